This is an optimization exercise on Yosys and OpenROAD, whose aim is small area, a short achievable clock period and few clock cycles, not a production implementation.
At most, simulation tests tie the RTL to the original design; equivalence was not proved.
Runs are listed by start time; runs that overlapped did not see each other's results, and the first one shown may already differ from the original design.
Not every run is shown, and edits may drop behaviour that the tests do not exercise.
The RTL of runs 2, 4, 6 and 7 was laid out without a check of its function.
Power figures rest on the tool's default switching activity, not on a simulated workload.

<file path="design/flow/design.v">
module digest_unit (
    input  wire        clk,
    input  wire        rst,
    input  wire        in_valid,
    output wire        in_ready,
    input  wire [63:0] in_data,
    input  wire [3:0]  in_nbytes,
    input  wire        in_last,
    input  wire [1:0]  in_alg,
    input  wire        in_expect,
    input  wire [63:0] in_cmp,
    output reg         out_valid,
    output reg  [63:0] out_digest,
    output reg         out_match,
    output reg         out_empty
);
    localparam [1:0] ALG_CRC32C = 2'd0;
    localparam [1:0] ALG_CRC64  = 2'd1;
    localparam [31:0] CRC32C_POLY_REFL = 32'h82F63B78;
    localparam [63:0] CRC64_POLY       = 64'h42F0E1EBA9EA3693;
    localparam [63:0] TH_INIT          = 64'h5D3A91C427E8B06F;
    localparam [63:0] TH_M1            = 64'h0000020000002001;
    localparam [63:0] TH_M2            = 64'h0080000020000081;
    localparam [2:0] S_IDLE = 3'd0;    
    localparam [2:0] S_BYTE = 3'd1;    
    localparam [2:0] S_PAD  = 3'd2;    
    localparam [2:0] S_FIN1 = 3'd3;    
    localparam [2:0] S_FIN2 = 3'd4;    
    localparam [2:0] S_DONE = 3'd5;    
    function [31:0] crc32c_byte(input [31:0] crc, input [7:0] b);
        integer k;
        reg [31:0] c;
        begin
            c = crc ^ {24'd0, b};
            for (k = 0; k < 8; k = k + 1)
                c = c[0] ? ((c >> 1) ^ CRC32C_POLY_REFL) : (c >> 1);
            crc32c_byte = c;
        end
    endfunction
    function [63:0] crc64_byte(input [63:0] crc, input [7:0] b);
        integer k;
        reg [63:0] c;
        begin
            c = crc ^ {b, 56'd0};
            for (k = 0; k < 8; k = k + 1)
                c = c[63] ? ((c << 1) ^ CRC64_POLY) : (c << 1);
            crc64_byte = c;
        end
    endfunction
    function [63:0] th64_mix(input [63:0] h, input [63:0] w);
        reg [63:0] p;
        begin
            p = (h ^ w) * TH_M1;
            th64_mix = {p[34:0], p[63:35]};    
        end
    endfunction
    reg [2:0]  state;
    reg [1:0]  alg;
    reg        expect_r;
    reg [63:0] cmp_r;
    reg [63:0] beat_data;      
    reg [3:0]  beat_left;      
    reg        beat_last;      
    reg        in_chain;       
    reg [63:0] crc;            
    reg [63:0] h;              
    reg [63:0] wbuf;           
    reg [2:0]  wcnt;           
    reg [63:0] n;              
    assign in_ready = (state == S_IDLE);
    wire       fire     = in_valid && in_ready;
    wire [7:0] cur_byte = beat_data[7:0];
    wire [63:0] wnext = wbuf | ({56'd0, cur_byte} << {wcnt, 3'b000});
    wire [63:0] f1a = h ^ n;
    wire [63:0] f1b = f1a ^ (f1a >> 31);
    wire [63:0] f1  = f1b * TH_M2;
    wire [63:0] f2a = h ^ (h >> 27);
    wire [63:0] f2b = f2a * TH_M1;
    wire [63:0] f2  = f2b ^ (f2b >> 33);
    reg [63:0] result;
    always @(*) begin
        case (alg)
            ALG_CRC32C: result = {32'd0, crc[31:0] ^ 32'hFFFFFFFF};
            ALG_CRC64:  result = crc;
            default:    result = h;
        endcase
    end
    always @(posedge clk) begin
        if (rst) begin
            state      <= S_IDLE;
            alg        <= 2'd0;
            expect_r   <= 1'b0;
            cmp_r      <= 64'd0;
            beat_data  <= 64'd0;
            beat_left  <= 4'd0;
            beat_last  <= 1'b0;
            in_chain   <= 1'b0;
            crc        <= 64'd0;
            h          <= 64'd0;
            wbuf       <= 64'd0;
            wcnt       <= 3'd0;
            n          <= 64'd0;
            out_valid  <= 1'b0;
            out_digest <= 64'd0;
            out_match  <= 1'b0;
            out_empty  <= 1'b0;
        end else begin
            out_valid <= 1'b0;
            case (state)
                S_IDLE: begin
                    if (fire) begin
                        if (!in_chain) begin
                            alg  <= in_alg;
                            crc  <= (in_alg == ALG_CRC32C) ? 64'h00000000FFFFFFFF : 64'd0;
                            h    <= TH_INIT;
                            wbuf <= 64'd0;
                            wcnt <= 3'd0;
                            n    <= 64'd0;
                        end
                        in_chain  <= 1'b1;
                        expect_r  <= in_expect;
                        cmp_r     <= in_cmp;
                        beat_data <= in_data;
                        beat_left <= in_nbytes;
                        beat_last <= in_last;
                        state     <= S_BYTE;
                    end
                end
                S_BYTE: begin
                    if (beat_left == 4'd0) begin
                        state <= beat_last ? S_PAD : S_IDLE;
                    end else begin
                        case (alg)
                            ALG_CRC32C: crc <= {32'd0, crc32c_byte(crc[31:0], cur_byte)};
                            ALG_CRC64:  crc <= crc64_byte(crc, cur_byte);
                            default: begin
                                if (wcnt == 3'd7) begin
                                    h    <= th64_mix(h, wnext);
                                    wbuf <= 64'd0;
                                end else begin
                                    wbuf <= wnext;
                                end
                                wcnt <= wcnt + 3'd1;
                            end
                        endcase
                        n         <= n + 64'd1;
                        beat_data <= beat_data >> 8;
                        beat_left <= beat_left - 4'd1;
                        if (beat_left == 4'd1)
                            state <= beat_last ? S_PAD : S_IDLE;
                    end
                end
                S_PAD: begin
                    if (wcnt != 3'd0)
                        h <= th64_mix(h, wbuf);
                    state <= S_FIN1;
                end
                S_FIN1: begin
                    h     <= f1;
                    state <= S_FIN2;
                end
                S_FIN2: begin
                    h     <= f2;
                    state <= S_DONE;
                end
                S_DONE: begin
                    out_valid  <= 1'b1;
                    out_digest <= result;
                    out_empty  <= (n == 64'd0);
                    out_match  <= expect_r && (n != 64'd0) && (result == cmp_r);
                    in_chain   <= 1'b0;
                    state      <= S_IDLE;
                end
                default: state <= S_IDLE;
            endcase
        end
    end
endmodule
</file>
<file path="design/flow/run.sh">
#!/bin/bash
# synth_recipe.tcl (not shown) runs the flow's synth.tcl, then flattens the netlist and writes it again
# the make line also repeats each setting of config.mk as NAME=value (left out here)
make -C /OpenROAD-flow-scripts/flow DESIGN_CONFIG=/design/flow/config.mk WORK_HOME=/design/flow/orfs CLKGATE_MAP_FILE= SYNTH_SCRIPT=/design/flow/synth_recipe.tcl finish
</file>
<file path="design/flow/config.mk">
export PLATFORM = sky130hd
export DESIGN_NAME = digest_unit
export DESIGN_NICKNAME = digest_unit
export VERILOG_FILES = /design/flow/design.v
export SDC_FILE = /design/flow/constraint.sdc
export NUM_CORES = 4
export LEC_CHECK = 0
export CAP_MARGIN = 20
export CORE_MARGIN = 2
export CORE_UTILIZATION = 40
export SLEW_MARGIN = 20
</file>
<file path="design/flow/constraint.sdc">
create_clock -name core_clock -period 10.0 [get_ports {clk}]
set_input_delay 2.0000 -clock core_clock [delete_from_list [all_inputs] [get_ports {clk}]]
set_output_delay 2.0000 -clock core_clock [all_outputs]
set_load 0.01 [all_outputs]
</file>
==> results of run 1 <==
-- stage by stage --
| stage | power (mW) | utilization | hold slack (ps) |
|---|---|---|---|
| 5_1_grt | 9.54 | 0.453 | 472 |
| 4_1_cts | 9.07 | 0.453 | 453 |
| 2_1_floorplan | 5.23 | - | 432 |
| 3_3_place_gp | 6.88 | 0.435 | 439 |
| 3_5_place_dp | 6.86 | 0.435 | 447 |
| 6_report | 9.17 | 0.453 | 452 |
-- flip-flops by register name, summed over array words and instances (netlist names), 2 cells and up --
name / flops
wcnt: 3
beat_data: 64
h: 64
cmp_r: 64
wbuf: 64
out_digest: 64
crc: 64
alg: 2
n: 64
beat_left: 4
state: 3
-- cell usage in the layout, fill, tap and decap left out, types with 12 or more instances in the layout --
master           Yosys  routed
nand2_1            503     500
o31ai_1             16      15
o221ai_1            18      18
nand2b_1            24      24
ha_1               613     613
xnor2_1            464     458
nand3_1             74      74
nor2_1             498     496
xnor2_2             11      17
and4_1              18      18
o21bai_1            41      40
and2_1              24      23
nor4_1              38      35
and3_1              24      24
o22ai_1             12      12
nor2b_1             35      33
clkdlybuf4s50_1      0     205
nand4_1             83      83
a311oi_1            59      59
or3_1               20      20
dfxtp_1            466     464
a31oi_1             29      29
clkbuf_1           319      12
fa_1               107     107
o21ai_0            190     189
o211ai_1            19      19
inv_1              311     311
o21ai_1             13      14
a21oi_1            566     565
xor2_1             352     351
a21o_1             114     114
a22oi_1             84      84
o21a_1              26      25
a221oi_1            42      42
mux2i_1             13      13
buf_4                3     113
a211oi_1           102     102
clkbuf_16            0      55
nor3_1              99      96
-- power groups by stage --
stage / logic (mW) / registers, mW / clock network (mW)
after global placement: 4.72 / 2.16 / 0
final: 4.85 / 2.12 / 2.20
after CTS: 4.74 / 2.12 / 2.22
after floorplan: 3.14 / 2.08 / 0
after global routing: 5.12 / 2.13 / 2.28
after detailed placement: 4.70 / 2.16 / 0
-- tightest hold or removal path: cells and delay by family (launching register included) --
| family | cells | cell delay [ps] |
|---|---|---|
| DFF | 1 | 310 |
| AOI/OAI and AO/OA | 1 | 50 |
| and+or+nand+nor | 1 | 50 |
-- per-layer routing --
metal	global-route usage	vias up
met5	0.00613	-
met4	0.206	30
met3	0.105	547
met2	0.541	2319
met1	0.481	21200
li1	-	19700
-- kinds of logic (layout without fill, tap and decap cells) --
kind of cell,Yosys count,count (layout)
and+or+nand+nor,1474,1474
AOI/OAI and AO/OA,1436,1436
xor gates and xnor gates,848,848
adders and majority gates,720,720
buffers and inverters,686,736
DFF,466,466
muxes,15,15
other,0,3
-- worst paths after layout --
path,start,end,slack (ps)
worst max-delay path,h[35],h[56],3280
worst min-delay path,beat_data[58],beat_data[58],450
worst max register to register,h[35],h[56],3280
worst min register to register,beat_data[58],beat_data[58],450
-- area by class of cell --
class | instances | area [um2]
diodes | 3 | 7.51
clock buffers | 75 | 1530
clock inverters | 26 | 397
fillers | 11300 | 61600
inverters | 312 | 1170
multi-input cells | 4493 | 33700
flip-flops and latches | 466 | 9330
well taps | 1500 | 1880
repair buffers | 323 | 2970
==> flow_summary.yaml, run 1 <==
outcome:
  outcome: "finished clean"
power_and_ir_drop:
  clockPowerShare: 0.240
  p_comb_frac: 0.529
  power_frac_seq: 0.232
  power_density_nw_per_um2: 180
  p_sw_mw: 4.19
  power.leakage_nw: 22.9
  vdd_drop_max_v: 0.000308
  switching_share: 0.457
  internal_power_mw: 4.98
synth:
  synth_flop_cell: "dfxtp_1"
  synth_edf_count: 0
  synth-compound-area-share: 0.201
  synthMuxAreaShare: 0.00335
  synth_top_area_frac: 0.205
  synth.cells.most_frequent: "ha_1, a21oi_1, nand2_1"
  ys_warn_count: 1
  yosysMostFrequentCell: "ha_1"
  async_flop_share: 0
  synthSimpleGateAreaFrac: 0.145
  yosysUniqueCellTypes: 90
  syn-cell-area_um2: 45500
  synth_area_leaders: "dfxtp_1, ha_1, xnor2_1"
  synth-seq-cells: 466
  syn_inst: 5645
  synth_fa_ha_area_frac: 0.216
  synth_comb_area_leader: "adder cells"
  synth_area_leader_cell: "dfxtp_1"
  seq_area_frac_synth: 0.205
  synth_area_per_cell_um2: 8.06
  synth_nets: 6504
  synthXorXnorAreaFrac: 0.172
run:
  maxCapViolCount: 0
setup_path:
  crit_chain: "xor2_1, xnor2_2, ha_1, fa_1, ha_1, ha_1, nand2_1, or3_1, or2_2, o21ai_0, o21ai_1, o21a_1, nor2_1, mux2i_1, a221oi_1, a221oi_1"
  worst-endpoint-required_ps: 10470
  max_stage_delay_ps: 840
  critPathBufInv: 0
  cp_common_cell: "ha_1"
  reg2reg_depth: 16
  crit_cells: 16
  arrival_ps: 7190
  start_kind: "flop"
  critPathTopFamily: "compound AO/OA/AOI/OAI gates"
  slowest_stage: "xor2_1"
  crit_type: "reg2reg"
  critPathMaxFanout: 7
  endpoint_kind: "flop"
grt:
  antenna_found_initial: 18
  grt_pass1_vias: 41000
  gr-total-overflow: 0
  track_usage: 0.368
  grt_pass1_wl_mm: 309
  grt_start_max_net_pins: 174
route:
  wl_per_cell_um: 30.8
  postRouteAntennaNets: 0
  vias: 43800
  wl_met2_mm: 92.1
  dr.max_layer_used: "met5"
  met1_length_mm: 89.9
  vias_per_cell: 6.09
  wl_mm: 221
  drtIter0Drc: 5684
  dr.pass1.iters: 8
  drc: 0
  dr_wl_met3_mm: 24.5
timing:
  setup_viol: 0
  hold_viol: 0
  slew_headroom: 0.138
  period_share: 0.672
  fmax_mhz: 149
  rsz0062_at_grt: "no"
  worst_slack_ps: 3280
  worst_pin_slew_ps: 1280
  period_minus_slack_ps: 6720
  drv_slew: 0
  skew_ps: 41.4
  tns_ps: 0
hold_path:
  hold_path_class: "reg2reg"
  hold_depth: 2
clock_tree:
  clkSlewWorstSetupHoldPaths_ps: 80
  htreeDepth: 2
  cts_setup_buffers: 0
  postCtsHoldBufs: 0
  cts_tree: "built"
  ctsRootBufferMaster: "clkbuf_16"
  clock_latency_ps: 650
  cts.sinks: 466
  cts.repair.resized: 0
  cts_inserted_buffers: 55
  clock_path_buffers: 3
floorplanning:
  start_util: 0.404
  rows: 123
  die_w_um: 341
  ioPinCount: 207
  core_area_um2: 113000
  die-area_um2: 117000
  die_h_um: 341
finish:
  design_area_um2: 51000
  drive_above_1_share: 0.0529
  syn_to_final_growth_pct: 12.1
  nNetsFinal: 6510
  final_cells: 7198
placement:
  io_buffers: 206
  postPlaceCellArea_um2: 49100
  dp_hpwl_mm: 176
  pre_cts_slack_ps: 3550
  dp.cells: 7093
  gp_congestion: 1.12
Testbench counts, summed over its fixed seeds: cycles 80,859.
==> run 2: changes to the inputs <==
==> design/flow/design.v (replaced) <==
module digest_unit (
    input  wire        clk,
    input  wire        rst,
    input  wire        in_valid,
    output wire        in_ready,
    input  wire [63:0] in_data,
    input  wire [3:0]  in_nbytes,
    input  wire        in_last,
    input  wire [1:0]  in_alg,
    input  wire        in_expect,
    input  wire [63:0] in_cmp,
    output reg         out_valid,
    output reg  [63:0] out_digest,
    output reg         out_match,
    output reg         out_empty
);
    localparam [63:0] TH_INIT = 64'h5D3A91C427E8B06F;
    function [63:0] byterev(input [63:0] x);
        integer j;
        begin
            for (j = 0; j < 8; j = j + 1)
                byterev[8*j +: 8] = x[8*(7-j) +: 8];
        end
    endfunction
    function [63:0] rotl_bytes(input [63:0] x, input [2:0] a);
        begin
            rotl_bytes = x;
            if (a[0]) rotl_bytes = {rotl_bytes[55:0], rotl_bytes[63:56]};
            if (a[1]) rotl_bytes = {rotl_bytes[47:0], rotl_bytes[63:48]};
            if (a[2]) rotl_bytes = {rotl_bytes[31:0], rotl_bytes[63:32]};
        end
    endfunction
    function [7:0] ge_mask(input [2:0] x);
        integer j;
        begin
            for (j = 0; j < 8; j = j + 1)
                ge_mask[j] = (j >= x);
        end
    endfunction
    localparam [2:0] F_IDLE = 3'd0, F_S1 = 3'd1, F_ROT = 3'd2, F_WAIT = 3'd3,
                     F_TH2 = 3'd4, F_TH3 = 3'd5, F_TH4 = 3'd6;
    reg        rdy;
    reg [31:0] n;              
    reg [1:0]  alg_r;          
    reg [2:0]  fstate;
    reg [63:0] d_r;
    reg [7:0]  hi_r;           
    reg        op_c32, op_c64, op_th, op_x, op_m2, op_m1, op_clr, op_out;
    reg [63:0] cmp_q;
    reg        exp_q, empty_q;
    reg [63:0] s;
    assign in_ready = rdy;
    wire fire = in_valid & rdy;
    wire [2:0] o      = n[2:0];
    wire [3:0] o_plus = {1'b0, o} + in_nbytes;
    wire       kz     = (in_nbytes == 4'd0);
    wire       first  = (n == 32'd0);
    wire [2:0] ra     = 3'd0 - o;                 
    reg [63:0] data_m;
    integer i;
    always @(*) begin
        for (i = 0; i < 8; i = i + 1)
            data_m[8*i +: 8] = in_data[8*i +: 8] & {8{in_nbytes > i}};
    end
    reg [63:0] init;
    always @(*) begin
        case (in_alg)
            2'd0:    init = 64'h00000000FFFFFFFF;
            2'd1:    init = 64'd0;
            default: init = TH_INIT;
        endcase
    end
    wire        rot_s   = (fstate == F_ROT);
    wire [63:0] rot_out = rotl_bytes(rot_s ? s : data_m, rot_s ? ra : o);
    always @(posedge clk) begin
        if (rst) begin
            rdy     <= 1'b1;
            n       <= 32'd0;
            alg_r   <= 2'd0;
            fstate  <= F_IDLE;
            hi_r    <= 8'hFF;
            op_c32  <= 1'b0;
            op_c64  <= 1'b0;
            op_th   <= 1'b0;
            op_x    <= 1'b0;
            op_m2   <= 1'b0;
            op_m1   <= 1'b0;
            op_clr  <= 1'b1;
            op_out  <= 1'b0;
            cmp_q   <= 64'd0;
            exp_q   <= 1'b0;
            empty_q <= 1'b0;
        end else begin
            op_c32 <= 1'b0;
            op_c64 <= 1'b0;
            op_th  <= 1'b0;
            op_x   <= 1'b0;
            op_m2  <= 1'b0;
            op_m1  <= 1'b0;
            op_clr <= 1'b0;
            op_out <= 1'b0;
            hi_r   <= 8'hFF;
            case (fstate)
                F_IDLE: if (fire) begin
                    hi_r   <= o_plus[3] ? ge_mask(o) : 8'hFF;
                    op_c32 <= !kz && o_plus[3] && in_alg == 2'd0;
                    op_c64 <= !kz && o_plus[3] && in_alg == 2'd1;
                    op_th  <= !kz && o_plus[3] && in_alg == 2'd2;
                    op_x   <= !kz && !o_plus[3];
                    n      <= n + {28'd0, in_nbytes};
                    alg_r  <= in_alg;
                    if (in_last) begin
                        rdy     <= 1'b0;
                        cmp_q   <= in_cmp;
                        exp_q   <= in_expect;
                        empty_q <= first && kz;
                        fstate  <= F_S1;
                    end
                end
                F_S1: begin
                    if (empty_q || (alg_r != 2'd2 && o == 3'd0)) begin
                        op_out <= 1'b1;
                        op_clr <= 1'b1;
                        rdy    <= 1'b1;
                        n      <= 32'd0;
                        fstate <= F_IDLE;
                    end else if (alg_r != 2'd2) begin
                        op_clr <= 1'b1;
                        fstate <= F_ROT;
                    end else begin
                        hi_r   <= 8'h00;
                        op_th  <= (o != 3'd0);
                        op_x   <= (o == 3'd0);
                        fstate <= F_TH2;
                    end
                end
                F_ROT: begin
                    hi_r   <= ge_mask(ra);
                    op_c32 <= (alg_r == 2'd0);
                    op_c64 <= (alg_r == 2'd1);
                    fstate <= F_WAIT;
                end
                F_TH2: begin
                    op_m2  <= 1'b1;
                    fstate <= F_TH3;
                end
                F_TH3: begin
                    op_m1  <= 1'b1;
                    fstate <= F_TH4;
                end
                default: begin      
                    op_out <= 1'b1;
                    op_clr <= 1'b1;
                    rdy    <= 1'b1;
                    n      <= 32'd0;
                    fstate <= F_IDLE;
                end
            endcase
        end
    end
    always @(posedge clk) begin
        if (rot_s)
            d_r <= rot_out;
        else if (fstate == F_S1)
            d_r <= {32'd0, n};
        else if (fstate == F_IDLE)
            d_r <= rot_out ^ (first ? init : 64'd0);
        else
            d_r <= 64'd0;
    end
    reg [63:0] hi64;
    always @(*) begin
        for (i = 0; i < 8; i = i + 1)
            hi64[8*i +: 8] = {8{hi_r[i]}};
    end
    wire [63:0] x = s ^ (d_r & hi64);
    wire [63:0] q = d_r & ~hi64;
    wire [31:0] f32;
    wire [63:0] f64;
    wire p32_t64 = x[38] ^ x[55];
    wire p32_t65 = x[14] ^ x[18];
    wire p32_t66 = x[34] ^ x[57];
    wire p32_t67 = x[33] ^ x[52];
    wire p32_t68 = x[12] ^ x[30];
    wire p32_t69 = x[11] ^ x[47];
    wire p32_t70 = x[53] ^ x[54];
    wire p32_t71 = x[42] ^ x[58];
    wire p32_t72 = x[36] ^ x[45];
    wire p32_t73 = x[32] ^ x[51];
    wire p32_t74 = x[31] ^ x[50];
    wire p32_t75 = x[29] ^ x[48];
    wire p32_t76 = x[15] ^ x[62];
    wire p32_t77 = x[13] ^ x[60];
    wire p32_t78 = x[1] ^ x[59];
    wire p32_t79 = x[40] ^ x[49];
    wire p32_t80 = x[37] ^ x[46];
    wire p32_t81 = x[25] ^ x[44];
    wire p32_t82 = x[24] ^ x[43];
    wire p32_t83 = x[16] ^ x[28];
    wire p32_t84 = x[61] ^ p32_t65;
    wire p32_t85 = x[27] ^ x[41];
    wire p32_t86 = x[22] ^ x[35];
    wire p32_t87 = x[4] ^ x[63];
    wire p32_t88 = x[0] ^ p32_t69;
    wire p32_t89 = x[10] ^ x[21];
    wire p32_t90 = x[6] ^ x[39];
    wire p32_t91 = x[26] ^ p32_t72;
    wire p32_t92 = x[17] ^ x[56];
    wire p32_t93 = x[7] ^ x[23];
    wire p32_t94 = p32_t68 ^ p32_t82;
    wire p32_t95 = p32_t64 ^ p32_t66;
    wire p32_t96 = x[5] ^ p32_t83;
    wire p32_t97 = x[3] ^ p32_t71;
    wire p32_t98 = x[2] ^ p32_t77;
    wire p32_t99 = x[19] ^ x[20];
    wire p32_t100 = p32_t80 ^ p32_t85;
    wire p32_t101 = p32_t67 ^ p32_t70;
    wire p32_t102 = x[9] ^ p32_t81;
    wire p32_t103 = p32_t78 ^ p32_t79;
    wire p32_t104 = p32_t76 ^ p32_t87;
    wire p32_t105 = p32_t86 ^ p32_t90;
    wire p32_t106 = p32_t75 ^ p32_t93;
    wire p32_t107 = x[41] ^ p32_t74;
    wire p32_t108 = x[15] ^ p32_t73;
    wire p32_t109 = p32_t88 ^ p32_t96;
    wire p32_t110 = x[55] ^ p32_t91;
    wire p32_t111 = x[13] ^ p32_t101;
    wire p32_t112 = x[23] ^ x[53];
    wire p32_t113 = x[18] ^ x[35];
    wire p32_t114 = x[8] ^ x[32];
    wire p32_t115 = p32_t75 ^ p32_t89;
    wire p32_t116 = p32_t64 ^ p32_t78;
    wire p32_t117 = x[21] ^ p32_t99;
    wire p32_t118 = x[0] ^ p32_t76;
    wire p32_t119 = p32_t84 ^ p32_t97;
    wire p32_t120 = x[61] ^ p32_t98;
    wire p32_t121 = x[56] ^ p32_t84;
    wire p32_t122 = x[38] ^ p32_t88;
    wire p32_t123 = x[26] ^ p32_t94;
    wire p32_t124 = x[8] ^ p32_t95;
    wire p32_t125 = p32_t79 ^ p32_t111;
    wire p32_t126 = x[54] ^ x[57];
    wire p32_t127 = x[39] ^ x[58];
    wire p32_t128 = x[33] ^ x[47];
    wire p32_t129 = x[25] ^ x[46];
    wire p32_t130 = x[22] ^ x[36];
    wire p32_t131 = x[17] ^ x[63];
    wire p32_t132 = x[9] ^ x[27];
    wire p32_t133 = p32_t66 ^ p32_t99;
    wire p32_t134 = x[56] ^ p32_t77;
    wire p32_t135 = x[49] ^ p32_t67;
    wire p32_t136 = x[34] ^ p32_t65;
    wire p32_t137 = x[31] ^ p32_t81;
    wire p32_t138 = x[29] ^ p32_t112;
    wire p32_t139 = x[23] ^ p32_t73;
    wire p32_t140 = x[12] ^ p32_t92;
    wire p32_t141 = x[11] ^ p32_t90;
    wire p32_t142 = x[10] ^ p32_t129;
    wire p32_t143 = p32_t103 ^ p32_t117;
    wire p32_t144 = p32_t100 ^ p32_t115;
    wire p32_t145 = p32_t86 ^ p32_t108;
    wire p32_t146 = p32_t74 ^ p32_t102;
    wire p32_t147 = p32_t68 ^ p32_t105;
    wire p32_t148 = x[48] ^ p32_t104;
    wire p32_t149 = x[60] ^ p32_t122;
    wire p32_t150 = x[28] ^ p32_t124;
    wire p32_t151 = x[62] ^ x[63];
    wire p32_t152 = x[51] ^ x[62];
    wire p32_t153 = x[44] ^ x[59];
    wire p32_t154 = x[31] ^ x[52];
    wire p32_t155 = x[20] ^ x[50];
    wire p32_t156 = x[18] ^ x[43];
    wire p32_t157 = x[17] ^ x[42];
    wire p32_t158 = x[16] ^ x[45];
    wire p32_t159 = x[16] ^ x[35];
    wire p32_t160 = x[12] ^ x[14];
    wire p32_t161 = x[10] ^ x[24];
    wire p32_t162 = x[8] ^ x[29];
    wire p32_t163 = x[2] ^ x[30];
    wire p32_t164 = x[2] ^ x[3];
    wire p32_t165 = x[1] ^ x[42];
    wire p32_t166 = x[1] ^ x[40];
    wire p32_t167 = p32_t113 ^ p32_t126;
    wire p32_t168 = p32_t92 ^ p32_t127;
    wire p32_t169 = p32_t89 ^ p32_t132;
    wire p32_t170 = p32_t89 ^ p32_t93;
    wire p32_t171 = p32_t87 ^ p32_t152;
    wire p32_t172 = p32_t85 ^ p32_t128;
    wire p32_t173 = p32_t82 ^ p32_t162;
    wire p32_t174 = p32_t80 ^ p32_t83;
    wire p32_t175 = p32_t75 ^ p32_t92;
    wire p32_t176 = p32_t74 ^ p32_t131;
    wire p32_t177 = p32_t70 ^ p32_t166;
    wire p32_t178 = p32_t69 ^ p32_t164;
    wire p32_t179 = x[59] ^ p32_t130;
    wire p32_t180 = x[58] ^ p32_t72;
    wire p32_t181 = x[24] ^ p32_t73;
    wire p32_t182 = x[6] ^ p32_t64;
    wire p32_t183 = x[5] ^ p32_t80;
    wire p32_t184 = p32_t141 ^ p32_t142;
    wire p32_t185 = p32_t138 ^ p32_t155;
    wire p32_t186 = p32_t116 ^ p32_t174;
    wire p32_t187 = p32_t106 ^ p32_t154;
    wire p32_t188 = p32_t105 ^ p32_t136;
    wire p32_t189 = p32_t102 ^ p32_t116;
    wire p32_t190 = p32_t100 ^ p32_t114;
    wire p32_t191 = p32_t97 ^ p32_t107;
    wire p32_t192 = p32_t95 ^ p32_t156;
    wire p32_t193 = p32_t94 ^ p32_t165;
    wire p32_t194 = p32_t87 ^ p32_t91;
    wire p32_t195 = p32_t84 ^ p32_t176;
    wire p32_t196 = p32_t74 ^ p32_t96;
    wire p32_t197 = p32_t71 ^ p32_t140;
    wire p32_t198 = p32_t67 ^ p32_t134;
    wire p32_t199 = x[43] ^ p32_t103;
    wire p32_t200 = x[37] ^ p32_t102;
    wire p32_t201 = x[21] ^ p32_t98;
    wire p32_t202 = x[13] ^ p32_t139;
    wire p32_t203 = x[11] ^ p32_t118;
    wire p32_t204 = p32_t143 ^ p32_t151;
    wire p32_t205 = p32_t123 ^ p32_t158;
    wire p32_t206 = p32_t121 ^ p32_t137;
    wire p32_t207 = p32_t119 ^ p32_t133;
    wire p32_t208 = p32_t110 ^ p32_t184;
    wire p32_t209 = p32_t110 ^ p32_t113;
    wire p32_t210 = p32_t109 ^ p32_t179;
    wire p32_t211 = p32_t109 ^ p32_t161;
    wire p32_t212 = p32_t100 ^ p32_t145;
    wire p32_t213 = p32_t70 ^ p32_t146;
    wire p32_t214 = x[30] ^ p32_t191;
    wire p32_t215 = x[19] ^ p32_t148;
    wire p32_u152 = x[19] ^ p32_t67;
    wire p32_u153 = p32_t168 ^ p32_t98;
    wire p32_u154 = p32_u152 ^ p32_t144;
    wire p32_u155 = p32_t192 ^ p32_u153;
    wire p32_u156 = p32_t210 ^ p32_u154;
    assign f32[0] = p32_u155 ^ p32_u156;
    wire p32_u157 = x[28] ^ x[37];
    wire p32_u158 = x[44] ^ p32_t112;
    wire p32_u159 = p32_u157 ^ p32_t103;
    wire p32_u160 = p32_t175 ^ p32_u158;
    wire p32_u161 = p32_t147 ^ p32_u159;
    wire p32_u162 = p32_u160 ^ p32_t149;
    wire p32_u163 = p32_t207 ^ p32_u161;
    assign f32[1] = p32_u162 ^ p32_u163;
    wire p32_u164 = x[38] ^ x[4];
    wire p32_u165 = p32_t127 ^ p32_t72;
    wire p32_u166 = p32_u164 ^ p32_t106;
    wire p32_u167 = p32_t107 ^ p32_t118;
    wire p32_u168 = p32_t167 ^ p32_t94;
    wire p32_u169 = p32_u165 ^ p32_t120;
    wire p32_u170 = p32_t143 ^ p32_u166;
    wire p32_u171 = p32_u167 ^ p32_u168;
    wire p32_u172 = p32_u169 ^ p32_u170;
    assign f32[2] = p32_u171 ^ p32_u172;
    wire p32_u173 = x[14] ^ x[16];
    wire p32_u174 = x[39] ^ x[55];
    wire p32_u175 = x[8] ^ p32_t130;
    wire p32_u176 = p32_t81 ^ p32_u173;
    wire p32_u177 = p32_u174 ^ p32_t181;
    wire p32_u178 = p32_t183 ^ p32_u175;
    wire p32_u179 = p32_u176 ^ p32_t120;
    wire p32_u180 = p32_u177 ^ p32_u178;
    wire p32_u181 = p32_t204 ^ p32_t214;
    wire p32_u182 = p32_u179 ^ p32_u180;
    assign f32[3] = p32_u181 ^ p32_u182;
    wire p32_u183 = x[40] ^ p32_t132;
    wire p32_u184 = p32_t75 ^ p32_t104;
    wire p32_u185 = p32_u183 ^ p32_t196;
    wire p32_u186 = p32_t202 ^ p32_u184;
    wire p32_u187 = p32_t207 ^ p32_t208;
    wire p32_u188 = p32_u185 ^ p32_u186;
    assign f32[4] = p32_u187 ^ p32_u188;
    wire p32_u189 = x[0] ^ x[20];
    wire p32_u190 = x[26] ^ x[36];
    wire p32_u191 = x[7] ^ p32_t65;
    wire p32_u192 = p32_t79 ^ p32_u189;
    wire p32_u193 = p32_u190 ^ p32_t181;
    wire p32_u194 = p32_t95 ^ p32_t98;
    wire p32_u195 = p32_u191 ^ p32_u192;
    wire p32_u196 = p32_t147 ^ p32_t148;
    wire p32_u197 = p32_u193 ^ p32_u194;
    wire p32_u198 = p32_u195 ^ p32_u196;
    assign f32[5] = p32_u197 ^ p32_u198;
    wire p32_u199 = x[15] ^ x[60];
    wire p32_u200 = p32_t86 ^ p32_u199;
    wire p32_u201 = p32_t106 ^ p32_t142;
    wire p32_u202 = p32_t178 ^ p32_u200;
    wire p32_u203 = p32_t195 ^ p32_t199;
    wire p32_u204 = p32_u201 ^ p32_u202;
    wire p32_u205 = p32_t150 ^ p32_u203;
    assign f32[6] = p32_u204 ^ p32_u205;
    wire p32_u206 = x[17] ^ x[3];
    wire p32_u207 = x[4] ^ x[50];
    wire p32_u208 = x[61] ^ p32_t153;
    wire p32_u209 = p32_t76 ^ p32_t86;
    wire p32_u210 = p32_u206 ^ p32_u207;
    wire p32_u211 = p32_t135 ^ p32_t169;
    wire p32_u212 = p32_t183 ^ p32_u208;
    wire p32_u213 = p32_u209 ^ p32_u210;
    wire p32_u214 = p32_t123 ^ p32_t202;
    wire p32_u215 = p32_u211 ^ p32_u212;
    wire p32_u216 = p32_u213 ^ p32_t150;
    wire p32_u217 = p32_u214 ^ p32_u215;
    assign f32[7] = p32_u216 ^ p32_u217;
    wire p32_u218 = x[27] ^ x[38];
    wire p32_u219 = p32_u218 ^ p32_t138;
    wire p32_u220 = p32_t171 ^ p32_t180;
    wire p32_u221 = p32_t146 ^ p32_t188;
    wire p32_u222 = p32_t198 ^ p32_u219;
    wire p32_u223 = p32_u220 ^ p32_t211;
    wire p32_u224 = p32_u221 ^ p32_u222;
    assign f32[8] = p32_u223 ^ p32_u224;
    wire p32_u225 = x[25] ^ x[58];
    wire p32_u226 = x[63] ^ p32_t93;
    wire p32_u227 = p32_u225 ^ p32_t172;
    wire p32_u228 = p32_t177 ^ p32_t182;
    wire p32_u229 = p32_u226 ^ p32_t121;
    wire p32_u230 = p32_t145 ^ p32_t201;
    wire p32_u231 = p32_u227 ^ p32_u228;
    wire p32_u232 = p32_t205 ^ p32_u229;
    wire p32_u233 = p32_u230 ^ p32_u231;
    assign f32[9] = p32_u232 ^ p32_u233;
    wire p32_u234 = x[26] ^ x[37];
    wire p32_u235 = x[54] ^ x[5];
    wire p32_u236 = p32_t76 ^ p32_u234;
    wire p32_u237 = p32_u235 ^ p32_t137;
    wire p32_u238 = p32_t170 ^ p32_t173;
    wire p32_u239 = p32_u236 ^ p32_t119;
    wire p32_u240 = p32_u237 ^ p32_u238;
    wire p32_u241 = p32_t149 ^ p32_u239;
    assign f32[10] = p32_u240 ^ p32_u241;
    wire p32_u242 = x[0] ^ x[22];
    wire p32_u243 = x[27] ^ x[61];
    wire p32_u244 = p32_t114 ^ p32_u242;
    wire p32_u245 = p32_u243 ^ p32_t141;
    wire p32_u246 = p32_u244 ^ p32_t189;
    wire p32_u247 = p32_u245 ^ p32_t205;
    wire p32_u248 = p32_t215 ^ p32_u246;
    assign f32[11] = p32_u247 ^ p32_u248;
    wire p32_u249 = x[12] ^ x[22];
    wire p32_u250 = x[41] ^ x[58];
    wire p32_u251 = p32_u249 ^ p32_u250;
    wire p32_u252 = p32_t88 ^ p32_t91;
    wire p32_u253 = p32_u251 ^ p32_t187;
    wire p32_u254 = p32_t192 ^ p32_t200;
    wire p32_u255 = p32_u252 ^ p32_t204;
    wire p32_u256 = p32_u253 ^ p32_u254;
    assign f32[12] = p32_u255 ^ p32_u256;
    wire p32_u257 = x[44] ^ p32_t114;
    wire p32_u258 = p32_t131 ^ p32_t66;
    wire p32_u259 = p32_t135 ^ p32_u257;
    wire p32_u260 = p32_u258 ^ p32_t109;
    wire p32_u261 = p32_t185 ^ p32_t193;
    wire p32_u262 = p32_u259 ^ p32_t209;
    wire p32_u263 = p32_u260 ^ p32_u261;
    assign f32[13] = p32_u262 ^ p32_u263;
    wire p32_u264 = x[45] ^ x[51];
    wire p32_u265 = x[52] ^ x[57];
    wire p32_u266 = x[60] ^ p32_t70;
    wire p32_u267 = p32_u264 ^ p32_u265;
    wire p32_u268 = p32_t107 ^ p32_u266;
    wire p32_u269 = p32_u267 ^ p32_t147;
    wire p32_u270 = p32_t189 ^ p32_u268;
    wire p32_u271 = p32_t211 ^ p32_u269;
    assign f32[14] = p32_u270 ^ p32_u271;
    wire p32_u272 = p32_t73 ^ p32_t177;
    wire p32_u273 = p32_t120 ^ p32_t187;
    wire p32_u274 = p32_t197 ^ p32_u272;
    wire p32_u275 = p32_t208 ^ p32_u273;
    assign f32[15] = p32_u274 ^ p32_u275;
    wire p32_u276 = x[55] ^ x[57];
    wire p32_u277 = x[59] ^ x[62];
    wire p32_u278 = x[7] ^ p32_u276;
    wire p32_u279 = p32_u277 ^ p32_t178;
    wire p32_u280 = p32_u278 ^ p32_t121;
    wire p32_u281 = p32_t123 ^ p32_t190;
    wire p32_u282 = p32_u279 ^ p32_t125;
    wire p32_u283 = p32_u280 ^ p32_u281;
    assign f32[16] = p32_u282 ^ p32_u283;
    wire p32_u284 = p32_t160 ^ p32_t134;
    wire p32_u285 = p32_t172 ^ p32_t97;
    wire p32_u286 = p32_u284 ^ p32_u285;
    wire p32_u287 = p32_t150 ^ p32_t213;
    wire p32_u288 = p32_t215 ^ p32_u286;
    assign f32[17] = p32_u287 ^ p32_u288;
    wire p32_u289 = x[2] ^ x[54];
    wire p32_u290 = x[9] ^ p32_t157;
    wire p32_u291 = p32_u289 ^ p32_t117;
    wire p32_u292 = p32_t135 ^ p32_t84;
    wire p32_u293 = p32_u290 ^ p32_t194;
    wire p32_u294 = p32_u291 ^ p32_u292;
    wire p32_u295 = p32_t149 ^ p32_t212;
    wire p32_u296 = p32_u293 ^ p32_u294;
    assign f32[18] = p32_u295 ^ p32_u296;
    wire p32_u297 = x[41] ^ x[57];
    wire p32_u298 = p32_t78 ^ p32_u297;
    wire p32_u299 = p32_t140 ^ p32_t97;
    wire p32_u300 = p32_u298 ^ p32_t120;
    wire p32_u301 = p32_t185 ^ p32_t203;
    wire p32_u302 = p32_u299 ^ p32_u300;
    assign f32[19] = p32_u301 ^ p32_u302;
    wire p32_u303 = x[0] ^ x[16];
    wire p32_u304 = p32_t126 ^ p32_t78;
    wire p32_u305 = p32_u303 ^ p32_t171;
    wire p32_u306 = p32_t94 ^ p32_u304;
    wire p32_u307 = p32_t119 ^ p32_t201;
    wire p32_u308 = p32_u305 ^ p32_u306;
    assign f32[20] = p32_u307 ^ p32_u308;
    wire p32_u309 = x[1] ^ x[33];
    wire p32_u310 = x[36] ^ x[39];
    wire p32_u311 = x[3] ^ p32_t66;
    wire p32_u312 = p32_t83 ^ p32_u309;
    wire p32_u313 = p32_u310 ^ p32_t104;
    wire p32_u314 = p32_u311 ^ p32_u312;
    wire p32_u315 = p32_t122 ^ p32_t144;
    wire p32_u316 = p32_u313 ^ p32_u314;
    wire p32_u317 = p32_t206 ^ p32_u315;
    assign f32[21] = p32_u316 ^ p32_u317;
    wire p32_u318 = x[32] ^ x[42];
    wire p32_u319 = x[46] ^ p32_t68;
    wire p32_u320 = p32_t85 ^ p32_t89;
    wire p32_u321 = p32_u318 ^ p32_t104;
    wire p32_u322 = p32_u319 ^ p32_u320;
    wire p32_u323 = p32_t198 ^ p32_t199;
    wire p32_u324 = p32_u321 ^ p32_u322;
    wire p32_u325 = p32_t209 ^ p32_u323;
    assign f32[22] = p32_u324 ^ p32_u325;
    wire p32_u326 = x[39] ^ x[52];
    wire p32_u327 = x[53] ^ p32_t153;
    wire p32_u328 = p32_t64 ^ p32_t71;
    wire p32_u329 = p32_u326 ^ p32_t115;
    wire p32_u330 = p32_u327 ^ p32_u328;
    wire p32_u331 = p32_t195 ^ p32_u329;
    assign f32[23] = p32_u330 ^ p32_u331;
    wire p32_u332 = x[17] ^ x[47];
    wire p32_u333 = p32_t163 ^ p32_t73;
    wire p32_u334 = p32_u332 ^ p32_t118;
    wire p32_u335 = p32_t180 ^ p32_t95;
    wire p32_u336 = p32_t96 ^ p32_u333;
    wire p32_u337 = p32_t144 ^ p32_u334;
    wire p32_u338 = p32_u335 ^ p32_u336;
    wire p32_u339 = p32_t125 ^ p32_u337;
    assign f32[24] = p32_u338 ^ p32_u339;
    wire p32_u340 = x[49] ^ x[63];
    wire p32_u341 = p32_t69 ^ p32_u340;
    wire p32_u342 = p32_t101 ^ p32_t175;
    wire p32_u343 = p32_u341 ^ p32_t186;
    wire p32_u344 = p32_t188 ^ p32_u342;
    wire p32_u345 = p32_t214 ^ p32_u343;
    assign f32[25] = p32_u344 ^ p32_u345;
    wire p32_u346 = x[11] ^ x[4];
    wire p32_u347 = p32_t68 ^ p32_t71;
    wire p32_u348 = p32_u346 ^ p32_t170;
    wire p32_u349 = p32_u347 ^ p32_t196;
    wire p32_u350 = p32_u348 ^ p32_t125;
    wire p32_u351 = p32_t212 ^ p32_u349;
    assign f32[26] = p32_u350 ^ p32_u351;
    wire p32_u352 = x[34] ^ p32_t157;
    wire p32_u353 = p32_t160 ^ p32_t107;
    wire p32_u354 = p32_t139 ^ p32_t173;
    wire p32_u355 = p32_t182 ^ p32_u352;
    wire p32_u356 = p32_t111 ^ p32_u353;
    wire p32_u357 = p32_u354 ^ p32_u355;
    wire p32_u358 = p32_t210 ^ p32_u356;
    assign f32[27] = p32_u357 ^ p32_u358;
    wire p32_u359 = x[35] ^ x[55];
    wire p32_u360 = p32_t77 ^ p32_t90;
    wire p32_u361 = p32_t92 ^ p32_u359;
    wire p32_u362 = p32_t101 ^ p32_t106;
    wire p32_u363 = p32_t108 ^ p32_t136;
    wire p32_u364 = p32_u360 ^ p32_u361;
    wire p32_u365 = p32_t193 ^ p32_t200;
    wire p32_u366 = p32_u362 ^ p32_u363;
    wire p32_u367 = p32_u364 ^ p32_u365;
    assign f32[28] = p32_u366 ^ p32_u367;
    wire p32_u368 = x[10] ^ x[15];
    wire p32_u369 = x[19] ^ x[7];
    wire p32_u370 = p32_t159 ^ p32_t163;
    wire p32_u371 = p32_t82 ^ p32_u368;
    wire p32_u372 = p32_u369 ^ p32_t91;
    wire p32_u373 = p32_u370 ^ p32_u371;
    wire p32_u374 = p32_t124 ^ p32_u372;
    wire p32_u375 = p32_u373 ^ p32_t125;
    wire p32_u376 = p32_t206 ^ p32_u374;
    assign f32[29] = p32_u375 ^ p32_u376;
    wire p32_u377 = x[14] ^ x[3];
    wire p32_u378 = p32_t159 ^ p32_u377;
    wire p32_u379 = p32_t133 ^ p32_t168;
    wire p32_u380 = p32_u378 ^ p32_t110;
    wire p32_u381 = p32_t190 ^ p32_t203;
    wire p32_u382 = p32_u379 ^ p32_t213;
    wire p32_u383 = p32_u380 ^ p32_u381;
    assign f32[30] = p32_u382 ^ p32_u383;
    wire p32_u384 = x[20] ^ x[40];
    wire p32_u385 = p32_t128 ^ p32_u384;
    wire p32_u386 = p32_t108 ^ p32_t167;
    wire p32_u387 = p32_t169 ^ p32_u385;
    wire p32_u388 = p32_t186 ^ p32_t194;
    wire p32_u389 = p32_t197 ^ p32_u386;
    wire p32_u390 = p32_u387 ^ p32_u388;
    assign f32[31] = p32_u389 ^ p32_u390;
    wire p64_t64 = x[32] ^ x[60];
    wire p64_t65 = x[7] ^ x[63];
    wire p64_t66 = x[42] ^ x[51];
    wire p64_t67 = x[41] ^ x[52];
    wire p64_t68 = x[40] ^ x[61];
    wire p64_t69 = x[18] ^ x[29];
    wire p64_t70 = x[15] ^ x[44];
    wire p64_t71 = x[14] ^ x[43];
    wire p64_t72 = x[17] ^ x[28];
    wire p64_t73 = x[49] ^ x[53];
    wire p64_t74 = x[47] ^ x[59];
    wire p64_t75 = x[46] ^ x[58];
    wire p64_t76 = x[21] ^ x[39];
    wire p64_t77 = x[20] ^ x[38];
    wire p64_t78 = x[19] ^ x[37];
    wire p64_t79 = x[3] ^ x[57];
    wire p64_t80 = x[48] ^ x[55];
    wire p64_t81 = x[36] ^ x[56];
    wire p64_t82 = x[2] ^ x[11];
    wire p64_t83 = x[27] ^ x[50];
    wire p64_t84 = x[13] ^ x[54];
    wire p64_t85 = x[1] ^ x[26];
    wire p64_t86 = x[0] ^ x[25];
    wire p64_t87 = x[23] ^ x[24];
    wire p64_t88 = x[22] ^ x[45];
    wire p64_t89 = x[10] ^ x[30];
    wire p64_t90 = x[31] ^ x[62];
    wire p64_t91 = x[8] ^ p64_t67;
    wire p64_t92 = p64_t68 ^ p64_t73;
    wire p64_t93 = x[35] ^ p64_t72;
    wire p64_t94 = x[16] ^ p64_t74;
    wire p64_t95 = x[12] ^ p64_t65;
    wire p64_t96 = x[9] ^ p64_t79;
    wire p64_t97 = p64_t71 ^ p64_t76;
    wire p64_t98 = p64_t69 ^ p64_t81;
    wire p64_t99 = p64_t70 ^ p64_t87;
    wire p64_t100 = p64_t77 ^ p64_t84;
    wire p64_t101 = p64_t64 ^ p64_t86;
    wire p64_t102 = x[34] ^ p64_t83;
    wire p64_t103 = p64_t82 ^ p64_t91;
    wire p64_t104 = x[33] ^ p64_t78;
    wire p64_t105 = x[22] ^ p64_t66;
    wire p64_t106 = x[4] ^ p64_t75;
    wire p64_t107 = x[6] ^ x[12];
    wire p64_t108 = x[5] ^ x[24];
    wire p64_t109 = x[54] ^ p64_t89;
    wire p64_t110 = x[53] ^ p64_t80;
    wire p64_t111 = x[42] ^ x[61];
    wire p64_t112 = x[34] ^ x[45];
    wire p64_t113 = x[0] ^ x[26];
    wire p64_t114 = x[44] ^ p64_t85;
    wire p64_t115 = x[41] ^ p64_t71;
    wire p64_t116 = x[29] ^ p64_t88;
    wire p64_t117 = x[9] ^ p64_t90;
    wire p64_t118 = x[50] ^ x[57];
    wire p64_t119 = x[32] ^ x[40];
    wire p64_t120 = x[19] ^ x[31];
    wire p64_t121 = x[17] ^ x[35];
    wire p64_t122 = x[10] ^ x[62];
    wire p64_t123 = x[2] ^ x[23];
    wire p64_t124 = p64_t69 ^ p64_t70;
    wire p64_t125 = p64_t65 ^ p64_t72;
    wire p64_t126 = p64_t64 ^ p64_t80;
    wire p64_t127 = x[3] ^ p64_t82;
    wire p64_t128 = p64_t66 ^ p64_t96;
    wire p64_t129 = x[8] ^ p64_t93;
    wire p64_t130 = x[1] ^ p64_t92;
    wire p64_t131 = x[36] ^ x[37];
    wire p64_t132 = x[33] ^ x[46];
    wire p64_t133 = x[28] ^ x[63];
    wire p64_t134 = x[27] ^ x[48];
    wire p64_t135 = x[20] ^ x[56];
    wire p64_t136 = x[16] ^ x[55];
    wire p64_t137 = x[13] ^ x[47];
    wire p64_t138 = x[10] ^ x[58];
    wire p64_t139 = x[8] ^ x[41];
    wire p64_t140 = x[49] ^ p64_t68;
    wire p64_t141 = x[30] ^ p64_t112;
    wire p64_t142 = x[11] ^ p64_t76;
    wire p64_t143 = p64_t95 ^ p64_t98;
    wire p64_t144 = p64_t84 ^ p64_t94;
    wire p64_t145 = x[59] ^ p64_t100;
    wire p64_t146 = x[40] ^ x[43];
    wire p64_t147 = x[39] ^ x[60];
    wire p64_t148 = x[21] ^ x[25];
    wire p64_t149 = x[13] ^ x[45];
    wire p64_t150 = x[11] ^ x[25];
    wire p64_t151 = x[4] ^ x[7];
    wire p64_t152 = p64_t78 ^ p64_t81;
    wire p64_t153 = p64_t77 ^ p64_t85;
    wire p64_t154 = p64_t73 ^ p64_t88;
    wire p64_t155 = p64_t65 ^ p64_t74;
    wire p64_t156 = p64_t64 ^ p64_t68;
    wire p64_t157 = x[49] ^ p64_t119;
    wire p64_t158 = x[36] ^ p64_t137;
    wire p64_t159 = x[14] ^ p64_t90;
    wire p64_t160 = x[14] ^ p64_t85;
    wire p64_t161 = x[5] ^ p64_t89;
    wire p64_t162 = x[3] ^ p64_t66;
    wire p64_t163 = p64_t102 ^ p64_t113;
    wire p64_t164 = p64_t97 ^ p64_t106;
    wire p64_t165 = p64_t94 ^ p64_t109;
    wire p64_t166 = p64_t93 ^ p64_t116;
    wire p64_t167 = p64_t91 ^ p64_t96;
    wire p64_t168 = p64_t75 ^ p64_t105;
    wire p64_t169 = x[16] ^ p64_t101;
    wire p64_t170 = x[6] ^ p64_t124;
    wire p64_t171 = p64_t87 ^ p64_t103;
    wire p64_t172 = x[52] ^ x[63];
    wire p64_t173 = x[43] ^ x[47];
    wire p64_t174 = x[34] ^ x[62];
    wire p64_t175 = x[33] ^ x[48];
    wire p64_t176 = x[27] ^ x[39];
    wire p64_t177 = x[23] ^ x[60];
    wire p64_t178 = x[18] ^ x[20];
    wire p64_t179 = x[15] ^ x[31];
    wire p64_t180 = x[15] ^ x[17];
    wire p64_t181 = x[7] ^ x[19];
    wire p64_t182 = x[4] ^ x[46];
    wire p64_t183 = x[1] ^ x[56];
    wire p64_t184 = p64_t86 ^ p64_t147;
    wire p64_t185 = p64_t80 ^ p64_t120;
    wire p64_t186 = p64_t79 ^ p64_t139;
    wire p64_t187 = p64_t78 ^ p64_t134;
    wire p64_t188 = p64_t77 ^ p64_t83;
    wire p64_t189 = p64_t73 ^ p64_t111;
    wire p64_t190 = p64_t64 ^ p64_t89;
    wire p64_t191 = x[59] ^ p64_t123;
    wire p64_t192 = x[57] ^ p64_t70;
    wire p64_t193 = x[51] ^ p64_t133;
    wire p64_t194 = x[38] ^ p64_t69;
    wire p64_t195 = x[33] ^ p64_t77;
    wire p64_t196 = x[29] ^ p64_t148;
    wire p64_t197 = x[28] ^ p64_t70;
    wire p64_t198 = x[23] ^ p64_t107;
    wire p64_t199 = x[21] ^ p64_t75;
    wire p64_t200 = x[18] ^ p64_t131;
    wire p64_t201 = x[6] ^ p64_t122;
    wire p64_t202 = p64_t117 ^ p64_t118;
    wire p64_t203 = p64_t114 ^ p64_t132;
    wire p64_t204 = p64_t99 ^ p64_t126;
    wire p64_t205 = p64_t98 ^ p64_t109;
    wire p64_t206 = p64_t88 ^ p64_t97;
    wire p64_t207 = p64_t81 ^ p64_t92;
    wire p64_t208 = x[42] ^ p64_t110;
    wire p64_t209 = x[16] ^ p64_t106;
    wire p64_t210 = x[13] ^ p64_t110;
    wire p64_t211 = x[6] ^ p64_t95;
    wire p64_t212 = x[2] ^ p64_t97;
    wire p64_t213 = p64_t115 ^ p64_t128;
    wire p64_t214 = x[26] ^ p64_t143;
    wire p64_t215 = x[12] ^ p64_t130;
    wire p64_t216 = x[48] ^ x[52];
    wire p64_t217 = x[35] ^ x[61];
    wire p64_t218 = x[34] ^ x[61];
    wire p64_t219 = x[30] ^ x[40];
    wire p64_t220 = x[27] ^ x[55];
    wire p64_t221 = x[26] ^ x[38];
    wire p64_t222 = x[24] ^ x[52];
    wire p64_t223 = x[24] ^ x[30];
    wire p64_t224 = x[22] ^ x[47];
    wire p64_t225 = x[20] ^ x[44];
    wire p64_t226 = x[9] ^ x[50];
    wire p64_t227 = x[9] ^ x[17];
    wire p64_t228 = x[4] ^ x[58];
    wire p64_t229 = x[2] ^ x[29];
    wire p64_t230 = x[1] ^ x[42];
    wire p64_t231 = x[0] ^ x[24];
    wire p64_t232 = p64_t172 ^ p64_t219;
    wire p64_t233 = p64_t150 ^ p64_t179;
    wire p64_t234 = p64_t146 ^ p64_t228;
    wire p64_t235 = p64_t122 ^ p64_t151;
    wire p64_t236 = p64_t108 ^ p64_t221;
    wire p64_t237 = p64_t107 ^ p64_t182;
    wire p64_t238 = p64_t107 ^ p64_t111;
    wire p64_t239 = p64_t90 ^ p64_t149;
    wire p64_t240 = p64_t90 ^ p64_t108;
    wire p64_t241 = p64_t84 ^ p64_t135;
    wire p64_t242 = p64_t83 ^ p64_t138;
    wire p64_t243 = p64_t83 ^ p64_t121;
    wire p64_t244 = p64_t79 ^ p64_t121;
    wire p64_t245 = p64_t76 ^ p64_t86;
    wire p64_t246 = p64_t76 ^ p64_t83;
    wire p64_t247 = p64_t75 ^ p64_t135;
    wire p64_t248 = p64_t67 ^ p64_t151;
    wire p64_t249 = p64_t67 ^ p64_t75;
    wire p64_t250 = p64_t67 ^ p64_t71;
    wire p64_t251 = x[63] ^ p64_t66;
    wire p64_t252 = x[56] ^ p64_t118;
    wire p64_t253 = x[51] ^ p64_t65;
    wire p64_t254 = x[43] ^ p64_t74;
    wire p64_t255 = x[31] ^ p64_t108;
    wire p64_t256 = x[21] ^ p64_t183;
    wire p64_t257 = x[16] ^ p64_t80;
    wire p64_t258 = x[11] ^ p64_t217;
    wire p64_t259 = x[10] ^ p64_t120;
    wire p64_t260 = x[5] ^ p64_t79;
    wire p64_t261 = x[0] ^ p64_t176;
    wire p64_t262 = p64_t188 ^ p64_t256;
    wire p64_t263 = p64_t185 ^ p64_t199;
    wire p64_t264 = p64_t177 ^ p64_t186;
    wire p64_t265 = p64_t173 ^ p64_t193;
    wire p64_t266 = p64_t158 ^ p64_t192;
    wire p64_t267 = p64_t154 ^ p64_t227;
    wire p64_t268 = p64_t152 ^ p64_t191;
    wire p64_t269 = p64_t138 ^ p64_t152;
    wire p64_t270 = p64_t127 ^ p64_t190;
    wire p64_t271 = p64_t125 ^ p64_t216;
    wire p64_t272 = p64_t125 ^ p64_t156;
    wire p64_t273 = p64_t119 ^ p64_t194;
    wire p64_t274 = p64_t117 ^ p64_t142;
    wire p64_t275 = p64_t111 ^ p64_t141;
    wire p64_t276 = p64_t105 ^ p64_t201;
    wire p64_t277 = p64_t104 ^ p64_t155;
    wire p64_t278 = p64_t102 ^ p64_t257;
    wire p64_t279 = p64_t102 ^ p64_t136;
    wire p64_t280 = p64_t101 ^ p64_t244;
    wire p64_t281 = p64_t101 ^ p64_t178;
    wire p64_t282 = p64_t100 ^ p64_t127;
    wire p64_t283 = p64_t99 ^ p64_t239;
    wire p64_t284 = p64_t96 ^ p64_t114;
    wire p64_t285 = p64_t95 ^ p64_t136;
    wire p64_t286 = p64_t94 ^ p64_t196;
    wire p64_t287 = p64_t93 ^ p64_t187;
    wire p64_t288 = p64_t88 ^ p64_t140;
    wire p64_t289 = p64_t82 ^ p64_t92;
    wire p64_t290 = p64_t79 ^ p64_t200;
    wire p64_t291 = p64_t78 ^ p64_t105;
    wire p64_t292 = p64_t74 ^ p64_t198;
    wire p64_t293 = p64_t72 ^ p64_t115;
    wire p64_t294 = p64_t72 ^ p64_t104;
    wire p64_t295 = p64_t66 ^ p64_t159;
    wire p64_t296 = x[60] ^ p64_t116;
    wire p64_t297 = x[55] ^ p64_t153;
    wire p64_t298 = x[51] ^ p64_t99;
    wire p64_t299 = x[50] ^ p64_t160;
    wire p64_t300 = x[46] ^ p64_t250;
    wire p64_t301 = x[45] ^ p64_t197;
    wire p64_t302 = x[32] ^ p64_t110;
    wire p64_t303 = x[13] ^ p64_t142;
    wire p64_t304 = x[11] ^ p64_t155;
    wire p64_t305 = x[9] ^ p64_t92;
    wire p64_t306 = x[8] ^ p64_t162;
    wire p64_t307 = x[5] ^ p64_t115;
    wire p64_t308 = x[2] ^ p64_t141;
    wire p64_t309 = p64_t170 ^ p64_t264;
    wire p64_t310 = p64_t168 ^ p64_t212;
    wire p64_t311 = p64_t166 ^ p64_t298;
    wire p64_t312 = p64_t163 ^ p64_t207;
    wire p64_t313 = p64_t161 ^ p64_t210;
    wire p64_t314 = p64_t144 ^ p64_t157;
    wire p64_t315 = p64_t143 ^ p64_t249;
    wire p64_t316 = p64_t113 ^ p64_t208;
    wire p64_t317 = p64_t106 ^ p64_t275;
    wire p64_t318 = p64_t104 ^ p64_t272;
    wire p64_t319 = p64_t103 ^ p64_t146;
    wire p64_t320 = p64_t86 ^ p64_t164;
    wire p64_t321 = x[45] ^ p64_t165;
    wire p64_t322 = x[12] ^ p64_t167;
    wire p64_u259 = x[30] ^ x[53];
    wire p64_u260 = p64_t175 ^ p64_u259;
    wire p64_u261 = p64_t102 ^ p64_t158;
    wire p64_u262 = p64_t99 ^ p64_u260;
    wire p64_u263 = p64_t273 ^ p64_u261;
    wire p64_u264 = p64_u262 ^ p64_t310;
    wire p64_u265 = p64_t322 ^ p64_u263;
    assign f64[0] = p64_u264 ^ p64_u265;
    wire p64_u266 = x[40] ^ p64_t74;
    wire p64_u267 = p64_t184 ^ p64_t99;
    wire p64_u268 = p64_u266 ^ p64_t103;
    wire p64_u269 = p64_t287 ^ p64_t295;
    wire p64_u270 = p64_u267 ^ p64_t214;
    wire p64_u271 = p64_u268 ^ p64_u269;
    assign f64[1] = p64_u270 ^ p64_u271;
    wire p64_u272 = x[15] ^ x[36];
    wire p64_u273 = x[43] ^ p64_t133;
    wire p64_u274 = p64_t149 ^ p64_t223;
    wire p64_u275 = p64_t69 ^ p64_u272;
    wire p64_u276 = p64_t153 ^ p64_t187;
    wire p64_u277 = p64_t189 ^ p64_u273;
    wire p64_u278 = p64_u274 ^ p64_u275;
    wire p64_u279 = p64_t169 ^ p64_u276;
    wire p64_u280 = p64_u277 ^ p64_u278;
    wire p64_u281 = p64_t322 ^ p64_u279;
    assign f64[2] = p64_u280 ^ p64_u281;
    wire p64_u282 = x[48] ^ p64_t229;
    wire p64_u283 = p64_t83 ^ p64_t89;
    wire p64_u284 = p64_t100 ^ p64_t114;
    wire p64_u285 = p64_t117 ^ p64_t189;
    wire p64_u286 = p64_u282 ^ p64_u283;
    wire p64_u287 = p64_t294 ^ p64_u284;
    wire p64_u288 = p64_u285 ^ p64_u286;
    wire p64_u289 = p64_t320 ^ p64_u287;
    assign f64[3] = p64_u288 ^ p64_u289;
    wire p64_u290 = x[49] ^ p64_t102;
    wire p64_u291 = p64_t124 ^ p64_t127;
    wire p64_u292 = p64_t193 ^ p64_t240;
    wire p64_u293 = p64_t165 ^ p64_t206;
    wire p64_u294 = p64_t297 ^ p64_u290;
    wire p64_u295 = p64_u291 ^ p64_u292;
    wire p64_u296 = p64_u293 ^ p64_u294;
    assign f64[4] = p64_u295 ^ p64_u296;
    wire p64_u297 = p64_t127 ^ p64_t185;
    wire p64_u298 = p64_t232 ^ p64_t237;
    wire p64_u299 = p64_t246 ^ p64_t169;
    wire p64_u300 = p64_u297 ^ p64_u298;
    wire p64_u301 = p64_t311 ^ p64_u299;
    assign f64[5] = p64_u300 ^ p64_u301;
    wire p64_u302 = x[10] ^ x[1];
    wire p64_u303 = x[27] ^ x[54];
    wire p64_u304 = x[5] ^ p64_t218;
    wire p64_u305 = p64_u302 ^ p64_u303;
    wire p64_u306 = p64_t117 ^ p64_t247;
    wire p64_u307 = p64_u304 ^ p64_u305;
    wire p64_u308 = p64_t169 ^ p64_t265;
    wire p64_u309 = p64_u306 ^ p64_u307;
    wire p64_u310 = p64_t171 ^ p64_u308;
    assign f64[6] = p64_u309 ^ p64_u310;
    wire p64_u311 = x[33] ^ p64_t122;
    wire p64_u312 = p64_t172 ^ p64_t82;
    wire p64_u313 = p64_t238 ^ p64_u311;
    wire p64_u314 = p64_u312 ^ p64_t129;
    wire p64_u315 = p64_t284 ^ p64_t286;
    wire p64_u316 = p64_t302 ^ p64_u313;
    wire p64_u317 = p64_u314 ^ p64_u315;
    assign f64[7] = p64_u316 ^ p64_u317;
    wire p64_u318 = x[37] ^ x[9];
    wire p64_u319 = p64_t118 ^ p64_t67;
    wire p64_u320 = p64_t84 ^ p64_u318;
    wire p64_u321 = p64_t201 ^ p64_u319;
    wire p64_u322 = p64_u320 ^ p64_t164;
    wire p64_u323 = p64_t296 ^ p64_u321;
    wire p64_u324 = p64_t316 ^ p64_u322;
    assign f64[8] = p64_u323 ^ p64_u324;
    wire p64_u325 = x[38] ^ x[5];
    wire p64_u326 = p64_t220 ^ p64_t71;
    wire p64_u327 = p64_u325 ^ p64_t109;
    wire p64_u328 = p64_t99 ^ p64_u326;
    wire p64_u329 = p64_t130 ^ p64_t168;
    wire p64_u330 = p64_t304 ^ p64_u327;
    wire p64_u331 = p64_u328 ^ p64_u329;
    assign f64[9] = p64_u330 ^ p64_u331;
    wire p64_u332 = x[39] ^ x[50];
    wire p64_u333 = x[54] ^ p64_t80;
    wire p64_u334 = p64_t90 ^ p64_u332;
    wire p64_u335 = p64_t101 ^ p64_u333;
    wire p64_u336 = p64_u334 ^ p64_t292;
    wire p64_u337 = p64_t301 ^ p64_u335;
    wire p64_u338 = p64_t319 ^ p64_u336;
    assign f64[10] = p64_u337 ^ p64_u338;
    wire p64_u339 = x[29] ^ p64_t139;
    wire p64_u340 = p64_t149 ^ p64_t231;
    wire p64_u341 = p64_t64 ^ p64_t162;
    wire p64_u342 = p64_u339 ^ p64_u340;
    wire p64_u343 = p64_t203 ^ p64_t285;
    wire p64_u344 = p64_t305 ^ p64_u341;
    wire p64_u345 = p64_u342 ^ p64_u343;
    assign f64[11] = p64_u344 ^ p64_u345;
    wire p64_u346 = x[3] ^ p64_t150;
    wire p64_u347 = p64_t224 ^ p64_t64;
    wire p64_u348 = p64_t189 ^ p64_u346;
    wire p64_u349 = p64_u347 ^ p64_t299;
    wire p64_u350 = p64_u348 ^ p64_t315;
    assign f64[12] = p64_u349 ^ p64_u350;
    wire p64_u351 = x[34] ^ x[50];
    wire p64_u352 = p64_t138 ^ p64_t177;
    wire p64_u353 = p64_t180 ^ p64_t78;
    wire p64_u354 = p64_u351 ^ p64_t98;
    wire p64_u355 = p64_u352 ^ p64_u353;
    wire p64_u356 = p64_t128 ^ p64_t288;
    wire p64_u357 = p64_t304 ^ p64_u354;
    wire p64_u358 = p64_u355 ^ p64_u356;
    assign f64[13] = p64_u357 ^ p64_u358;
    wire p64_u359 = x[46] ^ p64_t121;
    wire p64_u360 = p64_t123 ^ p64_t104;
    wire p64_u361 = p64_t116 ^ p64_t253;
    wire p64_u362 = p64_u359 ^ p64_t145;
    wire p64_u363 = p64_t167 ^ p64_u360;
    wire p64_u364 = p64_u361 ^ p64_t312;
    wire p64_u365 = p64_u362 ^ p64_u363;
    assign f64[14] = p64_u364 ^ p64_u365;
    wire p64_u366 = x[23] ^ x[37];
    wire p64_u367 = p64_t132 ^ p64_t137;
    wire p64_u368 = p64_t66 ^ p64_u366;
    wire p64_u369 = p64_t157 ^ p64_t252;
    wire p64_u370 = p64_t95 ^ p64_t97;
    wire p64_u371 = p64_u367 ^ p64_u368;
    wire p64_u372 = p64_t103 ^ p64_t166;
    wire p64_u373 = p64_t297 ^ p64_u369;
    wire p64_u374 = p64_u370 ^ p64_u371;
    wire p64_u375 = p64_u372 ^ p64_u373;
    assign f64[15] = p64_u374 ^ p64_u375;
    wire p64_u376 = x[26] ^ x[35];
    wire p64_u377 = x[37] ^ x[57];
    wire p64_u378 = p64_u376 ^ p64_u377;
    wire p64_u379 = p64_t140 ^ p64_t141;
    wire p64_u380 = p64_t233 ^ p64_t241;
    wire p64_u381 = p64_u378 ^ p64_t285;
    wire p64_u382 = p64_t300 ^ p64_u379;
    wire p64_u383 = p64_u380 ^ p64_u381;
    assign f64[16] = p64_u382 ^ p64_u383;
    wire p64_u384 = x[12] ^ x[16];
    wire p64_u385 = x[38] ^ x[40];
    wire p64_u386 = x[41] ^ p64_u384;
    wire p64_u387 = p64_u385 ^ p64_t159;
    wire p64_u388 = p64_t199 ^ p64_t243;
    wire p64_u389 = p64_u386 ^ p64_t266;
    wire p64_u390 = p64_u387 ^ p64_u388;
    wire p64_u391 = p64_t316 ^ p64_u389;
    assign f64[17] = p64_u390 ^ p64_u391;
    wire p64_u392 = x[15] ^ x[1];
    wire p64_u393 = x[58] ^ p64_t88;
    wire p64_u394 = p64_u392 ^ p64_t200;
    wire p64_u395 = p64_t251 ^ p64_t261;
    wire p64_u396 = p64_u393 ^ p64_t293;
    wire p64_u397 = p64_u394 ^ p64_u395;
    wire p64_u398 = p64_t314 ^ p64_u396;
    assign f64[18] = p64_u397 ^ p64_u398;
    wire p64_u399 = x[0] ^ x[2];
    wire p64_u400 = x[50] ^ x[59];
    wire p64_u401 = p64_t230 ^ p64_u399;
    wire p64_u402 = p64_u400 ^ p64_t194;
    wire p64_u403 = p64_u401 ^ p64_t204;
    wire p64_u404 = p64_t294 ^ p64_t300;
    wire p64_u405 = p64_u402 ^ p64_u403;
    assign f64[19] = p64_u404 ^ p64_u405;
    wire p64_u406 = x[19] ^ p64_t173;
    wire p64_u407 = p64_t124 ^ p64_t184;
    wire p64_u408 = p64_t195 ^ p64_u406;
    wire p64_u409 = p64_t130 ^ p64_t306;
    wire p64_u410 = p64_t308 ^ p64_u407;
    wire p64_u411 = p64_u408 ^ p64_u409;
    assign f64[20] = p64_u410 ^ p64_u411;
    wire p64_u412 = x[22] ^ x[60];
    wire p64_u413 = p64_t175 ^ p64_t225;
    wire p64_u414 = p64_t231 ^ p64_u412;
    wire p64_u415 = p64_t243 ^ p64_t259;
    wire p64_u416 = p64_u413 ^ p64_u414;
    wire p64_u417 = p64_t130 ^ p64_t303;
    wire p64_u418 = p64_u415 ^ p64_u416;
    wire p64_u419 = p64_t315 ^ p64_u417;
    assign f64[21] = p64_u418 ^ p64_u419;
    wire p64_u420 = x[4] ^ p64_t135;
    wire p64_u421 = p64_t85 ^ p64_t87;
    wire p64_u422 = p64_t242 ^ p64_u420;
    wire p64_u423 = p64_u421 ^ p64_t286;
    wire p64_u424 = p64_u422 ^ p64_t213;
    wire p64_u425 = p64_t318 ^ p64_u423;
    assign f64[22] = p64_u424 ^ p64_u425;
    wire p64_u426 = x[5] ^ p64_t148;
    wire p64_u427 = p64_t91 ^ p64_t95;
    wire p64_u428 = p64_u426 ^ p64_t128;
    wire p64_u429 = p64_t145 ^ p64_t207;
    wire p64_u430 = p64_t301 ^ p64_u427;
    wire p64_u431 = p64_u428 ^ p64_u429;
    assign f64[23] = p64_u430 ^ p64_u431;
    wire p64_u432 = x[58] ^ x[8];
    wire p64_u433 = p64_t134 ^ p64_t224;
    wire p64_u434 = p64_u432 ^ p64_t104;
    wire p64_u435 = p64_t235 ^ p64_t241;
    wire p64_u436 = p64_u433 ^ p64_t280;
    wire p64_u437 = p64_t289 ^ p64_u434;
    wire p64_u438 = p64_u435 ^ p64_u436;
    assign f64[24] = p64_u437 ^ p64_u438;
    wire p64_u439 = x[57] ^ x[7];
    wire p64_u440 = p64_t68 ^ p64_u439;
    wire p64_u441 = p64_t191 ^ p64_u440;
    wire p64_u442 = p64_t262 ^ p64_t293;
    wire p64_u443 = p64_t296 ^ p64_u441;
    wire p64_u444 = p64_t313 ^ p64_u442;
    assign f64[25] = p64_u443 ^ p64_u444;
    wire p64_u445 = x[28] ^ x[30];
    wire p64_u446 = x[54] ^ p64_t76;
    wire p64_u447 = p64_t82 ^ p64_u445;
    wire p64_u448 = p64_t140 ^ p64_t159;
    wire p64_u449 = p64_u446 ^ p64_u447;
    wire p64_u450 = p64_t168 ^ p64_u448;
    wire p64_u451 = p64_u449 ^ p64_t309;
    assign f64[26] = p64_u450 ^ p64_u451;
    wire p64_u452 = x[18] ^ x[33];
    wire p64_u453 = x[42] ^ p64_t180;
    wire p64_u454 = p64_u452 ^ p64_t126;
    wire p64_u455 = p64_t259 ^ p64_u453;
    wire p64_u456 = p64_t144 ^ p64_u454;
    wire p64_u457 = p64_u455 ^ p64_t171;
    wire p64_u458 = p64_t312 ^ p64_u456;
    assign f64[27] = p64_u457 ^ p64_u458;
    wire p64_u459 = x[11] ^ x[54];
    wire p64_u460 = x[62] ^ p64_u459;
    wire p64_u461 = p64_t104 ^ p64_u460;
    wire p64_u462 = p64_t129 ^ p64_t279;
    wire p64_u463 = p64_t281 ^ p64_u461;
    wire p64_u464 = p64_t213 ^ p64_t215;
    wire p64_u465 = p64_u462 ^ p64_u463;
    assign f64[28] = p64_u464 ^ p64_u465;
    wire p64_u466 = x[30] ^ p64_t181;
    wire p64_u467 = p64_t67 ^ p64_t126;
    wire p64_u468 = p64_t154 ^ p64_t162;
    wire p64_u469 = p64_t197 ^ p64_t258;
    wire p64_u470 = p64_u466 ^ p64_t262;
    wire p64_u471 = p64_u467 ^ p64_u468;
    wire p64_u472 = p64_u469 ^ p64_u470;
    assign f64[29] = p64_u471 ^ p64_u472;
    wire p64_u473 = x[18] ^ x[23];
    wire p64_u474 = x[31] ^ x[61];
    wire p64_u475 = p64_u473 ^ p64_u474;
    wire p64_u476 = p64_t190 ^ p64_t247;
    wire p64_u477 = p64_u475 ^ p64_t128;
    wire p64_u478 = p64_t163 ^ p64_t271;
    wire p64_u479 = p64_t303 ^ p64_u476;
    wire p64_u480 = p64_u477 ^ p64_u478;
    assign f64[30] = p64_u479 ^ p64_u480;
    wire p64_u481 = x[21] ^ p64_t120;
    wire p64_u482 = p64_t222 ^ p64_t81;
    wire p64_u483 = p64_t156 ^ p64_t160;
    wire p64_u484 = p64_t253 ^ p64_t96;
    wire p64_u485 = p64_u481 ^ p64_u482;
    wire p64_u486 = p64_t129 ^ p64_t144;
    wire p64_u487 = p64_t308 ^ p64_u483;
    wire p64_u488 = p64_u484 ^ p64_u485;
    wire p64_u489 = p64_u486 ^ p64_u487;
    assign f64[31] = p64_u488 ^ p64_u489;
    wire p64_u490 = p64_t182 ^ p64_t71;
    wire p64_u491 = p64_t77 ^ p64_t86;
    wire p64_u492 = p64_t105 ^ p64_t161;
    wire p64_u493 = p64_t258 ^ p64_u490;
    wire p64_u494 = p64_u491 ^ p64_t167;
    wire p64_u495 = p64_t278 ^ p64_u492;
    wire p64_u496 = p64_u493 ^ p64_t214;
    wire p64_u497 = p64_u494 ^ p64_u495;
    assign f64[32] = p64_u496 ^ p64_u497;
    wire p64_u498 = x[52] ^ p64_t66;
    wire p64_u499 = p64_t73 ^ p64_t85;
    wire p64_u500 = p64_t161 ^ p64_t198;
    wire p64_u501 = p64_t234 ^ p64_u498;
    wire p64_u502 = p64_u499 ^ p64_t266;
    wire p64_u503 = p64_t274 ^ p64_t287;
    wire p64_u504 = p64_u500 ^ p64_u501;
    wire p64_u505 = p64_u502 ^ p64_u503;
    assign f64[33] = p64_u504 ^ p64_u505;
    wire p64_u506 = x[0] ^ x[16];
    wire p64_u507 = x[28] ^ x[32];
    wire p64_u508 = x[44] ^ p64_t131;
    wire p64_u509 = p64_t69 ^ p64_t71;
    wire p64_u510 = p64_u506 ^ p64_u507;
    wire p64_u511 = p64_t154 ^ p64_t242;
    wire p64_u512 = p64_t255 ^ p64_u508;
    wire p64_u513 = p64_u509 ^ p64_u510;
    wire p64_u514 = p64_t103 ^ p64_t145;
    wire p64_u515 = p64_t211 ^ p64_u511;
    wire p64_u516 = p64_u512 ^ p64_u513;
    wire p64_u517 = p64_u514 ^ p64_u515;
    assign f64[34] = p64_u516 ^ p64_u517;
    wire p64_u518 = x[18] ^ x[25];
    wire p64_u519 = x[38] ^ p64_t133;
    wire p64_u520 = p64_t70 ^ p64_t85;
    wire p64_u521 = p64_u518 ^ p64_t157;
    wire p64_u522 = p64_u519 ^ p64_u520;
    wire p64_u523 = p64_t164 ^ p64_t268;
    wire p64_u524 = p64_t276 ^ p64_t279;
    wire p64_u525 = p64_u521 ^ p64_u522;
    wire p64_u526 = p64_u523 ^ p64_u524;
    assign f64[35] = p64_u525 ^ p64_u526;
    wire p64_u527 = x[48] ^ p64_t113;
    wire p64_u528 = p64_t147 ^ p64_t188;
    wire p64_u529 = p64_t260 ^ p64_u527;
    wire p64_u530 = p64_t277 ^ p64_u528;
    wire p64_u531 = p64_u529 ^ p64_t311;
    wire p64_u532 = p64_t319 ^ p64_u530;
    assign f64[36] = p64_u531 ^ p64_u532;
    wire p64_u533 = x[43] ^ x[56];
    wire p64_u534 = p64_t68 ^ p64_u533;
    wire p64_u535 = p64_t100 ^ p64_t125;
    wire p64_u536 = p64_t245 ^ p64_u534;
    wire p64_u537 = p64_t203 ^ p64_t276;
    wire p64_u538 = p64_u535 ^ p64_u536;
    wire p64_u539 = p64_t171 ^ p64_u537;
    assign f64[37] = p64_u538 ^ p64_u539;
    wire p64_u540 = x[25] ^ x[27];
    wire p64_u541 = x[47] ^ p64_t174;
    wire p64_u542 = p64_t69 ^ p64_u540;
    wire p64_u543 = p64_t95 ^ p64_u541;
    wire p64_u544 = p64_u542 ^ p64_t206;
    wire p64_u545 = p64_t208 ^ p64_t284;
    wire p64_u546 = p64_u543 ^ p64_t171;
    wire p64_u547 = p64_u544 ^ p64_u545;
    assign f64[38] = p64_u546 ^ p64_u547;
    wire p64_u548 = x[42] ^ x[60];
    wire p64_u549 = p64_t132 ^ p64_t150;
    wire p64_u550 = p64_t174 ^ p64_t181;
    wire p64_u551 = p64_u548 ^ p64_t98;
    wire p64_u552 = p64_t99 ^ p64_u549;
    wire p64_u553 = p64_u550 ^ p64_t129;
    wire p64_u554 = p64_u551 ^ p64_u552;
    assign f64[39] = p64_u553 ^ p64_u554;
    wire p64_u555 = x[3] ^ p64_t107;
    wire p64_u556 = p64_t123 ^ p64_t181;
    wire p64_u557 = p64_t246 ^ p64_u555;
    wire p64_u558 = p64_u556 ^ p64_t165;
    wire p64_u559 = p64_t203 ^ p64_t281;
    wire p64_u560 = p64_t288 ^ p64_u557;
    wire p64_u561 = p64_u558 ^ p64_u559;
    assign f64[40] = p64_u560 ^ p64_u561;
    wire p64_u562 = x[20] ^ p64_t139;
    wire p64_u563 = p64_t226 ^ p64_t87;
    wire p64_u564 = p64_u562 ^ p64_u563;
    wire p64_u565 = p64_t205 ^ p64_t263;
    wire p64_u566 = p64_t265 ^ p64_u564;
    wire p64_u567 = p64_t215 ^ p64_u565;
    assign f64[41] = p64_u566 ^ p64_u567;
    wire p64_u568 = p64_t225 ^ p64_t80;
    wire p64_u569 = p64_t89 ^ p64_t196;
    wire p64_u570 = p64_u568 ^ p64_t103;
    wire p64_u571 = p64_t202 ^ p64_t291;
    wire p64_u572 = p64_u569 ^ p64_t314;
    wire p64_u573 = p64_u570 ^ p64_u571;
    assign f64[42] = p64_u572 ^ p64_u573;
    wire p64_u574 = x[21] ^ p64_t123;
    wire p64_u575 = p64_t100 ^ p64_t248;
    wire p64_u576 = p64_t98 ^ p64_u574;
    wire p64_u577 = p64_t278 ^ p64_t295;
    wire p64_u578 = p64_u575 ^ p64_u576;
    assign f64[43] = p64_u577 ^ p64_u578;
    wire p64_u579 = x[15] ^ p64_t136;
    wire p64_u580 = p64_t73 ^ p64_t232;
    wire p64_u581 = p64_t260 ^ p64_t97;
    wire p64_u582 = p64_u579 ^ p64_t129;
    wire p64_u583 = p64_t291 ^ p64_u580;
    wire p64_u584 = p64_u581 ^ p64_u582;
    assign f64[44] = p64_u583 ^ p64_u584;
    wire p64_u585 = x[49] ^ x[56];
    wire p64_u586 = p64_t67 ^ p64_u585;
    wire p64_u587 = p64_t195 ^ p64_u586;
    wire p64_u588 = p64_t163 ^ p64_t211;
    wire p64_u589 = p64_t270 ^ p64_t283;
    wire p64_u590 = p64_u587 ^ p64_u588;
    assign f64[45] = p64_u589 ^ p64_u590;
    wire p64_u591 = p64_t85 ^ p64_t140;
    wire p64_u592 = p64_t129 ^ p64_t169;
    wire p64_u593 = p64_t202 ^ p64_t205;
    wire p64_u594 = p64_u591 ^ p64_t310;
    wire p64_u595 = p64_u592 ^ p64_u593;
    assign f64[46] = p64_u594 ^ p64_u595;
    wire p64_u596 = x[31] ^ x[51];
    wire p64_u597 = p64_t112 ^ p64_t78;
    wire p64_u598 = p64_u596 ^ p64_t248;
    wire p64_u599 = p64_t252 ^ p64_u597;
    wire p64_u600 = p64_t144 ^ p64_t204;
    wire p64_u601 = p64_u598 ^ p64_u599;
    wire p64_u602 = p64_t215 ^ p64_u600;
    assign f64[47] = p64_u601 ^ p64_u602;
    wire p64_u603 = x[37] ^ p64_t142;
    wire p64_u604 = p64_t186 ^ p64_t235;
    wire p64_u605 = p64_t238 ^ p64_t145;
    wire p64_u606 = p64_t204 ^ p64_t299;
    wire p64_u607 = p64_u603 ^ p64_u604;
    wire p64_u608 = p64_u605 ^ p64_u606;
    assign f64[48] = p64_u607 ^ p64_u608;
    wire p64_u609 = x[14] ^ p64_t180;
    wire p64_u610 = p64_t218 ^ p64_t236;
    wire p64_u611 = p64_t245 ^ p64_u609;
    wire p64_u612 = p64_t205 ^ p64_t302;
    wire p64_u613 = p64_t306 ^ p64_u610;
    wire p64_u614 = p64_u611 ^ p64_u612;
    assign f64[49] = p64_u613 ^ p64_u614;
    wire p64_u615 = x[1] ^ x[39];
    wire p64_u616 = p64_t112 ^ p64_t179;
    wire p64_u617 = p64_t222 ^ p64_t229;
    wire p64_u618 = p64_u615 ^ p64_u616;
    wire p64_u619 = p64_u617 ^ p64_t210;
    wire p64_u620 = p64_t211 ^ p64_t269;
    wire p64_u621 = p64_t280 ^ p64_u618;
    wire p64_u622 = p64_u619 ^ p64_u620;
    assign f64[50] = p64_u621 ^ p64_u622;
    wire p64_u623 = x[35] ^ x[7];
    wire p64_u624 = p64_t175 ^ p64_t223;
    wire p64_u625 = p64_t86 ^ p64_u623;
    wire p64_u626 = p64_t160 ^ p64_u624;
    wire p64_u627 = p64_u625 ^ p64_t145;
    wire p64_u628 = p64_t209 ^ p64_t289;
    wire p64_u629 = p64_t290 ^ p64_u626;
    wire p64_u630 = p64_u627 ^ p64_u628;
    assign f64[51] = p64_u629 ^ p64_u630;
    wire p64_u631 = x[41] ^ p64_t183;
    wire p64_u632 = p64_t226 ^ p64_t233;
    wire p64_u633 = p64_u631 ^ p64_t206;
    wire p64_u634 = p64_t273 ^ p64_t277;
    wire p64_u635 = p64_u632 ^ p64_t313;
    wire p64_u636 = p64_u633 ^ p64_u634;
    assign f64[52] = p64_u635 ^ p64_u636;
    wire p64_u637 = x[17] ^ x[19];
    wire p64_u638 = x[53] ^ x[6];
    wire p64_u639 = p64_t65 ^ p64_t77;
    wire p64_u640 = p64_u637 ^ p64_u638;
    wire p64_u641 = p64_t261 ^ p64_t98;
    wire p64_u642 = p64_u639 ^ p64_u640;
    wire p64_u643 = p64_t209 ^ p64_t283;
    wire p64_u644 = p64_u641 ^ p64_u642;
    wire p64_u645 = p64_t213 ^ p64_u643;
    assign f64[53] = p64_u644 ^ p64_u645;
    wire p64_u646 = x[8] ^ p64_t108;
    wire p64_u647 = p64_t178 ^ p64_t230;
    wire p64_u648 = p64_t78 ^ p64_t192;
    wire p64_u649 = p64_u646 ^ p64_u647;
    wire p64_u650 = p64_t271 ^ p64_u648;
    wire p64_u651 = p64_u649 ^ p64_t320;
    wire p64_u652 = p64_t321 ^ p64_u650;
    assign f64[54] = p64_u651 ^ p64_u652;
    wire p64_u653 = p64_t108 ^ p64_t82;
    wire p64_u654 = p64_t101 ^ p64_t153;
    wire p64_u655 = p64_t254 ^ p64_u653;
    wire p64_u656 = p64_t170 ^ p64_t263;
    wire p64_u657 = p64_t267 ^ p64_u654;
    wire p64_u658 = p64_u655 ^ p64_u656;
    assign f64[55] = p64_u657 ^ p64_u658;
    wire p64_u659 = x[33] ^ p64_t134;
    wire p64_u660 = p64_t174 ^ p64_t84;
    wire p64_u661 = p64_t234 ^ p64_u659;
    wire p64_u662 = p64_u660 ^ p64_t267;
    wire p64_u663 = p64_t270 ^ p64_u661;
    wire p64_u664 = p64_t214 ^ p64_u662;
    assign f64[56] = p64_u663 ^ p64_u664;
    wire p64_u665 = x[26] ^ x[44];
    wire p64_u666 = x[53] ^ x[55];
    wire p64_u667 = x[7] ^ p64_t75;
    wire p64_u668 = p64_u665 ^ p64_u666;
    wire p64_u669 = p64_t156 ^ p64_u667;
    wire p64_u670 = p64_u668 ^ p64_t166;
    wire p64_u671 = p64_t202 ^ p64_t268;
    wire p64_u672 = p64_t307 ^ p64_u669;
    wire p64_u673 = p64_u670 ^ p64_u671;
    assign f64[57] = p64_u672 ^ p64_u673;
    wire p64_u674 = x[27] ^ x[62];
    wire p64_u675 = p64_t131 ^ p64_t68;
    wire p64_u676 = p64_t75 ^ p64_u674;
    wire p64_u677 = p64_t195 ^ p64_t251;
    wire p64_u678 = p64_u675 ^ p64_u676;
    wire p64_u679 = p64_u677 ^ p64_u678;
    wire p64_u680 = p64_t309 ^ p64_t321;
    assign f64[58] = p64_u679 ^ p64_u680;
    wire p64_u681 = x[0] ^ x[38];
    wire p64_u682 = p64_t78 ^ p64_u681;
    wire p64_u683 = p64_t125 ^ p64_t126;
    wire p64_u684 = p64_t254 ^ p64_t91;
    wire p64_u685 = p64_u682 ^ p64_t274;
    wire p64_u686 = p64_u683 ^ p64_u684;
    wire p64_u687 = p64_t317 ^ p64_u685;
    assign f64[59] = p64_u686 ^ p64_u687;
    wire p64_u688 = x[7] ^ p64_t121;
    wire p64_u689 = p64_t176 ^ p64_t81;
    wire p64_u690 = p64_t114 ^ p64_t255;
    wire p64_u691 = p64_t94 ^ p64_u688;
    wire p64_u692 = p64_u689 ^ p64_t282;
    wire p64_u693 = p64_u690 ^ p64_u691;
    wire p64_u694 = p64_t317 ^ p64_u692;
    assign f64[60] = p64_u693 ^ p64_u694;
    wire p64_u695 = x[25] ^ x[45];
    wire p64_u696 = p64_t220 ^ p64_t64;
    wire p64_u697 = p64_u695 ^ p64_t237;
    wire p64_u698 = p64_t240 ^ p64_t93;
    wire p64_u699 = p64_t94 ^ p64_u696;
    wire p64_u700 = p64_t212 ^ p64_t290;
    wire p64_u701 = p64_u697 ^ p64_u698;
    wire p64_u702 = p64_u699 ^ p64_u700;
    assign f64[61] = p64_u701 ^ p64_u702;
    wire p64_u703 = x[22] ^ x[25];
    wire p64_u704 = x[3] ^ p64_u703;
    wire p64_u705 = p64_t158 ^ p64_t236;
    wire p64_u706 = p64_u704 ^ p64_t170;
    wire p64_u707 = p64_t209 ^ p64_u705;
    wire p64_u708 = p64_t318 ^ p64_u706;
    assign f64[62] = p64_u707 ^ p64_u708;
    wire p64_u709 = x[22] ^ x[63];
    wire p64_u710 = p64_u709 ^ p64_t184;
    wire p64_u711 = p64_t269 ^ p64_t282;
    wire p64_u712 = p64_t292 ^ p64_t305;
    wire p64_u713 = p64_t307 ^ p64_u710;
    wire p64_u714 = p64_u711 ^ p64_u712;
    assign f64[63] = p64_u713 ^ p64_u714;
    wire [63:0] mp = x + (x << 13) + (x << 41);               
    wire [63:0] fa = s ^ (s >> 31);
    wire [63:0] fc = fa + (fa << 7) + (fa << 29) + (fa << 55);  
    wire [63:0] fsel = ({64{op_c32}} & {32'd0, f32})
                     | ({64{op_c64}} & f64)
                     | ({64{op_th}}  & {mp[34:0], mp[63:35]})
                     | ({64{op_x}}   & x)
                     | ({64{op_m2}}  & (fc ^ (fc >> 27)))
                     | ({64{op_m1}}  & mp);
    wire s_en = op_c32 | op_c64 | op_th | op_x | op_m2 | op_m1 | op_clr;
    always @(posedge clk) begin
        if (s_en)
            s <= fsel ^ q;
    end
    reg [63:0] fdig;
    always @(*) begin
        case (alg_r)
            2'd0:    fdig = {32'd0, ~s[31:0]};
            2'd1:    fdig = byterev(s);
            default: fdig = s ^ (s >> 33);
        endcase
    end
    always @(posedge clk) begin
        if (rst) begin
            out_valid  <= 1'b0;
            out_digest <= 64'd0;
            out_match  <= 1'b0;
            out_empty  <= 1'b0;
        end else begin
            out_valid <= op_out;
            if (op_out) begin
                out_digest <= fdig;
                out_empty  <= empty_q;
                out_match  <= exp_q && !empty_q && (fdig == cmp_q);
            end
        end
    end
endmodule
--- a/design/flow/config.mk
+++ b/design/flow/config.mk
@@ -5,6 +5,7 @@
 export SDC_FILE = /design/flow/constraint.sdc
 export NUM_CORES = 4
 export LEC_CHECK = 0
+export ABC_CLOCK_PERIOD_IN_PS = 3000
 export CAP_MARGIN = 20
 export CORE_MARGIN = 2
 export CORE_UTILIZATION = 40
==> run 2 against run 1 <==
Effect of this change: die area fell by 8.6%; worst setup slack worse by 65 ps; hold slack improved by 4.9 ps; critical endpoint is now s[11]; non-clock buffer count increased by 48; final area shrank 7.9%; synthesized cell count fell by 14%; global-route usage rose by 7.5 points; maximum frequency fell by 0.96%.
==> flow_summary.yaml, run 2 <==
setup_path:
  reg2reg_depth: 17
  critPathMaxFanout: 16
  reg2reg_to: "s[11]"
  crit_end: "s[11]"
  crit_chain: "nand2_1, xnor2_4, inv_2, ha_1, ha_1, inv_1, fa_1, nor2b_1, o31a_1, o311ai_2, a21oi_1, a21oi_1, o21ai_0, a21oi_1, xnor2_1, a221oi_1, xnor2_1"
  start_kind: "flop"
  slowest_stage: "xnor2_1"
  endpoint_kind: "flop"
  rrSetupSlack_ps: 3210
  cp-startpoint: "hi_r[1]"
  max_stage_delay_ps: 950
  arrival_ps: 7070
  crit_type: "reg2reg"
  cp_common_cell: "a21oi_1"
  worst-endpoint-required_ps: 10290
  reg2reg_from: "hi_r[1]"
route:
  wl_per_cell_um: 38.6
  drtIter0Drc: 6749
  drc: 0
  vias_per_cell: 6.33
  dr.pass1.iters: 10
  vias: 40300
  wl_mm: 245
  postRouteAntennaNets: 0
placement:
  gp_congestion: 1.10
  dp_hpwl_mm: 196
  dp.cells: 6286
  io_buffers: 206
  pre_cts_slack_ps: 3630
floorplanning:
  core_area_um2: 103000
  die-area_um2: 106000
  die_w_um: 326
  ioPinCount: 207
  start_util: 0.403
  die_h_um: 326
  rows: 118
finish:
  final_cells: 6363
  drive_above_1_share: 0.0846
  fillers: 10300
  syn_to_final_growth_pct: 13.1
  layout_common_cells: "xnor2_1, nand2_1, xor2_1"
  final_common_cell: "xnor2_1"
  nNetsFinal: 5339
timing:
  period_minus_slack_ps: 6790
  skew_ps: 30.3
  drv_slew: 0
  period_share: 0.679
  setup_viol: 0
  slew_headroom: 0.116
  rsz0062_at_grt: "no"
  worst_pin_slew_ps: 1320
  fmax_mhz: 147
  worst_slack_ps: 3210
  hold_viol: 0
  tns_ps: 0
clock_tree:
  cts.sinks: 315
  cts_tree: "built"
  cts_inserted_buffers: 37
  clock_latency_ps: 580
  htreeDepth: 2
  cts_setup_buffers: 0
  cts.repair.resized: 0
  ctsRootBufferMaster: "clkbuf_16"
  postCtsHoldBufs: 0
  clock_path_buffers: 3
  clkSlewWorstSetupHoldPaths_ps: 70
synth:
  seq_area_frac_synth: 0.167
  synthSimpleGateAreaFrac: 0.109
  synth_comb_area_leader: "XOR/XNOR gates"
  synth-compound-area-share: 0.156
  syn_inst: 4843
  ys_warn_count: 1
  syn-cell-area_um2: 41500
  synth_area_leaders: "xnor2_1, dfxtp_1, xor2_1"
  synth_nets: 5234
  synth.cells.most_frequent: "xnor2_1, nand2_1, xor2_1"
  yosysMostFrequentCell: "xnor2_1"
  synth-seq-cells: 315
  synth_area_per_cell_um2: 8.58
  synth_flop_cell: "dfxtp_1"
  async_flop_share: 0
  yosysUniqueCellTypes: 86
  synth_edf_count: 64
  synth_area_leader_cell: "xnor2_1"
  synth_fa_ha_area_frac: 0.0835
  synthMuxAreaShare: 0.0589
  synthXorXnorAreaFrac: 0.382
  synth_top_area_frac: 0.243
grt:
  grt_start_max_net_pins: 103
  gr-total-overflow: 0
  grt_pass1_wl_mm: 324
  grt_pass1_vias: 37000
  track_usage: 0.443
  antenna_found_initial: 7
outcome:
  outcome: "finished clean"
run:
  maxCapViolCount: 0
hold_path:
  hold_path_class: "reg2reg"
[run 2: cell count changes after synthesis, moves of 69 or more]
cell	before	now
mux2i_1	13	241
nor3_1	99	30
nor2_1	498	283
clkbuf_1	319	195
xnor2_1	464	1155
o21ai_0	190	95
ha_1	613	211
inv_1	311	143
dfxtp_1	466	251
nand2_1	503	352
a21oi_1	566	276
[run 2: per-stage QoR]
step	utilization	hold slack, ps	cell area [um2]
2_1_floorplan	-	437	41500
3_3_place_gp	0.442	449	45600
3_5_place_dp	0.442	453	45600
4_1_cts	0.454	460	46900
5_1_grt	0.455	483	47000
6_report	0.455	457	47000
[run 2: worst min path at each step]
stage | from | endpoint | slack [ps] | depth (start not counted)
2_1_floorplan | exp_q | exp_q | 440 | 2
3_3_place_gp | exp_q | exp_q | 450 | 2
3_5_place_dp | exp_q | exp_q | 450 | 2
4_1_cts | exp_q | exp_q | 460 | 2
5_1_grt | cmp_q[60] | cmp_q[60] | 480 | 2
6_report | exp_q | exp_q | 460 | 2
[run 2: critical path: cells and delay by family (launching register included)]
| kind | cells | cell delay (ps) |
|---|---|---|
| flops | 1 | 700 |
| buf+inv | 2 | 420 |
| compound gates | 7 | 2170 |
| simple gates | 2 | 430 |
| fa+ha+maj | 3 | 1050 |
| xor+xnor | 3 | 1710 |
[run 2: cell families after synthesis]
group,count (synthesis)
adders and majority gates,253
muxes,244
and+or+nand+nor,984
buffers and inverters,459
xor gates and xnor gates,1642
AOI/OAI and AO/OA,946
DFF,315
[run 2: routing by layer]
layer,vias up,global-route usage,share of wire
met2,2958,0.597,0.38
met5,-,0,0.00015
li1,16800,-,-
met1,19900,0.614,0.42
met3,626,0.162,0.14
met4,6,0.219,0.061
[run 2: layout make-up]
cell class	instances	area, um2	share of cell area
diodes	6	15.0	0.000320
clock buffers	56	1130	0.0240
clock inverters	12	123	0.00261
inverters	154	578	0.0123
multi-input cells	4069	33100	0.705
flip-flops and latches	315	6960	0.148
well taps	1380	1730	0.0368
repair buffers	371	3320	0.0706
Power of run 2 is left out: the tool's default activity adds up to more than one toggle a clock period on the data nets, which glitch-free logic cannot reach.
==> run 3: changes to the inputs <==
--- a/design/flow/design.v
+++ b/design/flow/design.v
@@ -30,32 +30,41 @@
             if (a[2]) rotl_bytes = {rotl_bytes[31:0], rotl_bytes[63:32]};
         end
     endfunction
-    function [7:0] ge_mask(input [2:0] x);
+    function [63:0] ge_mask(input [2:0] x);
         integer j;
         begin
             for (j = 0; j < 8; j = j + 1)
-                ge_mask[j] = (j >= x);
+                ge_mask[8*j +: 8] = {8{j >= x}};
         end
     endfunction
-    localparam [2:0] F_IDLE = 3'd0, F_S1 = 3'd1, F_ROT = 3'd2, F_WAIT = 3'd3,
-                     F_TH2 = 3'd4, F_TH3 = 3'd5, F_TH4 = 3'd6;
+    localparam [2:0] F_IDLE = 3'd0,    
+                     F_OUT  = 3'd1,    
+                     F_WAIT = 3'd2,    
+                     F_ROT  = 3'd3,    
+                     F_PAD  = 3'd4,    
+                     F_A    = 3'd5,    
+                     F_B    = 3'd6,    
+                     F_C    = 3'd7;    
     reg        rdy;
     reg [31:0] n;              
     reg [1:0]  alg_r;          
     reg [2:0]  fstate;
-    reg [63:0] d_r;
-    reg [7:0]  hi_r;           
-    reg        op_c32, op_c64, op_th, op_x, op_m2, op_m1, op_clr, op_out;
+    reg [63:0] d_r;            
+    reg [63:0] wbuf;           
+    reg        op_c32, op_c64, op_th, op_a, op_b, op_m1, op_clr, op_out;
     reg [63:0] cmp_q;
     reg        exp_q, empty_q;
     reg [63:0] s;
     assign in_ready = rdy;
     wire fire = in_valid & rdy;
-    wire [2:0] o      = n[2:0];
-    wire [3:0] o_plus = {1'b0, o} + in_nbytes;
-    wire       kz     = (in_nbytes == 4'd0);
-    wire       first  = (n == 32'd0);
-    wire [2:0] ra     = 3'd0 - o;                 
+    wire [2:0]  o      = n[2:0];
+    wire [3:0]  o_plus = {1'b0, o} + in_nbytes;
+    wire        cmpl   = o_plus[3];               
+    wire        ovf    = o_plus[3] && (o_plus[2:0] != 3'd0);
+    wire        kz     = (in_nbytes == 4'd0);
+    wire        first  = (n == 32'd0);
+    wire        is_th  = (in_alg == 2'd2);
+    wire        th_r   = (alg_r == 2'd2);
     reg [63:0] data_m;
     integer i;
     always @(*) begin
@@ -70,20 +79,24 @@
             default: init = TH_INIT;
         endcase
     end
-    wire        rot_s   = (fstate == F_ROT);
-    wire [63:0] rot_out = rotl_bytes(rot_s ? s : data_m, rot_s ? ra : o);
+    wire        rot_s = (fstate == F_ROT);
+    wire [2:0]  ra    = rot_s ? (3'd0 - o) : o;
+    wire [63:0] rot   = rotl_bytes(rot_s ? (s ^ wbuf) : data_m, ra);
+    wire [63:0] him   = ge_mask(ra);
+    wire [63:0] base  = first ? init : wbuf;
+    wire [63:0] word  = base ^ (rot & him);       
+    wire [63:0] part  = base ^ rot;               
     always @(posedge clk) begin
         if (rst) begin
             rdy     <= 1'b1;
             n       <= 32'd0;
             alg_r   <= 2'd0;
             fstate  <= F_IDLE;
-            hi_r    <= 8'hFF;
             op_c32  <= 1'b0;
             op_c64  <= 1'b0;
             op_th   <= 1'b0;
-            op_x    <= 1'b0;
-            op_m2   <= 1'b0;
+            op_a    <= 1'b0;
+            op_b    <= 1'b0;
             op_m1   <= 1'b0;
             op_clr  <= 1'b1;
             op_out  <= 1'b0;
@@ -94,87 +107,99 @@
             op_c32 <= 1'b0;
             op_c64 <= 1'b0;
             op_th  <= 1'b0;
-            op_x   <= 1'b0;
-            op_m2  <= 1'b0;
+            op_a   <= 1'b0;
+            op_b   <= 1'b0;
             op_m1  <= 1'b0;
             op_clr <= 1'b0;
             op_out <= 1'b0;
-            hi_r   <= 8'hFF;
             case (fstate)
                 F_IDLE: if (fire) begin
-                    hi_r   <= o_plus[3] ? ge_mask(o) : 8'hFF;
-                    op_c32 <= !kz && o_plus[3] && in_alg == 2'd0;
-                    op_c64 <= !kz && o_plus[3] && in_alg == 2'd1;
-                    op_th  <= !kz && o_plus[3] && in_alg == 2'd2;
-                    op_x   <= !kz && !o_plus[3];
-                    n      <= n + {28'd0, in_nbytes};
-                    alg_r  <= in_alg;
-                    if (in_last) begin
+                    n     <= n + {28'd0, in_nbytes};
+                    alg_r <= in_alg;
+                    if (!in_last) begin
+                        op_c32 <= cmpl && in_alg == 2'd0;
+                        op_c64 <= cmpl && in_alg == 2'd1;
+                        op_th  <= cmpl && is_th;
+                    end else begin
                         rdy     <= 1'b0;
                         cmp_q   <= in_cmp;
                         exp_q   <= in_expect;
                         empty_q <= first && kz;
-                        fstate  <= F_S1;
+                        if (first && kz) begin
+                            fstate <= F_OUT;
+                        end else if (!is_th) begin
+                            op_c32 <= cmpl && in_alg == 2'd0;
+                            op_c64 <= cmpl && in_alg == 2'd1;
+                            if (o_plus[2:0] == 3'd0) begin
+                                fstate <= F_OUT;
+                            end else if (ovf) begin
+                                fstate <= F_WAIT;
+                            end else begin
+                                op_clr <= 1'b1;
+                                fstate <= F_ROT;
+                            end
+                        end else begin
+                            op_th  <= cmpl || (o_plus[2:0] != 3'd0);
+                            fstate <= ovf ? F_PAD : F_A;
+                        end
                     end
                 end
-                F_S1: begin
-                    if (empty_q || (alg_r != 2'd2 && o == 3'd0)) begin
-                        op_out <= 1'b1;
-                        op_clr <= 1'b1;
-                        rdy    <= 1'b1;
-                        n      <= 32'd0;
-                        fstate <= F_IDLE;
-                    end else if (alg_r != 2'd2) begin
-                        op_clr <= 1'b1;
-                        fstate <= F_ROT;
-                    end else begin
-                        hi_r   <= 8'h00;
-                        op_th  <= (o != 3'd0);
-                        op_x   <= (o == 3'd0);
-                        fstate <= F_TH2;
-                    end
+                F_OUT: begin
+                    op_out <= 1'b1;
+                    op_clr <= 1'b1;
+                    rdy    <= 1'b1;
+                    n      <= 32'd0;
+                    fstate <= F_IDLE;
+                end
+                F_WAIT: begin
+                    op_clr <= 1'b1;
+                    fstate <= F_ROT;
                 end
                 F_ROT: begin
-                    hi_r   <= ge_mask(ra);
                     op_c32 <= (alg_r == 2'd0);
                     op_c64 <= (alg_r == 2'd1);
-                    fstate <= F_WAIT;
+                    fstate <= F_OUT;
                 end
-                F_TH2: begin
-                    op_m2  <= 1'b1;
-                    fstate <= F_TH3;
+                F_PAD: begin
+                    op_th  <= 1'b1;
+                    fstate <= F_A;
                 end
-                F_TH3: begin
-                    op_m1  <= 1'b1;
-                    fstate <= F_TH4;
+                F_A: begin
+                    op_a   <= 1'b1;
+                    fstate <= F_B;
                 end
-                default: begin      
-                    op_out <= 1'b1;
-                    op_clr <= 1'b1;
-                    rdy    <= 1'b1;
-                    n      <= 32'd0;
-                    fstate <= F_IDLE;
+                F_B: begin
+                    op_b   <= 1'b1;
+                    fstate <= F_C;
+                end
+                default: begin     
+                    op_m1  <= 1'b1;
+                    fstate <= F_OUT;
                 end
             endcase
         end
     end
     always @(posedge clk) begin
-        if (rot_s)
-            d_r <= rot_out;
-        else if (fstate == F_S1)
-            d_r <= {32'd0, n};
-        else if (fstate == F_IDLE)
-            d_r <= rot_out ^ (first ? init : 64'd0);
-        else
-            d_r <= 64'd0;
-    end
-    reg [63:0] hi64;
-    always @(*) begin
-        for (i = 0; i < 8; i = i + 1)
-            hi64[8*i +: 8] = {8{hi_r[i]}};
+        case (fstate)
+            F_IDLE: begin
+                d_r  <= (in_last && !cmpl) ? part : word;
+                if (fire)
+                    wbuf <= (in_last && is_th && !ovf) ? 64'd0 :
+                            cmpl ? (rot & ~him) : part;
+            end
+            F_ROT: begin
+                d_r  <= rot & him;
+                wbuf <= rot & ~him;
+            end
+            F_PAD: begin
+                d_r  <= wbuf;
+                wbuf <= 64'd0;
+            end
+            F_A:     d_r <= {32'd0, n};
+            default: d_r <= 64'd0;
+        endcase
     end
-    wire [63:0] x = s ^ (d_r & hi64);
-    wire [63:0] q = d_r & ~hi64;
+    wire [63:0] x = s ^ d_r;
     wire [31:0] f32;
     wire [63:0] f64;
     wire p32_t64 = x[38] ^ x[55];
@@ -1379,26 +1404,34 @@
     wire p64_u713 = p64_t307 ^ p64_u710;
     wire p64_u714 = p64_u711 ^ p64_u712;
     assign f64[63] = p64_u713 ^ p64_u714;
-    wire [63:0] mp = x + (x << 13) + (x << 41);               
-    wire [63:0] fa = s ^ (s >> 31);
-    wire [63:0] fc = fa + (fa << 7) + (fa << 29) + (fa << 55);  
+    wire [63:0] m1a = x, m1b = x << 13, m1c = x << 41;
+    wire [63:0] m1s = m1a ^ m1b ^ m1c;
+    wire [63:0] m1k = (m1a & m1b) | (m1a & m1c) | (m1b & m1c);
+    wire [63:0] mp  = m1s + {m1k[62:0], 1'b0};
+    wire [63:0] m2a = s, m2b = s << 7, m2c = s << 29;
+    wire [63:0] m2s = m2a ^ m2b ^ m2c;
+    wire [63:0] m2k = (m2a & m2b) | (m2a & m2c) | (m2b & m2c);
+    wire [63:0] m2p = m2s + {m2k[62:0], 1'b0};
+    wire [63:0] fb  = x ^ (x >> 31);
+    wire [8:0]  fbt = fb[63:55] + fb[8:0] - {fb[1:0], 7'd0};
     wire [63:0] fsel = ({64{op_c32}} & {32'd0, f32})
                      | ({64{op_c64}} & f64)
                      | ({64{op_th}}  & {mp[34:0], mp[63:35]})
-                     | ({64{op_x}}   & x)
-                     | ({64{op_m2}}  & (fc ^ (fc >> 27)))
-                     | ({64{op_m1}}  & mp);
-    wire s_en = op_c32 | op_c64 | op_th | op_x | op_m2 | op_m1 | op_clr;
+                     | ({64{op_m1}}  & mp)
+                     | ({64{op_a}}   & {fbt, fb[54:0]})
+                     | ({64{op_b}}   & (m2p ^ (m2p >> 27)));
+    wire s_en = op_c32 | op_c64 | op_th | op_m1 | op_a | op_b | op_clr;
     always @(posedge clk) begin
         if (s_en)
-            s <= fsel ^ q;
+            s <= fsel;
     end
-    reg [63:0] fdig;
+    wire [63:0] sv = s ^ wbuf;
+    reg  [63:0] fdig;
     always @(*) begin
         case (alg_r)
-            2'd0:    fdig = {32'd0, ~s[31:0]};
-            2'd1:    fdig = byterev(s);
-            default: fdig = s ^ (s >> 33);
+            2'd0:    fdig = {32'd0, ~sv[31:0]};
+            2'd1:    fdig = byterev(sv);
+            default: fdig = sv ^ (sv >> 33);
         endcase
     end
     always @(posedge clk) begin
--- a/design/flow/config.mk
+++ b/design/flow/config.mk
@@ -5,8 +5,8 @@
 export SDC_FILE = /design/flow/constraint.sdc
 export NUM_CORES = 4
 export LEC_CHECK = 0
-export ABC_CLOCK_PERIOD_IN_PS = 3000
 export CAP_MARGIN = 20
 export CORE_MARGIN = 2
 export CORE_UTILIZATION = 40
+export SETUP_SLACK_MARGIN = 5
 export SLEW_MARGIN = 20
==> run 3 against run 2 <==
Effect of this change: register-to-register slack improved by 1600 ps; maximum frequency grew 32%; clock skew up 64 ps; critical path depth shrank 6; routed wire length grew 9.6%; clock-buffer cell count grew 16; global-route usage rose by 2.1 points; core utilization up 1.4 points; critical path type unchanged; critical endpoint is now s[27]; largest cell class unchanged.
==> flow_summary.yaml, run 3 <==
outcome:
  outcome: "finished clean"
hold_path:
  whs_endpoint: "cmp_q[16]"
  hold_path_class: "reg2reg"
  hp-start: "cmp_q[16]"
  hold_depth: 2
setup_path:
  start_kind: "flop"
  worst-endpoint-required_ps: 10410
  critPathMaxFanout: 11
  reg2reg_depth: 11
  arrival_ps: 5560
  reg2reg_from: "s[58]"
  crit_type: "reg2reg"
  endpoint_kind: "flop"
  rrSetupSlack_ps: 4850
  reg2reg_to: "s[27]"
route:
  dr_wl_met3_mm: 32.2
  drtIter0Drc: 7421
  dr.pass1.iters: 8
  vias_per_cell: 6.35
  drc: 0
  vias: 43900
  met1_length_mm: 101
  postRouteAntennaNets: 0
  wl_per_cell_um: 38.9
  wl_met2_mm: 111
  wl_mm: 269
  dr.max_layer_used: "met5"
synth:
  ys_warn_count: 1
  synth.cells.most_frequent: "xnor2_1, nand2_1, nor2_1"
  synth-seq-cells: 371
  synth_flop_cell: "dfxtp_1"
  synth_area_per_cell_um2: 8.42
  async_flop_share: 0
  syn-cell-area_um2: 44000
  syn_inst: 5226
  yosysUniqueCellTypes: 81
  seq_area_frac_synth: 0.198
  synth_nets: 5569
  synth_top_area_frac: 0.265
  synth_area_leader_cell: "xnor2_1"
  synth_edf_count: 128
  yosysMostFrequentCell: "xnor2_1"
  synth_area_leaders: "xnor2_1, dfxtp_1, edfxtp_1"
timing:
  setup_viol: 0
  rsz0062_at_grt: "yes"
  worst_pin_slew_ps: 1340
  period_minus_slack_ps: 5150
  tns_ps: 0
  period_share: 0.515
  skew_ps: 94.1
  slew_headroom: 0.0961
  drv_slew: 0
  fmax_mhz: 194
  hold_ws_ps: 464
  hold_viol: 0
clock_tree:
  htreeDepth: 2
  ctsRootBufferMaster: "clkbuf_16"
  cts_tree: "built"
  postCtsHoldBufs: 0
  cts_inserted_buffers: 47
  cts.sinks: 371
  clock_latency_ps: 670
  clkSlewWorstSetupHoldPaths_ps: 60
  clock_path_buffers: 3
grt:
  grt_pass1_wl_mm: 358
  grt_start_max_net_pins: 93
  grt_pass1_vias: 41100
  antenna_found_initial: 10
  track_usage: 0.464
  gr-total-overflow: 0
finish:
  final_common_cell: "xnor2_1"
  layout_common_cells: "xnor2_1, nand2_1, nor2_1"
  syn_to_final_growth_pct: 16.3
  drive_above_1_share: 0.101
  nNetsFinal: 5804
floorplanning:
  die_w_um: 336
  rows: 121
  die_h_um: 336
  die-area_um2: 113000
  core_area_um2: 109000
  start_util: 0.404
  ioPinCount: 207
run:
  maxCapViolCount: 0
placement:
  io_buffers: 206
  gp_congestion: 1.11
  dp_hpwl_mm: 213
## run 3: cells by family after synthesis
family          Yosys count  share of synthesized area
xor+xnor               1748                      0.368
compound gates         1177                      0.174
simple gates           1133                      0.113
buf+inv                 391                     0.0340
flops                   371                      0.198
fa+ha+maj               210                     0.0674
mux                     196                     0.0453
## run 3: worst max-delay path by stage
stage                     cells after the start  slack, ps    startpoint  endpoint
after floorplan                              16       5130          s[1]     s[21]
after global placement                       14       3950  in_nbytes[1]   d_r[36]
after detailed placement                     13       3840  in_nbytes[1]   d_r[39]
after CTS                                    11       4940  in_nbytes[3]  wbuf[28]
after global routing                         17       4920          s[2]     s[25]
final                                        11       4850         s[58]     s[27]
## run 3: cell type report
cell class | instances | area (um2)
Fill cell | 10800 | 57900
Multi-Input combinational cell | 4464 | 34500
Sequential cell | 371 | 8720
Timing Repair Buffer | 459 | 4130
Tap cell | 1414 | 1770
Clock buffer | 72 | 1350
Inverter | 118 | 452
Clock inverter | 14 | 195
Antenna cell | 2 | 5.00
## run 3: per-stage QoR
stage	util	instances	worst slack [ps]	area, um2
final	0.469	6914	4850	51100
after global routing	0.469	6912	4920	51100
after CTS	0.465	6882	4940	50700
after detailed placement	0.447	6774	3840	48800
after global placement	0.447	6774	3950	48700
after floorplan	-	5226	5130	44000
## run 3: what timing repair did
item / in CTS / in global routing
gates resized for setup: 34 / 33
cloned: 0 / 0
endpoints found under the setup margin: 121 / 136
pin swaps: 3 / 4
setup buffers: 22 / 30
## run 3: critical path: stages, from the launching register on
cell	delay, ps
edfxtp_1	650
xnor2_4	950
inv_1	490
fa_1	650
ha_1	480
a21o_1	210
a21o_1	170
a21oi_1	210
o211ai_1	140
o21ai_0	380
xnor2_1	150
a221o_1	370
## run 3: routing by layer
layer | global-route usage | vias to the layer above
met4 | 0.355 | 12
met2 | 0.680 | 3105
li1 | - | 18700
met1 | 0.569 | 21400
met5 | 0 | -
met3 | 0.141 | 806
Testbench counts for the RTL of run 3, summed over its fixed seeds: cycles 10,044.
Power of run 3 is left out for the same reason.
==> run 4: changes to the inputs <==
--- a/design/flow/design.v
+++ b/design/flow/design.v
@@ -51,7 +51,8 @@
     reg [2:0]  fstate;
     reg [63:0] d_r;            
     reg [63:0] wbuf;           
-    reg        op_c32, op_c64, op_th, op_a, op_b, op_m1, op_clr, op_out;
+    reg        op_c32, op_c64, op_th, op_a, op_b, op_clr, op_out;
+    reg        fz;             
     reg [63:0] cmp_q;
     reg        exp_q, empty_q;
     reg [63:0] s;
@@ -62,14 +63,14 @@
     wire        cmpl   = o_plus[3];               
     wire        ovf    = o_plus[3] && (o_plus[2:0] != 3'd0);
     wire        kz     = (in_nbytes == 4'd0);
-    wire        first  = (n == 32'd0);
+    wire        first  = fz;
     wire        is_th  = (in_alg == 2'd2);
     wire        th_r   = (alg_r == 2'd2);
-    reg [63:0] data_m;
+    reg [7:0] kmask;
     integer i;
     always @(*) begin
         for (i = 0; i < 8; i = i + 1)
-            data_m[8*i +: 8] = in_data[8*i +: 8] & {8{in_nbytes > i}};
+            kmask[i] = (in_nbytes > i);
     end
     reg [63:0] init;
     always @(*) begin
@@ -80,51 +81,53 @@
         endcase
     end
     wire        rot_s = (fstate == F_ROT);
+    wire        pad_s = (fstate == F_PAD);
     wire [2:0]  ra    = rot_s ? (3'd0 - o) : o;
-    wire [63:0] rot   = rotl_bytes(rot_s ? (s ^ wbuf) : data_m, ra);
+    wire [7:0]  km_o  = {kmask, kmask} >> (4'd8 - {1'b0, o});    
+    wire [7:0]  km_r  = rot_s ? 8'hFF : pad_s ? 8'h00 : km_o;
+    wire [63:0] drot  = rotl_bytes(rot_s ? (s ^ wbuf) : in_data, ra);
     wire [63:0] him   = ge_mask(ra);
-    wire [63:0] base  = first ? init : wbuf;
-    wire [63:0] word  = base ^ (rot & him);       
-    wire [63:0] part  = base ^ rot;               
+    reg  [63:0] wm, om;                           
+    always @(*) begin
+        for (i = 0; i < 8; i = i + 1) begin
+            wm[8*i +: 8] = {8{km_r[i] &  him[8*i]}};
+            om[8*i +: 8] = {8{km_r[i] & !him[8*i]}};
+        end
+    end
+    wire [63:0] base  = first ? init : rot_s ? 64'd0 : wbuf;
+    wire [63:0] word  = base ^ (drot & wm);       
+    wire [63:0] ovp   = drot & om;                
     always @(posedge clk) begin
         if (rst) begin
             rdy     <= 1'b1;
             n       <= 32'd0;
-            alg_r   <= 2'd0;
             fstate  <= F_IDLE;
             op_c32  <= 1'b0;
             op_c64  <= 1'b0;
             op_th   <= 1'b0;
             op_a    <= 1'b0;
             op_b    <= 1'b0;
-            op_m1   <= 1'b0;
             op_clr  <= 1'b1;
+            fz      <= 1'b1;
             op_out  <= 1'b0;
-            cmp_q   <= 64'd0;
-            exp_q   <= 1'b0;
-            empty_q <= 1'b0;
         end else begin
             op_c32 <= 1'b0;
             op_c64 <= 1'b0;
             op_th  <= 1'b0;
             op_a   <= 1'b0;
             op_b   <= 1'b0;
-            op_m1  <= 1'b0;
             op_clr <= 1'b0;
             op_out <= 1'b0;
             case (fstate)
                 F_IDLE: if (fire) begin
                     n     <= n + {28'd0, in_nbytes};
-                    alg_r <= in_alg;
+                    fz    <= fz & kz;
                     if (!in_last) begin
                         op_c32 <= cmpl && in_alg == 2'd0;
                         op_c64 <= cmpl && in_alg == 2'd1;
                         op_th  <= cmpl && is_th;
                     end else begin
                         rdy     <= 1'b0;
-                        cmp_q   <= in_cmp;
-                        exp_q   <= in_expect;
-                        empty_q <= first && kz;
                         if (first && kz) begin
                             fstate <= F_OUT;
                         end else if (!is_th) begin
@@ -149,6 +152,7 @@
                     op_clr <= 1'b1;
                     rdy    <= 1'b1;
                     n      <= 32'd0;
+                    fz     <= 1'b1;
                     fstate <= F_IDLE;
                 end
                 F_WAIT: begin
@@ -173,31 +177,33 @@
                     fstate <= F_C;
                 end
                 default: begin     
-                    op_m1  <= 1'b1;
+                    op_th  <= 1'b1;
                     fstate <= F_OUT;
                 end
             endcase
         end
     end
     always @(posedge clk) begin
-        case (fstate)
-            F_IDLE: begin
-                d_r  <= (in_last && !cmpl) ? part : word;
-                if (fire)
-                    wbuf <= (in_last && is_th && !ovf) ? 64'd0 :
-                            cmpl ? (rot & ~him) : part;
+        if (fire) begin
+            alg_r <= in_alg;
+            if (in_last) begin
+                cmp_q   <= in_cmp;
+                exp_q   <= in_expect;
+                empty_q <= first && kz;
             end
-            F_ROT: begin
-                d_r  <= rot & him;
-                wbuf <= rot & ~him;
-            end
-            F_PAD: begin
-                d_r  <= wbuf;
-                wbuf <= 64'd0;
-            end
-            F_A:     d_r <= {32'd0, n};
-            default: d_r <= 64'd0;
-        endcase
+        end
+    end
+    always @(posedge clk) begin
+        if (fstate == F_C)
+            d_r <= m2p >> 27;
+        else if (fstate == F_A)
+            d_r <= {32'd0, n};
+        else
+            d_r <= word;
+        if (rot_s || (fire && cmpl))
+            wbuf <= ovp;
+        else if (fire)
+            wbuf <= word;
     end
     wire [63:0] x = s ^ d_r;
     wire [31:0] f32;
@@ -1417,36 +1423,27 @@
     wire [63:0] fsel = ({64{op_c32}} & {32'd0, f32})
                      | ({64{op_c64}} & f64)
                      | ({64{op_th}}  & {mp[34:0], mp[63:35]})
-                     | ({64{op_m1}}  & mp)
                      | ({64{op_a}}   & {fbt, fb[54:0]})
-                     | ({64{op_b}}   & (m2p ^ (m2p >> 27)));
-    wire s_en = op_c32 | op_c64 | op_th | op_m1 | op_a | op_b | op_clr;
+                     | ({64{op_b}}   & m2p);
+    wire s_en = op_c32 | op_c64 | op_th | op_a | op_b | op_clr;
     always @(posedge clk) begin
         if (s_en)
             s <= fsel;
     end
     wire [63:0] sv = s ^ wbuf;
+    wire [63:0] se = {s[28:0], s[63:29]};         
     reg  [63:0] fdig;
     always @(*) begin
         case (alg_r)
             2'd0:    fdig = {32'd0, ~sv[31:0]};
             2'd1:    fdig = byterev(sv);
-            default: fdig = sv ^ (sv >> 33);
+            default: fdig = se ^ (se >> 33);
         endcase
     end
     always @(posedge clk) begin
-        if (rst) begin
-            out_valid  <= 1'b0;
-            out_digest <= 64'd0;
-            out_match  <= 1'b0;
-            out_empty  <= 1'b0;
-        end else begin
-            out_valid <= op_out;
-            if (op_out) begin
-                out_digest <= fdig;
-                out_empty  <= empty_q;
-                out_match  <= exp_q && !empty_q && (fdig == cmp_q);
-            end
-        end
+        out_valid  <= op_out && !rst;
+        out_digest <= fdig;
+        out_empty  <= empty_q;
+        out_match  <= exp_q && !empty_q && (fdig == cmp_q);
     end
 endmodule
==> design/flow/flow/run.sh (new file) <==
#!/bin/bash
export SETUP_SLACK_MARGIN=5.8
bash standard.sh > standard.log 2>&1
==> design/flow/standard.sh (new file) <==
#!/bin/bash
# synth_recipe.tcl (not shown) runs the flow's synth.tcl, then flattens the netlist and writes it again
# the make line also repeats each setting of config.mk as NAME=value (left out here)
make -C /OpenROAD-flow-scripts/flow DESIGN_CONFIG=/design/flow/config.mk WORK_HOME=/design/flow/orfs CLKGATE_MAP_FILE= SYNTH_SCRIPT=/design/flow/synth_recipe.tcl "${@:-finish}"
--- a/design/flow/config.mk
+++ b/design/flow/config.mk
@@ -7,6 +7,5 @@
 export LEC_CHECK = 0
 export CAP_MARGIN = 20
 export CORE_MARGIN = 2
-export CORE_UTILIZATION = 40
-export SETUP_SLACK_MARGIN = 5
+export CORE_UTILIZATION = 30
 export SLEW_MARGIN = 20
removed: design/flow/run.sh
==> run 4 against run 3 <==
Effect of this change: worst setup slack better by 730 ps; clock-buffer cell count down 9; still clean; critical path depth down 1.
==> flow_summary.yaml, run 4 <==
floorplanning:
  die_w_um: 376
  die_h_um: 376
  core_area_um2: 137000
  die-area_um2: 142000
  start_util: 0.302
  ioPinCount: 207
  rows: 136
clock_tree:
  clkSlewWorstSetupHoldPaths_ps: 70
  clock_latency_ps: 610
  cts.sinks: 371
  htreeDepth: 2
  postCtsHoldBufs: 0
  clock_path_buffers: 3
  cts_tree: "built"
  cts_inserted_buffers: 44
  ctsRootBufferMaster: "clkbuf_16"
hold_path:
  hold_depth: 1
  hold_path_class: "reg2reg"
synth:
  async_flop_share: 0
  synth_flop_cell: "edfxtp_1"
  ys_warn_count: 1
  syn_inst: 4500
  seq_area_frac_synth: 0.226
  yosysMostFrequentCell: "xnor2_1"
  synth_area_leaders: "xnor2_1, edfxtp_1, dfxtp_1"
  synth_top_area_frac: 0.254
  syn-cell-area_um2: 41600
  synth_edf_count: 196
  synth.cells.most_frequent: "xnor2_1, a21oi_1, nand2_1"
  synth_area_leader_cell: "xnor2_1"
  synth_nets: 4844
  yosysUniqueCellTypes: 81
  synth_area_per_cell_um2: 9.24
  synth-seq-cells: 371
run:
  maxCapViolCount: 0
timing:
  period_share: 0.442
  worst_pin_slew_ps: 1310
  setup_viol: 0
  drv_slew: 0
  hold_viol: 0
  period_minus_slack_ps: 4420
  rsz0062_at_grt: "yes"
  slew_headroom: 0.129
  skew_ps: 24.9
  fmax_mhz: 226
  tns_ps: 0
setup_path:
  endpoint_kind: "flop"
  rrSetupSlack_ps: 5580
  start_kind: "flop"
  critPathMaxFanout: 11
  crit_chain: "xnor2_2, buf_4, xnor2_4, buf_12, xnor2_4, xnor2_1, xor2_2, xnor2_1, a222oi_1, o221ai_1"
  crit_type: "reg2reg"
  worst-endpoint-required_ps: 10290
  slowest_stage: "a222oi_1"
  reg2reg_depth: 10
  max_stage_delay_ps: 1010
  arrival_ps: 4700
placement:
  dp_hpwl_mm: 174
  io_buffers: 206
  gp_congestion: 1.05
  postPlaceCellArea_um2: 46300
grt:
  track_usage: 0.314
  grt_start_max_net_pins: 126
  grt_pass1_wl_mm: 307
  antenna_found_initial: 9
  grt_pass1_vias: 36100
  gr-total-overflow: 0
finish:
  nNetsFinal: 5265
  fillers: 13800
  drive_above_1_share: 0.177
  ff_latch_area_um2: 9400
  syn_to_final_growth_pct: 25.9
  final_common_cell: "xnor2_1"
  multi_input_comb_area_um2: 32800
  layout_common_cells: "xnor2_1, buf_4, nand2_1"
  design_area_um2: 52400
route:
  drc: 0
  wl_per_cell_um: 34.2
  vias_per_cell: 5.75
  drtIter0Drc: 6000
  postRouteAntennaNets: 0
  vias: 38900
  wl_mm: 231
  dr.pass1.iters: 7
outcome:
  outcome: "finished clean"
==> run 4: cell types whose count changed after synthesis, sizes merged, moves of 40 or more <==
| cell | previous run | this run |
|---|---|---|
| mux2i | 173 | 226 |
| nand2 | 457 | 291 |
| nor2 | 365 | 254 |
| a22oi | 66 | 23 |
| edfxtp | 128 | 196 |
| a21oi | 336 | 292 |
| clkbuf | 230 | 165 |
| a211oi | 80 | 38 |
| dfxtp | 243 | 175 |
| xnor2 | 1400 | 1345 |
| o21ai | 245 | 205 |
==> run 4: path summary, 6_finish.rpt <==
| path | start | end |
|---|---|---|
| worst max-delay path | s[63] | s[21] |
| worst min-delay path | op_out | out_valid |
| worst max register to register | s[63] | s[21] |
| worst min register to register | op_out | out_valid |
==> run 4: cell type report <==
| class | instances | share of cell area |
|---|---|---|
| Timing Repair Buffer | 597 | 0.114 |
| Inverter | 108 | 0.00860 |
| Multi-Input combinational cell | 3799 | 0.626 |
| Clock buffer | 63 | 0.0251 |
| Sequential cell | 371 | 0.179 |
| Antenna cell | 2 | 0.0000956 |
| Tap cell | 1794 | 0.0429 |
| Clock inverter | 19 | 0.00404 |
==> run 4: stage by stage <==
stage | hold WS (ps) | instances | worst slack (ps) | util
5_1_grt | 470 | 6752 | 5630 | 0.381
3_5_place_dp | 435 | 6409 | 4520 | 0.337
4_1_cts | 460 | 6634 | 5670 | 0.365
3_3_place_gp | 435 | 6409 | 4510 | 0.336
2_1_floorplan | 339 | 4500 | 5740 | -
6_report | 457 | 6753 | 5580 | 0.381
==> run 4: critical path: cells and delay by family (launching register included) <==
family	cells	cell delay, ps
buf+inv	2	540
flops	1	720
xor+xnor	6	1470
compound gates	2	1300
==> run 4: cell families (layout without fill, tap and decap cells) <==
group,count (synthesis),in the layout,share of synthesized area
AND/OR/NAND/NOR,814,814,0.0889
adder cells (fa/ha/maj),213,213,0.0723
multiplexers,227,227,0.0547
flip-flops,371,371,0.226
buffers and inverters,331,787,0.0312
XOR/XNOR,1653,1653,0.391
other,0,2,0
AO/OA/AOI/OAI,891,892,0.136
==> run 4: per-layer routing <==
layer	vias up	routed length, um	part of all wire	track usage
met1	19200	89400	0.39	0.408
met4	14	16200	0.070	0.172
li1	16300	-	-	-
met2	2664	96400	0.42	0.462
met3	679	29100	0.13	0.0938
met5	-	88	0.00038	0
==> run 4: what timing repair did <==
| item | CTS | global route |
|---|---|---|
| cloned | 1 | 1 |
| resized for setup | 226 | 227 |
| pin swaps | 39 | 56 |
| setup buffers | 142 | 115 |
| endpoints found under the setup margin | 188 | 152 |
Power of run 4 is left out for the same reason.
==> run 5: changes to the inputs <==
--- a/design/flow/design.v
+++ b/design/flow/design.v
@@ -1441,9 +1441,11 @@
         endcase
     end
     always @(posedge clk) begin
-        out_valid  <= op_out && !rst;
-        out_digest <= fdig;
-        out_empty  <= empty_q;
-        out_match  <= exp_q && !empty_q && (fdig == cmp_q);
+        out_valid <= op_out && !rst;
+        if (op_out) begin
+            out_digest <= fdig;
+            out_empty  <= empty_q;
+            out_match  <= exp_q && !empty_q && (fdig == cmp_q);
+        end
     end
 endmodule
--- a/design/flow/config.mk
+++ b/design/flow/config.mk
@@ -7,5 +7,5 @@
 export LEC_CHECK = 0
 export CAP_MARGIN = 20
 export CORE_MARGIN = 2
-export CORE_UTILIZATION = 30
+export CORE_UTILIZATION = 40
 export SLEW_MARGIN = 20
==> run 5 against run 4 <==
Effect of this change: still clean on timing, DRC and antenna; global-route usage rose by 7.8 points; final cell count fell by 6.3%; non-clock buffer count fell by 26; flip-flop and latch count did not move; largest cell class unchanged; highest routed layer unchanged.
==> flow_summary.yaml, run 5 <==
outcome:
  outcome: "finished clean"
setup_path:
  slowest_stage: "xnor2_4"
  worst-endpoint-required_ps: 10340
  rrSetupSlack_ps: 5500
  crit_chain: "xnor2_2, buf_4, xnor2_4, xnor2_4, xnor2_1, xnor2_1, xor2_1, xnor2_2, o221ai_1, a221o_1"
  reg2reg_depth: 10
  critPathTopFamily: "XOR/XNOR gates"
  reg2reg_from: "s[60]"
  critPathBufInv: 1
  max_stage_delay_ps: 590
  endpoint_kind: "flop"
  crit_type: "reg2reg"
  start_kind: "flop"
  reg2reg_to: "s[28]"
  arrival_ps: 4830
  critPathMaxFanout: 12
timing:
  period_minus_slack_ps: 4500
  rsz0062_at_grt: "yes"
  period_share: 0.450
  worst_pin_slew_ps: 1260
  slew_headroom: 0.156
  tns_ps: 0
  drv_slew: 0
  skew_ps: 23.0
  hold_viol: 0
  worst_slack_ps: 5500
  hold_ws_ps: 517
  fmax_mhz: 222
  setup_viol: 0
grt:
  antenna_found_initial: 12
  grt_pass1_vias: 35800
  grt_start_max_net_pins: 88
  grt_pass1_wl_mm: 292
  track_usage: 0.392
  gr-total-overflow: 0
route:
  drtIter0Drc: 6675
  wl_mm: 218
  dr.pass1.iters: 8
  wl_per_cell_um: 34.4
  postRouteAntennaNets: 0
  drc: 0
  vias_per_cell: 6.21
  vias: 39300
clock_tree:
  clock_path_buffers: 3
  clock_latency_ps: 600
  clkSlewWorstSetupHoldPaths_ps: 60
  ctsRootBufferMaster: "clkbuf_16"
  htreeDepth: 2
  cts_inserted_buffers: 42
  cts.sinks: 371
  cts_tree: "built"
finish:
  postLayoutCoreUtil: 0.495
  nNetsFinal: 5257
  drive_above_1_share: 0.158
  layout_common_cells: "xnor2_1, nand2_1, buf_4"
  final_common_cell: "xnor2_1"
  fillers: 9729
  syn_to_final_growth_pct: 23.0
synth:
  ys_warn_count: 1
  synth_area_per_cell_um2: 9.19
  synth_flop_cell: "edfxtp_1"
  async_flop_share: 0
  syn-cell-area_um2: 41600
  seq_area_frac_synth: 0.242
  yosysMostFrequentCell: "xnor2_1"
  synth_area_leader_cell: "xnor2_1"
  synth-seq-cells: 371
  synth_edf_count: 262
  synth_nets: 4870
  synth_area_leaders: "xnor2_1, edfxtp_1, xor2_1"
  synth_top_area_frac: 0.270
  syn_inst: 4526
  yosysUniqueCellTypes: 80
  synth.cells.most_frequent: "xnor2_1, nand2_1, a21oi_1, xor2_1, edfxtp_1"
run:
  maxCapViolCount: 0
hold_path:
  hp-start: "n[29]"
  hold_depth: 2
  whs_endpoint: "n[29]"
  hold_path_class: "reg2reg"
placement:
  dp_hpwl_mm: 165
  pre_cts_slack_ps: 4620
  io_buffers: 206
  gp_congestion: 1.12
floorplanning:
  rows: 118
  start_util: 0.403
  die-area_um2: 107000
  die_h_um: 327
  die_w_um: 327
  ioPinCount: 207
  core_area_um2: 103000
## run 5: per-layer routing
metal	track usage	up-vias	routed length, um	part of all wire
met5	0	-	110	0.00050
met4	0.191	16	13300	0.061
met3	0.153	702	33500	0.15
met2	0.545	3052	86900	0.40
met1	0.526	19100	84100	0.39
li1	-	16400	-	-
## run 5: worst max-delay path by stage
stage                             from      end  slack, ps  cells past startpoint
after floorplan                  s[21]    s[27]       5750                     15
after global placement    in_nbytes[1]  wbuf[1]       4660                     10
after detailed placement  in_nbytes[1]  wbuf[3]       4620                     10
after CTS                         s[7]    s[28]       5720                     16
after global routing             s[57]    s[28]       5700                     10
final                            s[60]    s[28]       5500                     10
## run 5: cell type report
| class | instances | area, um2 | share of cell area |
|---|---|---|---|
| multi-input combinational | 3810 | 32000 | 0.626 |
| sequential | 371 | 10100 | 0.197 |
| clock buffer | 59 | 1200 | 0.0234 |
| tap | 1380 | 1730 | 0.0337 |
| timing repair buffer | 571 | 5560 | 0.109 |
| clock inverter | 17 | 119 | 0.00232 |
| antenna | 3 | 7.51 | 0.000147 |
| inverter | 117 | 489 | 0.00956 |
## run 5: per-stage QoR
stage | instance area, um2 | instances
detailed placement | 45800 | 6021
CTS | 49100 | 6223
global route | 51200 | 6326
floorplan | 41600 | 4526
global placement | 45800 | 6021
finish | 51200 | 6328
## run 5: kinds of logic (layout without fill, tap and decap cells)
group                    count (synthesis)  after routing  share of synthesized area
flip-flops                             371            371                      0.242
buffers and inverters                  345            764                     0.0342
AO/OA/AOI/OAI                          873            873                      0.132
adder cells (fa/ha/maj)                213            213                     0.0722
other                                    0              3                          0
AND/OR/NAND/NOR                        841            841                     0.0901
XOR/XNOR                              1663           1663                      0.377
multiplexers                           220            220                     0.0531
## run 5: timing repair
action | CTS | global route
pin swaps | 27 | 43
gates cloned | 0 | 1
hold buffers | 0 | 0
gates resized for setup | 182 | 244
endpoints found under the setup margin | 198 | 142
setup buffers | 126 | 101
## run 5: worst register-to-register path: stages (launching register included)
cell and delay [ps]:
edfxtp_1 570, xnor2_2 230, buf_4 290, xnor2_4 620, xnor2_4 280, xnor2_1 530, xnor2_1 190, xor2_1 220
xnor2_2 560, o221ai_1 410, a221o_1 350
Testbench counts for the RTL of run 5, summed over its fixed seeds: cycles 10,044.
Power of run 5 is left out for the same reason.
==> run 6: changes to the inputs <==
--- a/design/flow/design.v
+++ b/design/flow/design.v
@@ -1441,11 +1441,9 @@
         endcase
     end
     always @(posedge clk) begin
-        out_valid <= op_out && !rst;
-        if (op_out) begin
-            out_digest <= fdig;
-            out_empty  <= empty_q;
-            out_match  <= exp_q && !empty_q && (fdig == cmp_q);
-        end
+        out_valid  <= op_out && !rst;
+        out_digest <= fdig;
+        out_empty  <= empty_q;
+        out_match  <= exp_q && !empty_q && (fdig == cmp_q);
     end
 endmodule
==> design/flow/flow/run.sh (replaced) <==
#!/bin/bash
export SETUP_SLACK_MARGIN=5.8
export BUFFER_PORTS_ARGS="-buffer_cell sky130_fd_sc_hd__buf_2"
bash standard.sh > standard.log 2>&1
==> run 6 against run 5 <==
Effect of this change: still clean on timing, DRC and antenna; global-route usage is 2.0 points higher; sequential share of layout area fell by 1.1 points; maximum frequency is 0.12% higher; final area shrank 1.3%; non-clock buffer count grew 16; critical path type unchanged; largest cell class unchanged.
==> flow_summary.yaml, run 6 <==
outcome:
  outcome: "finished clean"
synth:
  synth_area_leader_cell: "xnor2_1"
  synth_edf_count: 196
  yosysUniqueCellTypes: 81
  async_flop_share: 0
  synth_area_per_cell_um2: 9.24
  synth_nets: 4844
  seq_area_frac_synth: 0.226
  yosysMostFrequentCell: "xnor2_1"
  synth_top_area_frac: 0.254
  synth_flop_cell: "edfxtp_1"
  ys_warn_count: 1
  syn_inst: 4500
  synth_area_leaders: "xnor2_1, edfxtp_1, dfxtp_1"
  synth-seq-cells: 371
  synth.cells.most_frequent: "xnor2_1, a21oi_1, nand2_1"
  syn-cell-area_um2: 41600
placement:
  io_buffers: 206
  gp_congestion: 1.09
  dp_hpwl_mm: 175
  postPlaceCellArea_um2: 44700
finish:
  drive_above_1_share: 0.216
  final_common_cell: "xnor2_1"
  nNetsFinal: 5254
  fillers: 9858
  ff_latch_area_um2: 9400
  layout_common_cells: "xnor2_1, buf_4, nand2_1"
  syn_to_final_growth_pct: 21.5
  multi_input_comb_area_um2: 32900
  postLayoutCoreUtil: 0.489
  design_area_um2: 50500
timing:
  hold_viol: 0
  worst_pin_slew_ps: 1280
  period_share: 0.449
  slew_headroom: 0.141
  setup_viol: 0
  fmax_mhz: 223
  skew_ps: 20.7
  period_minus_slack_ps: 4490
  tns_ps: 0
  drv_slew: 0
  rsz0062_at_grt: "yes"
setup_path:
  reg2reg_to: "s[21]"
  start_kind: "flop"
  endpoint_kind: "flop"
  max_stage_delay_ps: 1000
  arrival_ps: 4770
  critPathBufInv: 4
  cp_common_cell: "buf_12"
  reg2reg_from: "s[29]"
  reg2reg_depth: 12
  rrSetupSlack_ps: 5510
  crit_type: "reg2reg"
  critPathMaxFanout: 8
  slowest_stage: "a222oi_1"
  crit_chain: "buf_4, buf_12, xnor2_2, buf_12, buf_12, xnor2_4, xnor2_2, xnor2_1, xor2_1, xnor2_1, a222oi_1, o221ai_1"
  worst-endpoint-required_ps: 10280
  critPathTopFamily: "XOR/XNOR gates"
floorplanning:
  rows: 118
  die_h_um: 326
  start_util: 0.402
  core_area_um2: 103000
  ioPinCount: 207
  die-area_um2: 107000
  die_w_um: 326
grt:
  antenna_found_initial: 15
  use_met2: 0.568
  grt.busiest_layer: "met2"
  use_met3: 0.148
  track_usage: 0.412
  use_met1: 0.551
  grt_pass1_wl_mm: 304
  gr-total-overflow: 0
  grt_start_max_net_pins: 86
  grt_pass1_vias: 36000
clock_tree:
  ctsRootBufferMaster: "clkbuf_16"
  cts_inserted_buffers: 43
  clkSlewWorstSetupHoldPaths_ps: 70
  cts_tree: "built"
  htreeDepth: 2
  cts.sinks: 371
  clock_latency_ps: 610
  clock_path_buffers: 3
  postCtsHoldBufs: 0
hold_path:
  hp-start: "op_out"
  whs_endpoint: "out_valid"
  hold_path_class: "reg2reg"
  hold_depth: 1
route:
  postRouteAntennaNets: 0
  drc: 0
  wl_per_cell_um: 36.2
  vias_per_cell: 6.15
  vias: 39000
  dr.pass1.iters: 9
  drtIter0Drc: 6290
  wl_mm: 229
run:
  maxCapViolCount: 0
## run 6: what timing repair did
item                       in CTS  in global routing
gates cloned                    1                  0
resized for setup             199                242
setup endpoints to repair     174                 96
setup buffers                 143                101
pin swaps                      45                 75
## run 6: worst register-to-register path: stages, from the launching register on
cell and delay, ps:
edfxtp_1 360, buf_4 180, buf_12 150, xnor2_2 150
buf_12 160, buf_12 130, xnor2_4 410, xnor2_2 290
xnor2_1 370, xor2_1 450, xnor2_1 230, a222oi_1 1000
o221ai_1 270
## run 6: layout make-up
class / instances / area share
repair buffers: 587 / 0.0916
clock buffers: 57 / 0.0236
diodes: 9 / 0.000446
flip-flops and latches: 371 / 0.186
multi-input cells: 3799 / 0.652
inverters: 108 / 0.00887
well taps: 1380 / 0.0342
clock inverters: 22 / 0.00369
## run 6: kinds of logic after synthesis
group,after synthesis,share of synthesized area
AOI/OAI and AO/OA,891,0.136
xor gates and xnor gates,1653,0.391
adders and majority gates,213,0.0723
buffers and inverters,331,0.0312
DFF,371,0.226
muxes,227,0.0547
and+or+nand+nor,814,0.0889
## run 6: per-stage QoR
stage               setup slack [ps]  instances  hold slack, ps
floorplan                       5740       4500             339
global placement                4620       5999             438
detailed placement              4570       5999             444
CTS                             5590       6222             464
global route                    5640       6325             475
finish                          5510       6333             461
## run 6: how the worst max path moves through the flow
stage | start | end | slack [ps] | cells past startpoint
5_1_grt | s[14] | s[23] | 5640 | 16
3_5_place_dp | s[1] | s[27] | 4570 | 16
6_report | s[29] | s[21] | 5510 | 12
3_3_place_gp | s[32] | s[61] | 4620 | 12
2_1_floorplan | s[28] | s[27] | 5740 | 14
4_1_cts | s[1] | s[23] | 5590 | 16
## run 6: per-layer routing
metal	wire [um]	vias to the layer above
li1	-	16300
met1	89000	19100
met2	90700	2874
met3	32900	680
met4	16500	16
met5	108	-
Power of run 6 is left out for the same reason.
==> run 7: changes to the inputs <==
--- a/design/flow/config.mk
+++ b/design/flow/config.mk
@@ -7,5 +7,5 @@
 export LEC_CHECK = 0
 export CAP_MARGIN = 20
 export CORE_MARGIN = 2
-export CORE_UTILIZATION = 40
+export CORE_UTILIZATION = 50
 export SLEW_MARGIN = 20
==> run 7 against run 6 <==
Effect of this change: via count rose by 2.6%; final area decreased by 1.6%; largest cell class unchanged; non-clock buffer count increased by 22; flip-flop and latch count stayed put; still clean on timing, DRC and antenna; sequential share of layout area rose by 0.31 points; clock-buffer cell count fell by 6; clock skew up 12 ps.
==> flow_summary.yaml, run 7 <==
floorplanning:
  ioPinCount: 207
  die_h_um: 292
  die_w_um: 292
  core_area_um2: 82200
  die-area_um2: 85500
  rows: 105
  start_util: 0.506
route:
  wl_per_cell_um: 36.7
  vias: 40000
  wl_mm: 221
  vias_per_cell: 6.63
  drtIter0Drc: 6992
  dr.pass1.iters: 9
  drc: 0
  postRouteAntennaNets: 0
synth:
  synth_area_per_cell_um2: 9.24
  synth_nets: 4844
  syn-cell-area_um2: 41600
  synth_area_leader_cell: "xnor2_1"
  synth_flop_cell: "edfxtp_1"
  syn_inst: 4500
  synth-seq-cells: 371
  synth_edf_count: 196
  ys_warn_count: 1
  async_flop_share: 0
  seq_area_frac_synth: 0.226
  synth_top_area_frac: 0.254
  yosysUniqueCellTypes: 81
  synth.cells.most_frequent: "xnor2_1, a21oi_1, nand2_1"
  yosysMostFrequentCell: "xnor2_1"
  synth_area_leaders: "xnor2_1, edfxtp_1, dfxtp_1"
grt:
  track_usage: 0.499
  antenna_found_initial: 19
  grt_start_max_net_pins: 78
  grt_pass1_vias: 36200
  grt_pass1_wl_mm: 295
  gr-total-overflow: 0
timing:
  slew_headroom: 0.0966
  rsz0062_at_grt: "yes"
  hold_viol: 0
  drv_slew: 0
  period_share: 0.442
  setup_viol: 0
  period_minus_slack_ps: 4420
  worst_pin_slew_ps: 1350
  fmax_mhz: 226
  skew_ps: 32.7
  hold_ws_ps: 458
  tns_ps: 0
placement:
  io_buffers: 206
  dp_hpwl_mm: 168
  gp_congestion: 1.08
setup_path:
  cp-startpoint: "s[44]"
  reg2reg_from: "s[44]"
  critPathTopFamily: "XOR/XNOR gates"
  endpoint_kind: "flop"
  start_kind: "flop"
  critPathBufInv: 1
  crit_type: "reg2reg"
  arrival_ps: 4670
  critPathMaxFanout: 12
  max_stage_delay_ps: 940
  crit_chain: "xnor2_2, buf_4, xnor2_4, xnor2_1, xnor2_1, xnor2_1, xnor2_1, xnor2_1, a222oi_1, o221ai_1"
  slowest_stage: "a222oi_1"
  cp_common_cell: "xnor2_1"
  worst-endpoint-required_ps: 10250
hold_path:
  hp-start: "op_out"
  hold_path_class: "reg2reg"
clock_tree:
  cts.sinks: 371
  clock_latency_ps: 570
  cts_inserted_buffers: 38
  cts_tree: "built"
  ctsRootBufferMaster: "clkbuf_16"
  clock_path_buffers: 3
  htreeDepth: 2
  postCtsHoldBufs: 0
  clkSlewWorstSetupHoldPaths_ps: 70
finish:
  final_common_cell: "xnor2_1"
  drive_above_1_share: 0.210
  syn_to_final_growth_pct: 19.5
  nNetsFinal: 5270
  layout_common_cells: "xnor2_1, buf_4, nand2_1"
outcome:
  outcome: "finished clean"
run:
  maxCapViolCount: 0
==> run 7: cell counts after synthesis <==
Identical to the previous run, type by type.
==> run 7: worst paths after layout <==
path                             endpoint  slack, ps  depth (start not counted)
worst min register to register  out_valid        460                          1
worst max-delay path                s[21]       5580                         10
worst max register to register      s[21]       5580                         10
worst min-delay path            out_valid        460                          1
==> run 7: layout make-up <==
cell class | count | area [um2]
fill | 7258 | 32500
antenna | 9 | 22.5
clock buffer | 51 | 1050
timing repair buffer | 609 | 4750
clock inverter | 19 | 198
tap | 1070 | 1340
sequential | 371 | 9400
inverter | 108 | 470
multi-input combinational | 3798 | 32500
==> run 7: stage by stage <==
stage | cell area (um2) | cells | utilization | setup WS [ps]
4_1_cts | 47800 | 5910 | 0.582 | 5670
3_3_place_gp | 44300 | 5682 | 0.539 | 4700
3_5_place_dp | 44300 | 5682 | 0.539 | 4580
5_1_grt | 49700 | 6027 | 0.604 | 5570
6_report | 49700 | 6035 | 0.604 | 5580
2_1_floorplan | 41700 | 4500 | - | 5740
==> run 7: worst register-to-register path, cell delays in order, from the launching register on <==
cell	delay [ps]
edfxtp_1	570
xnor2_2	220
buf_4	500
xnor2_4	260
xnor2_1	640
xnor2_1	180
xnor2_1	170
xnor2_1	170
xnor2_1	180
a222oi_1	940
o221ai_1	270
==> run 7: layer usage <==
metal	GRT usage	vias up	wire [um]
met2	0.668	3569	84600
li1	-	16400	-
met3	0.255	731	39800
met1	0.660	19300	83700
met4	0.225	26	13000
met5	0	-	222
==> run 7: what timing repair did <==
| item | CTS | global route |
|---|---|---|
| setup buffers | 158 | 114 |
| pin swaps | 39 | 44 |
| gates cloned | 0 | 1 |
| gates resized for setup | 177 | 184 |
| setup endpoints to repair | 187 | 131 |
==> run 7: kinds of logic (layout without fill, tap and decap cells) <==
kind of cell	count (synthesis)	after routing	share of synthesized area
xor+xnor	1653	1653	0.391
compound gates	891	891	0.136
simple gates	814	814	0.0889
flops	371	371	0.226
buf+inv	331	787	0.0312
mux	227	227	0.0547
fa+ha+maj	213	213	0.0723
other cells	0	9	0
Power of run 7 is left out for the same reason.
==> run 8: changes to the inputs <==
--- a/design/flow/design.v
+++ b/design/flow/design.v
@@ -193,8 +193,12 @@
             end
         end
     end
+    wire sched_d = (fstate == F_IDLE) ? (fire && (cmpl || (in_last && is_th && o_plus[2:0] != 3'd0)))
+                                      : (fstate == F_ROT || fstate == F_PAD || fstate == F_A || fstate == F_C);
     always @(posedge clk) begin
-        if (fstate == F_C)
+        if (!sched_d)
+            d_r <= 64'd0;
+        else if (fstate == F_C)
             d_r <= m2p >> 27;
         else if (fstate == F_A)
             d_r <= {32'd0, n};
@@ -1425,10 +1429,9 @@
                      | ({64{op_th}}  & {mp[34:0], mp[63:35]})
                      | ({64{op_a}}   & {fbt, fb[54:0]})
                      | ({64{op_b}}   & m2p);
-    wire s_en = op_c32 | op_c64 | op_th | op_a | op_b | op_clr;
+    wire op_keep = !(op_c32 | op_c64 | op_th | op_a | op_b | op_clr);
     always @(posedge clk) begin
-        if (s_en)
-            s <= fsel;
+        s <= fsel | ({64{op_keep}} & x);
     end
     wire [63:0] sv = s ^ wbuf;
     wire [63:0] se = {s[28:0], s[63:29]};         
--- a/design/flow/config.mk
+++ b/design/flow/config.mk
@@ -7,5 +7,5 @@
 export LEC_CHECK = 0
 export CAP_MARGIN = 20
 export CORE_MARGIN = 2
-export CORE_UTILIZATION = 50
+export CORE_UTILIZATION = 45
 export SLEW_MARGIN = 20
==> run 8 against run 7 <==
Effect of this change: routed wire length is 5.9% higher; critical path type unchanged; die area increased by 8.8%; flip-flop and latch count is the same; first-iteration DRC count decreased by 2.5%; synthesized cell count up 1.9%; final cell count stayed put; global-route usage down 1.4 points; core utilization fell by 7.8 points; critical path depth unchanged; still clean; via count shrank 0.54%.
==> flow_summary.yaml, run 8 <==
setup_path:
  worst-endpoint-required_ps: 10440
  rrSetupSlack_ps: 5550
  critPathMaxFanout: 9
  reg2reg_to: "s[25]"
  crit_type: "reg2reg"
  start_kind: "flop"
  reg2reg_from: "s[45]"
  reg2reg_depth: 10
  arrival_ps: 4890
  endpoint_kind: "flop"
timing:
  slew_headroom: 0.0587
  rsz0062_at_grt: "yes"
  period_minus_slack_ps: 4450
  skew_ps: 52.6
  fmax_mhz: 225
  worst_pin_slew_ps: 1410
  drv_slew: 0
  hold_ws_ps: 457
  period_share: 0.445
  tns_ps: 0
  hold_viol: 0
  setup_viol: 0
placement:
  dp_hpwl_mm: 181
  gp_congestion: 1.08
  postPlaceCellArea_um2: 44000
  dp.cells: 5896
  io_buffers: 206
synth:
  syn-cell-area_um2: 40800
  ys_warn_count: 1
  seq_area_frac_synth: 0.215
  yosysMostFrequentCell: "xnor2_1"
  synth_area_leader_cell: "xnor2_1"
  synth_area_leaders: "xnor2_1, dfxtp_1, edfxtp_1"
  syn_inst: 4587
  synth-seq-cells: 371
  async_flop_share: 0
  synth.cells.most_frequent: "xnor2_1, xor2_1, nor2_1"
  synth_area_per_cell_um2: 8.89
  synth_nets: 4931
  synth_flop_cell: "dfxtp_1"
  synth_top_area_frac: 0.279
  synth_edf_count: 132
  yosysUniqueCellTypes: 81
route:
  vias: 39800
  postRouteAntennaNets: 0
  drc: 0
  drtIter0Drc: 6815
  wl_mm: 234
  wl_per_cell_um: 38.8
  dr.pass1.iters: 9
  vias_per_cell: 6.59
finish:
  design_area_um2: 47300
  syn_to_final_growth_pct: 16.0
  layout_common_cells: "xnor2_1, xor2_1, nor2_1"
  final_cells: 6035
  nNetsFinal: 5164
  final_common_cell: "xnor2_1"
  fillers: 8547
  drive_above_1_share: 0.171
grt:
  antenna_found_initial: 18
  grt_pass1_vias: 36300
  gr-total-overflow: 0
  grt_start_max_net_pins: 72
  grt_pass1_wl_mm: 310
  track_usage: 0.485
floorplanning:
  rows: 110
  start_util: 0.454
  die-area_um2: 93000
  die_h_um: 305
  ioPinCount: 207
  core_area_um2: 89900
  die_w_um: 305
clock_tree:
  cts_inserted_buffers: 43
  htreeDepth: 2
  clkSlewWorstSetupHoldPaths_ps: 60
  postCtsHoldBufs: 0
  clock_latency_ps: 640
  cts_tree: "built"
  cts.sinks: 371
  clock_path_buffers: 3
  ctsRootBufferMaster: "clkbuf_16"
hold_path:
  hp-start: "op_out"
  whs_endpoint: "out_valid"
  hold_path_class: "reg2reg"
  hold_depth: 1
run:
  maxCapViolCount: 0
outcome:
  outcome: "finished clean"
## run 8: cell count changes in the layout (fill, tap and decap cells not counted), moves of 26 or more
cell      previous run  this run
nor2_1             246       273
edfxtp_1           196       132
buf_4              328       166
dfxtp_1            170       198
buf_12              42        16
xnor2_4             76        24
xnor2_1           1152      1225
a21oi_1            279       253
## run 8: critical path, cell delays in order (launching register included)
cell and delay, ps:
dfxtp_2 550, xnor2_2 110, buf_4 260, xnor2_2 750
xnor2_1 250, xor2_1 400, xnor2_1 210, xnor2_1 350
xor2_1 290, a221oi_2 810, o221ai_1 300
## run 8: how the worst max path moves through the flow
| stage | start | endpoint | slack (ps) | cells past startpoint |
|---|---|---|---|---|
| 2_1_floorplan | s[18] | s[20] | 5810 | 16 |
| 3_3_place_gp | s[28] | s[20] | 4450 | 15 |
| 3_5_place_dp | s[15] | s[20] | 4290 | 15 |
| 4_1_cts | s[44] | s[20] | 5680 | 10 |
| 5_1_grt | s[58] | s[26] | 5670 | 10 |
| 6_report | s[45] | s[25] | 5550 | 10 |
## run 8: cell type report
type | count | area (um2) | area share
multi-input cells | 3866 | 32000 | 0.676
diodes | 5 | 12.5 | 0.000265
well taps | 1176 | 1470 | 0.0311
clock inverters | 27 | 246 | 0.00521
inverters | 109 | 452 | 0.00955
repair buffers | 429 | 3110 | 0.0658
clock buffers | 52 | 1160 | 0.0246
flip-flops and latches | 371 | 8840 | 0.187
## run 8: cells by family (layout without fill, tap and decap cells)
| logic type | after synthesis | after routing | synth area share |
|---|---|---|---|
| flops | 371 | 371 | 0.215 |
| other cells | 0 | 5 | 0 |
| xor+xnor | 1677 | 1677 | 0.379 |
| mux | 238 | 238 | 0.0617 |
| fa+ha+maj | 212 | 212 | 0.0735 |
| compound gates | 932 | 932 | 0.149 |
| simple gates | 806 | 807 | 0.0891 |
| buf+inv | 351 | 617 | 0.0330 |
## run 8: what timing repair did
item / 4_1_cts / 5_1_grt
pin swaps: 18 / 18
setup buffers: 24 / 29
gates resized for setup: 178 / 137
setup endpoints to repair: 148 / 139
cloned: 1 / 1
## run 8: metrics by stage
step                      worst slack, ps  utilization
final                                5550        0.526
after global routing                 5670        0.526
after CTS                            5680        0.516
after detailed placement             4290        0.490
after global placement               4450        0.489
after floorplan                      5810            -
## run 8: routing by layer
layer,up-vias,wire (um),GRT usage,share of wire
met1,19500,90500,0.633,0.39
met2,3225,89700,0.654,0.38
met5,-,178,0,0.00076
li1,16300,-,-,-
met4,24,15500,0.256,0.066
met3,736,38400,0.231,0.16
Testbench counts for the RTL of run 8, summed over its fixed seeds: cycles 10,044.
Power of run 8 is left out for the same reason.
==> run 9: changes to the inputs <==
--- a/design/flow/design.v
+++ b/design/flow/design.v
@@ -81,10 +81,9 @@
         endcase
     end
     wire        rot_s = (fstate == F_ROT);
-    wire        pad_s = (fstate == F_PAD);
     wire [2:0]  ra    = rot_s ? (3'd0 - o) : o;
     wire [7:0]  km_o  = {kmask, kmask} >> (4'd8 - {1'b0, o});    
-    wire [7:0]  km_r  = rot_s ? 8'hFF : pad_s ? 8'h00 : km_o;
+    wire [7:0]  km_r  = rot_s ? 8'hFF : fire ? km_o : 8'h00;
     wire [63:0] drot  = rotl_bytes(rot_s ? (s ^ wbuf) : in_data, ra);
     wire [63:0] him   = ge_mask(ra);
     reg  [63:0] wm, om;                           
@@ -204,10 +203,7 @@
             d_r <= {32'd0, n};
         else
             d_r <= word;
-        if (rot_s || (fire && cmpl))
-            wbuf <= ovp;
-        else if (fire)
-            wbuf <= word;
+        wbuf <= (rot_s || (fire && cmpl)) ? ovp : word;
     end
     wire [63:0] x = s ^ d_r;
     wire [31:0] f32;
--- a/design/flow/config.mk
+++ b/design/flow/config.mk
@@ -7,5 +7,5 @@
 export LEC_CHECK = 0
 export CAP_MARGIN = 20
 export CORE_MARGIN = 2
-export CORE_UTILIZATION = 45
+export CORE_UTILIZATION = 50
 export SLEW_MARGIN = 20
==> run 9 against run 8 <==
Effect of this change: flip-flop and latch count unchanged; register-to-register slack improved by 95 ps; via count down 3.9%; clock skew grew 18 ps; final cell count is 3.4% lower; highest routed layer unchanged; critical path depth rose by 1; final area fell by 0.94%; synthesized cell count shrank 1.3%; synthesized area up 0.71%.
==> flow_summary.yaml, run 9 <==
route:
  drc: 0
  wl_mm: 217
  drtIter0Drc: 6052
  vias_per_cell: 6.56
  wl_per_cell_um: 37.2
  postRouteAntennaNets: 0
  dr.pass1.iters: 8
  vias: 38200
finish:
  syn_to_final_growth_pct: 14.1
  nNetsFinal: 5060
  fillers: 7448
  design_area_um2: 46900
  final_cells: 5827
  final_common_cell: "xnor2_1"
  drive_above_1_share: 0.177
  layout_common_cells: "xnor2_1, xor2_1, nor2_1"
grt:
  grt_pass1_vias: 36000
  track_usage: 0.501
  gr-total-overflow: 0
  grt_pass1_wl_mm: 294
  antenna_found_initial: 8
  grt_start_max_net_pins: 95
setup_path:
  endpoint_kind: "flop"
  start_kind: "flop"
  rrSetupSlack_ps: 5640
  crit_type: "reg2reg"
  critPathMaxFanout: 7
  arrival_ps: 4830
  worst-endpoint-required_ps: 10470
floorplanning:
  rows: 105
  die_h_um: 291
  die-area_um2: 84400
  ioPinCount: 207
  core_area_um2: 81700
  start_util: 0.502
  die_w_um: 291
synth:
  ys_warn_count: 1
  synth_edf_count: 68
  synth_flop_cell: "dfxtp_1"
  synth_area_leaders: "xnor2_1, dfxtp_1, xor2_1"
  syn-cell-area_um2: 41100
  synth-seq-cells: 371
  syn_inst: 4527
  synth_nets: 4871
  synth.cells.most_frequent: "xnor2_1, dfxtp_1, xor2_1"
  yosysMostFrequentCell: "xnor2_1"
  synth_top_area_frac: 0.265
  synth_area_per_cell_um2: 9.07
  async_flop_share: 0
  synth_area_leader_cell: "xnor2_1"
  yosysUniqueCellTypes: 82
  seq_area_frac_synth: 0.197
timing:
  slew_headroom: 0.102
  rsz0062_at_grt: "yes"
  tns_ps: 0
  fmax_mhz: 229
  skew_ps: 70.5
  setup_viol: 0
  period_minus_slack_ps: 4360
  period_share: 0.436
  worst_pin_slew_ps: 1340
  hold_viol: 0
  drv_slew: 0
placement:
  postPlaceCellArea_um2: 43600
  dp.cells: 5679
  io_buffers: 206
  dp_hpwl_mm: 165
  gp_congestion: 1.10
clock_tree:
  cts_inserted_buffers: 44
  cts.sinks: 371
  clock_latency_ps: 640
  htreeDepth: 2
  clock_path_buffers: 3
  clkSlewWorstSetupHoldPaths_ps: 60
  ctsRootBufferMaster: "clkbuf_16"
  cts_tree: "built"
run:
  maxCapViolCount: 0
outcome:
  outcome: "finished clean"
hold_path:
  hold_path_class: "reg2reg"
-- run 9: through the flow --
stage	hold slack, ps	setup WS, ps	utilization
floorplan	349	5800	-
global placement	454	4350	0.533
detailed placement	450	4260	0.533
CTS	463	5690	0.560
global route	490	5710	0.573
finish	461	5640	0.573
-- run 9: critical path, stage by stage, from the launching register on --
cell and delay [ps]:
dfxtp_1 310, buf_4 320, xnor2_4 200, buf_4 230, inv_4 120, xnor2_4 440, xor2_2 550, xor2_2 210
xnor2_1 560, xnor2_1 190, xnor2_1 840, o211ai_1 170
-- run 9: metal layers --
| layer | wire, um | share of wire | global-route usage | vias up |
|---|---|---|---|---|
| li1 | - | - | - | 16100 |
| met2 | 90000 | 0.41 | 0.733 | 3055 |
| met1 | 74800 | 0.34 | 0.582 | 18100 |
| met4 | 25600 | 0.12 | 0.466 | 6 |
| met3 | 26500 | 0.12 | 0.156 | 981 |
| met5 | 54 | 0.00025 | 0.00908 | - |
-- run 9: cell families (layout without fill, tap and decap cells) --
group / after synthesis / in the layout / synth area share
other cells: 0 / 5 / 0
flops: 371 / 371 / 0.197
compound gates: 929 / 929 / 0.151
xor+xnor: 1671 / 1671 / 0.396
simple gates: 788 / 788 / 0.0858
mux: 199 / 199 / 0.0617
fa+ha+maj: 212 / 212 / 0.0730
buf+inv: 357 / 582 / 0.0347
-- run 9: final timing paths --
kind	startpoint	cells past startpoint	endpoint
setup / recovery	s[14]	11	s[8]
hold / removal	op_out	1	out_valid
setup reg to reg	s[14]	11	s[8]
hold reg to reg	op_out	1	out_valid
-- run 9: cell type report --
| class | instances | area [um2] | share of cell area |
|---|---|---|---|
| inverters | 114 | 484 | 0.0103 |
| diodes | 5 | 12.5 | 0.000267 |
| clock inverters | 23 | 297 | 0.00633 |
| multi-input cells | 3799 | 32600 | 0.695 |
| flip-flops and latches | 371 | 8230 | 0.176 |
| repair buffers | 386 | 2730 | 0.0582 |
| clock buffers | 59 | 1220 | 0.0260 |
| well taps | 1070 | 1340 | 0.0286 |
-- run 9: repair_timing --
action,CTS,global route
pin swaps,11,11
hold buffers,0,0
gates cloned,0,2
endpoints found under the setup margin,166,130
gates resized for setup,136,131
setup buffers,21,33
Testbench counts for the RTL of run 9, summed over its fixed seeds: cycles 10,044.
Power of run 9 is left out for the same reason.
==> run 10: changes to the inputs <==
--- a/design/flow/design.v
+++ b/design/flow/design.v
@@ -99,7 +99,6 @@
     always @(posedge clk) begin
         if (rst) begin
             rdy     <= 1'b1;
-            n       <= 32'd0;
             fstate  <= F_IDLE;
             op_c32  <= 1'b0;
             op_c64  <= 1'b0;
@@ -119,7 +118,6 @@
             op_out <= 1'b0;
             case (fstate)
                 F_IDLE: if (fire) begin
-                    n     <= n + {28'd0, in_nbytes};
                     fz    <= fz & kz;
                     if (!in_last) begin
                         op_c32 <= cmpl && in_alg == 2'd0;
@@ -150,7 +148,6 @@
                     op_out <= 1'b1;
                     op_clr <= 1'b1;
                     rdy    <= 1'b1;
-                    n      <= 32'd0;
                     fz     <= 1'b1;
                     fstate <= F_IDLE;
                 end
@@ -183,6 +180,12 @@
         end
     end
     always @(posedge clk) begin
+        if (rst || fstate == F_OUT)
+            n <= 32'd0;
+        else
+            n <= n + {28'd0, in_nbytes & {4{fire}}};
+    end
+    always @(posedge clk) begin
         if (fire) begin
             alg_r <= in_alg;
             if (in_last) begin
--- a/design/flow/config.mk
+++ b/design/flow/config.mk
@@ -7,5 +7,5 @@
 export LEC_CHECK = 0
 export CAP_MARGIN = 20
 export CORE_MARGIN = 2
-export CORE_UTILIZATION = 50
+export CORE_UTILIZATION = 55
 export SLEW_MARGIN = 20
==> run 10 against run 9 <==
Effect of this change: register-to-register slack worse by 100 ps; flip-flop and latch count did not move; hold slack got worse by 91 ps; core utilization increased by 6.4 points; first-iteration DRC count grew 23%; synthesized cell count rose by 3.3%; routed wire length decreased by 3.1%; critical endpoint is now s[19]; final area down 0.45%; critical path type unchanged; maximum frequency down 2.3%.
==> flow_summary.yaml, run 10 <==
clock_tree:
  clock_path_buffers: 3
  ctsRootBufferMaster: "clkbuf_16"
  clkSlewWorstSetupHoldPaths_ps: 60
  cts_tree: "built"
  postCtsHoldBufs: 0
  htreeDepth: 2
  clock_latency_ps: 590
  cts.sinks: 371
  cts_inserted_buffers: 43
floorplanning:
  die-area_um2: 76500
  core_area_um2: 73200
  start_util: 0.558
  die_h_um: 277
  die_w_um: 277
  rows: 99
  ioPinCount: 207
setup_path:
  worst-endpoint-required_ps: 10480
  critPathMaxFanout: 15
  arrival_ps: 4940
  start_kind: "flop"
  slowest_stage: "xnor2_1"
  rrSetupSlack_ps: 5540
  reg2reg_to: "s[19]"
  max_stage_delay_ps: 880
  endpoint_kind: "flop"
  crit_chain: "xnor2_4, buf_4, xnor2_4, xnor2_1, xnor2_1, xnor2_1, xnor2_1, o221ai_1, a221o_1"
  critPathBufInv: 1
  reg2reg_from: "s[60]"
  critPathTopFamily: "XOR/XNOR gates"
  crit_type: "reg2reg"
  cp_common_cell: "xnor2_1"
  reg2reg_depth: 9
grt:
  antenna_found_initial: 19
  grt_pass1_wl_mm: 283
  grt_start_max_net_pins: 98
  gr-total-overflow: 0
  grt_pass1_vias: 36700
  track_usage: 0.526
finish:
  nNetsFinal: 5224
  layout_common_cells: "xnor2_1, nor2_1, nand2_1"
  fillers: 6494
  drive_above_1_share: 0.167
  final_common_cell: "xnor2_1"
  syn_to_final_growth_pct: 14.1
route:
  vias: 40200
  drc: 0
  wl_per_cell_um: 35.8
  vias_per_cell: 6.84
  met1_length_mm: 74.5
  dr_wl_met3_mm: 39.8
  dr.max_layer_used: "met5"
  dr.pass1.iters: 11
  postRouteAntennaNets: 0
  wl_mm: 210
  wl_met2_mm: 79.0
  drtIter0Drc: 7437
timing:
  worst_pin_slew_ps: 1240
  period_minus_slack_ps: 4460
  setup_viol: 0
  period_share: 0.446
  skew_ps: 18.3
  fmax_mhz: 224
  tns_ps: 0
  hold_viol: 0
  drv_slew: 0
  slew_headroom: 0.166
  rsz0062_at_grt: "yes"
  worst_slack_ps: 5540
synth:
  synth_area_per_cell_um2: 8.74
  yosysUniqueCellTypes: 82
  synth-seq-cells: 371
  synth_edf_count: 68
  syn_inst: 4677
  synth_nets: 5025
  synth_area_leaders: "xnor2_1, dfxtp_1, xor2_1"
  ys_warn_count: 1
  seq_area_frac_synth: 0.198
  synth.cells.most_frequent: "xnor2_1, nor2_1, nand2_1"
  synth_flop_cell: "dfxtp_1"
  async_flop_share: 0
  synth_top_area_frac: 0.268
  yosysMostFrequentCell: "xnor2_1"
  synth_area_leader_cell: "xnor2_1"
  syn-cell-area_um2: 40900
run:
  maxCapViolCount: 0
placement:
  pre_cts_slack_ps: 4760
  gp_congestion: 1.12
  dp_hpwl_mm: 160
  io_buffers: 206
outcome:
  outcome: "finished clean"
hold_path:
  hp-start: "empty_q"
  whs_endpoint: "out_empty"
  hold_path_class: "reg2reg"
  hold_depth: 0
run 10: cell types whose count changed after synthesis, moves of 12 or more:
cell / before / now
xor2_1: 294 / 274
o21ai_0: 143 / 253
o22ai_1: 55 / 39
a21oi_1: 255 / 300
nor2_1: 284 / 343
mux4_2: 43 / 10
a311oi_1: 15 / 3
mux2i_1: 152 / 165
a21o_1: 89 / 66
nand2_1: 259 / 327
o21a_1: 21 / 8
a22o_1: 46 / 21
run 10: final cells by class:
class / instances / area (um2) / share of cell area
Antenna cell: 11 / 27.5 / 0.000590
Clock buffer: 64 / 1280 / 0.0274
Clock inverter: 13 / 149 / 0.00319
Inverter: 108 / 458 / 0.00982
Multi-Input combinational cell: 3959 / 32400 / 0.695
Sequential cell: 371 / 8200 / 0.176
Tap cell: 959 / 1200 / 0.0257
Timing Repair Buffer: 393 / 2900 / 0.0623
run 10: what timing repair did:
action / in CTS / in global routing
cloned: 1 / 0
pin swaps: 11 / 21
setup endpoints to repair: 165 / 129
gates resized for setup: 128 / 210
setup buffers: 8 / 49
run 10: how the worst max path moves through the flow:
stage                 start        to  slack [ps]  cells past startpoint
3_3_place_gp   in_nbytes[1]   d_r[35]        4730                     13
3_5_place_dp   in_nbytes[1]   d_r[35]        4760                     13
2_1_floorplan  in_nbytes[1]  wbuf[21]        5810                      9
6_report              s[60]     s[19]        5540                      9
4_1_cts               s[44]     s[23]        5650                     10
5_1_grt                s[6]     s[20]        5730                     16
run 10: logic make-up (layout without fill, tap and decap cells):
group                    Yosys count  after routing  share of synthesized area
buffers and inverters            347            578                     0.0339
AND/OR/NAND/NOR                  924            924                     0.0990
flip-flops                       371            371                      0.198
multiplexers                     181            181                     0.0476
adder cells (fa/ha/maj)          217            217                     0.0749
AO/OA/AOI/OAI                    978            978                      0.150
XOR/XNOR                        1659           1659                      0.396
other                              0             11                          0
run 10: layer usage:
metal | GRT usage | vias up
met2 | 0.698 | 3738
met1 | 0.656 | 19000
met3 | 0.294 | 980
li1 | - | 16400
met4 | 0.311 | 34
met5 | 0.0156 | -
run 10: through the flow:
step,hold slack [ps],std cells,utilization,cell area [um2]
6_report,370,5878,0.637,46600
5_1_grt,380,5867,0.637,46600
4_1_cts,367,5818,0.620,45400
3_5_place_dp,354,5732,0.592,43300
3_3_place_gp,350,5732,0.592,43300
2_1_floorplan,339,4677,-,40900
Testbench counts for the RTL of run 10, summed over its fixed seeds: cycles 10,044.
Power of run 10 is left out for the same reason.
==> run 11: changes to the inputs <==
==> design/flow/flow/run.sh (replaced) <==
#!/bin/bash
export SETUP_SLACK_MARGIN=6.0
export BUFFER_PORTS_ARGS="-buffer_cell sky130_fd_sc_hd__buf_2"
bash standard.sh > standard.log 2>&1
--- a/design/flow/config.mk
+++ b/design/flow/config.mk
@@ -7,5 +7,5 @@
 export LEC_CHECK = 0
 export CAP_MARGIN = 20
 export CORE_MARGIN = 2
-export CORE_UTILIZATION = 55
+export CORE_UTILIZATION = 50
 export SLEW_MARGIN = 20
==> run 11 against run 10 <==
Effect of this change: flip-flop and latch count unchanged; routed wire length up 6.8%; core utilization down 3.0 points; critical path depth up 1; final cell count up 3.6%; maximum frequency up 6.6%; register-to-register slack better by 280 ps; final area up 5.0%; first-iteration DRC count down 6.2%; sequential share of layout area down 0.81 points.
==> flow_summary.yaml, run 11 <==
synth:
  async_flop_share: 0
  synth_edf_count: 68
  synth.cells.most_frequent: "xnor2_1, nor2_1, nand2_1"
  ys_warn_count: 1
  yosysMostFrequentCell: "xnor2_1"
  synth_nets: 5025
  synth_fa_ha_area_frac: 0.0749
  syn-cell-area_um2: 40900
  synth_area_per_cell_um2: 8.74
  synth-compound-area-share: 0.150
  synth_top_area_frac: 0.268
  synthMuxAreaShare: 0.0476
  synth_area_leader_cell: "xnor2_1"
  synth_area_leaders: "xnor2_1, dfxtp_1, xor2_1"
  seq_area_frac_synth: 0.198
  synth_flop_cell: "dfxtp_1"
  synth_comb_area_leader: "XOR/XNOR gates"
  synthXorXnorAreaFrac: 0.396
  syn_inst: 4677
  synthSimpleGateAreaFrac: 0.0990
  yosysUniqueCellTypes: 82
  synth-seq-cells: 371
placement:
  pre_cts_slack_ps: 4910
  gp_congestion: 1.10
  io_buffers: 206
  dp_hpwl_mm: 169
route:
  postRouteAntennaNets: 0
  vias_per_cell: 6.70
  dr.pass1.iters: 9
  drtIter0Drc: 6976
  vias: 40800
  wl_mm: 224
  drc: 0
  wl_per_cell_um: 36.8
setup_path:
  arrival_ps: 4680
  crit_end: "s[19]"
  rrSetupSlack_ps: 5810
  worst-endpoint-required_ps: 10490
  start_kind: "flop"
  reg2reg_to: "s[19]"
  crit_type: "reg2reg"
  reg2reg_depth: 10
  cp-startpoint: "s[44]"
  endpoint_kind: "flop"
  critPathMaxFanout: 14
  reg2reg_from: "s[44]"
finish:
  fillers: 7260
  nNetsFinal: 5338
  drive_above_1_share: 0.205
  postLayoutCoreUtil: 0.607
  syn_to_final_growth_pct: 19.8
  multi_input_comb_area_um2: 33200
  layout_common_cells: "xnor2_1, nor2_1, nand2_1"
  ff_latch_area_um2: 8210
  final_common_cell: "xnor2_1"
clock_tree:
  clock_latency_ps: 610
  htreeDepth: 2
  cts.sinks: 371
  cts_inserted_buffers: 42
  clock_path_buffers: 3
  ctsRootBufferMaster: "clkbuf_16"
  clkSlewWorstSetupHoldPaths_ps: 70
  cts_tree: "built"
floorplanning:
  ioPinCount: 207
  start_util: 0.507
  die_w_um: 290
  die-area_um2: 84000
  rows: 104
  core_area_um2: 80700
  die_h_um: 290
timing:
  drv_slew: 0
  period_share: 0.419
  tns_ps: 0
  worst_pin_slew_ps: 1280
  setup_viol: 0
  hold_viol: 0
  fmax_mhz: 239
  period_minus_slack_ps: 4190
  rsz0062_at_grt: "yes"
  slew_headroom: 0.141
  worst_slack_ps: 5810
  skew_ps: 34.1
outcome:
  outcome: "finished clean"
grt:
  gr-total-overflow: 0
  grt_pass1_wl_mm: 298
  grt_start_max_net_pins: 81
  antenna_found_initial: 19
  track_usage: 0.507
  grt.busiest_layer: "met2"
  use_met2: 0.671
  use_met1: 0.649
  use_met3: 0.259
  grt_pass1_vias: 37000
hold_path:
  hold_path_class: "reg2reg"
run:
  maxCapViolCount: 0
==> run 11: cell count changes in the layout (fill, tap and decap cells not counted), moves of 8 or more <==
cell / change
buf_12: +33
a21oi_1: -9
o21ai_0: -9
xnor2_2: +22
buf_6: -8
buf_4: +80
ha_4: +11
xnor2_1: -34
xnor2_4: +12
clkbuf_1: -9
ha_1: -16
==> run 11: stage by stage <==
stage	cell area, um2	std cells	hold slack, ps
floorplan	41000	4677	339
global placement	43600	5845	443
detailed placement	43600	5846	438
CTS	46700	5979	458
global route	48900	6083	475
finish	49000	6090	459
==> run 11: area by class of cell <==
class,count,share of cell area
tap,1060,0.0271
multi-input combinational,3960,0.679
timing repair buffer,507,0.0860
clock buffer,49,0.0231
sequential,371,0.168
clock inverter,27,0.00700
inverter,108,0.00961
antenna,8,0.000409
==> run 11: worst min path at each step <==
| stage | from | to | slack (ps) | cells past startpoint |
|---|---|---|---|---|
| 6_report | op_out | out_valid | 460 | 1 |
| 5_1_grt | op_out | out_valid | 470 | 1 |
| 4_1_cts | op_out | out_valid | 460 | 1 |
| 3_5_place_dp | op_out | out_valid | 440 | 1 |
| 3_3_place_gp | op_out | out_valid | 440 | 1 |
| 2_1_floorplan | empty_q | out_empty | 340 | 0 |
==> run 11: worst max-delay path: stages (launching register included) <==
cell	delay, ps
dfxtp_2	690
xnor2_2	170
buf_4	410
xnor2_2	170
buf_4	250
xnor2_4	480
xnor2_1	200
xnor2_1	200
xnor2_1	840
o221ai_1	290
a221o_1	310
==> run 11: repair_timing <==
action	CTS	global route
gates cloned	1	3
resized for setup	260	264
hold buffers	0	0
pin swaps	28	56
setup buffers	56	100
endpoints found under the setup margin	204	146
==> run 11: metal layers <==
metal	part of all wire	vias to the layer above
met3	0.18	957
met5	0.0023	-
met2	0.37	3643
met4	0.079	34
met1	0.37	19500
li1	-	16700
==> run 11: cells by family after synthesis <==
group | Yosys count
buf+inv | 347
flops | 371
fa+ha+maj | 217
simple gates | 924
compound gates | 978
mux | 181
xor+xnor | 1659
Power of run 11 is left out for the same reason.
==> run 12: changes to the inputs <==
==> design/flow/flow/run.sh (replaced) <==
#!/bin/bash
export SETUP_SLACK_MARGIN=5.8
export BUFFER_PORTS_ARGS="-buffer_cell sky130_fd_sc_hd__buf_2"
bash standard.sh > standard.log 2>&1
==> run 12 against run 11 <==
Effect of this change: via count shrank 1.4%; final area shrank 3.4%; die area stayed put; hold slack improved by 4.1 ps; maximum frequency decreased by 4.3%; final cell count decreased by 1.3%; still clean on timing, DRC and antenna; flip-flop and latch count is the same; sequential share of layout area grew 0.55 points.
==> flow_summary.yaml, run 12 <==
setup_path:
  max_stage_delay_ps: 670
  worst-endpoint-required_ps: 10510
  reg2reg_depth: 12
  slowest_stage: "xnor2_1"
  crit_type: "reg2reg"
  critPathMaxFanout: 11
  start_kind: "flop"
  cp_common_cell: "xnor2_1"
  crit_chain: "xnor2_2, buf_4, clkinvlp_4, ha_1, xnor2_2, xnor2_1, xnor2_2, xnor2_1, xnor2_1, xnor2_1, a222oi_1, o21ai_1"
  arrival_ps: 4880
  endpoint_kind: "flop"
synth:
  yosysMostFrequentCell: "xnor2_1"
  synth_nets: 5025
  synth_area_leaders: "xnor2_1, dfxtp_1, xor2_1"
  seq_area_frac_synth: 0.198
  synth_area_leader_cell: "xnor2_1"
  synth_top_area_frac: 0.268
  synth.cells.most_frequent: "xnor2_1, nor2_1, nand2_1"
  async_flop_share: 0
  syn-cell-area_um2: 40900
  synth_flop_cell: "dfxtp_1"
  syn_inst: 4677
  synth_area_per_cell_um2: 8.74
  synth_edf_count: 68
  ys_warn_count: 1
  yosysUniqueCellTypes: 82
  synth-seq-cells: 371
timing:
  rsz0062_at_grt: "yes"
  hold_viol: 0
  tns_ps: 0
  period_minus_slack_ps: 4370
  worst_pin_slew_ps: 1320
  slew_headroom: 0.113
  skew_ps: 37.3
  setup_viol: 0
  fmax_mhz: 229
  drv_slew: 0
  period_share: 0.437
finish:
  drive_above_1_share: 0.176
  layout_common_cells: "xnor2_1, nor2_1, nand2_1"
  multi_input_comb_area_um2: 32700
  syn_to_final_growth_pct: 15.7
  ff_latch_area_um2: 8190
  final_common_cell: "xnor2_1"
  fillers: 7334
  nNetsFinal: 5257
clock_tree:
  clkSlewWorstSetupHoldPaths_ps: 60
  htreeDepth: 2
  clock_latency_ps: 610
  cts_tree: "built"
  clock_path_buffers: 3
  ctsRootBufferMaster: "clkbuf_16"
  cts.sinks: 371
  postCtsHoldBufs: 0
  cts_inserted_buffers: 40
route:
  drtIter0Drc: 6905
  drc: 0
  postRouteAntennaNets: 0
  vias: 40200
  wl_mm: 224
  dr.pass1.iters: 12
  vias_per_cell: 6.70
  wl_per_cell_um: 37.2
run:
  maxCapViolCount: 0
placement:
  io_buffers: 206
  gp_congestion: 1.15
  dp_hpwl_mm: 171
floorplanning:
  die-area_um2: 84000
  ioPinCount: 207
  die_w_um: 290
  core_area_um2: 80700
  start_util: 0.507
  rows: 104
  die_h_um: 290
hold_path:
  hold_path_class: "reg2reg"
  hold_depth: 1
grt:
  grt_pass1_vias: 36700
  gr-total-overflow: 0
  track_usage: 0.511
  antenna_found_initial: 25
  grt_start_max_net_pins: 105
  grt_pass1_wl_mm: 300
outcome:
  outcome: "finished clean"
## run 12: cell count changes in the layout (fill, tap and decap cells not counted), sizes merged
| cell | before | now |
|---|---|---|
| clkbuf | 53 | 59 |
| nand2 | 327 | 328 |
| clkinvlp | 9 | 8 |
| buf | 503 | 425 |
| diode | 8 | 11 |
| bufinv | 6 | 4 |
| inv | 98 | 99 |
| clkinv | 22 | 12 |
## run 12: metrics by stage
| stage | setup WS [ps] | cells | hold WS, ps | utilization | instance area (um2) |
|---|---|---|---|---|---|
| after global routing | 5630 | 6001 | 477 | 0.586 | 47300 |
| after floorplan | 5810 | 4677 | 339 | - | 40900 |
| after CTS | 5690 | 5944 | 464 | 0.570 | 46000 |
| after global placement | 4720 | 5846 | 440 | 0.540 | 43600 |
| final | 5630 | 6010 | 463 | 0.586 | 47300 |
| after detailed placement | 4740 | 5847 | 452 | 0.540 | 43600 |
## run 12: final cells by class
type / instances / share of cell area
antenna: 11 / 0.000582
timing repair buffer: 427 / 0.0675
sequential: 371 / 0.173
inverter: 108 / 0.00939
multi-input combinational: 3961 / 0.691
clock buffer: 57 / 0.0251
tap: 1060 / 0.0280
clock inverter: 15 / 0.00484
## run 12: routing by layer
| layer | track usage | part of all wire | wire length, um |
|---|---|---|---|
| met2 | 0.681 | 0.37 | 83500 |
| met1 | 0.654 | 0.37 | 83800 |
| met5 | 0 | 0.0012 | 276 |
| met4 | 0.274 | 0.073 | 16200 |
| met3 | 0.276 | 0.18 | 39900 |
## run 12: worst max-delay path: cells and delay by family (launching register included)
family                   cells  cell delay [ps]
adder cells (fa/ha/maj)      1              480
buffers and inverters        2              610
XOR/XNOR                     7             2150
flip-flops                   1              520
AO/OA/AOI/OAI                2              470
## run 12: path summary, 6_finish.rpt
path,start,end,slack (ps)
max,s[42],s[54],5630
min,op_out,out_valid,460
max reg2reg,s[42],s[54],5630
min reg2reg,op_out,out_valid,460
## run 12: cells by family after synthesis
kind of cell             share of synthesized area
flip-flops                                   0.198
adder cells (fa/ha/maj)                     0.0749
buffers and inverters                       0.0339
multiplexers                                0.0476
XOR/XNOR                                     0.396
AO/OA/AOI/OAI                                0.150
AND/OR/NAND/NOR                             0.0990
## run 12: timing repair
| item | in CTS | in global routing |
|---|---|---|
| setup endpoints to repair | 190 | 130 |
| gates resized for setup | 166 | 178 |
| setup buffers | 24 | 53 |
| cloned | 1 | 2 |
| pin swaps | 16 | 23 |
Power of run 12 is left out for the same reason.

[what the ideal ports hide]
The flow's constraints put no driver on any port. The routed layouts listed below were extracted and timed again, unchanged, in two steps.
Step 1: set_driving_cell puts a clkbuf_16 on clk and a buf_2 on each other input, an assumption about the parent block.
Step 2 moves the port delays by t, midway between the first and last clock arrival at a register: inputs arrive t later, outputs are due t later. That takes back most of the time a late clock gives input paths.
Slacks: ideal / step 1 / step 2; pairs: ideal / step 1.
| run | shift t [ns] | setup WS [ns] | hold slack, ns | worst setup path after step 2 | pins driven straight from the clock port |
|---|---|---|---|---|---|
| run 1 | 0.709 | 3.280 / 3.280 / 3.280 | 0.452 / 0.452 / 0.452 | register to register | 1 |
| run 2 | 0.627 | 3.215 / 3.215 / 3.215 | 0.457 / 0.457 / 0.457 | register to register | 1 |
| run 3 | 0.708 | 4.852 / 4.852 / 4.423 | 0.464 / 0.464 / 0.464 | input to register | 1 |
| run 4 | 0.655 | 5.583 / 5.583 / 5.244 | 0.457 / 0.457 / 0.457 | input to register | 1 |
| run 5 | 0.647 | 5.505 / 5.505 / 5.274 | 0.517 / 0.517 / 0.517 | input to register | 1 |
| run 6 | 0.641 | 5.510 / 5.510 / 5.244 | 0.461 / 0.461 / 0.461 | input to register | 1 |
| run 7 | 0.625 | 5.585 / 5.585 / 5.321 | 0.458 / 0.458 / 0.458 | input to register | 1 |
| run 8 | 0.680 | 5.546 / 5.546 / 5.302 | 0.457 / 0.457 / 0.457 | input to register | 1 |
| run 9 | 0.680 | 5.641 / 5.641 / 5.180 | 0.461 / 0.461 / 0.461 | input to register | 1 |
| run 10 | 0.649 | 5.538 / 5.538 / 5.211 | 0.370 / 0.370 / 0.370 | input to register | 1 |
| run 11 | 0.661 | 5.814 / 5.814 / 5.407 | 0.459 / 0.459 / 0.459 | input to register | 1 |
| run 12 | 0.663 | 5.627 / 5.627 / 5.133 | 0.463 / 0.463 / 0.463 | input to register | 1 |
After both steps every run listed still meets setup and hold. For run 12, which loses most, drivers alone change the setup slack by 0.000 ns; drivers and shift together by -0.494 ns.
